What follows belongs to an exercise in optimizing a design on an open flow for small area, a short achievable clock period and few clock cycles per item; a production flow would make more cautious choices.
Where RTL was checked, it was by simulation tests only, not by an equivalence proof against the original.
Order is by start time. A run may have started before the one above it ended, and the first run may already hold edits.
The series may have gaps, and a smaller design here may also do less where the tests do not look.
The RTL of run 1 was laid out without a check of its function.

==> flow/design.v <==
module fpu64_round (
    input  wire        sign,
    input  wire [13:0] exp,      
    input  wire [55:0] sig,
    output wire [63:0] res
);
    wire [52:0] man  = sig[55:3];
    wire        g    = sig[2];
    wire        rs   = sig[1] | sig[0];
    wire        inc  = g & (rs | man[0]);
    wire [53:0] sum  = {1'b0, man} + {53'b0, inc};
    wire        cout = sum[53];
    wire [52:0] man2 = cout ? sum[53:1] : sum[52:0];
    wire [13:0] exp2 = exp + {13'b0, cout};
    wire        ovf  = (exp2 >= 14'd2047);
    wire [10:0] efld = man2[52] ? exp2[10:0] : 11'd0;
    assign res = ovf ? {sign, 11'h7FF, 52'b0} : {sign, efld, man2[51:0]};
endmodule
module fpu64_add (
    input  wire [63:0] a,
    input  wire [63:0] b,
    output wire [63:0] res
);
    localparam [63:0] QNAN = 64'h7FF8_0000_0000_0000;
    wire        sa = a[63], sb = b[63];
    wire [10:0] ea = a[62:52], eb = b[62:52];
    wire [51:0] fa = a[51:0],  fb = b[51:0];
    wire        a_nan = (ea == 11'h7FF) && (fa != 52'b0);
    wire        b_nan = (eb == 11'h7FF) && (fb != 52'b0);
    wire        a_inf = (ea == 11'h7FF) && (fa == 52'b0);
    wire        b_inf = (eb == 11'h7FF) && (fb == 52'b0);
    wire        swap = (b[62:0] > a[62:0]);
    wire        sx = swap ? sb : sa;
    wire        sy = swap ? sa : sb;
    wire [10:0] ex = swap ? eb : ea;
    wire [10:0] ey = swap ? ea : eb;
    wire [51:0] fx = swap ? fb : fa;
    wire [51:0] fy = swap ? fa : fb;
    wire [10:0] ex_e = (ex == 11'd0) ? 11'd1 : ex;
    wire [10:0] ey_e = (ey == 11'd0) ? 11'd1 : ey;
    wire [52:0] mx = {ex != 11'd0, fx};
    wire [52:0] my = {ey != 11'd0, fy};
    wire [10:0] d  = ex_e - ey_e;
    wire [55:0]  my_ext = {my, 3'b0};
    wire [111:0] y_wide = {my_ext, 56'b0} >> ((d > 11'd56) ? 7'd56 : d[6:0]);
    wire         y_st   = (d > 11'd56) ? (my != 53'b0) : (y_wide[55:0] != 56'b0);
    wire [55:0]  y_al   = {y_wide[111:57], y_wide[56] | y_st};
    wire         subtract = sx ^ sy;
    wire [56:0]  s_raw = subtract ? ({1'b0, mx, 3'b0} - {1'b0, y_al})
                                  : ({1'b0, mx, 3'b0} + {1'b0, y_al});
    reg  [55:0] s_n;
    reg  [13:0] e_n;
    reg  [6:0]  lz;
    integer     i;
    always @(*) begin
        lz = 7'd56;
        for (i = 0; i < 56; i = i + 1)
            if (s_raw[i]) lz = 7'd55 - i[6:0];
        if (s_raw[56]) begin
            s_n = {s_raw[56:2], s_raw[1] | s_raw[0]};
            e_n = {3'b0, ex_e} + 14'd1;
        end else if ({7'b0, lz} < {3'b0, ex_e}) begin
            s_n = s_raw[55:0] << lz;
            e_n = {3'b0, ex_e} - {7'b0, lz};
        end else begin
            s_n = s_raw[55:0] << (ex_e - 11'd1);
            e_n = 14'd1;
        end
    end
    wire [63:0] rounded;
    fpu64_round u_round (.sign(sx), .exp(e_n), .sig(s_n), .res(rounded));
    wire exact_zero = subtract && (s_raw == 57'b0);
    assign res = (a_nan || b_nan || (a_inf && b_inf && (sa != sb))) ? QNAN :
                 a_inf      ? a :
                 b_inf      ? b :
                 exact_zero ? 64'd0 :
                 rounded;
endmodule
module fpu64_mul (
    input  wire [63:0] a,
    input  wire [63:0] b,
    output wire [63:0] res
);
    localparam [63:0] QNAN = 64'h7FF8_0000_0000_0000;
    wire        s  = a[63] ^ b[63];
    wire [10:0] ea = a[62:52], eb = b[62:52];
    wire [51:0] fa = a[51:0],  fb = b[51:0];
    wire        a_nan  = (ea == 11'h7FF) && (fa != 52'b0);
    wire        b_nan  = (eb == 11'h7FF) && (fb != 52'b0);
    wire        a_inf  = (ea == 11'h7FF) && (fa == 52'b0);
    wire        b_inf  = (eb == 11'h7FF) && (fb == 52'b0);
    wire        a_zero = (a[62:0] == 63'b0);
    wire        b_zero = (b[62:0] == 63'b0);
    wire [52:0]  ma = {ea != 11'd0, fa};
    wire [52:0]  mb = {eb != 11'd0, fb};
    wire [105:0] p  = ma * mb;
    reg  [6:0] lz;
    integer    i;
    always @(*) begin
        lz = 7'd106;
        for (i = 0; i < 106; i = i + 1)
            if (p[i]) lz = 7'd105 - i[6:0];
    end
    wire [10:0]        ea_e = (ea == 11'd0) ? 11'd1 : ea;
    wire [10:0]        eb_e = (eb == 11'd0) ? 11'd1 : eb;
    wire signed [14:0] e0   = $signed({4'b0, ea_e}) + $signed({4'b0, eb_e}) - 15'sd1022 - $signed({8'b0, lz});
    wire [105:0]       pn   = p << lz;
    wire signed [14:0] rsh_s = 15'sd1 - e0;
    wire [7:0]         rsh   = (e0 >= 15'sd1) ? 8'd0 : ((rsh_s > 15'sd120) ? 8'd120 : rsh_s[7:0]);
    wire [225:0]       pw    = {pn, 120'b0} >> rsh;
    wire [55:0]        sig   = {pw[225:171], (pw[170:0] != 171'b0)};
    wire [13:0]        e1    = (e0 >= 15'sd1) ? e0[13:0] : 14'd1;
    wire [63:0] rounded;
    fpu64_round u_round (.sign(s), .exp(e1), .sig(sig), .res(rounded));
    assign res = (a_nan || b_nan || (a_inf && b_zero) || (b_inf && a_zero)) ? QNAN :
                 (a_inf || b_inf)   ? {s, 11'h7FF, 52'b0} :
                 (a_zero || b_zero) ? {s, 63'b0} :
                 rounded;
endmodule
module fpu64 (
    input  wire        clk,
    input  wire        rst,        
    input  wire        in_valid,
    output wire        in_ready,
    input  wire [1:0]  op,         
    input  wire [63:0] a,
    input  wire [63:0] b,
    output reg         out_valid,
    output reg  [63:0] result
);
    localparam [63:0] QNAN = 64'h7FF8_0000_0000_0000;
    assign in_ready = 1'b1;
    wire [63:0] add_b = {b[63] ^ op[0], b[62:0]};
    wire [63:0] add_res;
    wire [63:0] mul_res;
    fpu64_add u_add (.a(a), .b(add_b), .res(add_res));
    fpu64_mul u_mul (.a(a), .b(b),     .res(mul_res));
    wire a_nan = (a[62:52] == 11'h7FF) && (a[51:0] != 52'b0);
    wire b_nan = (b[62:52] == 11'h7FF) && (b[51:0] != 52'b0);
    wire a_lt_b = (a[63] != b[63]) ? a[63] :
                  a[63] ? (a[62:0] > b[62:0]) : (a[62:0] < b[62:0]);
    wire [63:0] min_res = (a_nan && b_nan) ? QNAN :
                          a_nan  ? b :
                          b_nan  ? a :
                          a_lt_b ? a : b;
    always @(posedge clk) begin
        if (rst) begin
            out_valid <= 1'b0;
        end else begin
            out_valid <= in_valid;
            if (in_valid) begin
                case (op)
                    2'd0, 2'd1: result <= add_res;
                    2'd2:       result <= mul_res;
                    default:    result <= min_res;
                endcase
            end
        end
    end
endmodule
==> flow/run.sh <==
#!/bin/bash
# synth_recipe.tcl (not shown) runs the flow's synth.tcl, then flattens the netlist and writes it again
# the make line also repeats each setting of config.mk as NAME=value (left out here)
make -C /OpenROAD-flow-scripts/flow DESIGN_CONFIG=/design/flow/config.mk WORK_HOME=/design/flow/orfs CLKGATE_MAP_FILE= SYNTH_SCRIPT=/design/flow/synth_recipe.tcl finish
==> flow/config.mk <==
export PLATFORM = sky130hd
export DESIGN_NAME = fpu64
export DESIGN_NICKNAME = fpu64
export VERILOG_FILES = /design/flow/design.v
export SDC_FILE = /design/flow/constraint.sdc
export NUM_CORES = 4
export LEC_CHECK = 0
export CAP_MARGIN = 35
export CELL_PAD_IN_SITES_DETAIL_PLACEMENT = 2
export CELL_PAD_IN_SITES_GLOBAL_PLACEMENT = 2
export CORE_MARGIN = 2
export CORE_UTILIZATION = 30
export PLACE_DENSITY = 0.5
export SETUP_SLACK_MARGIN = 0.2
export SLEW_MARGIN = 20
==> flow/constraint.sdc <==
create_clock -name core_clock -period 28.0 [get_ports {clk}]
set_input_delay 5.6000 -clock core_clock [delete_from_list [all_inputs] [get_ports {clk}]]
set_output_delay 5.6000 -clock core_clock [all_outputs]
set_load 0.01 [all_outputs]
==> results.py, run 1 <==
metrics = {
    "status": {
        "outcome": "finished clean",
    },
    "logic_synthesis": {
        "commonest_cells_in_the_netlist": "sky130_fd_sc_hd__inv_1, sky130_fd_sc_hd__fa_1, sky130_fd_sc_hd__and2_1, sky130_fd_sc_hd__nand2_1, sky130_fd_sc_hd__clkbuf_1",
        "synthesized_instance_count": 18781,
        "ys_seq_elements": 65,
        "postSynth.asyncResetShare": 0,
        "post_synth_num_cell_types": 152,
        "post_synth.cell_area_avg_sq_um": 7.858,
        "synthesis.yosys.warnings": 3,
        "mappedNetlistArea_sq_um": 147600,
        "synth-main-ff-cell": "sky130_fd_sc_hd__edfxtp_1",
        "synth_top_cell_area_share": 0.3536,
        "synth_seq_area_share": 0.01316,
        "syn_nets": 22282,
        "number_of_flops_mapped_to_enable_cells_by_yosys": 64,
        "yosysTopAreaCell": "sky130_fd_sc_hd__fa_1",
        "netlist_top_cells_area": "sky130_fd_sc_hd__fa_1, sky130_fd_sc_hd__and2_1, sky130_fd_sc_hd__inv_1",
        "synthMostInstantiatedCell": "sky130_fd_sc_hd__inv_1",
    },
    "setup_path": {
        "end_kind": "register",
        "critical_path.max_stage_delay_ns": 0.91,
        "crit_slowest_cell": "sky130_fd_sc_hd__nor3b_1",
        "worst_ep_arrival_time_ns": 27.45,
        "critical_path.most_common_cell": "sky130_fd_sc_hd__buf_4",
        "critical_path.startpoint_type": "input port",
        "crit_fanout": 18,
        "timing_worst_setup_path_type": "input port to register",
        "cp_data_required_time_ns": 28.11,
    },
    "detailed_routing": {
        "route.vias.total": 159147,
        "finalWirelength_mm": 990.2,
        "detail_route.drc_violations": 0,
        "antenna_violating_nets_post_route": 0,
        "initialDrtViolationCount": 15121,
        "vias_per_cell": 5.985,
        "drt-pass1-iter-count": 6,
        "routedWlPerCell_um": 37.24,
    },
    "floorplan": {
        "number_of_rows_in_the_core_area": 257,
        "placeableCoreArea_sq_um": 490100,
        "fp.dieW_um": 705.4,
        "ioPinCount": 199,
        "fp.dieArea_sq_um": 497600,
        "chipHeight_um": 705.4,
        "floorplan.initialDensity": 0.3012,
    },
    "clocking": {
        "number_of_buffers_on_the_longest_clock_path": 2,
        "clock_tree_from_tritoncts": "done",
        "cts-buffers-inserted": 9,
        "clkSlewWorstSetupHoldPaths_ns": 0.06,
        "cts_root_buffer": "sky130_fd_sc_hd__clkbuf_16",
        "ctsHtreeMaxLevel": 3,
        "numClockSinks": 65,
    },
    "global_routing": {
        "global_route.overflow_total": 0,
        "grt_pass1_vias": 171431,
        "grt_first_pass_wirelength_mm": 1386,
        "antenna_violations_before_repair": 94,
        "global_route.usage.total": 0.3902,
        "grt_start_max_net_pins": 126,
    },
    "finish": {
        "num-nets-final": 23564,
        "synthesis_to_layout_area_growth_pct": 18.10,
        "drive_above_1_share": 0.1628,
        "layout.filler_cells": 56342,
        "post-route-util": 0.3557,
    },
    "placed_design": {
        "gp_congestion": 1.014,
        "portBuffers": 197,
        "hpwl_mm": 806.5,
    },
    "sta": {
        "totalNegativeSetupSlack_ns": 0,
        "finalSetupViolCount": 0,
        "max_slew_margin": 0.2080,
        "worst_pin_slew_ns": 1.188,
        "rsz0062_at_grt": "false",
        "post-route-min-period_ns": 27.34,
        "final-hold-violation-count": 0,
        "max_freq_mhz": 36.57,
        "final-max-slew-violation-count": 0,
        "fin_crit_sh": 0.9766,
    },
    "flow_run": {
        "maxCapViolCount": 0,
    },
    "worst_hold_path": {
        "worst_min_path_class": "input port to register",
    },
}
[worst max-delay path: cells and delay by family]
family          cells  cell delay, ns
buf+inv            18            3.63
xor+xnor            2            0.41
compound gates     31            6.91
simple gates       38            7.86
mux                 3            0.94
fa+ha+maj           7            1.99
[metal layers]
layer / GRT usage / up-vias / part of all wire
met2: 0.6104 / 6730 / 0.44
met4: 0.1879 / 26 / 0.062
li1: - / 65407 / -
met3: 0.06506 / 1888 / 0.071
met1: 0.5227 / 85096 / 0.43
met5: 0 / - / 0.00017
[cell usage in the layout (no fill, tap or decap), types with 71 or more instances in the layout]
cell                              instances
sky130_fd_sc_hd__inv_1                 2620
sky130_fd_sc_hd__fa_1                  2606
sky130_fd_sc_hd__buf_4                 2346
sky130_fd_sc_hd__and2_1                1958
sky130_fd_sc_hd__nand2_1               1721
sky130_fd_sc_hd__nor2_1                1030
sky130_fd_sc_hd__a21oi_1                822
sky130_fd_sc_hd__ha_1                   750
sky130_fd_sc_hd__o21ai_0                577
sky130_fd_sc_hd__nor3_1                 476
sky130_fd_sc_hd__nand3_1                418
sky130_fd_sc_hd__a211oi_1               229
sky130_fd_sc_hd__mux2i_1                229
sky130_fd_sc_hd__o211ai_1               218
sky130_fd_sc_hd__a31oi_1                205
sky130_fd_sc_hd__o22ai_1                186
sky130_fd_sc_hd__xnor2_1                173
sky130_fd_sc_hd__a21o_1                 171
sky130_fd_sc_hd__nand4_1                165
sky130_fd_sc_hd__nor4_1                 128
sky130_fd_sc_hd__and3_1                 120
sky130_fd_sc_hd__buf_12                 117
sky130_fd_sc_hd__a22oi_1                112
sky130_fd_sc_hd__nand2b_1                96
sky130_fd_sc_hd__xor2_1                  96
sky130_fd_sc_hd__clkdlybuf4s50_1         92
sky130_fd_sc_hd__or3_1                   91
sky130_fd_sc_hd__o221ai_1                87
sky130_fd_sc_hd__o21ai_1                 85
sky130_fd_sc_hd__o2111ai_1               82
sky130_fd_sc_hd__o31ai_1                 80
sky130_fd_sc_hd__a221oi_1                78
sky130_fd_sc_hd__o21a_1                  75
sky130_fd_sc_hd__a211o_1                 71
[through the flow]
step,hold slack [ns],setup slack (ns),cells,cell area [sq um]
floorplan,5.672,1.116,18781,147600
global placement,6.197,-1.192,26376,170900
detailed placement,6.205,-1.531,26451,171600
CTS,5.840,0.2157,26470,172200
global route,5.865,0.1302,26548,174200
finish,5.846,0.6551,26591,174300
[logic make-up (layout without fill, tap and decap cells)]
kind of cell | count (synthesis) | count (layout) | share of synthesized area
xor gates and xnor gates | 286 | 286 | 0.01707
AOI/OAI and AO/OA | 4045 | 4045 | 0.1903
and+or+nand+nor | 6641 | 6642 | 0.2307
adders and majority gates | 3368 | 3368 | 0.4181
DFF | 65 | 65 | 0.01316
buffers and inverters | 4042 | 5328 | 0.1067
other | 1 | 49 | 0.00002541
muxes | 333 | 333 | 0.02385
[flip-flops by register name, summed over array words and instances (netlist names)]
register / flops
result: 64
out_valid: 1
[what timing repair did]
action                     4_1_cts  5_1_grt
gates cloned                     0        2
setup buffers                    3       35
setup endpoints to repair       63       63
hold buffers                     0        0
resized for setup               53      287
pin swaps                        3       49
[final cells by class]
cell class                 instances  area (sq um)  area share
sequential                        65          1942     0.01114
timing repair buffer            2668         21920      0.1258
multi-input combinational      14675        132000      0.7571
clock inverter                     7         95.09   0.0005456
clock buffer                       9         225.2    0.001292
antenna                           48         120.1   0.0006891
inverter                        2644          9937     0.05701
tap                             6475          8102     0.04648
[final timing paths]
check                 from    endpoint  depth (start not counted)
setup / recovery     a[55]  result[29]                         99
hold / removal    in_valid   out_valid                          2
Power of run 1 is not shown: default switching activity piles up to over one toggle a cycle in this logic, so the estimate is an artifact.
==> run 2: too many edits to list; what changed since run 1 <==
flow/design.v: 160 -> 3462 lines; modules unchanged: 0
  fpu64_round: edited, 18 -> 18 lines
  fpu64_lzc64: new, 132 lines
  fpu64_mul_tree: new, 3163 lines, shown in part
  fpu64: edited, 41 -> 149 lines
  removed: fpu64_add, fpu64_mul
==> module fpu64_round as of run 2 <==
module fpu64_round (
    input  wire        sign,
    input  wire [12:0] exp,      
    input  wire [54:0] sig,
    output wire [63:0] res
);
    wire [52:0] man  = sig[54:2];
    wire        g    = sig[1];
    wire        st   = sig[0];
    wire        inc  = g & (st | man[0]);
    wire [53:0] sum  = {1'b0, man} + {53'b0, inc};
    wire        cout = sum[53];
    wire [52:0] man2 = cout ? sum[53:1] : sum[52:0];
    wire [12:0] exp2 = exp + {12'b0, cout};
    wire        ovf  = (exp2 >= 13'd2047);
    wire [10:0] efld = man2[52] ? exp2[10:0] : 11'd0;
    assign res = ovf ? {sign, 11'h7FF, 52'b0} : {sign, efld, man2[51:0]};
endmodule
==> module fpu64_lzc64 as of run 2 <==
module fpu64_lzc64 (
    input  wire [63:0] x,
    output wire [6:0]  n
);
    wire v1_0 = x[1] | x[0];
    wire [0:0] c1_0 = ~x[1];
    wire v1_1 = x[3] | x[2];
    wire [0:0] c1_1 = ~x[3];
    wire v1_2 = x[5] | x[4];
    wire [0:0] c1_2 = ~x[5];
    wire v1_3 = x[7] | x[6];
    wire [0:0] c1_3 = ~x[7];
    wire v1_4 = x[9] | x[8];
    wire [0:0] c1_4 = ~x[9];
    wire v1_5 = x[11] | x[10];
    wire [0:0] c1_5 = ~x[11];
    wire v1_6 = x[13] | x[12];
    wire [0:0] c1_6 = ~x[13];
    wire v1_7 = x[15] | x[14];
    wire [0:0] c1_7 = ~x[15];
    wire v1_8 = x[17] | x[16];
    wire [0:0] c1_8 = ~x[17];
    wire v1_9 = x[19] | x[18];
    wire [0:0] c1_9 = ~x[19];
    wire v1_10 = x[21] | x[20];
    wire [0:0] c1_10 = ~x[21];
    wire v1_11 = x[23] | x[22];
    wire [0:0] c1_11 = ~x[23];
    wire v1_12 = x[25] | x[24];
    wire [0:0] c1_12 = ~x[25];
    wire v1_13 = x[27] | x[26];
    wire [0:0] c1_13 = ~x[27];
    wire v1_14 = x[29] | x[28];
    wire [0:0] c1_14 = ~x[29];
    wire v1_15 = x[31] | x[30];
    wire [0:0] c1_15 = ~x[31];
    wire v1_16 = x[33] | x[32];
    wire [0:0] c1_16 = ~x[33];
    wire v1_17 = x[35] | x[34];
    wire [0:0] c1_17 = ~x[35];
    wire v1_18 = x[37] | x[36];
    wire [0:0] c1_18 = ~x[37];
    wire v1_19 = x[39] | x[38];
    wire [0:0] c1_19 = ~x[39];
    wire v1_20 = x[41] | x[40];
    wire [0:0] c1_20 = ~x[41];
    wire v1_21 = x[43] | x[42];
    wire [0:0] c1_21 = ~x[43];
    wire v1_22 = x[45] | x[44];
    wire [0:0] c1_22 = ~x[45];
    wire v1_23 = x[47] | x[46];
    wire [0:0] c1_23 = ~x[47];
    wire v1_24 = x[49] | x[48];
    wire [0:0] c1_24 = ~x[49];
    wire v1_25 = x[51] | x[50];
    wire [0:0] c1_25 = ~x[51];
    wire v1_26 = x[53] | x[52];
    wire [0:0] c1_26 = ~x[53];
    wire v1_27 = x[55] | x[54];
    wire [0:0] c1_27 = ~x[55];
    wire v1_28 = x[57] | x[56];
    wire [0:0] c1_28 = ~x[57];
    wire v1_29 = x[59] | x[58];
    wire [0:0] c1_29 = ~x[59];
    wire v1_30 = x[61] | x[60];
    wire [0:0] c1_30 = ~x[61];
    wire v1_31 = x[63] | x[62];
    wire [0:0] c1_31 = ~x[63];
    wire v2_0 = v1_1 | v1_0;
    wire [1:0] c2_0 = v1_1 ? {1'b0, c1_1} : {1'b1, c1_0};
    wire v2_1 = v1_3 | v1_2;
    wire [1:0] c2_1 = v1_3 ? {1'b0, c1_3} : {1'b1, c1_2};
    wire v2_2 = v1_5 | v1_4;
    wire [1:0] c2_2 = v1_5 ? {1'b0, c1_5} : {1'b1, c1_4};
    wire v2_3 = v1_7 | v1_6;
    wire [1:0] c2_3 = v1_7 ? {1'b0, c1_7} : {1'b1, c1_6};
    wire v2_4 = v1_9 | v1_8;
    wire [1:0] c2_4 = v1_9 ? {1'b0, c1_9} : {1'b1, c1_8};
    wire v2_5 = v1_11 | v1_10;
    wire [1:0] c2_5 = v1_11 ? {1'b0, c1_11} : {1'b1, c1_10};
    wire v2_6 = v1_13 | v1_12;
    wire [1:0] c2_6 = v1_13 ? {1'b0, c1_13} : {1'b1, c1_12};
    wire v2_7 = v1_15 | v1_14;
    wire [1:0] c2_7 = v1_15 ? {1'b0, c1_15} : {1'b1, c1_14};
    wire v2_8 = v1_17 | v1_16;
    wire [1:0] c2_8 = v1_17 ? {1'b0, c1_17} : {1'b1, c1_16};
    wire v2_9 = v1_19 | v1_18;
    wire [1:0] c2_9 = v1_19 ? {1'b0, c1_19} : {1'b1, c1_18};
    wire v2_10 = v1_21 | v1_20;
    wire [1:0] c2_10 = v1_21 ? {1'b0, c1_21} : {1'b1, c1_20};
    wire v2_11 = v1_23 | v1_22;
    wire [1:0] c2_11 = v1_23 ? {1'b0, c1_23} : {1'b1, c1_22};
    wire v2_12 = v1_25 | v1_24;
    wire [1:0] c2_12 = v1_25 ? {1'b0, c1_25} : {1'b1, c1_24};
    wire v2_13 = v1_27 | v1_26;
    wire [1:0] c2_13 = v1_27 ? {1'b0, c1_27} : {1'b1, c1_26};
    wire v2_14 = v1_29 | v1_28;
    wire [1:0] c2_14 = v1_29 ? {1'b0, c1_29} : {1'b1, c1_28};
    wire v2_15 = v1_31 | v1_30;
    wire [1:0] c2_15 = v1_31 ? {1'b0, c1_31} : {1'b1, c1_30};
    wire v3_0 = v2_1 | v2_0;
    wire [2:0] c3_0 = v2_1 ? {1'b0, c2_1} : {1'b1, c2_0};
    wire v3_1 = v2_3 | v2_2;
    wire [2:0] c3_1 = v2_3 ? {1'b0, c2_3} : {1'b1, c2_2};
    wire v3_2 = v2_5 | v2_4;
    wire [2:0] c3_2 = v2_5 ? {1'b0, c2_5} : {1'b1, c2_4};
    wire v3_3 = v2_7 | v2_6;
    wire [2:0] c3_3 = v2_7 ? {1'b0, c2_7} : {1'b1, c2_6};
    wire v3_4 = v2_9 | v2_8;
    wire [2:0] c3_4 = v2_9 ? {1'b0, c2_9} : {1'b1, c2_8};
    wire v3_5 = v2_11 | v2_10;
    wire [2:0] c3_5 = v2_11 ? {1'b0, c2_11} : {1'b1, c2_10};
    wire v3_6 = v2_13 | v2_12;
    wire [2:0] c3_6 = v2_13 ? {1'b0, c2_13} : {1'b1, c2_12};
    wire v3_7 = v2_15 | v2_14;
    wire [2:0] c3_7 = v2_15 ? {1'b0, c2_15} : {1'b1, c2_14};
    wire v4_0 = v3_1 | v3_0;
    wire [3:0] c4_0 = v3_1 ? {1'b0, c3_1} : {1'b1, c3_0};
    wire v4_1 = v3_3 | v3_2;
    wire [3:0] c4_1 = v3_3 ? {1'b0, c3_3} : {1'b1, c3_2};
    wire v4_2 = v3_5 | v3_4;
    wire [3:0] c4_2 = v3_5 ? {1'b0, c3_5} : {1'b1, c3_4};
    wire v4_3 = v3_7 | v3_6;
    wire [3:0] c4_3 = v3_7 ? {1'b0, c3_7} : {1'b1, c3_6};
    wire v5_0 = v4_1 | v4_0;
    wire [4:0] c5_0 = v4_1 ? {1'b0, c4_1} : {1'b1, c4_0};
    wire v5_1 = v4_3 | v4_2;
    wire [4:0] c5_1 = v4_3 ? {1'b0, c4_3} : {1'b1, c4_2};
    wire v6_0 = v5_1 | v5_0;
    wire [5:0] c6_0 = v5_1 ? {1'b0, c5_1} : {1'b1, c5_0};
    assign n = v6_0 ? {1'b0, c6_0} : 7'd64;
endmodule
==> module fpu64_mul_tree as of run 2, first 36 of 3163 lines <==
module fpu64_mul_tree (
    input  wire [52:0]  x,
    input  wire [52:0]  y,
    output wire [105:0] s,
    output wire [105:0] c
);
    wire [55:0] yy = {2'b00, y, 1'b0};
    wire one0 = yy[1] ^ yy[0];
    wire two0 = (yy[2] & ~yy[1] & ~yy[0]) | (~yy[2] & yy[1] & yy[0]);
    wire neg0 = yy[2] & ~(yy[1] & yy[0]);
    wire [54:0] xs0 = {2'b00, x, 1'b0} ^ {55{neg0}};
    wire [53:0] pp0 = (xs0[54:1] & {54{one0}}) | (xs0[53:0] & {54{two0}});
    wire one1 = yy[3] ^ yy[2];
    wire two1 = (yy[4] & ~yy[3] & ~yy[2]) | (~yy[4] & yy[3] & yy[2]);
    wire neg1 = yy[4] & ~(yy[3] & yy[2]);
    wire [54:0] xs1 = {2'b00, x, 1'b0} ^ {55{neg1}};
    wire [53:0] pp1 = (xs1[54:1] & {54{one1}}) | (xs1[53:0] & {54{two1}});
    wire one2 = yy[5] ^ yy[4];
    wire two2 = (yy[6] & ~yy[5] & ~yy[4]) | (~yy[6] & yy[5] & yy[4]);
    wire neg2 = yy[6] & ~(yy[5] & yy[4]);
    wire [54:0] xs2 = {2'b00, x, 1'b0} ^ {55{neg2}};
    wire [53:0] pp2 = (xs2[54:1] & {54{one2}}) | (xs2[53:0] & {54{two2}});
    wire one3 = yy[7] ^ yy[6];
    wire two3 = (yy[8] & ~yy[7] & ~yy[6]) | (~yy[8] & yy[7] & yy[6]);
    wire neg3 = yy[8] & ~(yy[7] & yy[6]);
    wire [54:0] xs3 = {2'b00, x, 1'b0} ^ {55{neg3}};
    wire [53:0] pp3 = (xs3[54:1] & {54{one3}}) | (xs3[53:0] & {54{two3}});
    wire one4 = yy[9] ^ yy[8];
    wire two4 = (yy[10] & ~yy[9] & ~yy[8]) | (~yy[10] & yy[9] & yy[8]);
    wire neg4 = yy[10] & ~(yy[9] & yy[8]);
    wire [54:0] xs4 = {2'b00, x, 1'b0} ^ {55{neg4}};
    wire [53:0] pp4 = (xs4[54:1] & {54{one4}}) | (xs4[53:0] & {54{two4}});
    wire one5 = yy[11] ^ yy[10];
    wire two5 = (yy[12] & ~yy[11] & ~yy[10]) | (~yy[12] & yy[11] & yy[10]);
    wire neg5 = yy[12] & ~(yy[11] & yy[10]);
    wire [54:0] xs5 = {2'b00, x, 1'b0} ^ {55{neg5}};
==> module fpu64 as of run 2 <==
module fpu64 (
    input  wire        clk,
    input  wire        rst,        
    input  wire        in_valid,
    output wire        in_ready,
    input  wire [1:0]  op,         
    input  wire [63:0] a,
    input  wire [63:0] b,
    output reg         out_valid,
    output reg  [63:0] result
);
    localparam [1:0] SP_NONE = 2'd0, SP_NAN = 2'd1, SP_INF = 2'd2, SP_ZERO = 2'd3;
    assign in_ready = 1'b1;
    reg        v0;
    reg [1:0]  op0;
    reg [63:0] a0, b0;
    always @(posedge clk) begin
        v0  <= rst ? 1'b0 : in_valid;
        op0 <= op;
        a0  <= a;
        b0  <= b;
    end
    wire is_mul = (op0 == 2'd2);
    wire is_min = (op0 == 2'd3);
    wire sa  = a0[63];
    wire sbr = b0[63];                     
    wire sbe = b0[63] ^ (op0 == 2'd1);     
    wire [10:0] ea = a0[62:52], eb = b0[62:52];
    wire a_ez = (ea == 11'd0), b_ez = (eb == 11'd0);
    wire a_em = &ea, b_em = &eb;
    wire a_fz = (a0[51:0] == 52'd0), b_fz = (b0[51:0] == 52'd0);
    wire a_nan  = a_em & ~a_fz, b_nan  = b_em & ~b_fz;
    wire a_inf  = a_em & a_fz,  b_inf  = b_em & b_fz;
    wire a_zero = a_ez & a_fz,  b_zero = b_ez & b_fz;
    wire b_gt = (b0[62:0] > a0[62:0]);
    wire a_gt = (a0[62:0] > b0[62:0]);
    wire a_lt_b = (sa != sbr) ? sa : (sa ? a_gt : b_gt);
    wire min_b  = a_nan | (~b_nan & ~a_lt_b);
    wire        sel_b = is_min ? min_b : b_gt;
    wire        sx    = sel_b ? sbe : sa;
    wire [62:0] xm    = sel_b ? b0[62:0] : a0[62:0];
    wire [62:0] ym    = sel_b ? a0[62:0] : b0[62:0];
    wire [10:0] ex = xm[62:52], ey = ym[62:52];
    wire        ex_nz = |ex, ey_nz = |ey;
    wire [10:0] ex_e = {ex[10:1], ex[0] | ~ex_nz};
    wire [10:0] ey_e = {ey[10:1], ey[0] | ~ey_nz};
    wire [52:0] mx = {ex_nz, xm[51:0]};
    wire [52:0] my = {ey_nz, ym[51:0]};
    wire [10:0] d     = ex_e - ey_e;
    wire [5:0]  dsh   = (d[10:6] != 5'd0) ? 6'd63 : d[5:0];
    wire [55:0] yext  = is_min ? 56'd0 : {my, 3'b0};
    wire [55:0] ysh   = yext >> dsh;
    wire [55:0] lmask = ~({56{1'b1}} << dsh);
    wire        ylost = |(yext & lmask);
    wire [55:0] y_al  = {ysh[55:1], ysh[0] | ylost};
    wire        eff_sub = (sa ^ sbe) & ~is_min;
    wire add_nan = a_nan | b_nan | (a_inf & b_inf & (sa != sbe));
    wire add_inf = a_inf | b_inf;
    wire [1:0] add_sp = is_min ? ((a_nan & b_nan) ? SP_NAN : SP_NONE) :
                        add_nan ? SP_NAN : add_inf ? SP_INF : SP_NONE;
    wire sm = sa ^ sbr;
    wire mul_nan  = a_nan | b_nan | (a_inf & b_zero) | (b_inf & a_zero);
    wire mul_inf  = a_inf | b_inf;
    wire mul_zero = a_zero | b_zero | ~ex_nz;
    wire [1:0] mul_sp = mul_nan ? SP_NAN : mul_inf ? SP_INF : mul_zero ? SP_ZERO : SP_NONE;
    wire [6:0]  lzy;
    fpu64_lzc64 u_lzy (.x({my, 11'b0}), .n(lzy));
    wire [52:0] my_n = my << lzy[5:0];
    wire [12:0] ep = {2'b0, ex_e} + {2'b0, ey_e} - {6'b0, lzy} - 13'd1023;
    reg        v1, mul1, sub1, s1;
    reg [1:0]  sp1;
    reg [52:0] mx1;
    reg [55:0] y1;
    reg [12:0] e1;
    always @(posedge clk) begin
        v1   <= rst ? 1'b0 : v0;
        mul1 <= is_mul;
        sub1 <= eff_sub;
        s1   <= is_mul ? sm : sx;
        sp1  <= is_mul ? mul_sp : add_sp;
        mx1  <= mx;
        y1   <= is_mul ? {my_n, 3'b0} : y_al;
        e1   <= is_mul ? ep : {2'b0, ex_e};
    end
    wire [56:0] xa   = {1'b0, mx1, 3'b0};
    wire [56:0] sraw = sub1 ? (xa - {1'b0, y1}) : (xa + {1'b0, y1});
    wire [10:0] em1  = e1[10:0] - 11'd1;
    wire [55:0] mark = (em1 > 11'd55) ? 56'd0 : ({1'b1, 55'd0} >> em1[5:0]);
    wire [6:0]  lzs;
    fpu64_lzc64 u_lzs (.x({sraw[55:0] | mark, 8'hFF}), .n(lzs));
    wire        szero = (sraw == 57'd0);
    wire [105:0] pps, ppc;
    fpu64_mul_tree u_tree (.x(mx1), .y(y1[55:3]), .s(pps), .c(ppc));
    reg         v2, mul2, s2;
    reg [1:0]   sp2;
    reg [12:0]  e2;
    reg [56:0]  sr2;
    reg [5:0]   lz2;
    reg [105:0] ps2, pc2;
    always @(posedge clk) begin
        v2   <= rst ? 1'b0 : v1;
        mul2 <= mul1;
        s2   <= s1 & ~(sub1 & szero & ~mul1);
        sp2  <= (~mul1 & sub1 & szero & (sp1 == SP_NONE)) ? SP_ZERO : sp1;
        e2   <= e1;
        sr2  <= sraw;
        lz2  <= lzs[5:0];
        ps2  <= pps;
        pc2  <= ppc;
    end
    wire [55:0] an_sig = sr2[56] ? {sr2[56:2], sr2[1] | sr2[0]} : (sr2[55:0] << lz2);
    wire [12:0] an_exp = sr2[56] ? (e2 + 13'd1) : (e2 - {7'b0, lz2});
    wire [54:0] an_rin = {an_sig[55:2], an_sig[1] | an_sig[0]};
    wire [51:0] plo   = {1'b0, ps2[50:0]} + {1'b0, pc2[50:0]};
    wire        lo_z  = ((ps2[50:0] ^ pc2[50:0]) == {ps2[49:0] | pc2[49:0], 1'b0});
    wire [54:0] phi   = ps2[105:51] + pc2[105:51] + {54'd0, plo[51]};
    wire        p105  = phi[54];
    wire [54:0] pv    = p105 ? {phi[54:1], phi[0] | ~lo_z} : {phi[53:0], ~lo_z};
    wire [12:0] pe    = e2 + {12'd0, p105};
    wire        punder = pe[12] | (pe == 13'd0);
    wire [12:0] rsh_w = 13'd1 - pe;
    wire [5:0]  rsh   = (rsh_w[12:6] != 7'd0) ? 6'd63 : rsh_w[5:0];
    wire [54:0] pv_sh = pv >> rsh;
    wire [54:0] pmask = ~({55{1'b1}} << rsh);
    wire        plost = |(pv & pmask);
    wire [54:0] mn_rin = punder ? {pv_sh[54:1], pv_sh[0] | plost} : pv;
    wire [12:0] mn_exp = punder ? 13'd1 : pe;
    reg         v3, s3;
    reg [1:0]   sp3;
    reg [12:0]  e3;
    reg [54:0]  m3;
    always @(posedge clk) begin
        v3  <= rst ? 1'b0 : v2;
        s3  <= s2;
        sp3 <= sp2;
        e3  <= mul2 ? mn_exp : an_exp;
        m3  <= mul2 ? mn_rin : an_rin;
    end
    wire [63:0] rounded;
    fpu64_round u_round (.sign(s3), .exp(e3), .sig(m3), .res(rounded));
    wire [63:0] res4 = (sp3 == SP_NAN)  ? 64'h7FF8_0000_0000_0000 :
                       (sp3 == SP_INF)  ? {s3, 11'h7FF, 52'd0} :
                       (sp3 == SP_ZERO) ? {s3, 63'd0} :
                       rounded;
    always @(posedge clk) begin
        out_valid <= rst ? 1'b0 : v3;
        result    <= res4;
    end
endmodule
--- a/flow/config.mk
+++ b/flow/config.mk
@@ -5,6 +5,7 @@
 export SDC_FILE = /design/flow/constraint.sdc
 export NUM_CORES = 4
 export LEC_CHECK = 0
+export ABC_CLOCK_PERIOD_IN_PS = 5500
 export CAP_MARGIN = 35
 export CELL_PAD_IN_SITES_DETAIL_PLACEMENT = 2
 export CELL_PAD_IN_SITES_GLOBAL_PLACEMENT = 2
==> run 2 against run 1 <==
  * Hold slack got worse by 5.5 ns
  * Setup slack improved by 13 ns
  * Non-clock buffer count decreased by 1965
  * Wire length decreased by 25%
  * Utilization decreased by 2.1 points
  * Critical path depth decreased by 48
  * Die area decreased by 23%
  * Critical endpoint is now m3[0]
  * Highest routed layer unchanged
==> results.py, run 2 <==
metrics = {
    "status": {
        "outcome": "finished clean",
    },
    "clocking": {
        "latest_clock_arrival_within_the_worst_skew_pair_ns": 0.90,
        "post_cts_resized": 0,
        "cts_hold_buffers": 0,
        "clock_tree_from_tritoncts": "done",
        "ctsHtreeMaxLevel": 3,
        "cts_root_buffer": "sky130_fd_sc_hd__clkbuf_16",
        "setup_buffers_after_cts": 0,
        "numClockSinks": 688,
        "cts-buffers-inserted": 102,
        "number_of_buffers_on_the_longest_clock_path": 4,
        "clkSlewWorstSetupHoldPaths_ns": 0.06,
    },
    "logic_synthesis": {
        "mappedNetlistArea_sq_um": 112900,
        "number_of_flops_mapped_to_enable_cells_by_yosys": 0,
        "xor_xnor_portion_of_the_synthesized_cell_area": 0.1205,
        "commonest_cells_in_the_netlist": "sky130_fd_sc_hd__inv_1, sky130_fd_sc_hd__fa_1, sky130_fd_sc_hd__nand2_1, sky130_fd_sc_hd__nor2_1, sky130_fd_sc_hd__a21oi_1",
        "postSynth.asyncResetShare": 0,
        "ys_seq_elements": 688,
        "synthesis.yosys.warnings": 1,
        "syn_nets": 15634,
        "synthesized_instance_count": 13679,
        "multiplexer_area_fraction_after_synthesis": 0.05954,
        "yosysTopAreaCell": "sky130_fd_sc_hd__fa_1",
        "post_synth_num_cell_types": 120,
        "netlist_top_cells_area": "sky130_fd_sc_hd__fa_1, sky130_fd_sc_hd__dfxtp_1, sky130_fd_sc_hd__xnor2_1",
        "synth_comb_area_leader": "adder cells",
        "synthSimpleGateAreaFrac": 0.1172,
        "synth_compound_gate_area_share": 0.2093,
        "post_synth.cell_area_avg_sq_um": 8.256,
        "synth_top_cell_area_share": 0.2331,
        "yosys.area_share.adder": 0.2894,
        "synthMostInstantiatedCell": "sky130_fd_sc_hd__inv_1",
        "synth-main-ff-cell": "sky130_fd_sc_hd__dfxtp_1",
        "synth_seq_area_share": 0.1220,
    },
    "detailed_routing": {
        "route.vias.total": 114204,
        "initialDrtViolationCount": 10422,
        "detail_route.drc_violations": 0,
        "finalWirelength_mm": 743.3,
        "drt-pass1-iter-count": 6,
        "antenna_violating_nets_post_route": 0,
        "vias_per_cell": 6.139,
        "routedWlPerCell_um": 39.96,
    },
    "finish": {
        "num-nets-final": 15461,
        "multi_input_comb_area_sq_um": 90470,
        "synthesis_to_layout_area_growth_pct": 11.19,
        "largest_register_ffs": 106,
        "sequential_cell_area_sq_um": 13860,
        "most_common_cell_after_layout_fill_and_taps_aside": "sky130_fd_sc_hd__inv_1",
        "layout.filler_cells": 42413,
        "final-instance-count-excl-fill": 18603,
        "drive_above_1_share": 0.08370,
        "layout_common_cells": "sky130_fd_sc_hd__inv_1, sky130_fd_sc_hd__fa_1, sky130_fd_sc_hd__nand2_1",
        "post-route-util": 0.3346,
        "largest_register": "ps2",
        "top_regs": "ps2 (106), pc2 (105)",
    },
    "sta": {
        "worst_pin_slew_ns": 1.244,
        "final-hold-violation-count": 0,
        "rsz0062_at_grt": "false",
        "fin_crit_sh": 0.5038,
        "max_slew_margin": 0.1706,
        "post-route-min-period_ns": 14.11,
        "final.setup_skew_ns": 0.08820,
        "totalNegativeSetupSlack_ns": 0,
        "finalSetupViolCount": 0,
        "final-max-slew-violation-count": 0,
        "hold_ws_ns": 0.3303,
        "max_freq_mhz": 70.89,
    },
    "global_routing": {
        "grt_start_max_net_pins": 65,
        "antenna_violations_before_repair": 67,
        "global_route.usage.total": 0.3801,
        "global_route.overflow_total": 0,
        "grt_pass1_vias": 123402,
        "grt_first_pass_wirelength_mm": 1020,
    },
    "setup_path": {
        "critical_path.startpoint_type": "register",
        "cp_data_required_time_ns": 28.72,
        "end_kind": "register",
        "critical_path.most_common_cell": "sky130_fd_sc_hd__a21o_1",
        "worst_ep_arrival_time_ns": 14.82,
        "crit_slowest_cell": "sky130_fd_sc_hd__inv_2",
        "crit_fanout": 37,
        "timing_worst_setup_path_type": "register to register",
        "critical_path.max_stage_delay_ns": 0.61,
    },
    "worst_hold_path": {
        "worst_min_path_class": "register to register",
    },
    "floorplan": {
        "placeableCoreArea_sq_um": 375300,
        "chipHeight_um": 617.6,
        "fp.dieArea_sq_um": 381400,
        "ioPinCount": 199,
        "number_of_rows_in_the_core_area": 225,
        "floorplan.initialDensity": 0.3009,
        "fp.dieW_um": 617.6,
    },
    "flow_run": {
        "maxCapViolCount": 0,
    },
    "placed_design": {
        "portBuffers": 197,
        "hpwl_mm": 566.5,
        "place.detailed.instances": 18378,
        "gp_congestion": 0.9533,
    },
}
[run 2: changes by cell type after synthesis, moves of 186 or more]
cell / before / now
sky130_fd_sc_hd__and2_1: 1961 / 83
sky130_fd_sc_hd__fa_1: 2607 / 1315
sky130_fd_sc_hd__inv_1: 2624 / 1426
sky130_fd_sc_hd__nand2_1: 1734 / 996
sky130_fd_sc_hd__dfxtp_1: 1 / 688
sky130_fd_sc_hd__xnor2_1: 186 / 834
sky130_fd_sc_hd__xor2_1: 98 / 720
sky130_fd_sc_hd__clkbuf_1: 1064 / 679
sky130_fd_sc_hd__a22oi_1: 133 / 483
sky130_fd_sc_hd__nor3_1: 500 / 186
sky130_fd_sc_hd__o22ai_1: 191 / 486
sky130_fd_sc_hd__ha_1: 761 / 507
sky130_fd_sc_hd__nand3_1: 422 / 228
sky130_fd_sc_hd__o21ai_0: 614 / 800
[run 2: logic make-up (layout without fill, tap and decap cells)]
logic type	Yosys count	in the layout
compound gates	3708	3708
xor+xnor	1554	1554
fa+ha+maj	1823	1823
buf+inv	2423	2329
flops	688	688
mux	593	593
other cells	1	25
simple gates	2889	2889
[run 2: routing by layer]
metal  global-route usage  part of all wire  up-vias
li1                     -                 -    46550
met3              0.06835             0.070     1783
met5                    0           0.00024        -
met1               0.4819              0.41    60611
met2               0.6130              0.45     5234
met4               0.2037             0.063       26
[run 2: metrics by stage]
step / cell area [sq um] / worst slack [ns]
floorplan: 112900 / 17.77
global placement: 121200 / 13.63
global route: 125500 / 13.11
CTS: 125300 / 13.43
detailed placement: 121700 / 13.50
finish: 125600 / 13.89
[run 2: path summary, 6_finish.rpt]
kind	from	end	slack [ns]	cells after the start
min reg2reg	e1[11]	e2[11]	0.33	0
max	ps2[2]	m3[0]	13.89	51
max reg2reg	ps2[2]	m3[0]	13.89	51
min	e1[11]	e2[11]	0.33	0
[run 2: area by class of cell]
type / count / area share
antenna: 24 / 0.0004783
clock buffer: 125 / 0.02189
clock inverter: 58 / 0.006726
inverter: 1443 / 0.04315
multi-input combinational: 10568 / 0.7205
sequential: 688 / 0.1104
tap: 4994 / 0.04976
timing repair buffer: 703 / 0.04711
[run 2: critical path: cells and delay by family (launching register included)]
| family | cells | cell delay (ns) |
|---|---|---|
| AND/OR/NAND/NOR | 11 | 3.45 |
| AO/OA/AOI/OAI | 26 | 5.92 |
| buffers and inverters | 8 | 2.15 |
| adder cells (fa/ha/maj) | 6 | 2.03 |
| flip-flops | 1 | 0.34 |
Testbench counts for the RTL of run 2, summed over its fixed seeds: cycles 6,440, ops 6,400.
Power of run 2 is not shown: the default activity estimate is doubtful for this run.
==> run 3: changes to the inputs <==
--- a/flow/design.v
+++ b/flow/design.v
@@ -4,15 +4,18 @@
     input  wire [54:0] sig,
     output wire [63:0] res
 );
-    wire [52:0] man  = sig[54:2];
-    wire        g    = sig[1];
-    wire        st   = sig[0];
-    wire        inc  = g & (st | man[0]);
-    wire [53:0] sum  = {1'b0, man} + {53'b0, inc};
-    wire        cout = sum[53];
-    wire [52:0] man2 = cout ? sum[53:1] : sum[52:0];
-    wire [12:0] exp2 = exp + {12'b0, cout};
-    wire        ovf  = (exp2 >= 13'd2047);
+    wire [52:0] man = sig[54:2];
+    wire        g   = sig[1];
+    wire        st  = sig[0];
+    wire        inc = g & (st | man[0]);
+    wire [52:0] sum;
+    wire        cout;
+    fpu64_ks_add #(53) u_inc (.a(man), .b(53'd0), .cin(inc), .s(sum), .cout(cout));
+    wire [52:0] man2 = cout ? {1'b1, 52'd0} : sum;
+    wire [12:0] expp1;
+    fpu64_ks_add #(13) u_exp (.a(exp), .b(13'd0), .cin(1'b1), .s(expp1), .cout());
+    wire [12:0] exp2 = cout ? expp1 : exp;
+    wire        ovf  = (exp >= 13'd2047) | (cout & (exp == 13'd2046));
     wire [10:0] efld = man2[52] ? exp2[10:0] : 11'd0;
     assign res = ovf ? {sign, 11'h7FF, 52'b0} : {sign, efld, man2[51:0]};
 endmodule
@@ -148,148 +151,303 @@
     wire [5:0] c6_0 = v5_1 ? {1'b0, c5_1} : {1'b1, c5_0};
     assign n = v6_0 ? {1'b0, c6_0} : 7'd64;
 endmodule
+module fpu64_ks_add #(parameter N = 56) (
+    input  wire [N-1:0] a,
+    input  wire [N-1:0] b,
+    input  wire         cin,
+    output wire [N-1:0] s,
+    output wire         cout
+);
+    function integer lg2(input integer v);
+        integer r;
+        begin
+            r = 0;
+            while ((1 << r) < v) r = r + 1;
+            lg2 = r;
+        end
+    endfunction
+    localparam L = lg2(N + 1);
+    wire [N:0] g [0:L];
+    wire [N:0] p [0:L];
+    assign g[0] = {a & b, cin};
+    assign p[0] = {a | b, 1'b0};
+    genvar i, k;
+    generate
+        for (k = 0; k < L; k = k + 1) begin : lvl
+            for (i = 0; i <= N; i = i + 1) begin : bitk
+                if (i >= (1 << k)) begin : comb
+                    assign g[k+1][i] = g[k][i] | (p[k][i] & g[k][i - (1 << k)]);
+                    assign p[k+1][i] = p[k][i] & p[k][i - (1 << k)];
+                end else begin : pass
+                    assign g[k+1][i] = g[k][i];
+                    assign p[k+1][i] = p[k][i];
+                end
+            end
+        end
+    endgenerate
+    wire [N-1:0] c = g[L][N-1:0];
+    assign s = (a ^ c) ^ b;
+    assign cout = g[L][N];
+endmodule
+module fpu64_gt #(parameter N = 63) (
+    input  wire [N-1:0] a,
+    input  wire [N-1:0] b,
+    output wire         gt,
+    output wire         lt
+);
+    function integer lg2(input integer v);
+        integer r;
+        begin
+            r = 0;
+            while ((1 << r) < v) r = r + 1;
+            lg2 = r;
+        end
+    endfunction
+    localparam L = lg2(N);
+    localparam M = 1 << L;
+    wire [M-1:0] aa = {{(M-N){1'b0}}, a};
+    wire [M-1:0] bb = {{(M-N){1'b0}}, b};
+    wire [M-1:0] g [0:L];
+    wire [M-1:0] l [0:L];
+    assign g[0] = aa & ~bb;
+    assign l[0] = bb & ~aa;
+    genvar i, k;
+    generate
+        for (k = 0; k < L; k = k + 1) begin : lvl
+            for (i = 0; i < (M >> (k + 1)); i = i + 1) begin : node
+                assign g[k+1][i] = g[k][2*i+1] | (~l[k][2*i+1] & g[k][2*i]);
+                assign l[k+1][i] = l[k][2*i+1] | (~g[k][2*i+1] & l[k][2*i]);
+            end
+            for (i = (M >> (k + 1)); i < M; i = i + 1) begin : unused
+                assign g[k+1][i] = 1'b0;
+                assign l[k+1][i] = 1'b0;
+            end
+        end
+    endgenerate
+    assign gt = g[L][0];
+    assign lt = l[L][0];
+endmodule
+module fpu64_add_lc #(parameter N = 55) (
+    input  wire [N-1:0] a,
+    input  wire [N-1:0] b,
+    input  wire         cin,
+    output wire [N-1:0] s
+);
+    function integer lg2(input integer v);
+        integer r;
+        begin
+            r = 0;
+            while ((1 << r) < v) r = r + 1;
+            lg2 = r;
+        end
+    endfunction
+    localparam L = lg2(N);
+    wire [N-1:0] g [0:L];
+    wire [N-1:0] p [0:L];
+    assign g[0] = a & b;
+    assign p[0] = a | b;
+    genvar i, k;
+    generate
+        for (k = 0; k < L; k = k + 1) begin : lvl
+            for (i = 0; i < N; i = i + 1) begin : bitk
+                if (i >= (1 << k)) begin : comb
+                    assign g[k+1][i] = g[k][i] | (p[k][i] & g[k][i - (1 << k)]);
+                    assign p[k+1][i] = p[k][i] & p[k][i - (1 << k)];
+                end else begin : pass
+                    assign g[k+1][i] = g[k][i];
+                    assign p[k+1][i] = p[k][i];
+                end
+            end
+        end
+    endgenerate
+    wire [N-1:0] c = {g[L][N-2:0] | (p[L][N-2:0] & {(N-1){cin}}), cin};
+    assign s = (a ^ c) ^ b;
+endmodule
+module fpu64_cout #(parameter N = 51) (
+    input  wire [N-1:0] a,
+    input  wire [N-1:0] b,
+    output wire         cout
+);
+    function integer lg2(input integer v);
+        integer r;
+        begin
+            r = 0;
+            while ((1 << r) < v) r = r + 1;
+            lg2 = r;
+        end
+    endfunction
+    localparam L = lg2(N);
+    localparam M = 1 << L;
+    wire [M-1:0] g [0:L];
+    wire [M-1:0] p [0:L];
+    assign g[0] = {{(M-N){1'b0}}, a & b};
+    assign p[0] = {{(M-N){1'b1}}, a | b};
+    genvar i, k;
+    generate
+        for (k = 0; k < L; k = k + 1) begin : lvl
+            for (i = 0; i < (M >> (k + 1)); i = i + 1) begin : node
+                assign g[k+1][i] = g[k][2*i+1] | (p[k][2*i+1] & g[k][2*i]);
+                assign p[k+1][i] = p[k][2*i+1] & p[k][2*i];
+            end
+            for (i = (M >> (k + 1)); i < M; i = i + 1) begin : unused
+                assign g[k+1][i] = 1'b0;
+                assign p[k+1][i] = 1'b0;
+            end
+        end
+    endgenerate
+    assign cout = g[L][0];
+endmodule
+module fpu64_booth (
+    input  wire [52:0] y,
+    output wire [26:0] one,
+    output wire [26:0] two,
+    output wire [26:0] neg
+);
+    wire [55:0] yy = {2'b00, y, 1'b0};
+    assign one[0] = yy[1] ^ yy[0];
+    assign two[0] = (yy[2] & ~yy[1] & ~yy[0]) | (~yy[2] & yy[1] & yy[0]);
+    assign neg[0] = yy[2] & ~(yy[1] & yy[0]);
+    assign one[1] = yy[3] ^ yy[2];
+    assign two[1] = (yy[4] & ~yy[3] & ~yy[2]) | (~yy[4] & yy[3] & yy[2]);
+    assign neg[1] = yy[4] & ~(yy[3] & yy[2]);
+    assign one[2] = yy[5] ^ yy[4];
+    assign two[2] = (yy[6] & ~yy[5] & ~yy[4]) | (~yy[6] & yy[5] & yy[4]);
+    assign neg[2] = yy[6] & ~(yy[5] & yy[4]);
+    assign one[3] = yy[7] ^ yy[6];
+    assign two[3] = (yy[8] & ~yy[7] & ~yy[6]) | (~yy[8] & yy[7] & yy[6]);
+    assign neg[3] = yy[8] & ~(yy[7] & yy[6]);
+    assign one[4] = yy[9] ^ yy[8];
+    assign two[4] = (yy[10] & ~yy[9] & ~yy[8]) | (~yy[10] & yy[9] & yy[8]);
+    assign neg[4] = yy[10] & ~(yy[9] & yy[8]);
+    assign one[5] = yy[11] ^ yy[10];
+    assign two[5] = (yy[12] & ~yy[11] & ~yy[10]) | (~yy[12] & yy[11] & yy[10]);
+    assign neg[5] = yy[12] & ~(yy[11] & yy[10]);
+    assign one[6] = yy[13] ^ yy[12];
+    assign two[6] = (yy[14] & ~yy[13] & ~yy[12]) | (~yy[14] & yy[13] & yy[12]);
+    assign neg[6] = yy[14] & ~(yy[13] & yy[12]);
+    assign one[7] = yy[15] ^ yy[14];
+    assign two[7] = (yy[16] & ~yy[15] & ~yy[14]) | (~yy[16] & yy[15] & yy[14]);
+    assign neg[7] = yy[16] & ~(yy[15] & yy[14]);
+    assign one[8] = yy[17] ^ yy[16];
+    assign two[8] = (yy[18] & ~yy[17] & ~yy[16]) | (~yy[18] & yy[17] & yy[16]);
+    assign neg[8] = yy[18] & ~(yy[17] & yy[16]);
+    assign one[9] = yy[19] ^ yy[18];
+    assign two[9] = (yy[20] & ~yy[19] & ~yy[18]) | (~yy[20] & yy[19] & yy[18]);
+    assign neg[9] = yy[20] & ~(yy[19] & yy[18]);
+    assign one[10] = yy[21] ^ yy[20];
+    assign two[10] = (yy[22] & ~yy[21] & ~yy[20]) | (~yy[22] & yy[21] & yy[20]);
+    assign neg[10] = yy[22] & ~(yy[21] & yy[20]);
+    assign one[11] = yy[23] ^ yy[22];
+    assign two[11] = (yy[24] & ~yy[23] & ~yy[22]) | (~yy[24] & yy[23] & yy[22]);
+    assign neg[11] = yy[24] & ~(yy[23] & yy[22]);
+    assign one[12] = yy[25] ^ yy[24];
+    assign two[12] = (yy[26] & ~yy[25] & ~yy[24]) | (~yy[26] & yy[25] & yy[24]);
+    assign neg[12] = yy[26] & ~(yy[25] & yy[24]);
+    assign one[13] = yy[27] ^ yy[26];
+    assign two[13] = (yy[28] & ~yy[27] & ~yy[26]) | (~yy[28] & yy[27] & yy[26]);
+    assign neg[13] = yy[28] & ~(yy[27] & yy[26]);
+    assign one[14] = yy[29] ^ yy[28];
+    assign two[14] = (yy[30] & ~yy[29] & ~yy[28]) | (~yy[30] & yy[29] & yy[28]);
+    assign neg[14] = yy[30] & ~(yy[29] & yy[28]);
+    assign one[15] = yy[31] ^ yy[30];
+    assign two[15] = (yy[32] & ~yy[31] & ~yy[30]) | (~yy[32] & yy[31] & yy[30]);
+    assign neg[15] = yy[32] & ~(yy[31] & yy[30]);
+    assign one[16] = yy[33] ^ yy[32];
+    assign two[16] = (yy[34] & ~yy[33] & ~yy[32]) | (~yy[34] & yy[33] & yy[32]);
+    assign neg[16] = yy[34] & ~(yy[33] & yy[32]);
+    assign one[17] = yy[35] ^ yy[34];
+    assign two[17] = (yy[36] & ~yy[35] & ~yy[34]) | (~yy[36] & yy[35] & yy[34]);
+    assign neg[17] = yy[36] & ~(yy[35] & yy[34]);
+    assign one[18] = yy[37] ^ yy[36];
+    assign two[18] = (yy[38] & ~yy[37] & ~yy[36]) | (~yy[38] & yy[37] & yy[36]);
+    assign neg[18] = yy[38] & ~(yy[37] & yy[36]);
+    assign one[19] = yy[39] ^ yy[38];
+    assign two[19] = (yy[40] & ~yy[39] & ~yy[38]) | (~yy[40] & yy[39] & yy[38]);
+    assign neg[19] = yy[40] & ~(yy[39] & yy[38]);
+    assign one[20] = yy[41] ^ yy[40];
+    assign two[20] = (yy[42] & ~yy[41] & ~yy[40]) | (~yy[42] & yy[41] & yy[40]);
+    assign neg[20] = yy[42] & ~(yy[41] & yy[40]);
+    assign one[21] = yy[43] ^ yy[42];
+    assign two[21] = (yy[44] & ~yy[43] & ~yy[42]) | (~yy[44] & yy[43] & yy[42]);
+    assign neg[21] = yy[44] & ~(yy[43] & yy[42]);
+    assign one[22] = yy[45] ^ yy[44];
+    assign two[22] = (yy[46] & ~yy[45] & ~yy[44]) | (~yy[46] & yy[45] & yy[44]);
+    assign neg[22] = yy[46] & ~(yy[45] & yy[44]);
+    assign one[23] = yy[47] ^ yy[46];
+    assign two[23] = (yy[48] & ~yy[47] & ~yy[46]) | (~yy[48] & yy[47] & yy[46]);
+    assign neg[23] = yy[48] & ~(yy[47] & yy[46]);
+    assign one[24] = yy[49] ^ yy[48];
+    assign two[24] = (yy[50] & ~yy[49] & ~yy[48]) | (~yy[50] & yy[49] & yy[48]);
+    assign neg[24] = yy[50] & ~(yy[49] & yy[48]);
+    assign one[25] = yy[51] ^ yy[50];
+    assign two[25] = (yy[52] & ~yy[51] & ~yy[50]) | (~yy[52] & yy[51] & yy[50]);
+    assign neg[25] = yy[52] & ~(yy[51] & yy[50]);
+    assign one[26] = yy[53] ^ yy[52];
+    assign two[26] = (yy[54] & ~yy[53] & ~yy[52]) | (~yy[54] & yy[53] & yy[52]);
+    assign neg[26] = yy[54] & ~(yy[53] & yy[52]);
+endmodule
 module fpu64_mul_tree (
     input  wire [52:0]  x,
-    input  wire [52:0]  y,
+    input  wire [26:0]  one,
+    input  wire [26:0]  two,
+    input  wire [26:0]  neg,
     output wire [105:0] s,
     output wire [105:0] c
 );
-    wire [55:0] yy = {2'b00, y, 1'b0};
-    wire one0 = yy[1] ^ yy[0];
-    wire two0 = (yy[2] & ~yy[1] & ~yy[0]) | (~yy[2] & yy[1] & yy[0]);
-    wire neg0 = yy[2] & ~(yy[1] & yy[0]);
-    wire [54:0] xs0 = {2'b00, x, 1'b0} ^ {55{neg0}};
-    wire [53:0] pp0 = (xs0[54:1] & {54{one0}}) | (xs0[53:0] & {54{two0}});
-    wire one1 = yy[3] ^ yy[2];
-    wire two1 = (yy[4] & ~yy[3] & ~yy[2]) | (~yy[4] & yy[3] & yy[2]);
-    wire neg1 = yy[4] & ~(yy[3] & yy[2]);
-    wire [54:0] xs1 = {2'b00, x, 1'b0} ^ {55{neg1}};
-    wire [53:0] pp1 = (xs1[54:1] & {54{one1}}) | (xs1[53:0] & {54{two1}});
-    wire one2 = yy[5] ^ yy[4];
-    wire two2 = (yy[6] & ~yy[5] & ~yy[4]) | (~yy[6] & yy[5] & yy[4]);
-    wire neg2 = yy[6] & ~(yy[5] & yy[4]);
-    wire [54:0] xs2 = {2'b00, x, 1'b0} ^ {55{neg2}};
-    wire [53:0] pp2 = (xs2[54:1] & {54{one2}}) | (xs2[53:0] & {54{two2}});
-    wire one3 = yy[7] ^ yy[6];
-    wire two3 = (yy[8] & ~yy[7] & ~yy[6]) | (~yy[8] & yy[7] & yy[6]);
-    wire neg3 = yy[8] & ~(yy[7] & yy[6]);
-    wire [54:0] xs3 = {2'b00, x, 1'b0} ^ {55{neg3}};
-    wire [53:0] pp3 = (xs3[54:1] & {54{one3}}) | (xs3[53:0] & {54{two3}});
-    wire one4 = yy[9] ^ yy[8];
-    wire two4 = (yy[10] & ~yy[9] & ~yy[8]) | (~yy[10] & yy[9] & yy[8]);
-    wire neg4 = yy[10] & ~(yy[9] & yy[8]);
-    wire [54:0] xs4 = {2'b00, x, 1'b0} ^ {55{neg4}};
-    wire [53:0] pp4 = (xs4[54:1] & {54{one4}}) | (xs4[53:0] & {54{two4}});
-    wire one5 = yy[11] ^ yy[10];
-    wire two5 = (yy[12] & ~yy[11] & ~yy[10]) | (~yy[12] & yy[11] & yy[10]);
-    wire neg5 = yy[12] & ~(yy[11] & yy[10]);
-    wire [54:0] xs5 = {2'b00, x, 1'b0} ^ {55{neg5}};
-    wire [53:0] pp5 = (xs5[54:1] & {54{one5}}) | (xs5[53:0] & {54{two5}});
-    wire one6 = yy[13] ^ yy[12];
-    wire two6 = (yy[14] & ~yy[13] & ~yy[12]) | (~yy[14] & yy[13] & yy[12]);
-    wire neg6 = yy[14] & ~(yy[13] & yy[12]);
-    wire [54:0] xs6 = {2'b00, x, 1'b0} ^ {55{neg6}};
-    wire [53:0] pp6 = (xs6[54:1] & {54{one6}}) | (xs6[53:0] & {54{two6}});
-    wire one7 = yy[15] ^ yy[14];
-    wire two7 = (yy[16] & ~yy[15] & ~yy[14]) | (~yy[16] & yy[15] & yy[14]);
-    wire neg7 = yy[16] & ~(yy[15] & yy[14]);
-    wire [54:0] xs7 = {2'b00, x, 1'b0} ^ {55{neg7}};
-    wire [53:0] pp7 = (xs7[54:1] & {54{one7}}) | (xs7[53:0] & {54{two7}});
-    wire one8 = yy[17] ^ yy[16];
-    wire two8 = (yy[18] & ~yy[17] & ~yy[16]) | (~yy[18] & yy[17] & yy[16]);
-    wire neg8 = yy[18] & ~(yy[17] & yy[16]);
-    wire [54:0] xs8 = {2'b00, x, 1'b0} ^ {55{neg8}};
-    wire [53:0] pp8 = (xs8[54:1] & {54{one8}}) | (xs8[53:0] & {54{two8}});
-    wire one9 = yy[19] ^ yy[18];
-    wire two9 = (yy[20] & ~yy[19] & ~yy[18]) | (~yy[20] & yy[19] & yy[18]);
-    wire neg9 = yy[20] & ~(yy[19] & yy[18]);
-    wire [54:0] xs9 = {2'b00, x, 1'b0} ^ {55{neg9}};
-    wire [53:0] pp9 = (xs9[54:1] & {54{one9}}) | (xs9[53:0] & {54{two9}});
-    wire one10 = yy[21] ^ yy[20];
-    wire two10 = (yy[22] & ~yy[21] & ~yy[20]) | (~yy[22] & yy[21] & yy[20]);
-    wire neg10 = yy[22] & ~(yy[21] & yy[20]);
-    wire [54:0] xs10 = {2'b00, x, 1'b0} ^ {55{neg10}};
-    wire [53:0] pp10 = (xs10[54:1] & {54{one10}}) | (xs10[53:0] & {54{two10}});
-    wire one11 = yy[23] ^ yy[22];
-    wire two11 = (yy[24] & ~yy[23] & ~yy[22]) | (~yy[24] & yy[23] & yy[22]);
-    wire neg11 = yy[24] & ~(yy[23] & yy[22]);
-    wire [54:0] xs11 = {2'b00, x, 1'b0} ^ {55{neg11}};
-    wire [53:0] pp11 = (xs11[54:1] & {54{one11}}) | (xs11[53:0] & {54{two11}});
-    wire one12 = yy[25] ^ yy[24];
-    wire two12 = (yy[26] & ~yy[25] & ~yy[24]) | (~yy[26] & yy[25] & yy[24]);
-    wire neg12 = yy[26] & ~(yy[25] & yy[24]);
-    wire [54:0] xs12 = {2'b00, x, 1'b0} ^ {55{neg12}};
-    wire [53:0] pp12 = (xs12[54:1] & {54{one12}}) | (xs12[53:0] & {54{two12}});
-    wire one13 = yy[27] ^ yy[26];
-    wire two13 = (yy[28] & ~yy[27] & ~yy[26]) | (~yy[28] & yy[27] & yy[26]);
-    wire neg13 = yy[28] & ~(yy[27] & yy[26]);
-    wire [54:0] xs13 = {2'b00, x, 1'b0} ^ {55{neg13}};
-    wire [53:0] pp13 = (xs13[54:1] & {54{one13}}) | (xs13[53:0] & {54{two13}});
-    wire one14 = yy[29] ^ yy[28];
-    wire two14 = (yy[30] & ~yy[29] & ~yy[28]) | (~yy[30] & yy[29] & yy[28]);
-    wire neg14 = yy[30] & ~(yy[29] & yy[28]);
-    wire [54:0] xs14 = {2'b00, x, 1'b0} ^ {55{neg14}};
-    wire [53:0] pp14 = (xs14[54:1] & {54{one14}}) | (xs14[53:0] & {54{two14}});
-    wire one15 = yy[31] ^ yy[30];
-    wire two15 = (yy[32] & ~yy[31] & ~yy[30]) | (~yy[32] & yy[31] & yy[30]);
-    wire neg15 = yy[32] & ~(yy[31] & yy[30]);
-    wire [54:0] xs15 = {2'b00, x, 1'b0} ^ {55{neg15}};
-    wire [53:0] pp15 = (xs15[54:1] & {54{one15}}) | (xs15[53:0] & {54{two15}});
-    wire one16 = yy[33] ^ yy[32];
-    wire two16 = (yy[34] & ~yy[33] & ~yy[32]) | (~yy[34] & yy[33] & yy[32]);
-    wire neg16 = yy[34] & ~(yy[33] & yy[32]);
-    wire [54:0] xs16 = {2'b00, x, 1'b0} ^ {55{neg16}};
-    wire [53:0] pp16 = (xs16[54:1] & {54{one16}}) | (xs16[53:0] & {54{two16}});
-    wire one17 = yy[35] ^ yy[34];
-    wire two17 = (yy[36] & ~yy[35] & ~yy[34]) | (~yy[36] & yy[35] & yy[34]);
-    wire neg17 = yy[36] & ~(yy[35] & yy[34]);
-    wire [54:0] xs17 = {2'b00, x, 1'b0} ^ {55{neg17}};
-    wire [53:0] pp17 = (xs17[54:1] & {54{one17}}) | (xs17[53:0] & {54{two17}});
-    wire one18 = yy[37] ^ yy[36];
-    wire two18 = (yy[38] & ~yy[37] & ~yy[36]) | (~yy[38] & yy[37] & yy[36]);
-    wire neg18 = yy[38] & ~(yy[37] & yy[36]);
-    wire [54:0] xs18 = {2'b00, x, 1'b0} ^ {55{neg18}};
-    wire [53:0] pp18 = (xs18[54:1] & {54{one18}}) | (xs18[53:0] & {54{two18}});
-    wire one19 = yy[39] ^ yy[38];
-    wire two19 = (yy[40] & ~yy[39] & ~yy[38]) | (~yy[40] & yy[39] & yy[38]);
-    wire neg19 = yy[40] & ~(yy[39] & yy[38]);
-    wire [54:0] xs19 = {2'b00, x, 1'b0} ^ {55{neg19}};
-    wire [53:0] pp19 = (xs19[54:1] & {54{one19}}) | (xs19[53:0] & {54{two19}});
-    wire one20 = yy[41] ^ yy[40];
-    wire two20 = (yy[42] & ~yy[41] & ~yy[40]) | (~yy[42] & yy[41] & yy[40]);
-    wire neg20 = yy[42] & ~(yy[41] & yy[40]);
-    wire [54:0] xs20 = {2'b00, x, 1'b0} ^ {55{neg20}};
-    wire [53:0] pp20 = (xs20[54:1] & {54{one20}}) | (xs20[53:0] & {54{two20}});
-    wire one21 = yy[43] ^ yy[42];
-    wire two21 = (yy[44] & ~yy[43] & ~yy[42]) | (~yy[44] & yy[43] & yy[42]);
-    wire neg21 = yy[44] & ~(yy[43] & yy[42]);
-    wire [54:0] xs21 = {2'b00, x, 1'b0} ^ {55{neg21}};
-    wire [53:0] pp21 = (xs21[54:1] & {54{one21}}) | (xs21[53:0] & {54{two21}});
-    wire one22 = yy[45] ^ yy[44];
-    wire two22 = (yy[46] & ~yy[45] & ~yy[44]) | (~yy[46] & yy[45] & yy[44]);
-    wire neg22 = yy[46] & ~(yy[45] & yy[44]);
-    wire [54:0] xs22 = {2'b00, x, 1'b0} ^ {55{neg22}};
-    wire [53:0] pp22 = (xs22[54:1] & {54{one22}}) | (xs22[53:0] & {54{two22}});
-    wire one23 = yy[47] ^ yy[46];
-    wire two23 = (yy[48] & ~yy[47] & ~yy[46]) | (~yy[48] & yy[47] & yy[46]);
-    wire neg23 = yy[48] & ~(yy[47] & yy[46]);
-    wire [54:0] xs23 = {2'b00, x, 1'b0} ^ {55{neg23}};
-    wire [53:0] pp23 = (xs23[54:1] & {54{one23}}) | (xs23[53:0] & {54{two23}});
-    wire one24 = yy[49] ^ yy[48];
-    wire two24 = (yy[50] & ~yy[49] & ~yy[48]) | (~yy[50] & yy[49] & yy[48]);
-    wire neg24 = yy[50] & ~(yy[49] & yy[48]);
-    wire [54:0] xs24 = {2'b00, x, 1'b0} ^ {55{neg24}};
-    wire [53:0] pp24 = (xs24[54:1] & {54{one24}}) | (xs24[53:0] & {54{two24}});
-    wire one25 = yy[51] ^ yy[50];
-    wire two25 = (yy[52] & ~yy[51] & ~yy[50]) | (~yy[52] & yy[51] & yy[50]);
-    wire neg25 = yy[52] & ~(yy[51] & yy[50]);
-    wire [54:0] xs25 = {2'b00, x, 1'b0} ^ {55{neg25}};
-    wire [53:0] pp25 = (xs25[54:1] & {54{one25}}) | (xs25[53:0] & {54{two25}});
-    wire one26 = yy[53] ^ yy[52];
-    wire two26 = (yy[54] & ~yy[53] & ~yy[52]) | (~yy[54] & yy[53] & yy[52]);
-    wire neg26 = yy[54] & ~(yy[53] & yy[52]);
-    wire [54:0] xs26 = {2'b00, x, 1'b0} ^ {55{neg26}};
-    wire [53:0] pp26 = (xs26[54:1] & {54{one26}}) | (xs26[53:0] & {54{two26}});
+    wire [54:0] xs0 = {2'b00, x, 1'b0} ^ {55{neg[0]}};
+    wire [53:0] pp0 = (xs0[54:1] & {54{one[0]}}) | (xs0[53:0] & {54{two[0]}});
+    wire [54:0] xs1 = {2'b00, x, 1'b0} ^ {55{neg[1]}};
+    wire [53:0] pp1 = (xs1[54:1] & {54{one[1]}}) | (xs1[53:0] & {54{two[1]}});
+    wire [54:0] xs2 = {2'b00, x, 1'b0} ^ {55{neg[2]}};
+    wire [53:0] pp2 = (xs2[54:1] & {54{one[2]}}) | (xs2[53:0] & {54{two[2]}});
+    wire [54:0] xs3 = {2'b00, x, 1'b0} ^ {55{neg[3]}};
+    wire [53:0] pp3 = (xs3[54:1] & {54{one[3]}}) | (xs3[53:0] & {54{two[3]}});
+    wire [54:0] xs4 = {2'b00, x, 1'b0} ^ {55{neg[4]}};
+    wire [53:0] pp4 = (xs4[54:1] & {54{one[4]}}) | (xs4[53:0] & {54{two[4]}});
+    wire [54:0] xs5 = {2'b00, x, 1'b0} ^ {55{neg[5]}};
+    wire [53:0] pp5 = (xs5[54:1] & {54{one[5]}}) | (xs5[53:0] & {54{two[5]}});
+    wire [54:0] xs6 = {2'b00, x, 1'b0} ^ {55{neg[6]}};
+    wire [53:0] pp6 = (xs6[54:1] & {54{one[6]}}) | (xs6[53:0] & {54{two[6]}});
+    wire [54:0] xs7 = {2'b00, x, 1'b0} ^ {55{neg[7]}};
+    wire [53:0] pp7 = (xs7[54:1] & {54{one[7]}}) | (xs7[53:0] & {54{two[7]}});
+    wire [54:0] xs8 = {2'b00, x, 1'b0} ^ {55{neg[8]}};
+    wire [53:0] pp8 = (xs8[54:1] & {54{one[8]}}) | (xs8[53:0] & {54{two[8]}});
+    wire [54:0] xs9 = {2'b00, x, 1'b0} ^ {55{neg[9]}};
+    wire [53:0] pp9 = (xs9[54:1] & {54{one[9]}}) | (xs9[53:0] & {54{two[9]}});
+    wire [54:0] xs10 = {2'b00, x, 1'b0} ^ {55{neg[10]}};
+    wire [53:0] pp10 = (xs10[54:1] & {54{one[10]}}) | (xs10[53:0] & {54{two[10]}});
+    wire [54:0] xs11 = {2'b00, x, 1'b0} ^ {55{neg[11]}};
+    wire [53:0] pp11 = (xs11[54:1] & {54{one[11]}}) | (xs11[53:0] & {54{two[11]}});
+    wire [54:0] xs12 = {2'b00, x, 1'b0} ^ {55{neg[12]}};
+    wire [53:0] pp12 = (xs12[54:1] & {54{one[12]}}) | (xs12[53:0] & {54{two[12]}});
+    wire [54:0] xs13 = {2'b00, x, 1'b0} ^ {55{neg[13]}};
+    wire [53:0] pp13 = (xs13[54:1] & {54{one[13]}}) | (xs13[53:0] & {54{two[13]}});
+    wire [54:0] xs14 = {2'b00, x, 1'b0} ^ {55{neg[14]}};
+    wire [53:0] pp14 = (xs14[54:1] & {54{one[14]}}) | (xs14[53:0] & {54{two[14]}});
+    wire [54:0] xs15 = {2'b00, x, 1'b0} ^ {55{neg[15]}};
+    wire [53:0] pp15 = (xs15[54:1] & {54{one[15]}}) | (xs15[53:0] & {54{two[15]}});
+    wire [54:0] xs16 = {2'b00, x, 1'b0} ^ {55{neg[16]}};
+    wire [53:0] pp16 = (xs16[54:1] & {54{one[16]}}) | (xs16[53:0] & {54{two[16]}});
+    wire [54:0] xs17 = {2'b00, x, 1'b0} ^ {55{neg[17]}};
+    wire [53:0] pp17 = (xs17[54:1] & {54{one[17]}}) | (xs17[53:0] & {54{two[17]}});
+    wire [54:0] xs18 = {2'b00, x, 1'b0} ^ {55{neg[18]}};
+    wire [53:0] pp18 = (xs18[54:1] & {54{one[18]}}) | (xs18[53:0] & {54{two[18]}});
+    wire [54:0] xs19 = {2'b00, x, 1'b0} ^ {55{neg[19]}};
+    wire [53:0] pp19 = (xs19[54:1] & {54{one[19]}}) | (xs19[53:0] & {54{two[19]}});
+    wire [54:0] xs20 = {2'b00, x, 1'b0} ^ {55{neg[20]}};
+    wire [53:0] pp20 = (xs20[54:1] & {54{one[20]}}) | (xs20[53:0] & {54{two[20]}});
+    wire [54:0] xs21 = {2'b00, x, 1'b0} ^ {55{neg[21]}};
+    wire [53:0] pp21 = (xs21[54:1] & {54{one[21]}}) | (xs21[53:0] & {54{two[21]}});
+    wire [54:0] xs22 = {2'b00, x, 1'b0} ^ {55{neg[22]}};
+    wire [53:0] pp22 = (xs22[54:1] & {54{one[22]}}) | (xs22[53:0] & {54{two[22]}});
+    wire [54:0] xs23 = {2'b00, x, 1'b0} ^ {55{neg[23]}};
+    wire [53:0] pp23 = (xs23[54:1] & {54{one[23]}}) | (xs23[53:0] & {54{two[23]}});
+    wire [54:0] xs24 = {2'b00, x, 1'b0} ^ {55{neg[24]}};
+    wire [53:0] pp24 = (xs24[54:1] & {54{one[24]}}) | (xs24[53:0] & {54{two[24]}});
+    wire [54:0] xs25 = {2'b00, x, 1'b0} ^ {55{neg[25]}};
+    wire [53:0] pp25 = (xs25[54:1] & {54{one[25]}}) | (xs25[53:0] & {54{two[25]}});
+    wire [54:0] xs26 = {2'b00, x, 1'b0} ^ {55{neg[26]}};
+    wire [53:0] pp26 = (xs26[54:1] & {54{one[26]}}) | (xs26[53:0] & {54{two[26]}});
     wire t1 = pp0[36] ^ pp1[34];
     wire t2 = pp0[36] & pp1[34];
     wire t3 = pp0[37] ^ pp1[35];
@@ -470,8 +628,8 @@
     wire t178 = (pp21[11] & pp22[9]) | (pp21[11] & pp23[7]) | (pp22[9] & pp23[7]);
     wire t179 = pp24[5] ^ pp25[3];
     wire t180 = pp24[5] & pp25[3];
-    wire t181 = ~neg0 ^ pp1[52] ^ pp2[50];
-    wire t182 = (~neg0 & pp1[52]) | (~neg0 & pp2[50]) | (pp1[52] & pp2[50]);
+    wire t181 = ~neg[0] ^ pp1[52] ^ pp2[50];
+    wire t182 = (~neg[0] & pp1[52]) | (~neg[0] & pp2[50]) | (pp1[52] & pp2[50]);
     wire t183 = pp3[48] ^ pp4[46] ^ pp5[44];
     wire t184 = (pp3[48] & pp4[46]) | (pp3[48] & pp5[44]) | (pp4[46] & pp5[44]);
     wire t185 = pp6[42] ^ pp7[40] ^ pp8[38];
@@ -506,8 +664,8 @@
     wire t214 = (pp22[11] & pp23[9]) | (pp22[11] & pp24[7]) | (pp23[9] & pp24[7]);
     wire t215 = pp25[5] ^ pp26[3];
     wire t216 = pp25[5] & pp26[3];
-    wire t217 = ~neg1 ^ pp2[52] ^ pp3[50];
-    wire t218 = (~neg1 & pp2[52]) | (~neg1 & pp3[50]) | (pp2[52] & pp3[50]);
+    wire t217 = ~neg[1] ^ pp2[52] ^ pp3[50];
+    wire t218 = (~neg[1] & pp2[52]) | (~neg[1] & pp3[50]) | (pp2[52] & pp3[50]);
     wire t219 = pp4[48] ^ pp5[46] ^ pp6[44];
     wire t220 = (pp4[48] & pp5[46]) | (pp4[48] & pp6[44]) | (pp5[46] & pp6[44]);
     wire t221 = pp7[42] ^ pp8[40] ^ pp9[38];
@@ -538,8 +696,8 @@
     wire t246 = (pp20[17] & pp21[15]) | (pp20[17] & pp22[13]) | (pp21[15] & pp22[13]);
     wire t247 = pp23[11] ^ pp24[9];
     wire t248 = pp23[11] & pp24[9];
-    wire t249 = ~neg2 ^ pp3[52] ^ pp4[50];
-    wire t250 = (~neg2 & pp3[52]) | (~neg2 & pp4[50]) | (pp3[52] & pp4[50]);
+    wire t249 = ~neg[2] ^ pp3[52] ^ pp4[50];
+    wire t250 = (~neg[2] & pp3[52]) | (~neg[2] & pp4[50]) | (pp3[52] & pp4[50]);
     wire t251 = pp5[48] ^ pp6[46] ^ pp7[44];
     wire t252 = (pp5[48] & pp6[46]) | (pp5[48] & pp7[44]) | (pp6[46] & pp7[44]);
     wire t253 = pp8[42] ^ pp9[40] ^ pp10[38];
@@ -566,8 +724,8 @@
     wire t274 = (pp18[23] & pp19[21]) | (pp18[23] & pp20[19]) | (pp19[21] & pp20[19]);
     wire t275 = pp21[17] ^ pp22[15];
     wire t276 = pp21[17] & pp22[15];
-    wire t277 = ~neg3 ^ pp4[52] ^ pp5[50];
-    wire t278 = (~neg3 & pp4[52]) | (~neg3 & pp5[50]) | (pp4[52] & pp5[50]);
+    wire t277 = ~neg[3] ^ pp4[52] ^ pp5[50];
+    wire t278 = (~neg[3] & pp4[52]) | (~neg[3] & pp5[50]) | (pp4[52] & pp5[50]);
     wire t279 = pp6[48] ^ pp7[46] ^ pp8[44];
     wire t280 = (pp6[48] & pp7[46]) | (pp6[48] & pp8[44]) | (pp7[46] & pp8[44]);
     wire t281 = pp9[42] ^ pp10[40] ^ pp11[38];
@@ -590,8 +748,8 @@
     wire t298 = (pp16[29] & pp17[27]) | (pp16[29] & pp18[25]) | (pp17[27] & pp18[25]);
     wire t299 = pp19[23] ^ pp20[21];
     wire t300 = pp19[23] & pp20[21];
-    wire t301 = ~neg4 ^ pp5[52] ^ pp6[50];
-    wire t302 = (~neg4 & pp5[52]) | (~neg4 & pp6[50]) | (pp5[52] & pp6[50]);
+    wire t301 = ~neg[4] ^ pp5[52] ^ pp6[50];
+    wire t302 = (~neg[4] & pp5[52]) | (~neg[4] & pp6[50]) | (pp5[52] & pp6[50]);
     wire t303 = pp7[48] ^ pp8[46] ^ pp9[44];
     wire t304 = (pp7[48] & pp8[46]) | (pp7[48] & pp9[44]) | (pp8[46] & pp9[44]);
     wire t305 = pp10[42] ^ pp11[40] ^ pp12[38];
@@ -610,8 +768,8 @@
     wire t318 = (pp14[35] & pp15[33]) | (pp14[35] & pp16[31]) | (pp15[33] & pp16[31]);
     wire t319 = pp17[29] ^ pp18[27];
     wire t320 = pp17[29] & pp18[27];
-    wire t321 = ~neg5 ^ pp6[52] ^ pp7[50];
-    wire t322 = (~neg5 & pp6[52]) | (~neg5 & pp7[50]) | (pp6[52] & pp7[50]);
+    wire t321 = ~neg[5] ^ pp6[52] ^ pp7[50];
+    wire t322 = (~neg[5] & pp6[52]) | (~neg[5] & pp7[50]) | (pp6[52] & pp7[50]);
     wire t323 = pp8[48] ^ pp9[46] ^ pp10[44];
     wire t324 = (pp8[48] & pp9[46]) | (pp8[48] & pp10[44]) | (pp9[46] & pp10[44]);
     wire t325 = pp11[42] ^ pp12[40] ^ pp13[38];
@@ -626,8 +784,8 @@
     wire t334 = (pp12[41] & pp13[39]) | (pp12[41] & pp14[37]) | (pp13[39] & pp14[37]);
     wire t335 = pp15[35] ^ pp16[33];
     wire t336 = pp15[35] & pp16[33];
-    wire t337 = ~neg6 ^ pp7[52] ^ pp8[50];
-    wire t338 = (~neg6 & pp7[52]) | (~neg6 & pp8[50]) | (pp7[52] & pp8[50]);
+    wire t337 = ~neg[6] ^ pp7[52] ^ pp8[50];
+    wire t338 = (~neg[6] & pp7[52]) | (~neg[6] & pp8[50]) | (pp7[52] & pp8[50]);
     wire t339 = pp9[48] ^ pp10[46] ^ pp11[44];
     wire t340 = (pp9[48] & pp10[46]) | (pp9[48] & pp11[44]) | (pp10[46] & pp11[44]);
     wire t341 = pp12[42] ^ pp13[40] ^ pp14[38];
@@ -638,16 +796,16 @@
     wire t346 = (pp10[47] & pp11[45]) | (pp10[47] & pp12[43]) | (pp11[45] & pp12[43]);
     wire t347 = pp13[41] ^ pp14[39];
     wire t348 = pp13[41] & pp14[39];
-    wire t349 = ~neg7 ^ pp8[52] ^ pp9[50];
-    wire t350 = (~neg7 & pp8[52]) | (~neg7 & pp9[50]) | (pp8[52] & pp9[50]);
+    wire t349 = ~neg[7] ^ pp8[52] ^ pp9[50];
+    wire t350 = (~neg[7] & pp8[52]) | (~neg[7] & pp9[50]) | (pp8[52] & pp9[50]);
     wire t351 = pp10[48] ^ pp11[46] ^ pp12[44];
     wire t352 = (pp10[48] & pp11[46]) | (pp10[48] & pp12[44]) | (pp11[46] & pp12[44]);
     wire t353 = pp8[53] ^ pp9[51] ^ pp10[49];
     wire t354 = (pp8[53] & pp9[51]) | (pp8[53] & pp10[49]) | (pp9[51] & pp10[49]);
     wire t355 = pp11[47] ^ pp12[45];
     wire t356 = pp11[47] & pp12[45];
-    wire t357 = ~neg8 ^ pp9[52] ^ pp10[50];
-    wire t358 = (~neg8 & pp9[52]) | (~neg8 & pp10[50]) | (pp9[52] & pp10[50]);
+    wire t357 = ~neg[8] ^ pp9[52] ^ pp10[50];
+    wire t358 = (~neg[8] & pp9[52]) | (~neg[8] & pp10[50]) | (pp9[52] & pp10[50]);
     wire t359 = pp9[53] ^ pp10[51];
     wire t360 = pp9[53] & pp10[51];
     wire t361 = pp0[24] ^ pp1[22];
@@ -744,8 +902,8 @@
     wire t452 = (pp11[14] & pp12[12]) | (pp11[14] & pp13[10]) | (pp12[12] & pp13[10]);
     wire t453 = pp14[8] ^ pp15[6] ^ pp16[4];
     wire t454 = (pp14[8] & pp15[6]) | (pp14[8] & pp16[4]) | (pp15[6] & pp16[4]);
-    wire t455 = pp17[2] ^ pp18[0] ^ neg18;
-    wire t456 = (pp17[2] & pp18[0]) | (pp17[2] & neg18) | (pp18[0] & neg18);
+    wire t455 = pp17[2] ^ pp18[0] ^ neg[18];
+    wire t456 = (pp17[2] & pp18[0]) | (pp17[2] & neg[18]) | (pp18[0] & neg[18]);
     wire t457 = pp2[33] ^ pp3[31] ^ pp4[29];
     wire t458 = (pp2[33] & pp3[31]) | (pp2[33] & pp4[29]) | (pp3[31] & pp4[29]);
     wire t459 = pp5[27] ^ pp6[25] ^ pp7[23];
@@ -768,8 +926,8 @@
     wire t476 = (pp14[10] & pp15[8]) | (pp14[10] & pp16[6]) | (pp15[8] & pp16[6]);
     wire t477 = pp17[4] ^ pp18[2] ^ pp19[0];
     wire t478 = (pp17[4] & pp18[2]) | (pp17[4] & pp19[0]) | (pp18[2] & pp19[0]);
-    wire t479 = neg19 ^ t5 ^ t7;
-    wire t480 = (neg19 & t5) | (neg19 & t7) | (t5 & t7);
+    wire t479 = neg[19] ^ t5 ^ t7;
+    wire t480 = (neg[19] & t5) | (neg[19] & t7) | (t5 & t7);
     wire t481 = pp5[29] ^ pp6[27] ^ pp7[25];
     wire t482 = (pp5[29] & pp6[27]) | (pp5[29] & pp7[25]) | (pp6[27] & pp7[25]);
     wire t483 = pp8[23] ^ pp9[21] ^ pp10[19];
@@ -790,8 +948,8 @@
     wire t498 = (pp14[12] & pp15[10]) | (pp14[12] & pp16[8]) | (pp15[10] & pp16[8]);
     wire t499 = pp17[6] ^ pp18[4] ^ pp19[2];
     wire t500 = (pp17[6] & pp18[4]) | (pp17[6] & pp19[2]) | (pp18[4] & pp19[2]);
-    wire t501 = pp20[0] ^ neg20 ^ t13;
-    wire t502 = (pp20[0] & neg20) | (pp20[0] & t13) | (neg20 & t13);
+    wire t501 = pp20[0] ^ neg[20] ^ t13;
+    wire t502 = (pp20[0] & neg[20]) | (pp20[0] & t13) | (neg[20] & t13);
     wire t503 = t15 ^ t17 ^ t10;
     wire t504 = (t15 & t17) | (t15 & t10) | (t17 & t10);
     wire t505 = pp8[25] ^ pp9[23] ^ pp10[21];
@@ -812,8 +970,8 @@
     wire t520 = (pp14[14] & pp15[12]) | (pp14[14] & pp16[10]) | (pp15[12] & pp16[10]);
     wire t521 = pp17[8] ^ pp18[6] ^ pp19[4];
     wire t522 = (pp17[8] & pp18[6]) | (pp17[8] & pp19[4]) | (pp18[6] & pp19[4]);
-    wire t523 = pp20[2] ^ pp21[0] ^ neg21;
-    wire t524 = (pp20[2] & pp21[0]) | (pp20[2] & neg21) | (pp21[0] & neg21);
+    wire t523 = pp20[2] ^ pp21[0] ^ neg[21];
+    wire t524 = (pp20[2] & pp21[0]) | (pp20[2] & neg[21]) | (pp21[0] & neg[21]);
     wire t525 = t25 ^ t27 ^ t29;
     wire t526 = (t25 & t27) | (t25 & t29) | (t27 & t29);
     wire t527 = t31 ^ t20 ^ t22;
@@ -836,8 +994,8 @@
     wire t544 = (pp17[10] & pp18[8]) | (pp17[10] & pp19[6]) | (pp18[8] & pp19[6]);
     wire t545 = pp20[4] ^ pp21[2] ^ pp22[0];
     wire t546 = (pp20[4] & pp21[2]) | (pp20[4] & pp22[0]) | (pp21[2] & pp22[0]);
-    wire t547 = neg22 ^ t41 ^ t43;
-    wire t548 = (neg22 & t41) | (neg22 & t43) | (t41 & t43);
+    wire t547 = neg[22] ^ t41 ^ t43;
+    wire t548 = (neg[22] & t41) | (neg[22] & t43) | (t41 & t43);
     wire t549 = t45 ^ t47 ^ t49;
     wire t550 = (t45 & t47) | (t45 & t49) | (t47 & t49);
     wire t551 = t34 ^ t36 ^ t38;
@@ -858,8 +1016,8 @@
     wire t566 = (pp17[12] & pp18[10]) | (pp17[12] & pp19[8]) | (pp18[10] & pp19[8]);
     wire t567 = pp20[6] ^ pp21[4] ^ pp22[2];
     wire t568 = (pp20[6] & pp21[4]) | (pp20[6] & pp22[2]) | (pp21[4] & pp22[2]);
-    wire t569 = pp23[0] ^ neg23 ^ t61;
-    wire t570 = (pp23[0] & neg23) | (pp23[0] & t61) | (neg23 & t61);
+    wire t569 = pp23[0] ^ neg[23] ^ t61;
+    wire t570 = (pp23[0] & neg[23]) | (pp23[0] & t61) | (neg[23] & t61);
     wire t571 = t63 ^ t65 ^ t67;
     wire t572 = (t63 & t65) | (t63 & t67) | (t65 & t67);
     wire t573 = t69 ^ t71 ^ t52;
@@ -880,8 +1038,8 @@
     wire t588 = (t66 & t68) | (t66 & t70) | (t68 & t70);
     wire t589 = pp20[8] ^ pp21[6] ^ pp22[4];
     wire t590 = (pp20[8] & pp21[6]) | (pp20[8] & pp22[4]) | (pp21[6] & pp22[4]);
-    wire t591 = pp23[2] ^ pp24[0] ^ neg24;
-    wire t592 = (pp23[2] & pp24[0]) | (pp23[2] & neg24) | (pp24[0] & neg24);
+    wire t591 = pp23[2] ^ pp24[0] ^ neg[24];
+    wire t592 = (pp23[2] & pp24[0]) | (pp23[2] & neg[24]) | (pp24[0] & neg[24]);
     wire t593 = t85 ^ t87 ^ t89;
     wire t594 = (t85 & t87) | (t85 & t89) | (t87 & t89);
     wire t595 = t91 ^ t93 ^ t95;
@@ -904,8 +1062,8 @@
     wire t612 = (t92 & t94) | (t92 & t96) | (t94 & t96);
     wire t613 = pp23[4] ^ pp24[2] ^ pp25[0];
     wire t614 = (pp23[4] & pp24[2]) | (pp23[4] & pp25[0]) | (pp24[2] & pp25[0]);
-    wire t615 = neg25 ^ t113 ^ t115;
-    wire t616 = (neg25 & t113) | (neg25 & t115) | (t113 & t115);
+    wire t615 = neg[25] ^ t113 ^ t115;
+    wire t616 = (neg[25] & t113) | (neg[25] & t115) | (t113 & t115);
     wire t617 = t117 ^ t119 ^ t121;
     wire t618 = (t117 & t119) | (t117 & t121) | (t119 & t121);
     wire t619 = t123 ^ t125 ^ t127;
@@ -926,8 +1084,8 @@
     wire t634 = (t116 & t118) | (t116 & t120) | (t118 & t120);
     wire t635 = t122 ^ t124 ^ t126;
     wire t636 = (t122 & t124) | (t122 & t126) | (t124 & t126);
-    wire t637 = pp26[0] ^ neg26 ^ t145;
-    wire t638 = (pp26[0] & neg26) | (pp26[0] & t145) | (neg26 & t145);
+    wire t637 = pp26[0] ^ neg[26] ^ t145;
+    wire t638 = (pp26[0] & neg[26]) | (pp26[0] & t145) | (neg[26] & t145);
     wire t639 = t147 ^ t149 ^ t151;
     wire t640 = (t147 & t149) | (t147 & t151) | (t149 & t151);
     wire t641 = t153 ^ t155 ^ t157;
@@ -1166,8 +1324,8 @@
     wire t874 = (pp23[25] & pp24[23]) | (pp23[25] & pp25[21]) | (pp24[23] & pp25[21]);
     wire t875 = pp26[19] ^ 1'b1 ^ t359;
     wire t876 = (pp26[19] & 1'b1) | (pp26[19] & t359) | (1'b1 & t359);
-    wire t877 = ~neg9 ^ pp10[52] ^ pp11[50];
-    wire t878 = (~neg9 & pp10[52]) | (~neg9 & pp11[50]) | (pp10[52] & pp11[50]);
+    wire t877 = ~neg[9] ^ pp10[52] ^ pp11[50];
+    wire t878 = (~neg[9] & pp10[52]) | (~neg[9] & pp11[50]) | (pp10[52] & pp11[50]);
     wire t879 = pp12[48] ^ pp13[46] ^ pp14[44];
     wire t880 = (pp12[48] & pp13[46]) | (pp12[48] & pp14[44]) | (pp13[46] & pp14[44]);
     wire t881 = pp15[42] ^ pp16[40] ^ pp17[38];
@@ -1190,8 +1348,8 @@
     wire t898 = (pp22[29] & pp23[27]) | (pp22[29] & pp24[25]) | (pp23[27] & pp24[25]);
     wire t899 = pp25[23] ^ pp26[21];
     wire t900 = pp25[23] & pp26[21];
-    wire t901 = ~neg10 ^ pp11[52] ^ pp12[50];
-    wire t902 = (~neg10 & pp11[52]) | (~neg10 & pp12[50]) | (pp11[52] & pp12[50]);
+    wire t901 = ~neg[10] ^ pp11[52] ^ pp12[50];
+    wire t902 = (~neg[10] & pp11[52]) | (~neg[10] & pp12[50]) | (pp11[52] & pp12[50]);
     wire t903 = pp13[48] ^ pp14[46] ^ pp15[44];
     wire t904 = (pp13[48] & pp14[46]) | (pp13[48] & pp15[44]) | (pp14[46] & pp15[44]);
     wire t905 = pp16[42] ^ pp17[40] ^ pp18[38];
@@ -1210,8 +1368,8 @@
     wire t918 = (pp20[35] & pp21[33]) | (pp20[35] & pp22[31]) | (pp21[33] & pp22[31]);
     wire t919 = pp23[29] ^ pp24[27];
     wire t920 = pp23[29] & pp24[27];
-    wire t921 = ~neg11 ^ pp12[52] ^ pp13[50];
-    wire t922 = (~neg11 & pp12[52]) | (~neg11 & pp13[50]) | (pp12[52] & pp13[50]);
+    wire t921 = ~neg[11] ^ pp12[52] ^ pp13[50];
+    wire t922 = (~neg[11] & pp12[52]) | (~neg[11] & pp13[50]) | (pp12[52] & pp13[50]);
     wire t923 = pp14[48] ^ pp15[46] ^ pp16[44];
     wire t924 = (pp14[48] & pp15[46]) | (pp14[48] & pp16[44]) | (pp15[46] & pp16[44]);
     wire t925 = pp17[42] ^ pp18[40] ^ pp19[38];
@@ -1226,8 +1384,8 @@
     wire t934 = (pp18[41] & pp19[39]) | (pp18[41] & pp20[37]) | (pp19[39] & pp20[37]);
     wire t935 = pp21[35] ^ pp22[33];
     wire t936 = pp21[35] & pp22[33];
-    wire t937 = ~neg12 ^ pp13[52] ^ pp14[50];
-    wire t938 = (~neg12 & pp13[52]) | (~neg12 & pp14[50]) | (pp13[52] & pp14[50]);
+    wire t937 = ~neg[12] ^ pp13[52] ^ pp14[50];
+    wire t938 = (~neg[12] & pp13[52]) | (~neg[12] & pp14[50]) | (pp13[52] & pp14[50]);
     wire t939 = pp15[48] ^ pp16[46] ^ pp17[44];
     wire t940 = (pp15[48] & pp16[46]) | (pp15[48] & pp17[44]) | (pp16[46] & pp17[44]);
     wire t941 = pp18[42] ^ pp19[40] ^ pp20[38];
@@ -1238,16 +1396,16 @@
     wire t946 = (pp16[47] & pp17[45]) | (pp16[47] & pp18[43]) | (pp17[45] & pp18[43]);
     wire t947 = pp19[41] ^ pp20[39];
     wire t948 = pp19[41] & pp20[39];
-    wire t949 = ~neg13 ^ pp14[52] ^ pp15[50];
-    wire t950 = (~neg13 & pp14[52]) | (~neg13 & pp15[50]) | (pp14[52] & pp15[50]);
+    wire t949 = ~neg[13] ^ pp14[52] ^ pp15[50];
+    wire t950 = (~neg[13] & pp14[52]) | (~neg[13] & pp15[50]) | (pp14[52] & pp15[50]);
     wire t951 = pp16[48] ^ pp17[46] ^ pp18[44];
     wire t952 = (pp16[48] & pp17[46]) | (pp16[48] & pp18[44]) | (pp17[46] & pp18[44]);
     wire t953 = pp14[53] ^ pp15[51] ^ pp16[49];
     wire t954 = (pp14[53] & pp15[51]) | (pp14[53] & pp16[49]) | (pp15[51] & pp16[49]);
     wire t955 = pp17[47] ^ pp18[45];
     wire t956 = pp17[47] & pp18[45];
-    wire t957 = ~neg14 ^ pp15[52] ^ pp16[50];
-    wire t958 = (~neg14 & pp15[52]) | (~neg14 & pp16[50]) | (pp15[52] & pp16[50]);
+    wire t957 = ~neg[14] ^ pp15[52] ^ pp16[50];
+    wire t958 = (~neg[14] & pp15[52]) | (~neg[14] & pp16[50]) | (pp15[52] & pp16[50]);
     wire t959 = pp15[53] ^ pp16[51];
     wire t960 = pp15[53] & pp16[51];
     wire t961 = pp0[16] ^ pp1[14];
@@ -1296,8 +1454,8 @@
     wire t1004 = (pp5[14] & pp6[12]) | (pp5[14] & pp7[10]) | (pp6[12] & pp7[10]);
     wire t1005 = pp8[8] ^ pp9[6] ^ pp10[4];
     wire t1006 = (pp8[8] & pp9[6]) | (pp8[8] & pp10[4]) | (pp9[6] & pp10[4]);
-    wire t1007 = pp11[2] ^ pp12[0] ^ neg12;
-    wire t1008 = (pp11[2] & pp12[0]) | (pp11[2] & neg12) | (pp12[0] & neg12);
+    wire t1007 = pp11[2] ^ pp12[0] ^ neg[12];
+    wire t1008 = (pp11[2] & pp12[0]) | (pp11[2] & neg[12]) | (pp12[0] & neg[12]);
     wire t1009 = pp2[21] ^ pp3[19] ^ pp4[17];
     wire t1010 = (pp2[21] & pp3[19]) | (pp2[21] & pp4[17]) | (pp3[19] & pp4[17]);
     wire t1011 = pp5[15] ^ pp6[13] ^ pp7[11];
@@ -1312,8 +1470,8 @@
     wire t1020 = (pp8[10] & pp9[8]) | (pp8[10] & pp10[6]) | (pp9[8] & pp10[6]);
     wire t1021 = pp11[4] ^ pp12[2] ^ pp13[0];
     wire t1022 = (pp11[4] & pp12[2]) | (pp11[4] & pp13[0]) | (pp12[2] & pp13[0]);
-    wire t1023 = neg13 ^ t365 ^ t367;
-    wire t1024 = (neg13 & t365) | (neg13 & t367) | (t365 & t367);
+    wire t1023 = neg[13] ^ t365 ^ t367;
+    wire t1024 = (neg[13] & t365) | (neg[13] & t367) | (t365 & t367);
     wire t1025 = pp5[17] ^ pp6[15] ^ pp7[13];
     wire t1026 = (pp5[17] & pp6[15]) | (pp5[17] & pp7[13]) | (pp6[15] & pp7[13]);
     wire t1027 = pp8[11] ^ pp9[9] ^ pp10[7];
@@ -1326,8 +1484,8 @@
     wire t1034 = (pp8[12] & pp9[10]) | (pp8[12] & pp10[8]) | (pp9[10] & pp10[8]);
     wire t1035 = pp11[6] ^ pp12[4] ^ pp13[2];
     wire t1036 = (pp11[6] & pp12[4]) | (pp11[6] & pp13[2]) | (pp12[4] & pp13[2]);
-    wire t1037 = pp14[0] ^ neg14 ^ t373;
-    wire t1038 = (pp14[0] & neg14) | (pp14[0] & t373) | (neg14 & t373);
+    wire t1037 = pp14[0] ^ neg[14] ^ t373;
+    wire t1038 = (pp14[0] & neg[14]) | (pp14[0] & t373) | (neg[14] & t373);
     wire t1039 = t375 ^ t377 ^ t370;
     wire t1040 = (t375 & t377) | (t375 & t370) | (t377 & t370);
     wire t1041 = pp8[13] ^ pp9[11] ^ pp10[9];
@@ -1340,8 +1498,8 @@
     wire t1048 = (t383 & t374) | (t383 & t376) | (t374 & t376);
     wire t1049 = pp11[8] ^ pp12[6] ^ pp13[4];
     wire t1050 = (pp11[8] & pp12[6]) | (pp11[8] & pp13[4]) | (pp12[6] & pp13[4]);
-    wire t1051 = pp14[2] ^ pp15[0] ^ neg15;
-    wire t1052 = (pp14[2] & pp15[0]) | (pp14[2] & neg15) | (pp15[0] & neg15);
+    wire t1051 = pp14[2] ^ pp15[0] ^ neg[15];
+    wire t1052 = (pp14[2] & pp15[0]) | (pp14[2] & neg[15]) | (pp15[0] & neg[15]);
     wire t1053 = t385 ^ t387 ^ t389;
     wire t1054 = (t385 & t387) | (t385 & t389) | (t387 & t389);
     wire t1055 = t391 ^ t380 ^ t382;
@@ -1356,8 +1514,8 @@
     wire t1064 = (t386 & t388) | (t386 & t390) | (t388 & t390);
     wire t1065 = pp14[4] ^ pp15[2] ^ pp16[0];
     wire t1066 = (pp14[4] & pp15[2]) | (pp14[4] & pp16[0]) | (pp15[2] & pp16[0]);
-    wire t1067 = neg16 ^ t401 ^ t403;
-    wire t1068 = (neg16 & t401) | (neg16 & t403) | (t401 & t403);
+    wire t1067 = neg[16] ^ t401 ^ t403;
+    wire t1068 = (neg[16] & t401) | (neg[16] & t403) | (t401 & t403);
     wire t1069 = t405 ^ t407 ^ t409;
     wire t1070 = (t405 & t407) | (t405 & t409) | (t407 & t409);
     wire t1071 = t394 ^ t396 ^ t398;
@@ -1370,8 +1528,8 @@
     wire t1078 = (t417 & t419) | (t417 & t402) | (t419 & t402);
     wire t1079 = t404 ^ t406 ^ t408;
     wire t1080 = (t404 & t406) | (t404 & t408) | (t406 & t408);
-    wire t1081 = pp17[0] ^ neg17 ^ t421;
-    wire t1082 = (pp17[0] & neg17) | (pp17[0] & t421) | (neg17 & t421);
+    wire t1081 = pp17[0] ^ neg[17] ^ t421;
+    wire t1082 = (pp17[0] & neg[17]) | (pp17[0] & t421) | (neg[17] & t421);
     wire t1083 = t423 ^ t425 ^ t427;
     wire t1084 = (t423 & t425) | (t423 & t427) | (t425 & t427);
     wire t1085 = t429 ^ t431 ^ t412;
@@ -1770,8 +1928,8 @@
     wire t1478 = (pp23[37] & pp24[35]) | (pp23[37] & pp25[33]) | (pp24[35] & pp25[33]);
     wire t1479 = pp26[31] ^ 1'b1 ^ t959;
     wire t1480 = (pp26[31] & 1'b1) | (pp26[31] & t959) | (1'b1 & t959);
-    wire t1481 = ~neg15 ^ pp16[52] ^ pp17[50];
-    wire t1482 = (~neg15 & pp16[52]) | (~neg15 & pp17[50]) | (pp16[52] & pp17[50]);
+    wire t1481 = ~neg[15] ^ pp16[52] ^ pp17[50];
+    wire t1482 = (~neg[15] & pp16[52]) | (~neg[15] & pp17[50]) | (pp16[52] & pp17[50]);
     wire t1483 = pp18[48] ^ pp19[46] ^ pp20[44];
     wire t1484 = (pp18[48] & pp19[46]) | (pp18[48] & pp20[44]) | (pp19[46] & pp20[44]);
     wire t1485 = pp21[42] ^ pp22[40] ^ pp23[38];
@@ -1786,8 +1944,8 @@
     wire t1494 = (pp22[41] & pp23[39]) | (pp22[41] & pp24[37]) | (pp23[39] & pp24[37]);
     wire t1495 = pp25[35] ^ pp26[33];
     wire t1496 = pp25[35] & pp26[33];
-    wire t1497 = ~neg16 ^ pp17[52] ^ pp18[50];
-    wire t1498 = (~neg16 & pp17[52]) | (~neg16 & pp18[50]) | (pp17[52] & pp18[50]);
+    wire t1497 = ~neg[16] ^ pp17[52] ^ pp18[50];
+    wire t1498 = (~neg[16] & pp17[52]) | (~neg[16] & pp18[50]) | (pp17[52] & pp18[50]);
     wire t1499 = pp19[48] ^ pp20[46] ^ pp21[44];
     wire t1500 = (pp19[48] & pp20[46]) | (pp19[48] & pp21[44]) | (pp20[46] & pp21[44]);
     wire t1501 = pp22[42] ^ pp23[40] ^ pp24[38];
@@ -1798,16 +1956,16 @@
     wire t1506 = (pp20[47] & pp21[45]) | (pp20[47] & pp22[43]) | (pp21[45] & pp22[43]);
     wire t1507 = pp23[41] ^ pp24[39];
     wire t1508 = pp23[41] & pp24[39];
-    wire t1509 = ~neg17 ^ pp18[52] ^ pp19[50];
-    wire t1510 = (~neg17 & pp18[52]) | (~neg17 & pp19[50]) | (pp18[52] & pp19[50]);
+    wire t1509 = ~neg[17] ^ pp18[52] ^ pp19[50];
+    wire t1510 = (~neg[17] & pp18[52]) | (~neg[17] & pp19[50]) | (pp18[52] & pp19[50]);
     wire t1511 = pp20[48] ^ pp21[46] ^ pp22[44];
     wire t1512 = (pp20[48] & pp21[46]) | (pp20[48] & pp22[44]) | (pp21[46] & pp22[44]);
     wire t1513 = pp18[53] ^ pp19[51] ^ pp20[49];
     wire t1514 = (pp18[53] & pp19[51]) | (pp18[53] & pp20[49]) | (pp19[51] & pp20[49]);
     wire t1515 = pp21[47] ^ pp22[45];
     wire t1516 = pp21[47] & pp22[45];
-    wire t1517 = ~neg18 ^ pp19[52] ^ pp20[50];
-    wire t1518 = (~neg18 & pp19[52]) | (~neg18 & pp20[50]) | (pp19[52] & pp20[50]);
+    wire t1517 = ~neg[18] ^ pp19[52] ^ pp20[50];
+    wire t1518 = (~neg[18] & pp19[52]) | (~neg[18] & pp20[50]) | (pp19[52] & pp20[50]);
     wire t1519 = pp19[53] ^ pp20[51];
     wire t1520 = pp19[53] & pp20[51];
     wire t1521 = pp0[10] ^ pp1[8];
@@ -1838,8 +1996,8 @@
     wire t1546 = (pp2[12] & pp3[10]) | (pp2[12] & pp4[8]) | (pp3[10] & pp4[8]);
     wire t1547 = pp5[6] ^ pp6[4] ^ pp7[2];
     wire t1548 = (pp5[6] & pp6[4]) | (pp5[6] & pp7[2]) | (pp6[4] & pp7[2]);
-    wire t1549 = pp8[0] ^ neg8 ^ t961;
-    wire t1550 = (pp8[0] & neg8) | (pp8[0] & t961) | (neg8 & t961);
+    wire t1549 = pp8[0] ^ neg[8] ^ t961;
+    wire t1550 = (pp8[0] & neg[8]) | (pp8[0] & t961) | (neg[8] & t961);
     wire t1551 = pp2[13] ^ pp3[11] ^ pp4[9];
     wire t1552 = (pp2[13] & pp3[11]) | (pp2[13] & pp4[9]) | (pp3[11] & pp4[9]);
     wire t1553 = pp5[7] ^ pp6[5] ^ pp7[3];
@@ -1848,8 +2006,8 @@
     wire t1556 = (pp8[1] & t963) | (pp8[1] & t962) | (t963 & t962);
     wire t1557 = pp5[8] ^ pp6[6] ^ pp7[4];
     wire t1558 = (pp5[8] & pp6[6]) | (pp5[8] & pp7[4]) | (pp6[6] & pp7[4]);
-    wire t1559 = pp8[2] ^ pp9[0] ^ neg9;
-    wire t1560 = (pp8[2] & pp9[0]) | (pp8[2] & neg9) | (pp9[0] & neg9);
+    wire t1559 = pp8[2] ^ pp9[0] ^ neg[9];
+    wire t1560 = (pp8[2] & pp9[0]) | (pp8[2] & neg[9]) | (pp9[0] & neg[9]);
     wire t1561 = t965 ^ t967 ^ t964;
     wire t1562 = (t965 & t967) | (t965 & t964) | (t967 & t964);
     wire t1563 = pp5[9] ^ pp6[7] ^ pp7[5];
@@ -1860,8 +2018,8 @@
     wire t1568 = (t971 & t966) | (t971 & t968) | (t966 & t968);
     wire t1569 = pp8[4] ^ pp9[2] ^ pp10[0];
     wire t1570 = (pp8[4] & pp9[2]) | (pp8[4] & pp10[0]) | (pp9[2] & pp10[0]);
-    wire t1571 = neg10 ^ t973 ^ t975;
-    wire t1572 = (neg10 & t973) | (neg10 & t975) | (t973 & t975);
+    wire t1571 = neg[10] ^ t973 ^ t975;
+    wire t1572 = (neg[10] & t973) | (neg[10] & t975) | (t973 & t975);
     wire t1573 = t977 ^ t970 ^ t972;
     wire t1574 = (t977 & t970) | (t977 & t972) | (t970 & t972);
     wire t1575 = pp8[5] ^ pp9[3] ^ pp10[1];
@@ -1870,8 +2028,8 @@
     wire t1578 = (t979 & t981) | (t979 & t983) | (t981 & t983);
     wire t1579 = t974 ^ t976 ^ t978;
     wire t1580 = (t974 & t976) | (t974 & t978) | (t976 & t978);
-    wire t1581 = pp11[0] ^ neg11 ^ t985;
-    wire t1582 = (pp11[0] & neg11) | (pp11[0] & t985) | (neg11 & t985);
+    wire t1581 = pp11[0] ^ neg[11] ^ t985;
+    wire t1582 = (pp11[0] & neg[11]) | (pp11[0] & t985) | (neg[11] & t985);
     wire t1583 = t987 ^ t989 ^ t991;
     wire t1584 = (t987 & t989) | (t987 & t991) | (t989 & t991);
     wire t1585 = t980 ^ t982 ^ t984;
@@ -2290,8 +2448,8 @@
     wire t1998 = (pp24[43] & pp25[41]) | (pp24[43] & pp26[39]) | (pp25[41] & pp26[39]);
     wire t1999 = 1'b1 ^ t1519 ^ t1518;
     wire t2000 = (1'b1 & t1519) | (1'b1 & t1518) | (t1519 & t1518);
-    wire t2001 = ~neg19 ^ pp20[52] ^ pp21[50];
-    wire t2002 = (~neg19 & pp20[52]) | (~neg19 & pp21[50]) | (pp20[52] & pp21[50]);
+    wire t2001 = ~neg[19] ^ pp20[52] ^ pp21[50];
+    wire t2002 = (~neg[19] & pp20[52]) | (~neg[19] & pp21[50]) | (pp20[52] & pp21[50]);
     wire t2003 = pp22[48] ^ pp23[46] ^ pp24[44];
     wire t2004 = (pp22[48] & pp23[46]) | (pp22[48] & pp24[44]) | (pp23[46] & pp24[44]);
     wire t2005 = pp25[42] ^ pp26[40] ^ t1520;
@@ -2302,16 +2460,16 @@
     wire t2010 = (pp23[47] & pp24[45]) | (pp23[47] & pp25[43]) | (pp24[45] & pp25[43]);
     wire t2011 = pp26[41] ^ 1'b1;
     wire t2012 = pp26[41] & 1'b1;
-    wire t2013 = ~neg20 ^ pp21[52] ^ pp22[50];
-    wire t2014 = (~neg20 & pp21[52]) | (~neg20 & pp22[50]) | (pp21[52] & pp22[50]);
+    wire t2013 = ~neg[20] ^ pp21[52] ^ pp22[50];
+    wire t2014 = (~neg[20] & pp21[52]) | (~neg[20] & pp22[50]) | (pp21[52] & pp22[50]);
     wire t2015 = pp23[48] ^ pp24[46] ^ pp25[44];
     wire t2016 = (pp23[48] & pp24[46]) | (pp23[48] & pp25[44]) | (pp24[46] & pp25[44]);
     wire t2017 = pp21[53] ^ pp22[51] ^ pp23[49];
     wire t2018 = (pp21[53] & pp22[51]) | (pp21[53] & pp23[49]) | (pp22[51] & pp23[49]);
     wire t2019 = pp24[47] ^ pp25[45];
     wire t2020 = pp24[47] & pp25[45];
-    wire t2021 = ~neg21 ^ pp22[52] ^ pp23[50];
-    wire t2022 = (~neg21 & pp22[52]) | (~neg21 & pp23[50]) | (pp22[52] & pp23[50]);
+    wire t2021 = ~neg[21] ^ pp22[52] ^ pp23[50];
+    wire t2022 = (~neg[21] & pp22[52]) | (~neg[21] & pp23[50]) | (pp22[52] & pp23[50]);
     wire t2023 = pp22[53] ^ pp23[51];
     wire t2024 = pp22[53] & pp23[51];
     wire t2025 = pp0[6] ^ pp1[4];
@@ -2328,22 +2486,22 @@
     wire t2036 = pp3[3] & pp4[1];
     wire t2037 = pp2[6] ^ pp3[4] ^ pp4[2];
     wire t2038 = (pp2[6] & pp3[4]) | (pp2[6] & pp4[2]) | (pp3[4] & pp4[2]);
-    wire t2039 = pp5[0] ^ neg5 ^ t1521;
-    wire t2040 = (pp5[0] & neg5) | (pp5[0] & t1521) | (neg5 & t1521);
+    wire t2039 = pp5[0] ^ neg[5] ^ t1521;
+    wire t2040 = (pp5[0] & neg[5]) | (pp5[0] & t1521) | (neg[5] & t1521);
     wire t2041 = pp2[7] ^ pp3[5] ^ pp4[3];
     wire t2042 = (pp2[7] & pp3[5]) | (pp2[7] & pp4[3]) | (pp3[5] & pp4[3]);
     wire t2043 = pp5[1] ^ t1523 ^ t1522;
     wire t2044 = (pp5[1] & t1523) | (pp5[1] & t1522) | (t1523 & t1522);
-    wire t2045 = pp5[2] ^ pp6[0] ^ neg6;
-    wire t2046 = (pp5[2] & pp6[0]) | (pp5[2] & neg6) | (pp6[0] & neg6);
+    wire t2045 = pp5[2] ^ pp6[0] ^ neg[6];
+    wire t2046 = (pp5[2] & pp6[0]) | (pp5[2] & neg[6]) | (pp6[0] & neg[6]);
     wire t2047 = t1525 ^ t1527 ^ t1524;
     wire t2048 = (t1525 & t1527) | (t1525 & t1524) | (t1527 & t1524);
     wire t2049 = pp5[3] ^ pp6[1] ^ t1529;
     wire t2050 = (pp5[3] & pp6[1]) | (pp5[3] & t1529) | (pp6[1] & t1529);
     wire t2051 = t1531 ^ t1526 ^ t1528;
     wire t2052 = (t1531 & t1526) | (t1531 & t1528) | (t1526 & t1528);
-    wire t2053 = neg7 ^ t1533 ^ t1535;
-    wire t2054 = (neg7 & t1533) | (neg7 & t1535) | (t1533 & t1535);
+    wire t2053 = neg[7] ^ t1533 ^ t1535;
+    wire t2054 = (neg[7] & t1533) | (neg[7] & t1535) | (t1533 & t1535);
     wire t2055 = t1537 ^ t1530 ^ t1532;
     wire t2056 = (t1537 & t1530) | (t1537 & t1532) | (t1530 & t1532);
     wire t2057 = t1539 ^ t1541 ^ t1543;
@@ -2678,28 +2836,28 @@
     wire t2386 = (pp24[49] & pp25[47]) | (pp24[49] & pp26[45]) | (pp25[47] & pp26[45]);
     wire t2387 = 1'b1 ^ t2023 ^ t2022;
     wire t2388 = (1'b1 & t2023) | (1'b1 & t2022) | (t2023 & t2022);
-    wire t2389 = ~neg22 ^ pp23[52] ^ pp24[50];
-    wire t2390 = (~neg22 & pp23[52]) | (~neg22 & pp24[50]) | (pp23[52] & pp24[50]);
+    wire t2389 = ~neg[22] ^ pp23[52] ^ pp24[50];
+    wire t2390 = (~neg[22] & pp23[52]) | (~neg[22] & pp24[50]) | (pp23[52] & pp24[50]);
     wire t2391 = pp25[48] ^ pp26[46] ^ t2024;
     wire t2392 = (pp25[48] & pp26[46]) | (pp25[48] & t2024) | (pp26[46] & t2024);
     wire t2393 = pp23[53] ^ pp24[51] ^ pp25[49];
     wire t2394 = (pp23[53] & pp24[51]) | (pp23[53] & pp25[49]) | (pp24[51] & pp25[49]);
     wire t2395 = pp26[47] ^ 1'b1;
     wire t2396 = pp26[47] & 1'b1;
-    wire t2397 = ~neg23 ^ pp24[52] ^ pp25[50];
-    wire t2398 = (~neg23 & pp24[52]) | (~neg23 & pp25[50]) | (pp24[52] & pp25[50]);
+    wire t2397 = ~neg[23] ^ pp24[52] ^ pp25[50];
+    wire t2398 = (~neg[23] & pp24[52]) | (~neg[23] & pp25[50]) | (pp24[52] & pp25[50]);
     wire t2399 = pp24[53] ^ pp25[51];
     wire t2400 = pp24[53] & pp25[51];
     wire t2401 = pp0[4] ^ pp1[2];
     wire t2402 = pp0[4] & pp1[2];
     wire t2403 = pp0[5] ^ pp1[3];
     wire t2404 = pp0[5] & pp1[3];
-    wire t2405 = pp2[2] ^ pp3[0] ^ neg3;
-    wire t2406 = (pp2[2] & pp3[0]) | (pp2[2] & neg3) | (pp3[0] & neg3);
+    wire t2405 = pp2[2] ^ pp3[0] ^ neg[3];
+    wire t2406 = (pp2[2] & pp3[0]) | (pp2[2] & neg[3]) | (pp3[0] & neg[3]);
     wire t2407 = pp2[3] ^ pp3[1] ^ t2027;
     wire t2408 = (pp2[3] & pp3[1]) | (pp2[3] & t2027) | (pp3[1] & t2027);
-    wire t2409 = neg4 ^ t2029 ^ t2031;
-    wire t2410 = (neg4 & t2029) | (neg4 & t2031) | (t2029 & t2031);
+    wire t2409 = neg[4] ^ t2029 ^ t2031;
+    wire t2410 = (neg[4] & t2029) | (neg[4] & t2031) | (t2029 & t2031);
     wire t2411 = t2033 ^ t2035 ^ t2030;
     wire t2412 = (t2033 & t2035) | (t2033 & t2030) | (t2035 & t2030);
     wire t2413 = t2037 ^ t2039 ^ t2034;
@@ -2886,16 +3044,16 @@
     wire t2594 = (pp26[48] & t2397) | (pp26[48] & t2394) | (t2397 & t2394);
     wire t2595 = pp26[49] ^ 1'b1 ^ t2399;
     wire t2596 = (pp26[49] & 1'b1) | (pp26[49] & t2399) | (1'b1 & t2399);
-    wire t2597 = ~neg24 ^ pp25[52] ^ pp26[50];
-    wire t2598 = (~neg24 & pp25[52]) | (~neg24 & pp26[50]) | (pp25[52] & pp26[50]);
+    wire t2597 = ~neg[24] ^ pp25[52] ^ pp26[50];
+    wire t2598 = (~neg[24] & pp25[52]) | (~neg[24] & pp26[50]) | (pp25[52] & pp26[50]);
     wire t2599 = pp25[53] ^ pp26[51];
     wire t2600 = pp25[53] & pp26[51];
     wire t2601 = pp0[2] ^ pp1[0];
     wire t2602 = pp0[2] & pp1[0];
     wire t2603 = pp0[3] ^ pp1[1];
     wire t2604 = pp0[3] & pp1[1];
-    wire t2605 = pp2[0] ^ neg2 ^ t2401;
-    wire t2606 = (pp2[0] & neg2) | (pp2[0] & t2401) | (neg2 & t2401);
+    wire t2605 = pp2[0] ^ neg[2] ^ t2401;
+    wire t2606 = (pp2[0] & neg[2]) | (pp2[0] & t2401) | (neg[2] & t2401);
     wire t2607 = pp2[1] ^ t2403 ^ t2402;
     wire t2608 = (pp2[1] & t2403) | (pp2[1] & t2402) | (t2403 & t2402);
     wire t2609 = t2025 ^ t2405 ^ t2404;
@@ -3094,15 +3252,15 @@
     wire t2802 = (t2400 & t2597) | (t2400 & t2596) | (t2597 & t2596);
     wire t2803 = 1'b1 ^ t2599 ^ t2598;
     wire t2804 = (1'b1 & t2599) | (1'b1 & t2598) | (t2599 & t2598);
-    wire t2805 = ~neg25 ^ pp26[52] ^ t2600;
-    wire t2806 = (~neg25 & pp26[52]) | (~neg25 & t2600) | (pp26[52] & t2600);
+    wire t2805 = ~neg[25] ^ pp26[52] ^ t2600;
+    wire t2806 = (~neg[25] & pp26[52]) | (~neg[25] & t2600) | (pp26[52] & t2600);
     wire t2807 = pp26[53] ^ 1'b1;
     wire t2808 = pp26[53] & 1'b1;
     assign s[0] = pp0[0];
-    assign c[0] = neg0;
+    assign c[0] = neg[0];
     assign s[1] = pp0[1];
     assign c[1] = 1'b0;
-    assign s[2] = neg1;
+    assign s[2] = neg[1];
     assign c[2] = t2601;
     assign s[3] = t2603;
     assign c[3] = t2602;
@@ -3339,33 +3497,36 @@
     wire sbr = b0[63];                     
     wire sbe = b0[63] ^ (op0 == 2'd1);     
     wire [10:0] ea = a0[62:52], eb = b0[62:52];
-    wire a_ez = (ea == 11'd0), b_ez = (eb == 11'd0);
+    wire a_enz = |ea, b_enz = |eb;
     wire a_em = &ea, b_em = &eb;
     wire a_fz = (a0[51:0] == 52'd0), b_fz = (b0[51:0] == 52'd0);
-    wire a_nan  = a_em & ~a_fz, b_nan  = b_em & ~b_fz;
-    wire a_inf  = a_em & a_fz,  b_inf  = b_em & b_fz;
-    wire a_zero = a_ez & a_fz,  b_zero = b_ez & b_fz;
-    wire b_gt = (b0[62:0] > a0[62:0]);
-    wire a_gt = (a0[62:0] > b0[62:0]);
+    wire a_nan  = a_em & ~a_fz,  b_nan  = b_em & ~b_fz;
+    wire a_inf  = a_em & a_fz,   b_inf  = b_em & b_fz;
+    wire a_zero = ~a_enz & a_fz, b_zero = ~b_enz & b_fz;
+    wire a_gt, b_gt;
+    fpu64_gt #(63) u_cmp (.a(a0[62:0]), .b(b0[62:0]), .gt(a_gt), .lt(b_gt));
     wire a_lt_b = (sa != sbr) ? sa : (sa ? a_gt : b_gt);
     wire min_b  = a_nan | (~b_nan & ~a_lt_b);
     wire        sel_b = is_min ? min_b : b_gt;
     wire        sx    = sel_b ? sbe : sa;
     wire [62:0] xm    = sel_b ? b0[62:0] : a0[62:0];
     wire [62:0] ym    = sel_b ? a0[62:0] : b0[62:0];
-    wire [10:0] ex = xm[62:52], ey = ym[62:52];
-    wire        ex_nz = |ex, ey_nz = |ey;
-    wire [10:0] ex_e = {ex[10:1], ex[0] | ~ex_nz};
-    wire [10:0] ey_e = {ey[10:1], ey[0] | ~ey_nz};
-    wire [52:0] mx = {ex_nz, xm[51:0]};
-    wire [52:0] my = {ey_nz, ym[51:0]};
-    wire [10:0] d     = ex_e - ey_e;
-    wire [5:0]  dsh   = (d[10:6] != 5'd0) ? 6'd63 : d[5:0];
-    wire [55:0] yext  = is_min ? 56'd0 : {my, 3'b0};
-    wire [55:0] ysh   = yext >> dsh;
-    wire [55:0] lmask = ~({56{1'b1}} << dsh);
-    wire        ylost = |(yext & lmask);
-    wire [55:0] y_al  = {ysh[55:1], ysh[0] | ylost};
+    wire [10:0] ex    = xm[62:52];
+    wire        ex_nz = |ex;
+    wire [10:0] ex_e  = {ex[10:1], ex[0] | ~ex_nz};
+    wire [52:0] mx    = {ex_nz, xm[51:0]};
+    wire [52:0] my    = {|ym[62:52], ym[51:0]};
+    wire [10:0] ea_e = {ea[10:1], ea[0] | ~a_enz};
+    wire [10:0] eb_e = {eb[10:1], eb[0] | ~b_enz};
+    wire [10:0] dab, dba;
+    fpu64_ks_add #(11) u_dab (.a(ea_e), .b(~eb_e), .cin(1'b1), .s(dab), .cout());
+    fpu64_ks_add #(11) u_dba (.a(eb_e), .b(~ea_e), .cin(1'b1), .s(dba), .cout());
+    wire [10:0] d = sel_b ? dba : dab;
+    wire [6:0]  lza, lzb;
+    fpu64_lzc64 u_lza (.x({a_enz, a0[51:0], 11'b0}), .n(lza));
+    fpu64_lzc64 u_lzb (.x({b_enz, b0[51:0], 11'b0}), .n(lzb));
+    wire [5:0]  dsh  = (d[10:6] != 5'd0) ? 6'd63 : d[5:0];
+    wire [5:0]  lzy  = sel_b ? lza[5:0] : lzb[5:0];
     wire        eff_sub = (sa ^ sbe) & ~is_min;
     wire add_nan = a_nan | b_nan | (a_inf & b_inf & (sa != sbe));
     wire add_inf = a_inf | b_inf;
@@ -3376,68 +3537,109 @@
     wire mul_inf  = a_inf | b_inf;
     wire mul_zero = a_zero | b_zero | ~ex_nz;
     wire [1:0] mul_sp = mul_nan ? SP_NAN : mul_inf ? SP_INF : mul_zero ? SP_ZERO : SP_NONE;
-    wire [6:0]  lzy;
-    fpu64_lzc64 u_lzy (.x({my, 11'b0}), .n(lzy));
-    wire [52:0] my_n = my << lzy[5:0];
-    wire [12:0] ep = {2'b0, ex_e} + {2'b0, ey_e} - {6'b0, lzy} - 13'd1023;
+    wire [12:0] esum, ep0;
+    fpu64_ks_add #(13) u_esum (.a({2'b0, ea_e}), .b({2'b0, eb_e}), .cin(1'b0), .s(esum), .cout());
+    fpu64_ks_add #(13) u_ep0 (.a(esum), .b(-13'd1023), .cin(1'b0), .s(ep0), .cout());
+    reg        va, mula, suba, sga;
+    reg [1:0]  spa;
+    reg [52:0] mxa, mya;
+    reg [5:0]  sha;
+    reg [12:0] ea_r;
+    always @(posedge clk) begin
+        va   <= rst ? 1'b0 : v0;
+        mula <= is_mul;
+        suba <= eff_sub;
+        sga  <= is_mul ? sm : sx;
+        spa  <= is_mul ? mul_sp : add_sp;
+        mxa  <= mx;
+        mya  <= is_min ? 53'd0 : my;
+        sha  <= is_mul ? lzy : dsh;
+        ea_r <= is_mul ? ep0 : {2'b0, ex_e};
+    end
+    wire [55:0] yext  = {mya, 3'b0};
+    wire [55:0] ysh   = yext >> sha;
+    wire [55:0] lmask = ~({56{1'b1}} << sha);
+    wire        ylost = |(yext & lmask);
+    wire [55:0] y_al  = {ysh[55:1], ysh[0] | ylost};
+    wire [52:0] my_n = mya << sha;
+    wire [26:0] b_one, b_two, b_neg;
+    fpu64_booth u_booth (.y(my_n), .one(b_one), .two(b_two), .neg(b_neg));
+    wire [12:0] ep;
+    fpu64_ks_add #(13) u_ep (.a(ea_r), .b(~{7'd0, sha}), .cin(1'b1), .s(ep), .cout());
     reg        v1, mul1, sub1, s1;
     reg [1:0]  sp1;
     reg [52:0] mx1;
     reg [55:0] y1;
+    reg [26:0] one1, two1, neg1;
     reg [12:0] e1;
     always @(posedge clk) begin
-        v1   <= rst ? 1'b0 : v0;
-        mul1 <= is_mul;
-        sub1 <= eff_sub;
-        s1   <= is_mul ? sm : sx;
-        sp1  <= is_mul ? mul_sp : add_sp;
-        mx1  <= mx;
-        y1   <= is_mul ? {my_n, 3'b0} : y_al;
-        e1   <= is_mul ? ep : {2'b0, ex_e};
+        v1   <= rst ? 1'b0 : va;
+        mul1 <= mula;
+        sub1 <= suba;
+        s1   <= sga;
+        sp1  <= spa;
+        mx1  <= mxa;
+        y1   <= y_al;
+        one1 <= b_one;
+        two1 <= b_two;
+        neg1 <= b_neg;
+        e1   <= mula ? ep : ea_r;
     end
-    wire [56:0] xa   = {1'b0, mx1, 3'b0};
-    wire [56:0] sraw = sub1 ? (xa - {1'b0, y1}) : (xa + {1'b0, y1});
-    wire [10:0] em1  = e1[10:0] - 11'd1;
-    wire [55:0] mark = (em1 > 11'd55) ? 56'd0 : ({1'b1, 55'd0} >> em1[5:0]);
+    wire [56:0] xa = {1'b0, mx1, 3'b0};
+    wire [56:0] sraw;
+    fpu64_ks_add #(57) u_sum (.a(xa), .b({1'b0, y1} ^ {57{sub1}}), .cin(sub1), .s(sraw), .cout());
+    wire [10:0] em1;
+    fpu64_ks_add #(11) u_em1 (.a(e1[10:0]), .b(11'h7FF), .cin(1'b0), .s(em1), .cout());
+    wire [55:0] mark = (em1[10:6] != 5'd0 || em1[5:0] > 6'd55) ? 56'd0 : ({1'b1, 55'd0} >> em1[5:0]);
     wire [6:0]  lzs;
     fpu64_lzc64 u_lzs (.x({sraw[55:0] | mark, 8'hFF}), .n(lzs));
     wire        szero = (sraw == 57'd0);
     wire [105:0] pps, ppc;
-    fpu64_mul_tree u_tree (.x(mx1), .y(y1[55:3]), .s(pps), .c(ppc));
-    reg         v2, mul2, s2;
+    fpu64_mul_tree u_tree (.x(mx1), .one(one1), .two(two1), .neg(neg1), .s(pps), .c(ppc));
+    wire [12:0] e1p1, e1jw;
+    fpu64_ks_add #(13) u_e1p1 (.a(e1), .b(13'd0), .cin(1'b1), .s(e1p1), .cout());
+    fpu64_ks_add #(13) u_e1jw (.a(~e1), .b(13'd0), .cin(1'b0), .s(e1jw), .cout());   
+    wire        epos = ~e1[12] & (e1 != 13'd0);
+    wire [12:0] jw   = e1jw + 13'd2;
+    wire [5:0]  jb   = epos ? 6'd0 : ((jw[12:6] != 7'd0) ? 6'd63 : jw[5:0]);
+    reg         v2, mul2, s2, epos2;
     reg [1:0]   sp2;
-    reg [12:0]  e2;
+    reg [12:0]  e2, e2p1;
     reg [56:0]  sr2;
-    reg [5:0]   lz2;
+    reg [5:0]   lz2, jb2;
     reg [105:0] ps2, pc2;
     always @(posedge clk) begin
-        v2   <= rst ? 1'b0 : v1;
-        mul2 <= mul1;
-        s2   <= s1 & ~(sub1 & szero & ~mul1);
-        sp2  <= (~mul1 & sub1 & szero & (sp1 == SP_NONE)) ? SP_ZERO : sp1;
-        e2   <= e1;
-        sr2  <= sraw;
-        lz2  <= lzs[5:0];
-        ps2  <= pps;
-        pc2  <= ppc;
+        v2    <= rst ? 1'b0 : v1;
+        mul2  <= mul1;
+        s2    <= s1 & ~(sub1 & szero & ~mul1);
+        sp2   <= (~mul1 & sub1 & szero & (sp1 == SP_NONE)) ? SP_ZERO : sp1;
+        e2    <= e1;
+        e2p1  <= e1p1;
+        epos2 <= epos;
+        jb2   <= jb;
+        sr2   <= sraw;
+        lz2   <= lzs[5:0];
+        ps2   <= pps;
+        pc2   <= ppc;
     end
+    wire [12:0] e2mlz;
+    fpu64_ks_add #(13) u_e2mlz (.a(e2), .b(~{7'd0, lz2}), .cin(1'b1), .s(e2mlz), .cout());
     wire [55:0] an_sig = sr2[56] ? {sr2[56:2], sr2[1] | sr2[0]} : (sr2[55:0] << lz2);
-    wire [12:0] an_exp = sr2[56] ? (e2 + 13'd1) : (e2 - {7'b0, lz2});
+    wire [12:0] an_exp = sr2[56] ? e2p1 : e2mlz;
     wire [54:0] an_rin = {an_sig[55:2], an_sig[1] | an_sig[0]};
-    wire [51:0] plo   = {1'b0, ps2[50:0]} + {1'b0, pc2[50:0]};
-    wire        lo_z  = ((ps2[50:0] ^ pc2[50:0]) == {ps2[49:0] | pc2[49:0], 1'b0});
-    wire [54:0] phi   = ps2[105:51] + pc2[105:51] + {54'd0, plo[51]};
-    wire        p105  = phi[54];
-    wire [54:0] pv    = p105 ? {phi[54:1], phi[0] | ~lo_z} : {phi[53:0], ~lo_z};
-    wire [12:0] pe    = e2 + {12'd0, p105};
-    wire        punder = pe[12] | (pe == 13'd0);
-    wire [12:0] rsh_w = 13'd1 - pe;
-    wire [5:0]  rsh   = (rsh_w[12:6] != 7'd0) ? 6'd63 : rsh_w[5:0];
-    wire [54:0] pv_sh = pv >> rsh;
-    wire [54:0] pmask = ~({55{1'b1}} << rsh);
-    wire        plost = |(pv & pmask);
-    wire [54:0] mn_rin = punder ? {pv_sh[54:1], pv_sh[0] | plost} : pv;
-    wire [12:0] mn_exp = punder ? 13'd1 : pe;
+    wire        clo;
+    fpu64_cout #(51) u_clo (.a(ps2[50:0]), .b(pc2[50:0]), .cout(clo));
+    wire        lo_z = ((ps2[50:0] ^ pc2[50:0]) == {ps2[49:0] | pc2[49:0], 1'b0});
+    wire [54:0] phi;
+    fpu64_add_lc #(55) u_phi (.a(ps2[105:51]), .b(pc2[105:51]), .cin(clo), .s(phi));
+    wire        p105 = phi[54];
+    wire [55:0] px   = {phi, ~lo_z};
+    wire [55:0] px_sh = px >> jb2;
+    wire [55:0] pmask = ~({56{1'b1}} << jb2);
+    wire        plost = |(px & pmask);
+    wire [54:0] mn_rin = (epos2 & p105) ? {px[55:2], px[1] | px[0]} :
+                                          {px_sh[54:1], px_sh[0] | plost};
+    wire [12:0] mn_exp = ~epos2 ? 13'd1 : p105 ? e2p1 : e2;
     reg         v3, s3;
     reg [1:0]   sp3;
     reg [12:0]  e3;
==> flow/config.mk (replaced) <==
export PLATFORM = sky130hd
export DESIGN_NAME = fpu64
export DESIGN_NICKNAME = fpu64
export VERILOG_FILES = /design/flow/design.v
export SDC_FILE = /design/flow/constraint.sdc
export NUM_CORES = 4
export LEC_CHECK = 0
export ABC_CLOCK_PERIOD_IN_PS = 5000
export CAP_MARGIN = 35
export CELL_PAD_IN_SITES_DETAIL_PLACEMENT = 1
export CELL_PAD_IN_SITES_GLOBAL_PLACEMENT = 1
export CORE_MARGIN = 2
export CORE_UTILIZATION = 40
export PLACE_DENSITY = 0.55
export SETUP_SLACK_MARGIN = 0.2
export SLEW_MARGIN = 20
==> run 3 against run 2 <==
  * Wire length shrank 15%
  * Sequential share of layout area grew 3.3 points
  * Cell area grew 4.1%
  * Via count grew 2.5%
  * Non-clock buffer count shrank 151
  * Critical path depth shrank 50
  * Still clean
  * Count of clock-buffer cells in the layout grew 18
  * Flip-flop and latch count grew 231
  * Die area shrank 20%
  * Hold slack lost 0.064 ns
  * Final cell count shrank 5.3%
  * Area after synthesis grew 7.0%
==> results.py, run 3 <==
metrics = {
    "status": {
        "outcome": "finished clean",
    },
    "global_routing": {
        "met3_usage": 0.1108,
        "grt_start_max_net_pins": 221,
        "global_route.usage.total": 0.3994,
        "global_route.overflow_total": 0,
        "global_route.peak_usage_layer": "met2",
        "grt_pass1_vias": 121556,
        "groute.layer.met1.usage": 0.5074,
        "gr-usage-met2": 0.6081,
        "antenna_violations_before_repair": 25,
        "grt_first_pass_wirelength_mm": 895.7,
    },
    "sta": {
        "final-hold-violation-count": 0,
        "post-route-min-period_ns": 7.375,
        "max_freq_mhz": 135.6,
        "fin_crit_sh": 0.2634,
        "max_slew_margin": 0.2068,
        "rsz0062_at_grt": "false",
        "final.setup_skew_ns": 0.1339,
        "finalSetupViolCount": 0,
        "final-max-slew-violation-count": 0,
        "totalNegativeSetupSlack_ns": 0,
        "worst_pin_slew_ns": 1.190,
    },
    "setup_path": {
        "critical_path.max_stage_delay_ns": 0.54,
        "end_kind": "output pin",
        "timing_worst_setup_path_type": "register to output pin",
        "r2r.worst_path.cells": 19,
        "crit_family": "buffers and inverters",
        "crit_slowest_cell": "sky130_fd_sc_hd__clkdlybuf4s50_1",
        "ff2ff_setup_slack_ns": 21.04,
        "critical_path.startpoint": "out_valid",
        "cp_data_required_time_ns": 22.40,
        "worstPathCellList": "clkdlybuf4s50_1",
        "worst_ep_arrival_time_ns": 1.77,
        "rr_endpoint": "m3[43]",
        "crit_fanout": 1,
        "critPathBufInv": 1,
        "critical_path.startpoint_type": "register",
        "r2r-start": "ps2[46]",
    },
    "placed_design": {
        "portBuffers": 197,
        "hpwl_mm": 469.2,
        "gp_congestion": 1.009,
        "place.detailed.instances": 17384,
    },
    "worst_hold_path": {
        "worst_min_path_class": "register to register",
        "min-delay-start": "mxa[31]",
        "min_to": "mx1[31]",
        "worst_hold_path.num_cells": 0,
    },
    "detailed_routing": {
        "route.vias.total": 117077,
        "drt-pass1-iter-count": 11,
        "routedWlPerCell_um": 35.77,
        "finalWirelength_mm": 630.4,
        "antenna_violating_nets_post_route": 0,
        "initialDrtViolationCount": 13007,
        "detail_route.drc_violations": 0,
        "vias_per_cell": 6.643,
    },
    "logic_synthesis": {
        "post_synth.cell_area_avg_sq_um": 8.522,
        "synthesis.yosys.warnings": 8,
        "postSynth.asyncResetShare": 0,
        "yosysTopAreaCell": "sky130_fd_sc_hd__fa_1",
        "syn_nets": 15861,
        "synth_top_cell_area_share": 0.2163,
        "synth_seq_area_share": 0.1523,
        "synthesized_instance_count": 14175,
        "synth_compound_gate_area_share": 0.2409,
        "synthMostInstantiatedCell": "sky130_fd_sc_hd__inv_1",
        "yosys.area_share.adder": 0.2485,
        "synthSimpleGateAreaFrac": 0.1111,
        "mappedNetlistArea_sq_um": 120800,
        "post_synth_num_cell_types": 101,
        "synth_comb_area_leader": "adder cells",
        "commonest_cells_in_the_netlist": "sky130_fd_sc_hd__inv_1, sky130_fd_sc_hd__fa_1, sky130_fd_sc_hd__xor2_1, sky130_fd_sc_hd__nor2_1, sky130_fd_sc_hd__clkbuf_1",
        "multiplexer_area_fraction_after_synthesis": 0.05516,
        "number_of_flops_mapped_to_enable_cells_by_yosys": 0,
        "synth-main-ff-cell": "sky130_fd_sc_hd__dfxtp_1",
        "ys_seq_elements": 919,
        "xor_xnor_portion_of_the_synthesized_cell_area": 0.1099,
        "netlist_top_cells_area": "sky130_fd_sc_hd__fa_1, sky130_fd_sc_hd__dfxtp_1, sky130_fd_sc_hd__xor2_1",
    },
    "clocking": {
        "post_cts_resized": 0,
        "latest_clock_arrival_within_the_worst_skew_pair_ns": 0.93,
        "cts_root_buffer": "sky130_fd_sc_hd__clkbuf_16",
        "cts-buffers-inserted": 115,
        "setup_buffers_after_cts": 0,
        "clkSlewWorstSetupHoldPaths_ns": 0.06,
        "numClockSinks": 919,
        "ctsHtreeMaxLevel": 3,
        "number_of_buffers_on_the_longest_clock_path": 4,
        "clock_tree_from_tritoncts": "done",
        "cts_hold_buffers": 0,
    },
    "finish": {
        "num-nets-final": 15251,
        "top_regs": "ps2 (106), pc2 (105)",
        "layout.filler_cells": 34654,
        "most_common_cell_after_layout_fill_and_taps_aside": "sky130_fd_sc_hd__inv_1",
        "drive_above_1_share": 0.07791,
        "largest_register": "ps2",
        "synthesis_to_layout_area_growth_pct": 8.181,
        "largest_register_ffs": 106,
        "final-instance-count-excl-fill": 17624,
        "layout_common_cells": "sky130_fd_sc_hd__inv_1, sky130_fd_sc_hd__fa_1, sky130_fd_sc_hd__xor2_1",
    },
    "floorplan": {
        "floorplan.initialDensity": 0.4023,
        "ioPinCount": 199,
        "fp.dieW_um": 553.5,
        "fp.dieArea_sq_um": 306400,
        "chipHeight_um": 553.5,
        "number_of_rows_in_the_core_area": 201,
        "placeableCoreArea_sq_um": 300300,
    },
    "flow_run": {
        "maxCapViolCount": 0,
    },
}
-- run 3: cell types whose count changed in the layout (fill, tap and decap cells not counted), sizes merged, moves of 141 or more --
| cell | previous run | this run |
|---|---|---|
| dfxtp | 688 | 919 |
| a221o | 28 | 169 |
| o21ai | 829 | 553 |
| a22o | 32 | 564 |
| o22ai | 486 | 193 |
| a21oi | 873 | 539 |
| xor2 | 720 | 1258 |
| nor2 | 876 | 1050 |
| buf | 500 | 349 |
| nand2 | 999 | 810 |
| xnor2 | 834 | 258 |
| a22oi | 483 | 676 |
| ha | 507 | 248 |
| a221oi | 39 | 199 |
-- run 3: through the flow --
stage / area [sq um] / hold WS (ns) / utilization / setup WS [ns]
after detailed placement: 126200 / 0.3131 / 0.4204 / 21.02
after CTS: 130200 / 0.2725 / 0.4337 / 20.56
after global routing: 130700 / 0.2639 / 0.4351 / 20.58
after floorplan: 120800 / 0.3096 / - / 22.07
final: 130700 / 0.2660 / 0.4352 / 20.63
after global placement: 125600 / 0.3112 / 0.4183 / 19.44
-- run 3: area by class of cell --
class,instances,area (sq um),area share
antenna,10,25.02,0.0001915
clock buffer,143,3113,0.02382
clock inverter,65,890.9,0.006817
inverter,1343,5049,0.03863
multi-input combinational,10634,92680,0.7092
sequential,919,18730,0.1433
tap,3958,4952,0.03790
timing repair buffer,552,5236,0.04007
-- run 3: worst max path at each step --
stage	end	cells past startpoint	slack [ns]
after CTS	out_valid	1	20.56
after global placement	m3[0]	17	19.44
after global routing	out_valid	1	20.58
final	out_valid	1	20.63
after floorplan	out_valid	0	22.07
after detailed placement	m3[0]	22	21.02
-- run 3: layer usage --
metal	wire, um	part of all wire
met3	66180	0.10
met5	350	0.00056
met4	42410	0.067
met2	271500	0.43
met1	249900	0.40
-- run 3: cell families after synthesis --
family,after synthesis
AOI/OAI and AO/OA,3980
and+or+nand+nor,2938
buffers and inverters,2622
adders and majority gates,1632
xor gates and xnor gates,1516
DFF,919
muxes,567
other,1
Testbench counts for the RTL of run 3, summed over its fixed seeds: cycles 6,448, ops 6,400.
Power of run 3 is not shown: the default activity estimate is doubtful for this run.
==> run 4: too many edits to list; what changed since run 3 <==
flow/design.v: 3664 -> 2828 lines; modules unchanged: 5
  fpu64_round: edited, 21 -> 21 lines
  fpu64_hc_add: new, 47 lines
  fpu64_hc_add_lc: new, 45 lines
  fpu64_booth: edited, 89 -> 118 lines
  fpu64_mul_tree: edited, 3083 -> 2115 lines, shown in part
  fpu64: edited, 193 -> 204 lines
==> module fpu64_round, changes in run 4 <==
@@ -10,7 +10,7 @@
     wire        inc = g & (st | man[0]);
     wire [52:0] sum;
     wire        cout;
-    fpu64_ks_add #(53) u_inc (.a(man), .b(53'd0), .cin(inc), .s(sum), .cout(cout));
+    fpu64_hc_add #(53) u_inc (.a(man), .b(53'd0), .cin(inc), .s(sum), .cout(cout));
     wire [52:0] man2 = cout ? {1'b1, 52'd0} : sum;
     wire [12:0] expp1;
     fpu64_ks_add #(13) u_exp (.a(exp), .b(13'd0), .cin(1'b1), .s(expp1), .cout());
==> module fpu64_hc_add as of run 4 <==
module fpu64_hc_add #(parameter N = 57) (
    input  wire [N-1:0] a,
    input  wire [N-1:0] b,
    input  wire         cin,
    output wire [N-1:0] s,
    output wire         cout
);
    function integer lg2(input integer v);
        integer r;
        begin
            r = 0;
            while ((1 << r) < v) r = r + 1;
            lg2 = r;
        end
    endfunction
    localparam L = lg2(N + 1);
    wire [N:0] g [0:L+1];
    wire [N:0] p [0:L+1];
    assign g[0] = {a & b, cin};
    assign p[0] = {a | b, 1'b0};
    genvar i, k;
    generate
        for (k = 0; k < L; k = k + 1) begin : lvl
            for (i = 0; i <= N; i = i + 1) begin : bitk
                if ((i % 2 == 1) && (i >= (1 << k))) begin : comb
                    assign g[k+1][i] = g[k][i] | (p[k][i] & g[k][i - (1 << k)]);
                    assign p[k+1][i] = p[k][i] & p[k][i - (1 << k)];
                end else begin : pass
                    assign g[k+1][i] = g[k][i];
                    assign p[k+1][i] = p[k][i];
                end
            end
        end
        for (i = 0; i <= N; i = i + 1) begin : fin
            if ((i % 2 == 0) && (i >= 2)) begin : comb
                assign g[L+1][i] = g[L][i] | (p[L][i] & g[L][i - 1]);
                assign p[L+1][i] = p[L][i] & p[L][i - 1];
            end else begin : pass
                assign g[L+1][i] = g[L][i];
                assign p[L+1][i] = p[L][i];
            end
        end
    endgenerate
    wire [N-1:0] c = g[L+1][N-1:0];
    assign s = (a ^ c) ^ b;
    assign cout = g[L+1][N];
endmodule
==> module fpu64_hc_add_lc as of run 4 <==
module fpu64_hc_add_lc #(parameter N = 55) (
    input  wire [N-1:0] a,
    input  wire [N-1:0] b,
    input  wire         cin,
    output wire [N-1:0] s
);
    function integer lg2(input integer v);
        integer r;
        begin
            r = 0;
            while ((1 << r) < v) r = r + 1;
            lg2 = r;
        end
    endfunction
    localparam L = lg2(N);
    wire [N-1:0] g [0:L+1];
    wire [N-1:0] p [0:L+1];
    assign g[0] = a & b;
    assign p[0] = a | b;
    genvar i, k;
    generate
        for (k = 0; k < L; k = k + 1) begin : lvl
            for (i = 0; i < N; i = i + 1) begin : bitk
                if ((i % 2 == 1) && (i >= (1 << k))) begin : comb
                    assign g[k+1][i] = g[k][i] | (p[k][i] & g[k][i - (1 << k)]);
                    assign p[k+1][i] = p[k][i] & p[k][i - (1 << k)];
                end else begin : pass
                    assign g[k+1][i] = g[k][i];
                    assign p[k+1][i] = p[k][i];
                end
            end
        end
        for (i = 0; i < N; i = i + 1) begin : fin
            if ((i % 2 == 0) && (i >= 2)) begin : comb
                assign g[L+1][i] = g[L][i] | (p[L][i] & g[L][i - 1]);
                assign p[L+1][i] = p[L][i] & p[L][i - 1];
            end else begin : pass
                assign g[L+1][i] = g[L][i];
                assign p[L+1][i] = p[L][i];
            end
        end
    endgenerate
    wire [N-1:0] c = {g[L+1][N-2:0] | (p[L+1][N-2:0] & {(N-1){cin}}), cin};
    assign s = (a ^ c) ^ b;
endmodule
==> module fpu64_booth as of run 4 <==
module fpu64_booth (
    input  wire [52:0] y,
    output wire [17:0] one,
    output wire [17:0] two,
    output wire [17:0] three,
    output wire [17:0] four,
    output wire [17:0] neg
);
    wire [55:0] yy = {2'b00, y, 1'b0};
    wire c2_0 = yy[2] ^ yy[3], c1_0 = yy[1] ^ yy[3], c0_0 = yy[0] ^ yy[3];
    assign one[0]   = ~c2_0 & (c1_0 ^ c0_0);
    assign two[0]   = (~c2_0 & c1_0 & c0_0) | (c2_0 & ~c1_0 & ~c0_0);
    assign three[0] = c2_0 & (c1_0 ^ c0_0);
    assign four[0]  = c2_0 & c1_0 & c0_0;
    assign neg[0]   = yy[3] & ~(yy[2] & yy[1] & yy[0]);
    wire c2_1 = yy[5] ^ yy[6], c1_1 = yy[4] ^ yy[6], c0_1 = yy[3] ^ yy[6];
    assign one[1]   = ~c2_1 & (c1_1 ^ c0_1);
    assign two[1]   = (~c2_1 & c1_1 & c0_1) | (c2_1 & ~c1_1 & ~c0_1);
    assign three[1] = c2_1 & (c1_1 ^ c0_1);
    assign four[1]  = c2_1 & c1_1 & c0_1;
    assign neg[1]   = yy[6] & ~(yy[5] & yy[4] & yy[3]);
    wire c2_2 = yy[8] ^ yy[9], c1_2 = yy[7] ^ yy[9], c0_2 = yy[6] ^ yy[9];
    assign one[2]   = ~c2_2 & (c1_2 ^ c0_2);
    assign two[2]   = (~c2_2 & c1_2 & c0_2) | (c2_2 & ~c1_2 & ~c0_2);
    assign three[2] = c2_2 & (c1_2 ^ c0_2);
    assign four[2]  = c2_2 & c1_2 & c0_2;
    assign neg[2]   = yy[9] & ~(yy[8] & yy[7] & yy[6]);
    wire c2_3 = yy[11] ^ yy[12], c1_3 = yy[10] ^ yy[12], c0_3 = yy[9] ^ yy[12];
    assign one[3]   = ~c2_3 & (c1_3 ^ c0_3);
    assign two[3]   = (~c2_3 & c1_3 & c0_3) | (c2_3 & ~c1_3 & ~c0_3);
    assign three[3] = c2_3 & (c1_3 ^ c0_3);
    assign four[3]  = c2_3 & c1_3 & c0_3;
    assign neg[3]   = yy[12] & ~(yy[11] & yy[10] & yy[9]);
    wire c2_4 = yy[14] ^ yy[15], c1_4 = yy[13] ^ yy[15], c0_4 = yy[12] ^ yy[15];
    assign one[4]   = ~c2_4 & (c1_4 ^ c0_4);
    assign two[4]   = (~c2_4 & c1_4 & c0_4) | (c2_4 & ~c1_4 & ~c0_4);
    assign three[4] = c2_4 & (c1_4 ^ c0_4);
    assign four[4]  = c2_4 & c1_4 & c0_4;
    assign neg[4]   = yy[15] & ~(yy[14] & yy[13] & yy[12]);
    wire c2_5 = yy[17] ^ yy[18], c1_5 = yy[16] ^ yy[18], c0_5 = yy[15] ^ yy[18];
    assign one[5]   = ~c2_5 & (c1_5 ^ c0_5);
    assign two[5]   = (~c2_5 & c1_5 & c0_5) | (c2_5 & ~c1_5 & ~c0_5);
    assign three[5] = c2_5 & (c1_5 ^ c0_5);
    assign four[5]  = c2_5 & c1_5 & c0_5;
    assign neg[5]   = yy[18] & ~(yy[17] & yy[16] & yy[15]);
    wire c2_6 = yy[20] ^ yy[21], c1_6 = yy[19] ^ yy[21], c0_6 = yy[18] ^ yy[21];
    assign one[6]   = ~c2_6 & (c1_6 ^ c0_6);
    assign two[6]   = (~c2_6 & c1_6 & c0_6) | (c2_6 & ~c1_6 & ~c0_6);
    assign three[6] = c2_6 & (c1_6 ^ c0_6);
    assign four[6]  = c2_6 & c1_6 & c0_6;
    assign neg[6]   = yy[21] & ~(yy[20] & yy[19] & yy[18]);
    wire c2_7 = yy[23] ^ yy[24], c1_7 = yy[22] ^ yy[24], c0_7 = yy[21] ^ yy[24];
    assign one[7]   = ~c2_7 & (c1_7 ^ c0_7);
    assign two[7]   = (~c2_7 & c1_7 & c0_7) | (c2_7 & ~c1_7 & ~c0_7);
    assign three[7] = c2_7 & (c1_7 ^ c0_7);
    assign four[7]  = c2_7 & c1_7 & c0_7;
    assign neg[7]   = yy[24] & ~(yy[23] & yy[22] & yy[21]);
    wire c2_8 = yy[26] ^ yy[27], c1_8 = yy[25] ^ yy[27], c0_8 = yy[24] ^ yy[27];
    assign one[8]   = ~c2_8 & (c1_8 ^ c0_8);
    assign two[8]   = (~c2_8 & c1_8 & c0_8) | (c2_8 & ~c1_8 & ~c0_8);
    assign three[8] = c2_8 & (c1_8 ^ c0_8);
    assign four[8]  = c2_8 & c1_8 & c0_8;
    assign neg[8]   = yy[27] & ~(yy[26] & yy[25] & yy[24]);
    wire c2_9 = yy[29] ^ yy[30], c1_9 = yy[28] ^ yy[30], c0_9 = yy[27] ^ yy[30];
    assign one[9]   = ~c2_9 & (c1_9 ^ c0_9);
    assign two[9]   = (~c2_9 & c1_9 & c0_9) | (c2_9 & ~c1_9 & ~c0_9);
    assign three[9] = c2_9 & (c1_9 ^ c0_9);
    assign four[9]  = c2_9 & c1_9 & c0_9;
    assign neg[9]   = yy[30] & ~(yy[29] & yy[28] & yy[27]);
    wire c2_10 = yy[32] ^ yy[33], c1_10 = yy[31] ^ yy[33], c0_10 = yy[30] ^ yy[33];
    assign one[10]   = ~c2_10 & (c1_10 ^ c0_10);
    assign two[10]   = (~c2_10 & c1_10 & c0_10) | (c2_10 & ~c1_10 & ~c0_10);
    assign three[10] = c2_10 & (c1_10 ^ c0_10);
    assign four[10]  = c2_10 & c1_10 & c0_10;
    assign neg[10]   = yy[33] & ~(yy[32] & yy[31] & yy[30]);
    wire c2_11 = yy[35] ^ yy[36], c1_11 = yy[34] ^ yy[36], c0_11 = yy[33] ^ yy[36];
    assign one[11]   = ~c2_11 & (c1_11 ^ c0_11);
    assign two[11]   = (~c2_11 & c1_11 & c0_11) | (c2_11 & ~c1_11 & ~c0_11);
    assign three[11] = c2_11 & (c1_11 ^ c0_11);
    assign four[11]  = c2_11 & c1_11 & c0_11;
    assign neg[11]   = yy[36] & ~(yy[35] & yy[34] & yy[33]);
    wire c2_12 = yy[38] ^ yy[39], c1_12 = yy[37] ^ yy[39], c0_12 = yy[36] ^ yy[39];
    assign one[12]   = ~c2_12 & (c1_12 ^ c0_12);
    assign two[12]   = (~c2_12 & c1_12 & c0_12) | (c2_12 & ~c1_12 & ~c0_12);
    assign three[12] = c2_12 & (c1_12 ^ c0_12);
    assign four[12]  = c2_12 & c1_12 & c0_12;
    assign neg[12]   = yy[39] & ~(yy[38] & yy[37] & yy[36]);
    wire c2_13 = yy[41] ^ yy[42], c1_13 = yy[40] ^ yy[42], c0_13 = yy[39] ^ yy[42];
    assign one[13]   = ~c2_13 & (c1_13 ^ c0_13);
    assign two[13]   = (~c2_13 & c1_13 & c0_13) | (c2_13 & ~c1_13 & ~c0_13);
    assign three[13] = c2_13 & (c1_13 ^ c0_13);
    assign four[13]  = c2_13 & c1_13 & c0_13;
    assign neg[13]   = yy[42] & ~(yy[41] & yy[40] & yy[39]);
    wire c2_14 = yy[44] ^ yy[45], c1_14 = yy[43] ^ yy[45], c0_14 = yy[42] ^ yy[45];
    assign one[14]   = ~c2_14 & (c1_14 ^ c0_14);
    assign two[14]   = (~c2_14 & c1_14 & c0_14) | (c2_14 & ~c1_14 & ~c0_14);
    assign three[14] = c2_14 & (c1_14 ^ c0_14);
    assign four[14]  = c2_14 & c1_14 & c0_14;
    assign neg[14]   = yy[45] & ~(yy[44] & yy[43] & yy[42]);
    wire c2_15 = yy[47] ^ yy[48], c1_15 = yy[46] ^ yy[48], c0_15 = yy[45] ^ yy[48];
    assign one[15]   = ~c2_15 & (c1_15 ^ c0_15);
    assign two[15]   = (~c2_15 & c1_15 & c0_15) | (c2_15 & ~c1_15 & ~c0_15);
    assign three[15] = c2_15 & (c1_15 ^ c0_15);
    assign four[15]  = c2_15 & c1_15 & c0_15;
    assign neg[15]   = yy[48] & ~(yy[47] & yy[46] & yy[45]);
    wire c2_16 = yy[50] ^ yy[51], c1_16 = yy[49] ^ yy[51], c0_16 = yy[48] ^ yy[51];
    assign one[16]   = ~c2_16 & (c1_16 ^ c0_16);
    assign two[16]   = (~c2_16 & c1_16 & c0_16) | (c2_16 & ~c1_16 & ~c0_16);
    assign three[16] = c2_16 & (c1_16 ^ c0_16);
    assign four[16]  = c2_16 & c1_16 & c0_16;
    assign neg[16]   = yy[51] & ~(yy[50] & yy[49] & yy[48]);
    wire c2_17 = yy[53] ^ yy[54], c1_17 = yy[52] ^ yy[54], c0_17 = yy[51] ^ yy[54];
    assign one[17]   = ~c2_17 & (c1_17 ^ c0_17);
    assign two[17]   = (~c2_17 & c1_17 & c0_17) | (c2_17 & ~c1_17 & ~c0_17);
    assign three[17] = c2_17 & (c1_17 ^ c0_17);
    assign four[17]  = c2_17 & c1_17 & c0_17;
    assign neg[17]   = yy[54] & ~(yy[53] & yy[52] & yy[51]);
endmodule
==> module fpu64_mul_tree, changes in run 4, first 35 of 5189 lines <==
@@ -1,3083 +1,2115 @@
 module fpu64_mul_tree (
     input  wire [52:0]  x,
-    input  wire [26:0]  one,
-    input  wire [26:0]  two,
-    input  wire [26:0]  neg,
+    input  wire [54:0]  x3,      
+    input  wire [17:0]  one,
+    input  wire [17:0]  two,
+    input  wire [17:0]  three,
+    input  wire [17:0]  four,
+    input  wire [17:0]  neg,
     output wire [105:0] s,
     output wire [105:0] c
 );
-    wire [54:0] xs0 = {2'b00, x, 1'b0} ^ {55{neg[0]}};
-    wire [53:0] pp0 = (xs0[54:1] & {54{one[0]}}) | (xs0[53:0] & {54{two[0]}});
-    wire [54:0] xs1 = {2'b00, x, 1'b0} ^ {55{neg[1]}};
-    wire [53:0] pp1 = (xs1[54:1] & {54{one[1]}}) | (xs1[53:0] & {54{two[1]}});
-    wire [54:0] xs2 = {2'b00, x, 1'b0} ^ {55{neg[2]}};
-    wire [53:0] pp2 = (xs2[54:1] & {54{one[2]}}) | (xs2[53:0] & {54{two[2]}});
-    wire [54:0] xs3 = {2'b00, x, 1'b0} ^ {55{neg[3]}};
-    wire [53:0] pp3 = (xs3[54:1] & {54{one[3]}}) | (xs3[53:0] & {54{two[3]}});
-    wire [54:0] xs4 = {2'b00, x, 1'b0} ^ {55{neg[4]}};
-    wire [53:0] pp4 = (xs4[54:1] & {54{one[4]}}) | (xs4[53:0] & {54{two[4]}});
-    wire [54:0] xs5 = {2'b00, x, 1'b0} ^ {55{neg[5]}};
-    wire [53:0] pp5 = (xs5[54:1] & {54{one[5]}}) | (xs5[53:0] & {54{two[5]}});
-    wire [54:0] xs6 = {2'b00, x, 1'b0} ^ {55{neg[6]}};
-    wire [53:0] pp6 = (xs6[54:1] & {54{one[6]}}) | (xs6[53:0] & {54{two[6]}});
-    wire [54:0] xs7 = {2'b00, x, 1'b0} ^ {55{neg[7]}};
-    wire [53:0] pp7 = (xs7[54:1] & {54{one[7]}}) | (xs7[53:0] & {54{two[7]}});
-    wire [54:0] xs8 = {2'b00, x, 1'b0} ^ {55{neg[8]}};
-    wire [53:0] pp8 = (xs8[54:1] & {54{one[8]}}) | (xs8[53:0] & {54{two[8]}});
-    wire [54:0] xs9 = {2'b00, x, 1'b0} ^ {55{neg[9]}};
-    wire [53:0] pp9 = (xs9[54:1] & {54{one[9]}}) | (xs9[53:0] & {54{two[9]}});
==> module fpu64 as of run 4 <==
module fpu64 (
    input  wire        clk,
    input  wire        rst,        
    input  wire        in_valid,
    output wire        in_ready,
    input  wire [1:0]  op,         
    input  wire [63:0] a,
    input  wire [63:0] b,
    output reg         out_valid,
    output reg  [63:0] result
);
    localparam [1:0] SP_NONE = 2'd0, SP_NAN = 2'd1, SP_INF = 2'd2, SP_ZERO = 2'd3;
    assign in_ready = 1'b1;
    reg        v0;
    reg [1:0]  op0;
    reg [63:0] a0, b0;
    always @(posedge clk) begin
        v0  <= rst ? 1'b0 : in_valid;
        op0 <= op;
        a0  <= a;
        b0  <= b;
    end
    wire is_mul = (op0 == 2'd2);
    wire is_min = (op0 == 2'd3);
    wire sa  = a0[63];
    wire sbr = b0[63];                     
    wire sbe = b0[63] ^ (op0 == 2'd1);     
    wire [10:0] ea = a0[62:52], eb = b0[62:52];
    wire a_enz = |ea, b_enz = |eb;
    wire a_em = &ea, b_em = &eb;
    wire a_fz = (a0[51:0] == 52'd0), b_fz = (b0[51:0] == 52'd0);
    wire a_nan  = a_em & ~a_fz,  b_nan  = b_em & ~b_fz;
    wire a_inf  = a_em & a_fz,   b_inf  = b_em & b_fz;
    wire a_zero = ~a_enz & a_fz, b_zero = ~b_enz & b_fz;
    wire a_gt, b_gt;
    fpu64_gt #(63) u_cmp (.a(a0[62:0]), .b(b0[62:0]), .gt(a_gt), .lt(b_gt));
    wire a_lt_b = (sa != sbr) ? sa : (sa ? a_gt : b_gt);
    wire min_b  = a_nan | (~b_nan & ~a_lt_b);
    wire        sel_b = is_min ? min_b : b_gt;
    wire        sx    = sel_b ? sbe : sa;
    wire [62:0] xm    = sel_b ? b0[62:0] : a0[62:0];
    wire [62:0] ym    = sel_b ? a0[62:0] : b0[62:0];
    wire [10:0] ex    = xm[62:52];
    wire        ex_nz = |ex;
    wire [10:0] ex_e  = {ex[10:1], ex[0] | ~ex_nz};
    wire [52:0] mx    = {ex_nz, xm[51:0]};
    wire [52:0] my    = {|ym[62:52], ym[51:0]};
    wire [10:0] ea_e = {ea[10:1], ea[0] | ~a_enz};
    wire [10:0] eb_e = {eb[10:1], eb[0] | ~b_enz};
    wire [10:0] ey    = ym[62:52];
    wire [10:0] ey_e  = {ey[10:1], ey[0] | ~my[52]};
    wire [10:0] d;
    fpu64_ks_add #(11) u_d (.a(ex_e), .b(~ey_e), .cin(1'b1), .s(d), .cout());
    wire [6:0]  lzm;
    fpu64_lzc64 u_lzy (.x({my, 11'b0}), .n(lzm));
    wire [5:0]  dsh  = (d[10:6] != 5'd0) ? 6'd63 : d[5:0];
    wire [5:0]  lzy  = lzm[5:0];
    wire        eff_sub = (sa ^ sbe) & ~is_min;
    wire add_nan = a_nan | b_nan | (a_inf & b_inf & (sa != sbe));
    wire add_inf = a_inf | b_inf;
    wire [1:0] add_sp = is_min ? ((a_nan & b_nan) ? SP_NAN : SP_NONE) :
                        add_nan ? SP_NAN : add_inf ? SP_INF : SP_NONE;
    wire sm = sa ^ sbr;
    wire mul_nan  = a_nan | b_nan | (a_inf & b_zero) | (b_inf & a_zero);
    wire mul_inf  = a_inf | b_inf;
    wire mul_zero = a_zero | b_zero | ~ex_nz;
    wire [1:0] mul_sp = mul_nan ? SP_NAN : mul_inf ? SP_INF : mul_zero ? SP_ZERO : SP_NONE;
    wire [12:0] esum, ep0;
    fpu64_ks_add #(13) u_esum (.a({2'b0, ea_e}), .b({2'b0, eb_e}), .cin(1'b0), .s(esum), .cout());
    fpu64_ks_add #(13) u_ep0 (.a(esum), .b(-13'd1023), .cin(1'b0), .s(ep0), .cout());
    reg        va, mula, suba, sga;
    reg [1:0]  spa;
    reg [52:0] mxa, mya;
    reg [5:0]  sha;
    reg [12:0] ea_r;
    always @(posedge clk) begin
        va   <= rst ? 1'b0 : v0;
        mula <= is_mul;
        suba <= eff_sub;
        sga  <= is_mul ? sm : sx;
        spa  <= is_mul ? mul_sp : add_sp;
        mxa  <= mx;
        mya  <= is_min ? 53'd0 : my;
        sha  <= is_mul ? lzy : dsh;
        ea_r <= is_mul ? ep0 : {2'b0, ex_e};
    end
    function [52:0] rev53(input [52:0] v);
        integer i;
        for (i = 0; i < 53; i = i + 1) rev53[i] = v[52 - i];
    endfunction
    wire [55:0] sin1  = mula ? {3'b0, rev53(mya)} : {mya, 3'b0};
    wire [55:0] ysh   = sin1 >> sha;
    wire [55:0] lmask = ~({56{1'b1}} << sha);
    wire        ylost = |(sin1 & lmask);
    wire [55:0] y_al  = {ysh[55:1], ysh[0] | ylost};
    wire [52:0] my_n = rev53(ysh[52:0]);
    wire [17:0] b_one, b_two, b_three, b_four, b_neg;
    fpu64_booth u_booth (.y(my_n), .one(b_one), .two(b_two), .three(b_three), .four(b_four), .neg(b_neg));
    wire [54:0] x3;
    fpu64_hc_add #(55) u_x3 (.a({2'b0, mxa}), .b({1'b0, mxa, 1'b0}), .cin(1'b0), .s(x3), .cout());
    wire [12:0] ep;
    fpu64_ks_add #(13) u_ep (.a(ea_r), .b(~{7'd0, sha}), .cin(1'b1), .s(ep), .cout());
    reg        v1, mul1, sub1, s1;
    reg [1:0]  sp1;
    reg [52:0] mx1;
    reg [55:0] yx1;          
    reg [17:0] one1, two1, three1, four1, neg1;
    reg [12:0] e1;
    always @(posedge clk) begin
        v1   <= rst ? 1'b0 : va;
        mul1 <= mula;
        sub1 <= suba;
        s1   <= sga;
        sp1  <= spa;
        mx1  <= mxa;
        yx1  <= mula ? {1'b0, x3} : (y_al ^ {56{suba}});
        one1 <= b_one;
        two1 <= b_two;
        three1 <= b_three;
        four1  <= b_four;
        neg1 <= b_neg;
        e1   <= mula ? ep : ea_r;
    end
    wire [56:0] xa = {1'b0, mx1, 3'b0};
    wire [56:0] sraw;
    fpu64_hc_add #(57) u_sum (.a(xa), .b({sub1, yx1}), .cin(sub1), .s(sraw), .cout());
    wire [10:0] em1;
    fpu64_ks_add #(11) u_em1 (.a(e1[10:0]), .b(11'h7FF), .cin(1'b0), .s(em1), .cout());
    wire [55:0] mark = (em1[10:6] != 5'd0 || em1[5:0] > 6'd55) ? 56'd0 : ({1'b1, 55'd0} >> em1[5:0]);
    wire [6:0]  lzs;
    fpu64_lzc64 u_lzs (.x({sraw[55:0] | mark, 8'hFF}), .n(lzs));
    wire        szero = (sraw == 57'd0);
    wire [105:0] pps, ppc;
    fpu64_mul_tree u_tree (.x(mx1), .x3(yx1[54:0]), .one(one1), .two(two1), .three(three1), .four(four1),
                           .neg(neg1), .s(pps), .c(ppc));
    wire [12:0] e1jw;
    fpu64_ks_add #(13) u_e1jw (.a(~e1), .b(13'd0), .cin(1'b0), .s(e1jw), .cout());   
    wire        epos = ~e1[12] & (e1 != 13'd0);
    wire [12:0] jw   = e1jw + 13'd2;
    wire [5:0]  jb   = epos ? 6'd0 : ((jw[12:6] != 7'd0) ? 6'd63 : jw[5:0]);
    reg         v2, mul2, s2, epos2;
    reg [1:0]   sp2;
    reg [12:0]  e2;
    reg [5:0]   sh2;         
    reg [105:0] ps2, pc2;
    always @(posedge clk) begin
        v2    <= rst ? 1'b0 : v1;
        mul2  <= mul1;
        s2    <= s1 & ~(sub1 & szero & ~mul1);
        sp2   <= (~mul1 & sub1 & szero & (sp1 == SP_NONE)) ? SP_ZERO : sp1;
        e2    <= e1;
        epos2 <= epos;
        sh2   <= mul1 ? jb : lzs[5:0];
        ps2   <= mul1 ? pps : {49'd0, sraw};
        pc2   <= ppc;
    end
    wire [56:0] sr2 = ps2[56:0];
    wire [12:0] e2p1;
    fpu64_ks_add #(13) u_e2p1 (.a(e2), .b(13'd0), .cin(1'b1), .s(e2p1), .cout());
    wire        clo;
    fpu64_cout #(51) u_clo (.a(ps2[50:0]), .b(pc2[50:0]), .cout(clo));
    wire        lo_z = ((ps2[50:0] ^ pc2[50:0]) == {ps2[49:0] | pc2[49:0], 1'b0});
    wire [54:0] phi;
    fpu64_hc_add_lc #(55) u_phi (.a(ps2[105:51]), .b(pc2[105:51]), .cin(clo), .s(phi));
    wire        p105 = phi[54];
    wire [55:0] px   = {phi, ~lo_z};
    function [55:0] rev56(input [55:0] v);
        integer i;
        for (i = 0; i < 56; i = i + 1) rev56[i] = v[55 - i];
    endfunction
    wire [55:0] sin3  = mul2 ? px : rev56(sr2[55:0]);
    wire [55:0] sout3 = sin3 >> sh2;
    wire [12:0] e2mlz;
    fpu64_ks_add #(13) u_e2mlz (.a(e2), .b(~{7'd0, sh2}), .cin(1'b1), .s(e2mlz), .cout());
    wire [55:0] an_sig = sr2[56] ? {sr2[56:2], sr2[1] | sr2[0]} : rev56(sout3);
    wire [12:0] an_exp = sr2[56] ? e2p1 : e2mlz;
    wire [54:0] an_rin = {an_sig[55:2], an_sig[1] | an_sig[0]};
    wire [55:0] pmask = ~({56{1'b1}} << sh2);
    wire        plost = |(px & pmask);
    wire [54:0] mn_rin = (epos2 & p105) ? {px[55:2], px[1] | px[0]} :
                                          {sout3[54:1], sout3[0] | plost};
    wire [12:0] mn_exp = ~epos2 ? 13'd1 : p105 ? e2p1 : e2;
    reg         v3, s3;
    reg [1:0]   sp3;
    reg [12:0]  e3;
    reg [54:0]  m3;
    always @(posedge clk) begin
        v3  <= rst ? 1'b0 : v2;
        s3  <= s2;
        sp3 <= sp2;
        e3  <= mul2 ? mn_exp : an_exp;
        m3  <= mul2 ? mn_rin : an_rin;
    end
    wire [63:0] rounded;
    fpu64_round u_round (.sign(s3), .exp(e3), .sig(m3), .res(rounded));
    wire [63:0] res4 = (sp3 == SP_NAN)  ? 64'h7FF8_0000_0000_0000 :
                       (sp3 == SP_INF)  ? {s3, 11'h7FF, 52'd0} :
                       (sp3 == SP_ZERO) ? {s3, 63'd0} :
                       rounded;
    always @(posedge clk) begin
        out_valid <= rst ? 1'b0 : v3;
        result    <= res4;
    end
endmodule
removed: flow/run.sh
==> flow/flow/run.sh (new file) <==
#!/bin/bash
# The standard layout, with the port buffers that the standard flow inserts
# made of sky130_fd_sc_hd__buf_4 cells instead of the resizer's default choice.
set -euo pipefail
export BUFFER_PORTS_ARGS="-buffer_cell sky130_fd_sc_hd__buf_4"
bash standard.sh > standard_flow.log 2>&1
==> flow/standard.sh (new file) <==
#!/bin/bash
# synth_recipe.tcl (not shown) runs the flow's synth.tcl, then flattens the netlist and writes it again
# the make line also repeats each setting of config.mk as NAME=value (left out here)
make -C /OpenROAD-flow-scripts/flow DESIGN_CONFIG=/design/flow/config.mk WORK_HOME=/design/flow/orfs CLKGATE_MAP_FILE= SYNTH_SCRIPT=/design/flow/synth_recipe.tcl "${@:-finish}"
==> flow/config.mk (replaced) <==
export PLATFORM = sky130hd
export DESIGN_NAME = fpu64
export DESIGN_NICKNAME = fpu64
export VERILOG_FILES = /design/flow/design.v
export SDC_FILE = /design/flow/constraint.sdc
export NUM_CORES = 4
export LEC_CHECK = 0
export ABC_AREA = 1
export CAP_MARGIN = 35
export CELL_PAD_IN_SITES_DETAIL_PLACEMENT = 2
export CELL_PAD_IN_SITES_GLOBAL_PLACEMENT = 2
export CORE_MARGIN = 2
export CORE_UTILIZATION = 30
export PLACE_DENSITY = 0.5
export SETUP_SLACK_MARGIN = 0.2
export SLEW_MARGIN = 20
==> run 4 against run 3 <==
  * Sequential share of layout area up 1.2 points
  * Hold slack gained 0.064 ns
  * Critical endpoint is now m3[0]
  * First-iteration DRC count grew 22%
==> results.py, run 4 <==
metrics = {
    "status": {
        "outcome": "finished clean",
    },
    "logic_synthesis": {
        "number_of_flops_mapped_to_enable_cells_by_yosys": 0,
        "synthesis.yosys.warnings": 9,
        "ys_seq_elements": 851,
        "post_synth_num_cell_types": 67,
        "post_synth.cell_area_avg_sq_um": 7.262,
        "synthMostInstantiatedCell": "sky130_fd_sc_hd__nand2_1",
        "yosysTopAreaCell": "sky130_fd_sc_hd__fa_1",
        "mappedNetlistArea_sq_um": 99160,
        "commonest_cells_in_the_netlist": "sky130_fd_sc_hd__nand2_1, sky130_fd_sc_hd__inv_1, sky130_fd_sc_hd__xor2_1, sky130_fd_sc_hd__o22ai_1, sky130_fd_sc_hd__a221oi_1",
        "postSynth.asyncResetShare": 0,
        "synth_seq_area_share": 0.1718,
        "synthesized_instance_count": 13654,
        "netlist_top_cells_area": "sky130_fd_sc_hd__fa_1, sky130_fd_sc_hd__dfxtp_1, sky130_fd_sc_hd__xor2_1",
        "synth_top_cell_area_share": 0.1744,
        "synth-main-ff-cell": "sky130_fd_sc_hd__dfxtp_1",
        "syn_nets": 14904,
    },
    "clocking": {
        "post_cts_resized": 0,
        "cts_hold_buffers": 0,
        "cts-buffers-inserted": 107,
        "clkSlewWorstSetupHoldPaths_ns": 0.07,
        "setup_buffers_after_cts": 0,
        "ctsHtreeMaxLevel": 3,
        "latest_clock_arrival_within_the_worst_skew_pair_ns": 0.84,
        "cts_root_buffer": "sky130_fd_sc_hd__clkbuf_16",
        "numClockSinks": 851,
        "number_of_buffers_on_the_longest_clock_path": 3,
        "clock_tree_from_tritoncts": "done",
    },
    "floorplan": {
        "number_of_rows_in_the_core_area": 211,
        "fp.dieArea_sq_um": 335100,
        "chipHeight_um": 578.9,
        "fp.dieW_um": 578.9,
        "placeableCoreArea_sq_um": 329700,
        "floorplan.initialDensity": 0.3007,
        "ioPinCount": 199,
    },
    "detailed_routing": {
        "detail_route.drc_violations": 0,
        "vias_per_cell": 6.496,
        "routedWlPerCell_um": 42.51,
        "drt-pass1-iter-count": 10,
        "route.vias.total": 116232,
        "initialDrtViolationCount": 15863,
        "antenna_violating_nets_post_route": 0,
        "finalWirelength_mm": 760.6,
    },
    "setup_path": {
        "crit_fanout": 52,
        "cp_depth": 22,
        "worstPathCellList": "inv_1 -> ha_1 -> or2_2 -> nor4_1 -> a21oi_1 -> nand2_1 -> nand2_1 -> nand2_2 -> buf_4 -> nand3_1 -> nand2_1 -> nand2_1 -> nand2_1 -> inv_1 -> nand2_2 -> buf_4 -> inv_1 -> buf_4 -> nor3_1 -> nand3_1 -> nand2_1 -> nand2_1",
        "ff2ff_setup_slack_ns": 20.56,
        "crit_slowest_cell": "sky130_fd_sc_hd__nand2_2",
        "crit_family": "simple AND/OR/NAND/NOR gates",
        "r2r.worst_path.cells": 22,
        "crit_path_end": "m3[0]",
        "end_kind": "register",
        "critical_path.startpoint": "ps2[27]",
        "critical_path.startpoint_type": "register",
        "cp_data_required_time_ns": 28.69,
        "r2r-start": "ps2[27]",
        "timing_worst_setup_path_type": "register to register",
        "critPathBufInv": 6,
        "rr_endpoint": "m3[0]",
        "worst_ep_arrival_time_ns": 8.13,
        "critical_path.most_common_cell": "sky130_fd_sc_hd__nand2_1",
        "critical_path.max_stage_delay_ns": 0.73,
    },
    "finish": {
        "num-nets-final": 14528,
        "drive_above_1_share": 0.08355,
        "synthesis_to_layout_area_growth_pct": 10.99,
        "final-instance-count-excl-fill": 17894,
        "layout_common_cells": "sky130_fd_sc_hd__nand2_1, sky130_fd_sc_hd__inv_1, sky130_fd_sc_hd__xor2_1",
        "largest_register_ffs": 106,
        "most_common_cell_after_layout_fill_and_taps_aside": "sky130_fd_sc_hd__nand2_1",
        "top_regs": "ps2 (106), pc2 (104)",
        "largest_register": "ps2",
    },
    "worst_hold_path": {
        "worst_min_path_class": "register to register",
    },
    "sta": {
        "finalSetupViolCount": 0,
        "totalNegativeSetupSlack_ns": 0,
        "finalWorstSetupSlack_ns": 20.56,
        "worst_pin_slew_ns": 1.216,
        "fin_crit_sh": 0.2657,
        "final.setup_skew_ns": 0.1337,
        "final-max-slew-violation-count": 0,
        "final-hold-violation-count": 0,
        "post-route-min-period_ns": 7.441,
        "max_slew_margin": 0.1896,
        "max_freq_mhz": 134.4,
        "rsz0062_at_grt": "false",
    },
    "flow_run": {
        "maxCapViolCount": 0,
    },
    "placed_design": {
        "hpwl_mm": 560.8,
        "pre_cts_ws_ns": 20.82,
        "place.detailed.instances": 17510,
        "gp_congestion": 1.087,
        "portBuffers": 197,
    },
    "global_routing": {
        "antenna_violations_before_repair": 94,
        "grt_pass1_vias": 118668,
        "grt_first_pass_wirelength_mm": 1020,
        "global_route.overflow_total": 0,
        "global_route.usage.total": 0.4409,
        "grt_start_max_net_pins": 95,
    },
}
==> run 4: cell count changes after synthesis, moves of 235 or more <==
cell / previous run / this run
sky130_fd_sc_hd__a22o_1: 564 / 4
sky130_fd_sc_hd__nand2_1: 810 / 2180
sky130_fd_sc_hd__nor2_1: 1050 / 815
sky130_fd_sc_hd__a221oi_1: 198 / 917
sky130_fd_sc_hd__nand3_1: 176 / 712
sky130_fd_sc_hd__mux2i_1: 380 / 49
sky130_fd_sc_hd__inv_1: 1327 / 1765
sky130_fd_sc_hd__fa_1: 1305 / 864
sky130_fd_sc_hd__a22oi_1: 676 / 5
sky130_fd_sc_hd__o22ai_1: 193 / 991
==> run 4: worst register-to-register path: stages (launching register included) <==
cell,delay (ns)
sky130_fd_sc_hd__dfxtp_1,0.61
sky130_fd_sc_hd__inv_1,0.22
sky130_fd_sc_hd__ha_1,0.30
sky130_fd_sc_hd__or2_2,0.34
sky130_fd_sc_hd__nor4_1,0.34
sky130_fd_sc_hd__a21oi_1,0.12
sky130_fd_sc_hd__nand2_1,0.18
sky130_fd_sc_hd__nand2_1,0.10
sky130_fd_sc_hd__nand2_2,0.06
sky130_fd_sc_hd__buf_4,0.51
sky130_fd_sc_hd__nand3_1,0.48
sky130_fd_sc_hd__nand2_1,0.16
sky130_fd_sc_hd__nand2_1,0.06
sky130_fd_sc_hd__nand2_1,0.62
sky130_fd_sc_hd__inv_1,0.66
sky130_fd_sc_hd__nand2_2,0.73
sky130_fd_sc_hd__buf_4,0.53
sky130_fd_sc_hd__inv_1,0.13
sky130_fd_sc_hd__buf_4,0.31
sky130_fd_sc_hd__nor3_1,0.43
sky130_fd_sc_hd__nand3_1,0.23
sky130_fd_sc_hd__nand2_1,0.15
sky130_fd_sc_hd__nand2_1,0.06
==> run 4: worst min-delay path by stage <==
stage | cells after the start | end | from | slack (ns)
2_1_floorplan | 0 | s1 | sga | 0.31
3_3_place_gp | 0 | sp1[0] | spa[0] | 0.32
3_5_place_dp | 0 | sp1[0] | spa[0] | 0.32
4_1_cts | 0 | sp1[0] | spa[0] | 0.33
5_1_grt | 0 | sp1[0] | spa[0] | 0.34
6_report | 0 | sp1[0] | spa[0] | 0.33
==> run 4: logic make-up after synthesis <==
family | Yosys count | share of synthesized area
flops | 851 | 0.1718
mux | 49 | 0.004946
other cells | 1 | 0.00003782
simple gates | 4072 | 0.1722
xor+xnor | 1152 | 0.1018
fa+ha+maj | 1117 | 0.2064
buf+inv | 3044 | 0.1164
compound gates | 3368 | 0.2265
==> run 4: metrics by stage <==
stage          hold slack, ns  utilization  cell area (sq um)
2_1_floorplan          0.3096            -              99160
3_3_place_gp           0.3174       0.3180             104800
3_5_place_dp           0.3198       0.3199             105500
4_1_cts                0.3342       0.3314             109300
5_1_grt                0.3397       0.3331             109800
6_report               0.3296       0.3338             110100
==> run 4: metal layers <==
layer,vias to the layer above,wire length [um],global-route usage
li1,45606,-,-
met1,59702,294000,0.5329
met2,8390,309600,0.6266
met3,2494,93000,0.1856
met4,40,63700,0.3118
met5,-,365,0.002552
==> run 4: cell type report <==
cell class	instances	area (sq um)
diodes	159	397.9
fillers	38356	219700
multi-input cells	9759	70650
repair buffers	688	5559
clock buffers	147	3010
inverters	1871	7030
clock inverters	53	805.8
flip-flops and latches	851	17150
well taps	4366	5463
Testbench counts for the RTL of run 4, summed over its fixed seeds: cycles 6,448, ops 6,400.
Power of run 4 is left out: the tool's default activity adds up to more than one toggle a clock period on the data nets, which glitch-free logic cannot reach.

==> separate check: timing with driven ports <==
How much do the figures lean on ideal ports? The routed layouts below were timed once more, with nothing changed but the port constraints. Step 1 assumes that a clkbuf_16 drives the clock port and a buf_2 every other input. Step 2 also shifts input and output timing later by t, the mid clock arrival at the registers, as if the neighbouring blocks saw the same clock. Three values: ideal ports, drivers, drivers and shift; two values: the first two.
run | shift t [ns] | slack for setup (ns) | latest minus earliest clock arrival (ns) | worst data-port slew with drivers (ns)
run 1 | 0.391 | 0.655 / 0.673 / 0.282 | 0.011 / 0.011 | 0.32
run 2 | 0.971 | 13.893 / 13.893 / 13.893 | 0.089 / 0.088 | 0.10
run 3 | 0.981 | 20.625 / 20.509 / 21.042 | 0.135 / 0.136 | 0.10
run 4 | 0.885 | 20.559 / 20.559 / 20.559 | 0.134 / 0.134 | 0.11
After both steps every run listed still meets setup and hold. For run 1, which loses most, drivers alone change the setup slack by +0.018 ns; drivers and shift together by -0.373 ns.
